From an optimization exercise on the open Yosys and OpenROAD flow, aimed at small area, a short achievable clock period and few clock cycles per item; shortcuts taken in it are not production practice. Where RTL was checked, it was by simulation tests only, not by an equivalence proof against the original. Order is by start time. A run may have started before the one above it ended, and the first run may already hold edits. Not every run is shown, and edits may drop behaviour that the tests do not exercise. Function not checked in runs 3 to 6, 10 to 12 and 18: the RTL went through the layout flow alone. Power is estimated from default activity; no workload was simulated.

## run.sh

```bash
#!/bin/bash
# synth_recipe.tcl (not shown) runs the flow's synth.tcl, then flattens the netlist and writes it again
# the make line also repeats each setting of config.mk as NAME=value (left out here)
make -C /OpenROAD-flow-scripts/flow DESIGN_CONFIG=/design/flow/config.mk WORK_HOME=/design/flow/orfs CLKGATE_MAP_FILE= SYNTH_SCRIPT=/design/flow/synth_recipe.tcl finish
```

## config.mk

```make
export PLATFORM = sky130hd
export DESIGN_NAME = tkt_rx
export DESIGN_NICKNAME = tkt_rx
export VERILOG_FILES = /design/flow/design.v
export SDC_FILE = /design/flow/constraint.sdc
export NUM_CORES = 4
export LEC_CHECK = 0
export CAP_MARGIN = 20
export CORE_MARGIN = 2
export CORE_UTILIZATION = 40
export SLEW_MARGIN = 20
```

## constraint.sdc

```tcl
create_clock -name core_clock -period 10.0 [get_ports {clk}]
set_input_delay 2.0000 -clock core_clock [delete_from_list [all_inputs] [get_ports {clk}]]
set_output_delay 2.0000 -clock core_clock [all_outputs]
set_load 0.01 [all_outputs]
```

## design.v

```verilog
module tkt_rx (
    input  wire        clk,
    input  wire        rst,
    input  wire        cfg_we,
    output wire        cfg_ready,
    input  wire [4:0]  cfg_idx,
    input  wire        cfg_en,
    input  wire        cfg_xtd,
    input  wire [2:0]  cfg_len,
    input  wire [7:0]  cfg_maxgap,
    input  wire [9:0]  cfg_age,
    input  wire [31:0] cfg_id,
    input  wire        s_valid,
    output wire        s_ready,
    input  wire [31:0] s_data,
    input  wire [4:0]  s_conn,
    input  wire [6:0]  s_flen,
    input  wire        s_xtd,
    input  wire [15:0] s_stamp,
    output reg         r_valid,
    output reg  [4:0]  r_conn,
    output reg  [2:0]  r_reason,
    output reg         r_gap,
    output reg  [15:0] r_rejcnt
);
    localparam [1:0] ST_OFF = 2'd0, ST_START = 2'd1, ST_RUN = 2'd2;
    localparam [2:0] F_IDLE = 3'd0, F_BYTE = 3'd1, F_WAIT = 3'd2, F_CHECK = 3'd3;
    reg [31:0] c_id     [0:31];
    reg [2:0]  c_len    [0:31];
    reg        c_xtd    [0:31];
    reg [7:0]  c_maxgap [0:31];
    reg [9:0]  c_age    [0:31];
    reg [1:0]  c_state  [0:31];
    reg [15:0] c_seq    [0:31];
    reg [15:0] c_ts     [0:31];
    reg [2:0]  fsm;
    reg [4:0]  f_conn;
    reg [6:0]  f_flen;
    reg        f_xtd;
    reg [15:0] f_stamp;
    reg [31:0] crc;
    reg [31:0] sh;         
    reg [1:0]  bcnt;       
    reg [31:0] pend;       
    reg        pend_v;
    reg [4:0]  nleft;      
    reg [31:0] trailer;    
    reg [31:0] rx_crc;
    reg [15:0] rejcnt;
    function [31:0] crc_byte(input [31:0] c, input [7:0] b);
        integer i;
        reg [31:0] x;
        begin
            x = c ^ {24'd0, b};
            for (i = 0; i < 8; i = i + 1)
                x = x[0] ? ((x >> 1) ^ 32'h82F63B78) : (x >> 1);
            crc_byte = x;
        end
    endfunction
    function [6:0] len_bytes(input [2:0] code);
        case (code)
            3'd0: len_bytes = 7'd0;
            3'd1: len_bytes = 7'd4;
            3'd2: len_bytes = 7'd8;
            3'd3: len_bytes = 7'd12;
            3'd4: len_bytes = 7'd16;
            3'd5: len_bytes = 7'd24;
            3'd6: len_bytes = 7'd40;
            default: len_bytes = 7'd56;
        endcase
    endfunction
    assign cfg_ready = (fsm == F_IDLE);
    assign s_ready   = ((fsm == F_IDLE) && !cfg_we) || (fsm == F_WAIT);
    wire [1:0]  cs       = c_state[f_conn];
    wire [15:0] f_seq    = trailer[15:0];
    wire [15:0] f_ts     = trailer[31:16];
    wire [15:0] d        = f_seq - c_seq[f_conn];
    wire [15:0] tdiff    = f_ts - c_ts[f_conn];
    wire [15:0] age      = f_stamp - f_ts;
    wire [15:0] dm1      = d - 16'd1;
    wire        len_bad  = (f_flen != len_bytes(c_len[f_conn]) + 7'd8) || (f_xtd != c_xtd[f_conn]);
    wire        crc_bad  = ((crc ^ 32'hFFFFFFFF) != rx_crc);
    wire        run      = (cs == ST_RUN);
    wire        seq_bad  = run && ($signed(d) <= 0);
    wire        ts_bad   = run && $signed(tdiff) < 0;
    wire [9:0]  age_max  = (c_age[f_conn] > 10'd1000) ? 10'd1000 : c_age[f_conn];
    wire        age_bad  = (age_max != 10'd0) &&
                           (($signed(age) < -16'sd1) || ($signed(age) > $signed({6'd0, age_max})));
    wire        gap      = run && (dm1 > {8'd0, c_maxgap[f_conn]});
    reg  [2:0] reason;
    reg        gap_out;
    always @(*) begin
        gap_out = 1'b0;
        if (cs == ST_OFF)      reason = 3'd6;
        else if (len_bad)      reason = 3'd1;
        else if (crc_bad)      reason = 3'd2;
        else if (seq_bad)      reason = 3'd3;
        else if (ts_bad)       reason = 3'd4;
        else begin
            gap_out = gap;
            reason  = age_bad ? 3'd5 : 3'd0;
        end
    end
    integer k;
    always @(posedge clk) begin
        if (rst) begin
            fsm     <= F_IDLE;
            r_valid <= 1'b0;
            rejcnt  <= 16'd0;
            pend_v  <= 1'b0;
            for (k = 0; k < 32; k = k + 1)
                c_state[k] <= ST_OFF;
        end else begin
            r_valid <= 1'b0;
            if (cfg_we && cfg_ready) begin
                c_id[cfg_idx]     <= cfg_id;
                c_len[cfg_idx]    <= cfg_len;
                c_xtd[cfg_idx]    <= cfg_xtd;
                c_maxgap[cfg_idx] <= cfg_maxgap;
                c_age[cfg_idx]    <= cfg_age;
                if (!cfg_en)
                    c_state[cfg_idx] <= ST_OFF;
                else if (c_state[cfg_idx] == ST_OFF)
                    c_state[cfg_idx] <= ST_START;
            end
            case (fsm)
                F_IDLE: if (s_valid && s_ready) begin
                    f_conn  <= s_conn;
                    f_flen  <= s_flen;
                    f_xtd   <= s_xtd;
                    f_stamp <= s_stamp;
                    crc     <= 32'hFFFFFFFF;
                    sh      <= c_id[s_conn];
                    bcnt    <= 2'd0;
                    nleft   <= s_flen[6:2] - 5'd1;
                    if (s_flen[6:2] == 5'd1) begin
                        rx_crc <= s_data;
                        pend_v <= 1'b0;
                    end else begin
                        pend    <= s_data;
                        pend_v  <= 1'b1;
                    end
                    fsm <= F_BYTE;
                end
                F_BYTE: begin
                    crc  <= crc_byte(crc, sh[7:0]);
                    sh   <= sh >> 8;
                    bcnt <= bcnt + 2'd1;
                    if (bcnt == 2'd3) begin
                        if (pend_v) begin
                            sh      <= pend;
                            trailer <= pend;
                            pend_v  <= 1'b0;
                        end else if (nleft == 5'd0) begin
                            fsm <= F_CHECK;
                        end else begin
                            fsm <= F_WAIT;
                        end
                    end
                end
                F_WAIT: if (s_valid) begin
                    nleft <= nleft - 5'd1;
                    if (nleft == 5'd1) begin
                        rx_crc <= s_data;
                        fsm    <= F_CHECK;
                    end else begin
                        sh      <= s_data;
                        trailer <= s_data;
                        bcnt    <= 2'd0;
                        fsm     <= F_BYTE;
                    end
                end
                default: begin  
                    r_valid  <= 1'b1;
                    r_conn   <= f_conn;
                    r_reason <= reason;
                    r_gap    <= gap_out;
                    r_rejcnt <= rejcnt;
                    if (reason == 3'd0) begin
                        c_state[f_conn] <= ST_RUN;
                        c_seq[f_conn]   <= f_seq;
                        c_ts[f_conn]    <= f_ts;
                    end else if (reason != 3'd6) begin
                        if (rejcnt != 16'hFFFF) begin
                            rejcnt   <= rejcnt + 16'd1;
                            r_rejcnt <= rejcnt + 16'd1;
                        end
                    end
                    fsm <= F_IDLE;
                end
            endcase
        end
    end
endmodule
```

==> results of run 1 <==
-- per-stage QoR --
stage	cells	setup WS (ns)	hold WS (ns)	power [mW]	utilization, %
finish	10500	1.43	0.508	31.3	46.2
global route	10500	1.06	0.526	32.3	46.2
CTS	10500	1.60	0.503	31.5	46.2
detailed placement	9877	1.71	0.494	19.9	42.8
global placement	9871	1.72	0.483	19.9	42.8
floorplan	5738	1.72	0.424	18.2	-
-- cell usage in the layout (no fill, tap or decap), types with 69 or more instances in the layout --
cell type,count
a21oi_1,113
buf_4,177
clkbuf_1,71
clkbuf_16,324
clkdlybuf4s50_1,135
edfxtp_1,3037
ha_1,72
inv_1,69
mux2_2,71
mux2i_1,134
mux4_2,825
nand2_1,133
nor2_1,155
o21ai_0,73
xnor2_1,110
-- flip-flops by register name, indices dropped and copies added, names as in the netlist, 32 cells and up, named ones only --
signal,cells
c_id,1024
c_seq,512
c_ts,512
c_age,320
c_maxgap,256
c_len,96
c_state,64
c_xtd,32
crc,32
pend,32
rx_crc,32
sh,32
trailer,32
-- power by group --
part	total, mW	switching (mW)	internal, mW
combinational	4.94	2.95	1.99
sequential	14.7	0.177	14.5
clock	11.6	5.01	6.60
total	31.3	8.14	23.1
-- path summary, 6_finish.rpt --
| path | from | endpoint | slack (ns) |
|---|---|---|---|
| min reg2reg | rejcnt[1] | rejcnt[1] | 0.51 |
| max reg2reg | flip-flop | c_seq[20][5] | 1.43 |
| max | flip-flop | c_seq[20][5] | 1.43 |
| min | rejcnt[1] | rejcnt[1] | 0.51 |
-- final cells by class --
type | count | area [µm²] | area share, %
Sequential cell | 3062 | 91700 | 65.4
Multi-Input combinational cell | 2317 | 29600 | 21.1
Clock buffer | 395 | 8370 | 5.97
Tap cell | 4080 | 5100 | 3.64
Timing Repair Buffer | 351 | 3260 | 2.32
Clock inverter | 183 | 1790 | 1.27
Inverter | 70 | 263 | 0.187
Antenna cell | 8 | 20.0 | 0.0143
-- worst max-delay path, delay by kind of cell, from the launching register on --
family	cells	cell delay, ns
simple gates	10	3.66
fa+ha+maj	1	0.22
flops	1	0.85
buf+inv	3	1.37
compound gates	7	1.95
-- per-layer routing --
metal	track usage [%]	up-vias	share of wire, %
met3	3.46	512	7.0
met1	28.9	32900	41
met4	6.33	22	3.0
li1	-	24800	-
met2	34.5	2338	49
met5	0	-	0.046
-- kinds of logic (layout without fill, tap and decap cells) --
group / after synthesis / in the layout / synth area share [%]
multiplexers: 1039 / 1039 / 17.1
adder cells (fa/ha/maj): 76 / 76 / 0.790
AND/OR/NAND/NOR: 649 / 649 / 2.67
flip-flops: 3062 / 3062 / 75.0
XOR/XNOR: 154 / 154 / 1.10
other: 0 / 8 / 0
AO/OA/AOI/OAI: 399 / 399 / 2.14
buffers and inverters: 359 / 999 / 1.19
==> impl_metrics.env, run 1 <==
export IMPL_status="no timing/DRC/antenna violations"
export IMPL_max_freq_ghz=0.117
export IMPL_core_region_area_um2=304000
export IMPL_htreeDepth=5
export IMPL_setup_tns_ns=0
export IMPL_holdBufCountCts=0
export IMPL_fin_crit_sh_pct=85.7
export IMPL_fin_skew_ns=0.0825
export IMPL_cts_root_buffer="clkbuf_16"
export IMPL_drive_above_1_share_pct=26.4
export IMPL_maxCapViolCount=0
export IMPL_power_density_nw_per_um2=223
export IMPL_crit_top_cell="buf_4"
export IMPL_drc=0
export IMPL_yosysMostFrequentCell="edfxtp_1"
export IMPL_grt_pass1_wl_um=464000
export IMPL_die_x_um=557
export IMPL_drt_wl_total_um=328000
export IMPL_cts_buffers=320
export IMPL_finalNetCount=6323
export IMPL_first_pass_iters=5
export IMPL_timing_final_crit_period_ns=8.57
export IMPL_area_growth_pct=14.7
export IMPL_finalHoldViolations=0
export IMPL_ff2ff_path_depth=21
export IMPL_rows=202
export IMPL_wl_per_cell_um=31.3
export IMPL_setup_viol=0
export IMPL_ctsResizeCount=0
export IMPL_syn_num_nets=5939
export IMPL_critPathLaunchType="flip-flop"
export IMPL_fillers=25000
export IMPL_synth_seq_cells=3062
export IMPL_drt_iter0_markers=7157
export IMPL_peakVddDrop_v=0.000181
export IMPL_synth_area_um2=122000
export IMPL_worst_path_max_fanout=33
export IMPL_cts_sinks=3062
export IMPL_grt_max_degree=119
export IMPL_via_per_inst=5.79
export IMPL_clkTransAtPathRegs_ns=0.06
export IMPL_critPathMaxStageDelay_ns=0.89
export IMPL_synth_flop_cell="edfxtp_1"
export IMPL_grt_total_usage_pct=21.0
export IMPL_synth_avg_cell_area_um2=21.3
export IMPL_num_vias=60600
export IMPL_p_leak_nw=43.8
export IMPL_ys_warn_count=1
export IMPL_synth_edf_count=3037
export IMPL_clkLatencyLatePin_ns=0.94
export IMPL_cts_tree="built"
export IMPL_slew_headroom_pct=24.2
export IMPL_hold_depth=2
export IMPL_portBuffers=152
export IMPL_drv_slew=0
export IMPL_netlist_top_cells_count="edfxtp_1 (3037), mux4_2 (825), nor2_1 (221)"
export IMPL_crit_chain="buf_4 -> nand3b_1 -> o22ai_1 -> nor4_1 -> nand2_1 -> or4_1 -> a21oi_1 -> or2_2 -> ha_1 -> nor2b_1 -> o211ai_1 -> a21oi_1 -> o21ai_0 -> o2111a_1 -> nand4b_1 -> o311a_1 -> nor4b_2 -> nand2_1 -> buf_4 -> nor2_4 -> buf_4"
export IMPL_stdcell_area_um2=140000
export IMPL_hpwl_um=190000
export IMPL_antenna_found_initial=32
export IMPL_cp_slowest_cell="nor4_1"
export IMPL_synth_top_cell_by_area="edfxtp_1"
export IMPL_syn_inst=5738
export IMPL_post_cts_setup_buffers=0
export IMPL_placed_area_um2=130000
export IMPL_initial_utilization_pct=40.3
export IMPL_rsz0062_at_grt="false"
export IMPL_die_height_um=557
export IMPL_ys_types=82
export IMPL_drt_antenna_violating_nets=0
export IMPL_place_congestion=0.911
export IMPL_max_slew_worst_pin_slew_ns=1.13
export IMPL_async_reset_ff_share_pct=0
export IMPL_clk_path_buf_depth=4
export IMPL_critPathCaptureType="flip-flop"
export IMPL_critical_path_class="flip-flop to flip-flop"
export IMPL_ios=153
export IMPL_dieArea_um2=310000
export IMPL_grt_ovfl_total=0
export IMPL_hold_class="flip-flop to flip-flop"
export IMPL_synth_top_area_share_pct=74.6
export IMPL_critPathRequiredTime_ns=10.50
export IMPL_yosys_top_cells_area="edfxtp_1 (75%), mux4_2 (15%), mux2i_1 (1.1%), xnor2_1 (0.79%), ha_1 (0.76%)"
export IMPL_grt_pass1_vias=61500
export IMPL_arrival_ns=9.07
export IMPL_yosysSeqAreaShare_pct=75.0
Testbench counts, summed over its fixed seeds: cycles 116,095, frames 3,200.
==> inputs of run 2 (changes only) <==
==> design.v (replaced) <==
module tkt_rx (
    input  wire        clk,
    input  wire        rst,
    input  wire        cfg_we,
    output reg         cfg_ready,
    input  wire [4:0]  cfg_idx,
    input  wire        cfg_en,
    input  wire        cfg_xtd,
    input  wire [2:0]  cfg_len,
    input  wire [7:0]  cfg_maxgap,
    input  wire [9:0]  cfg_age,
    input  wire [31:0] cfg_id,
    input  wire        s_valid,
    output reg         s_ready,
    input  wire [31:0] s_data,
    input  wire [4:0]  s_conn,
    input  wire [6:0]  s_flen,
    input  wire        s_xtd,
    input  wire [15:0] s_stamp,
    output reg         r_valid,
    output reg  [4:0]  r_conn,
    output reg  [2:0]  r_reason,
    output reg         r_gap,
    output reg  [15:0] r_rejcnt
);
    function [31:0] crc_m(input [31:0] c);
        integer i;
        reg [31:0] x;
        begin
            x = c;
            for (i = 0; i < 32; i = i + 1)
                x = x[0] ? ((x >> 1) ^ 32'h82F63B78) : (x >> 1);
            crc_m = x;
        end
    endfunction
    function [4:0] len_words(input [2:0] code);
        case (code)
            3'd0: len_words = 5'd2;
            3'd1: len_words = 5'd3;
            3'd2: len_words = 5'd4;
            3'd3: len_words = 5'd5;
            3'd4: len_words = 5'd6;
            3'd5: len_words = 5'd8;
            3'd6: len_words = 5'd12;
            default: len_words = 5'd16;
        endcase
    endfunction
    function [3:0] flen_code(input [6:0] f);
        case (f)
            7'd8:  flen_code = 4'b1000;
            7'd12: flen_code = 4'b1001;
            7'd16: flen_code = 4'b1010;
            7'd20: flen_code = 4'b1011;
            7'd24: flen_code = 4'b1100;
            7'd32: flen_code = 4'b1101;
            7'd48: flen_code = 4'b1110;
            7'd64: flen_code = 4'b1111;
            default: flen_code = 4'b0000;
        endcase
    endfunction
    reg [1023:0] rg_k;      
    reg [95:0]   rg_len;
    reg [31:0]   rg_xtd;
    reg [255:0]  rg_mg;     
    reg [319:0]  rg_am;     
    reg [31:0]   rg_on;     
    reg [31:0]   rg_run;    
    reg [511:0]  rg_seq;
    reg [511:0]  rg_ts;
    reg [4:0]    ph;
    reg          in_v, in_first, in_last, in_tr;
    reg [31:0]   in_d;
    reg [4:0]    in_conn;
    reg [6:0]    in_flen;
    reg          in_xtd;
    reg [15:0]   in_stamp;
    reg [4:0]    ileft;     
    reg [31:0]   acc;       
    reg [4:0]    h_conn;
    reg [3:0]    h_fc;
    reg          h_xtd;
    reg [15:0]   h_sa;      
    reg [31:0]   trailer;   
    reg          held;      
    localparam RW = 85;
    reg [RW-1:0] q0, q1;
    reg          v0, v1;
    reg          s2_v;
    reg [2:0]    s2_reason;
    reg          s2_gap;
    reg          s2_rej;
    reg [7:0]    s2_wb;
    reg [1:0]    cfg_st;    
    reg [4:0]    cfg_cnt;
    wire        beat    = s_valid & s_ready;
    wire        ifirst  = (ileft == 5'd0);
    wire [4:0]  iwords  = s_flen[6:2];
    wire        ilast   = ifirst ? (iwords == 5'd1) : (ileft == 5'd1);
    wire        itr     = ifirst ? (iwords == 5'd2) : (ileft == 5'd2);
    wire [31:0] x  = (acc & {32{~in_first}}) ^ (in_d & {32{in_v}});
    wire [31:0] mx = crc_m(x);
    wire [15:0] stamp_now = in_first ? in_stamp : h_sa;
    wire [15:0] age       = stamp_now - in_d[31:16];
    wire        age_ok    = (age == 16'hFFFF) || (age <= 16'd1000);
    wire [9:0]  age10     = (age == 16'hFFFF) ? 10'd0 : age[9:0];
    wire        push     = (in_v & in_last) | held;
    wire        pop      = s2_v;
    wire        can_push = ~v1 | pop;
    wire        push_ok  = push & can_push;
    wire [RW-1:0] rec = {in_first ? in_conn : h_conn,
                         in_first ? flen_code(in_flen) : h_fc,
                         in_first ? in_xtd : h_xtd,
                         h_sa[10:0], trailer, x};
    wire [4:0]  q_conn = q0[84:80];
    wire [3:0]  q_fc   = q0[79:76];
    wire        q_xtd  = q0[75];
    wire        q_aok  = q0[74];
    wire [9:0]  q_age  = q0[73:64];
    wire [15:0] q_ts   = q0[63:48];
    wire [15:0] q_seq  = q0[47:32];
    wire [31:0] q_syn  = q0[31:0];
    wire [4:0]  cpos    = q_conn + ph;
    wire        aligned = (cpos[1:0] == 2'b00);
    wire [2:0]  tj      = cpos[4:2];
    wire        s1      = v0 & ~s2_v & aligned;
    reg [31:0] t_k;
    reg [2:0]  t_len;
    reg        t_xtd;
    reg [7:0]  t_mg;
    reg [9:0]  t_am;
    reg        t_on, t_run;
    reg [15:0] t_seq, t_ts;
    integer j;
    always @(*) begin
        t_k = 32'd0; t_len = 3'd0; t_xtd = 1'b0; t_mg = 8'd0; t_am = 10'd0;
        t_on = 1'b0; t_run = 1'b0; t_seq = 16'd0; t_ts = 16'd0;
        for (j = 0; j < 8; j = j + 1)
            if (tj == j) begin
                t_k   = rg_k[j*4*32 +: 32];
                t_len = rg_len[j*4*3 +: 3];
                t_xtd = rg_xtd[j*4];
                t_mg  = rg_mg[j*4*8 +: 8];
                t_am  = rg_am[j*4*10 +: 10];
                t_on  = rg_on[j*4];
                t_run = rg_run[j*4];
                t_seq = rg_seq[j*4*16 +: 16];
                t_ts  = rg_ts[j*4*16 +: 16];
            end
    end
    wire [15:0] d       = q_seq - t_seq;
    wire [15:0] tdiff   = q_ts - t_ts;
    wire        len_bad = ~q_fc[3] || (q_fc[2:0] != t_len) || (q_xtd != t_xtd);
    wire        crc_bad = (q_syn != ~t_k);
    wire        seq_bad = t_run && (d[15] || (d == 16'd0));
    wire        ts_bad  = t_run && tdiff[15];
    wire [15:0] dm1     = d - 16'd1;
    wire        gap     = t_run && (dm1 > {8'd0, t_mg});
    wire        age_bad = (t_am != 10'd0) && (~q_aok || (q_age > t_am));
    reg [2:0] reason;
    reg       gap_out;
    always @(*) begin
        gap_out = 1'b0;
        if (!t_on)             reason = 3'd6;
        else if (len_bad)      reason = 3'd1;
        else if (crc_bad)      reason = 3'd2;
        else if (seq_bad)      reason = 3'd3;
        else if (ts_bad)       reason = 3'd4;
        else begin
            gap_out = gap;
            reason  = age_bad ? 3'd5 : 3'd0;
        end
    end
    wire idle    = ifirst & ~in_v & ~held & ~v0 & ~s2_v & (cfg_st == 2'd0);
    wire cfg_acc = cfg_we & cfg_ready;
    wire [4:0] wpos = h_conn + ph;
    wire cfg_wr  = (cfg_st == 2'd2) && (wpos == 5'd1);
    wire [9:0] amax_in = (cfg_age > 10'd1000) ? 10'd1000 : cfg_age;
    wire v0_n = pop ? (v1 | push_ok) : (v0 | push_ok);
    wire v1_n = pop ? (v1 & push_ok) : (v1 | (v0 & push_ok));
    wire held_n     = push & ~can_push;
    wire push_n     = (beat & ilast) | held_n;
    wire can_push_n = ~v1_n | s1;
    wire first_n    = beat ? ilast : ifirst;
    wire cfg_busy_n = cfg_acc | ((cfg_st != 2'd0) & ~cfg_wr);
    integer p;
    always @(posedge clk) begin
        for (p = 0; p < 32; p = p + 1) begin
            rg_k  [((p+1)%32)*32 +: 32] <= rg_k  [p*32 +: 32];
            rg_len[((p+1)%32)*3  +: 3]  <= rg_len[p*3  +: 3];
            rg_xtd[(p+1)%32]            <= rg_xtd[p];
            rg_mg [((p+1)%32)*8  +: 8]  <= rg_mg [p*8  +: 8];
            rg_am [((p+1)%32)*10 +: 10] <= rg_am [p*10 +: 10];
            rg_on [(p+1)%32]            <= rg_on [p] & ~rst;
            rg_run[(p+1)%32]            <= rg_run[p];
            rg_seq[((p+1)%32)*16 +: 16] <= rg_seq[p*16 +: 16];
            rg_ts [((p+1)%32)*16 +: 16] <= rg_ts [p*16 +: 16];
        end
        for (p = 0; p < 8; p = p + 1)
            if (s2_wb[p]) begin
                rg_seq[(p*4+2)*16 +: 16] <= q_seq;
                rg_ts [(p*4+2)*16 +: 16] <= q_ts;
                rg_run[p*4+2]            <= 1'b1;
            end
        if (cfg_wr) begin
            rg_k  [2*32 +: 32] <= acc;
            rg_am [2*10 +: 10] <= trailer[9:0];
            rg_mg [2*8  +: 8]  <= trailer[17:10];
            rg_len[2*3  +: 3]  <= trailer[20:18];
            rg_xtd[2]          <= trailer[21];
            rg_on [2]          <= trailer[22] & ~rst;
            rg_run[2]          <= rg_on[1] & rg_run[1];
        end
        ph <= rst ? 5'd0 : ph + 5'd1;
        in_v     <= beat & ~rst;
        in_first <= beat & ifirst;
        in_last  <= beat & ilast;
        in_tr    <= beat & itr;
        in_d     <= s_data;
        in_conn  <= s_conn;
        in_flen  <= s_flen;
        in_xtd   <= s_xtd;
        in_stamp <= s_stamp;
        if (rst)
            ileft <= 5'd0;
        else if (beat)
            ileft <= ifirst ? iwords - 5'd1 : ileft - 5'd1;
        if (cfg_acc)
            acc <= ~cfg_id;
        else if (in_v | (cfg_st == 2'd1))
            acc <= (in_v & in_last) ? x : mx;
        else if (held)
            acc <= x;
        if (cfg_acc)
            h_conn <= cfg_idx;
        else if (in_first) begin
            h_conn <= in_conn;
            h_fc   <= flen_code(in_flen);
            h_xtd  <= in_xtd;
        end
        if (in_tr)
            h_sa <= {5'd0, age_ok, age10};
        else if (in_first)
            h_sa <= in_stamp;
        if (cfg_acc)
            trailer <= {9'd0, cfg_en, cfg_xtd, cfg_len, cfg_maxgap, amax_in};
        else if (in_tr)
            trailer <= in_d;
        held <= push & ~can_push & ~rst;
        if (pop) begin
            q0 <= v1 ? q1 : rec;
            if (v1 && push)
                q1 <= rec;
        end else if (push) begin
            if (!v0) q0 <= rec;
            else if (!v1) q1 <= rec;
        end
        v0 <= v0_n & ~rst;
        v1 <= v1_n & ~rst;
        s2_v      <= s1 & ~rst;
        s2_reason <= reason;
        s2_gap    <= gap_out;
        s2_rej    <= (reason != 3'd0) && (reason != 3'd6);
        for (p = 0; p < 8; p = p + 1)
            s2_wb[p] <= s1 && (tj == p) && (reason == 3'd0) && !rst;
        r_valid  <= s2_v & ~rst;
        r_conn   <= q_conn;
        r_reason <= s2_reason;
        r_gap    <= s2_gap;
        if (rst)
            r_rejcnt <= 16'd0;
        else if (s2_v && s2_rej && (r_rejcnt != 16'hFFFF))
            r_rejcnt <= r_rejcnt + 16'd1;
        if (rst) begin
            cfg_st <= 2'd0;
        end else if (cfg_acc) begin
            cfg_st  <= 2'd1;
            cfg_cnt <= len_words(cfg_len);
        end else if (cfg_st == 2'd1) begin
            cfg_cnt <= cfg_cnt - 5'd1;
            if (cfg_cnt == 5'd1)
                cfg_st <= 2'd2;
        end else if (cfg_wr) begin
            cfg_st <= 2'd0;
        end
        cfg_ready <= ~rst & cfg_we & ~cfg_acc & idle & ~beat;
        s_ready <= rst | (~(push_n & ~can_push_n) &
                          ~(first_n & (cfg_we | cfg_busy_n)));
    end
endmodule
==> impl_metrics.env, run 2 <==
export IMPL_status="no timing/DRC/antenna violations"
export IMPL_synth_top_area_share_pct=67.5
export IMPL_die_height_um=473
export IMPL_ios=153
export IMPL_synth_avg_cell_area_um2=14.5
export IMPL_min_to="rg_ts[386]"
export IMPL_drc=0
export IMPL_critical_path_class="flip-flop to flip-flop"
export IMPL_cts_sinks=3203
export IMPL_arrival_ns=8.19
export IMPL_finalNetCount=6598
export IMPL_drive_above_1_share_pct=16.6
export IMPL_die_x_um=473
export IMPL_cts_tree="built"
export IMPL_clk_path_buf_depth=4
export IMPL_synth_area_um2=88000
export IMPL_hpwl_um=124000
export IMPL_place_congestion=0.876
export IMPL_synth_flop_cell="dfxtp_1"
export IMPL_num_vias=44400
export IMPL_netlist_top_cells_count="dfxtp_1 (2968), mux2_2 (432), nand2_1 (364)"
export IMPL_cp_slowest_cell="a31oi_1"
export IMPL_drv_slew=0
export IMPL_finalHoldViolations=0
export IMPL_grt_ovfl_total=0
export IMPL_cts_root_buffer="clkbuf_16"
export IMPL_ys_warn_count=1
export IMPL_hold_class="flip-flop to flip-flop"
export IMPL_first_pass_iters=5
export IMPL_slew_headroom_pct=30.2
export IMPL_rows=172
export IMPL_syn_inst=6086
export IMPL_htreeDepth=5
export IMPL_largest_reg_flops=1024
export IMPL_rsz0062_at_grt="false"
export IMPL_ys_types=75
export IMPL_final_common_cell="dfxtp_1"
export IMPL_clkTransAtPathRegs_ns=0.06
export IMPL_initial_utilization_pct=40.1
export IMPL_crit_top_cell="o21ai_0"
export IMPL_ctsResizeCount=0
export IMPL_grt_pass1_vias=45100
export IMPL_synth_area_mux_share_pct=7.51
export IMPL_syn_num_nets=6295
export IMPL_drt_iter0_markers=3159
export IMPL_clkLatencyLatePin_ns=0.95
export IMPL_yosysMostFrequentCell="dfxtp_1"
export IMPL_grt_pass1_wl_um=290000
export IMPL_setup_tns_ns=0
export IMPL_synth_comb_area_leader="multiplexers"
export IMPL_ff2ff_path_depth=27
export IMPL_yosys_top_cells_area="dfxtp_1 (68%), edfxtp_1 (8.0%), mux2_2 (5.5%), xnor2_1 (2.7%), a21oi_1 (1.7%)"
export IMPL_maxCapViolCount=0
export IMPL_wl_per_cell_um=20.6
export IMPL_post_cts_setup_buffers=0
export IMPL_reg2reg_slack_ns=2.57
export IMPL_grt_total_usage_pct=17.3
export IMPL_dieArea_um2=224000
export IMPL_max_slew_worst_pin_slew_ns=1.04
export IMPL_synthSimpleGateAreaFrac_pct=4.46
export IMPL_cts_buffers=308
export IMPL_async_reset_ff_share_pct=0
export IMPL_r2r_end="s2_wb[2]"
export IMPL_setup_viol=0
export IMPL_regMostFlops="rg_k"
export IMPL_antenna_found_initial=6
export IMPL_reg_largest_list="rg_k: 1024 flops, rg_seq: 512 flops, rg_ts: 512 flops"
export IMPL_drt_antenna_violating_nets=0
export IMPL_drt_wl_total_um=195000
export IMPL_critPathCaptureType="flip-flop"
export IMPL_max_freq_ghz=0.135
export IMPL_synth_seq_cells=3203
export IMPL_synth_edf_count=235
export IMPL_worst_path_max_fanout=18
export IMPL_via_per_inst=4.68
export IMPL_hold_depth=0
export IMPL_core_region_area_um2=219000
export IMPL_timing_final_crit_period_ns=7.43
export IMPL_grt_max_degree=76
export IMPL_critPathMaxStageDelay_ns=0.54
export IMPL_synth_compound_area_share_pct=4.37
export IMPL_final_cell_mix="dfxtp_1 (2958), mux2_2 (432), nand2_1 (362)"
export IMPL_hp_start="rg_ts[370]"
export IMPL_r2r_start="q0[80]"
export IMPL_yosysSeqAreaShare_pct=75.5
export IMPL_portBuffers=152
export IMPL_synth_top_cell_by_area="dfxtp_1"
export IMPL_holdBufCountCts=0
export IMPL_synth_fa_ha_area_share_pct=1.23
export IMPL_fin_crit_sh_pct=74.3
export IMPL_critPathRequiredTime_ns=10.76
export IMPL_area_growth_pct=17.0
export IMPL_fin_skew_ns=0.0676
export IMPL_yosys_area_share_xor_xnor_pct=5.61
export IMPL_critPathLaunchType="flip-flop"
## run 2: kinds of logic after synthesis
kind of cell | after synthesis
multiplexers | 535
AO/OA/AOI/OAI | 637
XOR/XNOR | 457
adder cells (fa/ha/maj) | 84
buffers and inverters | 290
AND/OR/NAND/NOR | 880
flip-flops | 3203
## run 2: cell type report
| class | count | area [µm²] |
|---|---|---|
| fillers | 18900 | 116000 |
| well taps | 2871 | 3590 |
| clock inverters | 93 | 980 |
| repair buffers | 209 | 1990 |
| clock buffers | 442 | 9070 |
| multi-input cells | 2593 | 20600 |
| flip-flops and latches | 3203 | 66500 |
| diodes | 2 | 5.00 |
| inverters | 74 | 278 |
## run 2: worst max path at each step
stage / startpoint / endpoint / slack [ns] / cells past startpoint
floorplan: q0[80] / s2_wb[3] / 2.26 / 29
global placement: q0[80] / s2_wb[3] / 2.80 / 27
detailed placement: q0[80] / s2_wb[2] / 2.70 / 27
CTS: q0[80] / s2_wb[2] / 2.60 / 27
global route: q0[80] / s2_wb[2] / 1.93 / 27
finish: q0[80] / s2_wb[2] / 2.57 / 27
## run 2: metrics by stage
step	setup WS [ns]	cell area, µm²	cells	utilization [%]	hold slack, ns
floorplan	2.26	88000	6086	-	0.310
global placement	2.80	92900	8950	42.4	0.310
detailed placement	2.70	92900	8950	42.4	0.312
CTS	2.60	103000	9485	47.0	0.267
global route	1.93	103000	9486	47.0	0.276
finish	2.57	103000	9487	47.0	0.276
## run 2: metal layers
metal  vias to the layer above  share of wire [%]  GRT usage [%]
met5                         -                  0              0
met4                         0                2.6           5.27
met3                       276                4.9           3.06
met2                      1083                 43           26.1
met1                     21900                 49           25.3
li1                      21100                  -              -
## run 2: worst max-delay path, delay by kind of cell (launching register included)
family	cells	cell delay [ns]
AOI/OAI and AO/OA	16	3.65
xor gates and xnor gates	1	0.28
adders and majority gates	3	1.06
buffers and inverters	1	0.37
DFF	1	0.40
and+or+nand+nor	6	1.51
Testbench counts for the RTL of run 2, summed over its fixed seeds: cycles 23,015, frames 3,200.
Power of run 2 is left out: the tool's default activity adds up to more than one toggle a clock period on the data nets, which glitch-free logic cannot reach.
==> inputs of run 3 (changes only) <==
--- a/design.v
+++ b/design.v
@@ -68,12 +68,6 @@
     reg [511:0]  rg_seq;
     reg [511:0]  rg_ts;
     reg [4:0]    ph;
-    reg          in_v, in_first, in_last, in_tr;
-    reg [31:0]   in_d;
-    reg [4:0]    in_conn;
-    reg [6:0]    in_flen;
-    reg          in_xtd;
-    reg [15:0]   in_stamp;
     reg [4:0]    ileft;     
     reg [31:0]   acc;       
     reg [4:0]    h_conn;
@@ -85,6 +79,8 @@
     localparam RW = 85;
     reg [RW-1:0] q0, q1;
     reg          v0, v1;
+    reg          s1;
+    reg [7:0]    s1_sel;
     reg          s2_v;
     reg [2:0]    s2_reason;
     reg          s2_gap;
@@ -97,19 +93,23 @@
     wire [4:0]  iwords  = s_flen[6:2];
     wire        ilast   = ifirst ? (iwords == 5'd1) : (ileft == 5'd1);
     wire        itr     = ifirst ? (iwords == 5'd2) : (ileft == 5'd2);
-    wire [31:0] x  = (acc & {32{~in_first}}) ^ (in_d & {32{in_v}});
+    wire        b_first = beat & ifirst;
+    wire        b_last  = beat & ilast;
+    wire        b_tr    = beat & itr;
+    wire [31:0] x  = (acc & {32{~b_first}}) ^ (s_data & {32{beat}});
     wire [31:0] mx = crc_m(x);
-    wire [15:0] stamp_now = in_first ? in_stamp : h_sa;
-    wire [15:0] age       = stamp_now - in_d[31:16];
+    wire [15:0] stamp_now = ifirst ? s_stamp : h_sa;
+    wire [15:0] age       = stamp_now - s_data[31:16];
     wire        age_ok    = (age == 16'hFFFF) || (age <= 16'd1000);
     wire [9:0]  age10     = (age == 16'hFFFF) ? 10'd0 : age[9:0];
-    wire        push     = (in_v & in_last) | held;
+    wire        push     = b_last | held;
     wire        pop      = s2_v;
     wire        can_push = ~v1 | pop;
     wire        push_ok  = push & can_push;
-    wire [RW-1:0] rec = {in_first ? in_conn : h_conn,
-                         in_first ? flen_code(in_flen) : h_fc,
-                         in_first ? in_xtd : h_xtd,
+    wire [4:0]  rec_conn = b_first ? s_conn : h_conn;
+    wire [RW-1:0] rec = {rec_conn,
+                         b_first ? flen_code(s_flen) : h_fc,
+                         b_first ? s_xtd : h_xtd,
                          h_sa[10:0], trailer, x};
     wire [4:0]  q_conn = q0[84:80];
     wire [3:0]  q_fc   = q0[79:76];
@@ -119,10 +119,6 @@
     wire [15:0] q_ts   = q0[63:48];
     wire [15:0] q_seq  = q0[47:32];
     wire [31:0] q_syn  = q0[31:0];
-    wire [4:0]  cpos    = q_conn + ph;
-    wire        aligned = (cpos[1:0] == 2'b00);
-    wire [2:0]  tj      = cpos[4:2];
-    wire        s1      = v0 & ~s2_v & aligned;
     reg [31:0] t_k;
     reg [2:0]  t_len;
     reg        t_xtd;
@@ -134,27 +130,26 @@
     always @(*) begin
         t_k = 32'd0; t_len = 3'd0; t_xtd = 1'b0; t_mg = 8'd0; t_am = 10'd0;
         t_on = 1'b0; t_run = 1'b0; t_seq = 16'd0; t_ts = 16'd0;
-        for (j = 0; j < 8; j = j + 1)
-            if (tj == j) begin
-                t_k   = rg_k[j*4*32 +: 32];
-                t_len = rg_len[j*4*3 +: 3];
-                t_xtd = rg_xtd[j*4];
-                t_mg  = rg_mg[j*4*8 +: 8];
-                t_am  = rg_am[j*4*10 +: 10];
-                t_on  = rg_on[j*4];
-                t_run = rg_run[j*4];
-                t_seq = rg_seq[j*4*16 +: 16];
-                t_ts  = rg_ts[j*4*16 +: 16];
-            end
+        for (j = 0; j < 8; j = j + 1) begin
+            t_k   = t_k   | (rg_k  [j*4*32 +: 32] & {32{s1_sel[j]}});
+            t_len = t_len | (rg_len[j*4*3 +: 3]   & {3{s1_sel[j]}});
+            t_xtd = t_xtd | (rg_xtd[j*4]          & s1_sel[j]);
+            t_mg  = t_mg  | (rg_mg [j*4*8 +: 8]   & {8{s1_sel[j]}});
+            t_am  = t_am  | (rg_am [j*4*10 +: 10] & {10{s1_sel[j]}});
+            t_on  = t_on  | (rg_on [j*4]          & s1_sel[j]);
+            t_run = t_run | (rg_run[j*4]          & s1_sel[j]);
+            t_seq = t_seq | (rg_seq[j*4*16 +: 16] & {16{s1_sel[j]}});
+            t_ts  = t_ts  | (rg_ts [j*4*16 +: 16] & {16{s1_sel[j]}});
+        end
     end
     wire [15:0] d       = q_seq - t_seq;
     wire [15:0] tdiff   = q_ts - t_ts;
+    wire [15:0] e       = q_seq + ~t_seq + ~{8'd0, t_mg};
     wire        len_bad = ~q_fc[3] || (q_fc[2:0] != t_len) || (q_xtd != t_xtd);
     wire        crc_bad = (q_syn != ~t_k);
     wire        seq_bad = t_run && (d[15] || (d == 16'd0));
     wire        ts_bad  = t_run && tdiff[15];
-    wire [15:0] dm1     = d - 16'd1;
-    wire        gap     = t_run && (dm1 > {8'd0, t_mg});
+    wire        gap     = t_run && ~e[15];
     wire        age_bad = (t_am != 10'd0) && (~q_aok || (q_age > t_am));
     reg [2:0] reason;
     reg       gap_out;
@@ -170,7 +165,7 @@
             reason  = age_bad ? 3'd5 : 3'd0;
         end
     end
-    wire idle    = ifirst & ~in_v & ~held & ~v0 & ~s2_v & (cfg_st == 2'd0);
+    wire idle    = ifirst & ~held & ~v0 & ~s1 & ~s2_v & (cfg_st == 2'd0);
     wire cfg_acc = cfg_we & cfg_ready;
     wire [4:0] wpos = h_conn + ph;
     wire cfg_wr  = (cfg_st == 2'd2) && (wpos == 5'd1);
@@ -178,10 +173,12 @@
     wire v0_n = pop ? (v1 | push_ok) : (v0 | push_ok);
     wire v1_n = pop ? (v1 & push_ok) : (v1 | (v0 & push_ok));
     wire held_n     = push & ~can_push;
-    wire push_n     = (beat & ilast) | held_n;
-    wire can_push_n = ~v1_n | s1;
     wire first_n    = beat ? ilast : ifirst;
     wire cfg_busy_n = cfg_acc | ((cfg_st != 2'd0) & ~cfg_wr);
+    wire [4:0] ph_n = rst ? 5'd0 : ph + 5'd1;
+    wire [4:0] q0c_n = (pop ? v1 : v0) ? (pop ? q1[84:80] : q_conn) : rec_conn;
+    wire [4:0] cpos_n = q0c_n + ph_n;
+    wire       go_n   = v0_n & ~s1 & ~rst & (cpos_n[1:0] == 2'b00);
     integer p;
     always @(posedge clk) begin
         for (p = 0; p < 32; p = p + 1) begin
@@ -210,42 +207,31 @@
             rg_on [2]          <= trailer[22] & ~rst;
             rg_run[2]          <= rg_on[1] & rg_run[1];
         end
-        ph <= rst ? 5'd0 : ph + 5'd1;
-        in_v     <= beat & ~rst;
-        in_first <= beat & ifirst;
-        in_last  <= beat & ilast;
-        in_tr    <= beat & itr;
-        in_d     <= s_data;
-        in_conn  <= s_conn;
-        in_flen  <= s_flen;
-        in_xtd   <= s_xtd;
-        in_stamp <= s_stamp;
+        ph <= ph_n;
         if (rst)
             ileft <= 5'd0;
         else if (beat)
             ileft <= ifirst ? iwords - 5'd1 : ileft - 5'd1;
         if (cfg_acc)
             acc <= ~cfg_id;
-        else if (in_v | (cfg_st == 2'd1))
-            acc <= (in_v & in_last) ? x : mx;
-        else if (held)
-            acc <= x;
+        else if (beat | (cfg_st == 2'd1))
+            acc <= b_last ? x : mx;
         if (cfg_acc)
             h_conn <= cfg_idx;
-        else if (in_first) begin
-            h_conn <= in_conn;
-            h_fc   <= flen_code(in_flen);
-            h_xtd  <= in_xtd;
-        end
-        if (in_tr)
+        else if (b_first) begin
+            h_conn <= s_conn;
+            h_fc   <= flen_code(s_flen);
+            h_xtd  <= s_xtd;
+        end
+        if (b_tr)
             h_sa <= {5'd0, age_ok, age10};
-        else if (in_first)
-            h_sa <= in_stamp;
+        else if (b_first)
+            h_sa <= s_stamp;
         if (cfg_acc)
             trailer <= {9'd0, cfg_en, cfg_xtd, cfg_len, cfg_maxgap, amax_in};
-        else if (in_tr)
-            trailer <= in_d;
-        held <= push & ~can_push & ~rst;
+        else if (b_tr)
+            trailer <= s_data;
+        held <= held_n & ~rst;
         if (pop) begin
             q0 <= v1 ? q1 : rec;
             if (v1 && push)
@@ -256,12 +242,15 @@
         end
         v0 <= v0_n & ~rst;
         v1 <= v1_n & ~rst;
+        s1 <= go_n;
+        for (p = 0; p < 8; p = p + 1)
+            s1_sel[p] <= go_n && (cpos_n[4:2] == p);
         s2_v      <= s1 & ~rst;
         s2_reason <= reason;
         s2_gap    <= gap_out;
         s2_rej    <= (reason != 3'd0) && (reason != 3'd6);
         for (p = 0; p < 8; p = p + 1)
-            s2_wb[p] <= s1 && (tj == p) && (reason == 3'd0) && !rst;
+            s2_wb[p] <= s1_sel[p] && (reason == 3'd0) && !rst;
         r_valid  <= s2_v & ~rst;
         r_conn   <= q_conn;
         r_reason <= s2_reason;
@@ -283,7 +272,6 @@
             cfg_st <= 2'd0;
         end
         cfg_ready <= ~rst & cfg_we & ~cfg_acc & idle & ~beat;
-        s_ready <= rst | (~(push_n & ~can_push_n) &
-                          ~(first_n & (cfg_we | cfg_busy_n)));
+        s_ready <= rst | (~held_n & ~(first_n & (cfg_we | cfg_busy_n)));
     end
 endmodule
--- a/config.mk
+++ b/config.mk
@@ -5,6 +5,7 @@
 export SDC_FILE = /design/flow/constraint.sdc
 export NUM_CORES = 4
 export LEC_CHECK = 0
+export ABC_CLOCK_PERIOD_IN_PS = 3000
 export CAP_MARGIN = 20
 export CORE_MARGIN = 2
 export CORE_UTILIZATION = 40
==> impl_metrics.env, run 3 <==
export IMPL_status="no timing/DRC/antenna violations"
export IMPL_rsz0062_at_grt="false"
export IMPL_timing_final_crit_period_ns=7.76
export IMPL_via_per_inst=4.80
export IMPL_htreeDepth=5
export IMPL_netlist_top_cells_count="dfxtp_1 (2901), mux2_2 (413), a22oi_1 (372)"
export IMPL_cp_slowest_cell="clkdlybuf4s50_1"
export IMPL_largest_reg_flops=1024
export IMPL_synth_area_um2=87200
export IMPL_grt_max_degree=82
export IMPL_regMostFlops="rg_k"
export IMPL_cts_buffers=302
export IMPL_setup_tns_ns=0
export IMPL_clk_path_buf_depth=4
export IMPL_drt_iter0_markers=3329
export IMPL_synth_flop_cell="dfxtp_1"
export IMPL_hold_class="flip-flop to flip-flop"
export IMPL_ys_types=82
export IMPL_crit_top_cell="xnor2_1"
export IMPL_critPathCaptureType="flip-flop"
export IMPL_area_growth_pct=16.7
export IMPL_grt_pass1_vias=45300
export IMPL_critPathMaxStageDelay_ns=0.98
export IMPL_yosysMostFrequentCell="dfxtp_1"
export IMPL_reg_largest_list="rg_k: 1024 flops, rg_seq: 512 flops, rg_ts: 512 flops"
export IMPL_num_vias=45000
export IMPL_ios=153
export IMPL_slew_headroom_pct=35.8
export IMPL_die_x_um=471
export IMPL_first_pass_iters=5
export IMPL_finalHoldViolations=0
export IMPL_grt_total_usage_pct=18.8
export IMPL_core_region_area_um2=217000
export IMPL_placed_area_um2=91900
export IMPL_maxCapViolCount=0
export IMPL_fillers=19000
export IMPL_stdcell_area_um2=102000
export IMPL_setup_viol=0
export IMPL_antenna_cells=0
export IMPL_grt_pass1_wl_um=308000
export IMPL_yosysSeqAreaShare_pct=75.0
export IMPL_ctsResizeCount=0
export IMPL_drive_above_1_share_pct=15.9
export IMPL_finalNetCount=6528
export IMPL_yosys_top_cells_area="dfxtp_1 (67%), edfxtp_1 (8.5%), mux2_2 (5.3%), a22oi_1 (3.2%), xnor2_1 (2.3%)"
export IMPL_post_cts_setup_buffers=0
export IMPL_synth_top_area_share_pct=66.6
export IMPL_drt_antenna_violating_nets=0
export IMPL_async_reset_ff_share_pct=0
export IMPL_wl_per_cell_um=22.5
export IMPL_initial_utilization_pct=40.2
export IMPL_final_cell_mix="dfxtp_1 (2885), mux2_2 (413), a22oi_1 (372)"
export IMPL_synth_top_cell_by_area="dfxtp_1"
export IMPL_arrival_ns=8.38
export IMPL_cts_tree="built"
export IMPL_die_height_um=471
export IMPL_dieArea_um2=222000
export IMPL_cts_sinks=3147
export IMPL_rows=171
export IMPL_syn_num_nets=6259
export IMPL_clkTransAtPathRegs_ns=0.06
export IMPL_hpwl_um=133000
export IMPL_critPathLaunchType="input port"
export IMPL_max_freq_ghz=0.129
export IMPL_holdBufCountCts=0
export IMPL_place_congestion=0.885
export IMPL_max_slew_worst_pin_slew_ns=0.963
export IMPL_fin_skew_ns=0.102
export IMPL_grt_ovfl_total=0
export IMPL_fin_crit_sh_pct=77.6
export IMPL_antenna_found_initial=17
export IMPL_drv_slew=0
export IMPL_clkLatencyLatePin_ns=0.93
export IMPL_crit_chain="clkdlybuf4s50_1 -> xor2_1 -> a21oi_1 -> a311oi_2 -> xnor2_2 -> xnor2_2 -> xnor2_1 -> xnor2_1 -> xnor3_1 -> xor2_1 -> xor2_1 -> xnor3_1 -> xnor2_1 -> xnor2_1 -> xnor2_1 -> a211oi_1 -> a21oi_1"
export IMPL_drt_wl_total_um=211000
export IMPL_final_common_cell="dfxtp_1"
export IMPL_ys_warn_count=1
export IMPL_critPathRequiredTime_ns=10.62
export IMPL_syn_inst=6022
export IMPL_portBuffers=152
export IMPL_drc=0
export IMPL_synth_seq_cells=3147
export IMPL_worst_path_max_fanout=11
export IMPL_critical_path_class="input port to flip-flop"
export IMPL_synth_edf_count=246
export IMPL_cts_root_buffer="clkbuf_16"
export IMPL_synth_avg_cell_area_um2=14.5
==> run 3: cell types whose count changed after synthesis, moves of 33 or more <==
| cell | change |
|---|---|
| a21oi_1 | -94 |
| a221oi_1 | -41 |
| a22oi_1 | +358 |
| and4_1 | +50 |
| clkbuf_1 | +33 |
| dfxtp_1 | -67 |
| mux4_2 | -57 |
| nand2_1 | -130 |
| nand2b_1 | -34 |
| nand4_1 | +55 |
| nor2_1 | -69 |
| xnor2_1 | -45 |
| xor2_1 | +35 |
==> run 3: area by class of cell <==
type	instances	area, µm²	share of cell area (%)
clock buffers	437	8950	8.79
clock inverters	86	903	0.887
inverters	90	338	0.332
multi-input cells	2544	20500	20.2
flip-flops and latches	3147	65500	64.4
well taps	2854	3570	3.51
repair buffers	206	2000	1.96
==> run 3: cells by family (layout without fill, tap and decap cells) <==
family	count (synthesis)	count (layout)	share of synthesized area [%]
flip-flops	3147	3147	75.0
AO/OA/AOI/OAI	855	855	6.56
AND/OR/NAND/NOR	687	687	3.88
XOR/XNOR	451	451	5.68
multiplexers	439	439	5.63
buffers and inverters	331	819	1.52
adder cells (fa/ha/maj)	112	112	1.70
==> run 3: through the flow <==
stage               utilization (%)  hold slack, ns  instances  setup WS (ns)
floorplan                         -           0.310       6022           1.71
global placement               42.4           0.310       8840           1.49
detailed placement             42.4           0.312       8841           1.45
CTS                            46.9           0.245       9364           2.42
global route                   46.9           0.262       9364           2.08
finish                         46.9           0.244       9364           2.24
==> run 3: layer usage <==
metal	global-route usage, %	part of all wire, %	vias to the layer above
li1	-	-	21200
met1	26.0	47	22300
met2	30.1	46	1152
met3	2.90	4.4	365
met4	5.82	2.8	2
met5	0	0.0062	-
==> run 3: critical path: cells and delay by family <==
family                 cells  cell delay, ns
AO/OA/AOI/OAI              4            0.93
XOR/XNOR                  12            4.47
buffers and inverters      1            0.98
==> run 3: worst paths after layout <==
kind	startpoint	end	slack (ns)	cells after the start
worst min-delay path	rg_k[85]	rg_k[117]	0.24	0
worst min register to register	rg_k[85]	rg_k[117]	0.24	0
worst max register to register	ileft[0]	acc[20]	2.87	20
worst max-delay path	s_data[3]	acc[20]	2.24	17
Power of run 3 is left out for the same reason.
==> inputs of run 4 (changes only) <==
--- a/config.mk
+++ b/config.mk
@@ -5,7 +5,6 @@
 export SDC_FILE = /design/flow/constraint.sdc
 export NUM_CORES = 4
 export LEC_CHECK = 0
-export ABC_CLOCK_PERIOD_IN_PS = 3000
 export CAP_MARGIN = 20
 export CORE_MARGIN = 2
 export CORE_UTILIZATION = 40
==> impl_metrics.env, run 4 <==
export IMPL_area_growth_pct=16.7
export IMPL_synth_top_area_share_pct=66.6
export IMPL_regMostFlops="rg_k"
export IMPL_setup_tns_ns=0
export IMPL_worst_path_max_fanout=11
export IMPL_fin_skew_ns=0.102
export IMPL_synth_avg_cell_area_um2=14.5
export IMPL_yosysMostFrequentCell="dfxtp_1"
export IMPL_die_height_um=471
export IMPL_grt_total_usage_pct=18.8
export IMPL_clkTransAtPathRegs_ns=0.06
export IMPL_hold_class="flip-flop to flip-flop"
export IMPL_finalHoldViolations=0
export IMPL_syn_inst=6022
export IMPL_synth_edf_count=246
export IMPL_netlist_top_cells_count="dfxtp_1 (2901), mux2_2 (413), a22oi_1 (372)"
export IMPL_first_pass_iters=5
export IMPL_portBuffers=152
export IMPL_htreeDepth=5
export IMPL_max_freq_ghz=0.129
export IMPL_hpwl_um=133000
export IMPL_via_per_inst=4.80
export IMPL_synth_top_cell_by_area="dfxtp_1"
export IMPL_antenna_cells=0
export IMPL_timing_final_crit_period_ns=7.76
export IMPL_largest_reg_flops=1024
export IMPL_syn_num_nets=6259
export IMPL_synth_flop_cell="dfxtp_1"
export IMPL_rsz0062_at_grt="false"
export IMPL_cts_sinks=3147
export IMPL_ys_types=82
export IMPL_yosysSeqAreaShare_pct=75.0
export IMPL_arrival_ns=8.38
export IMPL_status="no timing/DRC/antenna violations"
export IMPL_whs_ns=0.244
export IMPL_ctsResizeCount=0
export IMPL_wl_per_cell_um=22.5
export IMPL_clk_path_buf_depth=4
export IMPL_maxCapViolCount=0
export IMPL_critical_path_class="input port to flip-flop"
export IMPL_grt_pass1_vias=45300
export IMPL_drt_iter0_markers=3329
export IMPL_fillers=19000
export IMPL_max_slew_worst_pin_slew_ns=0.963
export IMPL_post_cts_setup_buffers=0
export IMPL_rows=171
export IMPL_slew_headroom_pct=35.8
export IMPL_drt_antenna_violating_nets=0
export IMPL_async_reset_ff_share_pct=0
export IMPL_critPathCaptureType="flip-flop"
export IMPL_grt_ovfl_total=0
export IMPL_finalNetCount=6528
export IMPL_antenna_found_initial=17
export IMPL_synth_area_um2=87200
export IMPL_fin_crit_sh_pct=77.6
export IMPL_ios=153
export IMPL_critPathLaunchType="input port"
export IMPL_drv_slew=0
export IMPL_final_cell_mix="dfxtp_1 (2885), mux2_2 (413), a22oi_1 (372)"
export IMPL_num_vias=45000
export IMPL_dieArea_um2=222000
export IMPL_drt_wl_total_um=211000
export IMPL_setup_viol=0
export IMPL_critPathRequiredTime_ns=10.62
export IMPL_grt_max_degree=82
export IMPL_core_region_area_um2=217000
export IMPL_cts_tree="built"
export IMPL_cts_buffers=302
export IMPL_yosys_top_cells_area="dfxtp_1 (67%), edfxtp_1 (8.5%), mux2_2 (5.3%), a22oi_1 (3.2%), xnor2_1 (2.3%)"
export IMPL_holdBufCountCts=0
export IMPL_drive_above_1_share_pct=15.9
export IMPL_grt_pass1_wl_um=308000
export IMPL_ys_warn_count=1
export IMPL_die_x_um=471
export IMPL_drc=0
export IMPL_place_congestion=0.885
export IMPL_synth_seq_cells=3147
export IMPL_cts_root_buffer="clkbuf_16"
export IMPL_initial_utilization_pct=40.2
export IMPL_reg_largest_list="rg_k: 1024 flops, rg_seq: 512 flops, rg_ts: 512 flops"
export IMPL_clkLatencyLatePin_ns=0.93
export IMPL_final_common_cell="dfxtp_1"
-- run 4: routing by layer --
| metal | share of wire, % | track usage [%] |
|---|---|---|
| met3 | 4.4 | 2.90 |
| met1 | 47 | 26.0 |
| met2 | 46 | 30.1 |
| met5 | 0.0062 | 0 |
| met4 | 2.8 | 5.82 |
-- run 4: stage by stage --
stage / instance area (µm²) / utilization, % / worst slack, ns / cells
6_report: 102000 / 46.9 / 2.24 / 9364
5_1_grt: 102000 / 46.9 / 2.08 / 9364
4_1_cts: 102000 / 46.9 / 2.42 / 9364
3_5_place_dp: 91900 / 42.4 / 1.45 / 8841
3_3_place_gp: 91900 / 42.4 / 1.49 / 8840
2_1_floorplan: 87200 / - / 1.71 / 6022
-- run 4: area by class of cell --
class | count | area, µm² | area share (%)
Clock buffer | 437 | 8950 | 8.79
Clock inverter | 86 | 903 | 0.887
Inverter | 90 | 338 | 0.332
Multi-Input combinational cell | 2544 | 20500 | 20.2
Sequential cell | 3147 | 65500 | 64.4
Tap cell | 2854 | 3570 | 3.51
Timing Repair Buffer | 206 | 2000 | 1.96
-- run 4: critical path, stage by stage --
cell,delay [ns]
clkdlybuf4s50_1,0.98
xor2_1,0.34
a21oi_1,0.14
a311oi_2,0.44
xnor2_2,0.18
xnor2_2,0.60
xnor2_1,0.19
xnor2_1,0.45
xnor3_1,0.45
xor2_1,0.31
xor2_1,0.40
xnor3_1,0.59
xnor2_1,0.60
xnor2_1,0.18
xnor2_1,0.18
a211oi_1,0.28
a21oi_1,0.07
-- run 4: final timing paths --
| kind | from | endpoint | slack [ns] | cells past startpoint |
|---|---|---|---|---|
| max | s_data[3] | acc[20] | 2.24 | 17 |
| min | rg_k[85] | rg_k[117] | 0.24 | 0 |
| max reg2reg | ileft[0] | acc[20] | 2.87 | 20 |
| min reg2reg | rg_k[85] | rg_k[117] | 0.24 | 0 |
-- run 4: kinds of logic (layout without fill, tap and decap cells) --
logic type / count (synthesis) / in the layout / share of synthesized area (%)
mux: 439 / 439 / 5.63
flops: 3147 / 3147 / 75.0
xor+xnor: 451 / 451 / 5.68
compound gates: 855 / 855 / 6.56
buf+inv: 331 / 819 / 1.52
simple gates: 687 / 687 / 3.88
fa+ha+maj: 112 / 112 / 1.70
Power of run 4 is left out for the same reason.
==> inputs of run 5 (changes only) <==
--- a/design.v
+++ b/design.v
@@ -24,13 +24,39 @@
     output reg  [15:0] r_rejcnt
 );
     function [31:0] crc_m(input [31:0] c);
-        integer i;
-        reg [31:0] x;
         begin
-            x = c;
-            for (i = 0; i < 32; i = i + 1)
-                x = x[0] ? ((x >> 1) ^ 32'h82F63B78) : (x >> 1);
-            crc_m = x;
+            crc_m[0] = ^{c[1], c[2], c[4], c[5], c[6], c[7], c[9], c[11], c[14], c[15], c[16], c[20], c[23], c[24], c[25], c[26], c[27], c[28]};
+            crc_m[1] = ^{c[2], c[3], c[5], c[6], c[7], c[8], c[10], c[12], c[15], c[16], c[17], c[21], c[24], c[25], c[26], c[27], c[28], c[29]};
+            crc_m[2] = ^{c[3], c[4], c[6], c[7], c[8], c[9], c[11], c[13], c[16], c[17], c[18], c[22], c[25], c[26], c[27], c[28], c[29], c[30]};
+            crc_m[3] = ^{c[0], c[4], c[5], c[7], c[8], c[9], c[10], c[12], c[14], c[17], c[18], c[19], c[23], c[26], c[27], c[28], c[29], c[30], c[31]};
+            crc_m[4] = ^{c[0], c[2], c[4], c[7], c[8], c[10], c[13], c[14], c[16], c[18], c[19], c[23], c[25], c[26], c[29], c[30], c[31]};
+            crc_m[5] = ^{c[0], c[2], c[3], c[4], c[6], c[7], c[8], c[16], c[17], c[19], c[23], c[25], c[28], c[30], c[31]};
+            crc_m[6] = ^{c[2], c[3], c[6], c[8], c[11], c[14], c[15], c[16], c[17], c[18], c[23], c[25], c[27], c[28], c[29], c[31]};
+            crc_m[7] = ^{c[0], c[1], c[2], c[3], c[5], c[6], c[11], c[12], c[14], c[17], c[18], c[19], c[20], c[23], c[25], c[27], c[29], c[30]};
+            crc_m[8] = ^{c[1], c[2], c[3], c[4], c[6], c[7], c[12], c[13], c[15], c[18], c[19], c[20], c[21], c[24], c[26], c[28], c[30], c[31]};
+            crc_m[9] = ^{c[0], c[1], c[3], c[6], c[8], c[9], c[11], c[13], c[15], c[19], c[21], c[22], c[23], c[24], c[26], c[28], c[29], c[31]};
+            crc_m[10] = ^{c[5], c[6], c[10], c[11], c[12], c[15], c[22], c[26], c[28], c[29], c[30]};
+            crc_m[11] = ^{c[0], c[6], c[7], c[11], c[12], c[13], c[16], c[23], c[27], c[29], c[30], c[31]};
+            crc_m[12] = ^{c[2], c[4], c[5], c[6], c[8], c[9], c[11], c[12], c[13], c[15], c[16], c[17], c[20], c[23], c[25], c[26], c[27], c[30], c[31]};
+            crc_m[13] = ^{c[0], c[1], c[2], c[3], c[4], c[10], c[11], c[12], c[13], c[15], c[17], c[18], c[20], c[21], c[23], c[25], c[31]};
+            crc_m[14] = ^{c[3], c[6], c[7], c[9], c[12], c[13], c[15], c[18], c[19], c[20], c[21], c[22], c[23], c[25], c[27], c[28]};
+            crc_m[15] = ^{c[0], c[4], c[7], c[8], c[10], c[13], c[14], c[16], c[19], c[20], c[21], c[22], c[23], c[24], c[26], c[28], c[29]};
+            crc_m[16] = ^{c[0], c[1], c[5], c[8], c[9], c[11], c[14], c[15], c[17], c[20], c[21], c[22], c[23], c[24], c[25], c[27], c[29], c[30]};
+            crc_m[17] = ^{c[1], c[2], c[6], c[9], c[10], c[12], c[15], c[16], c[18], c[21], c[22], c[23], c[24], c[25], c[26], c[28], c[30], c[31]};
+            crc_m[18] = ^{c[0], c[1], c[3], c[4], c[5], c[6], c[9], c[10], c[13], c[14], c[15], c[17], c[19], c[20], c[22], c[28], c[29], c[31]};
+            crc_m[19] = ^{c[9], c[10], c[18], c[21], c[24], c[25], c[26], c[27], c[28], c[29], c[30]};
+            crc_m[20] = ^{c[10], c[11], c[19], c[22], c[25], c[26], c[27], c[28], c[29], c[30], c[31]};
+            crc_m[21] = ^{c[1], c[2], c[4], c[5], c[6], c[7], c[9], c[12], c[14], c[15], c[16], c[24], c[25], c[29], c[30], c[31]};
+            crc_m[22] = ^{c[0], c[1], c[3], c[4], c[8], c[9], c[10], c[11], c[13], c[14], c[17], c[20], c[23], c[24], c[27], c[28], c[30], c[31]};
+            crc_m[23] = ^{c[6], c[7], c[10], c[12], c[16], c[18], c[20], c[21], c[23], c[26], c[27], c[29], c[31]};
+            crc_m[24] = ^{c[0], c[1], c[2], c[4], c[5], c[6], c[8], c[9], c[13], c[14], c[15], c[16], c[17], c[19], c[20], c[21], c[22], c[23], c[25], c[26], c[30]};
+            crc_m[25] = ^{c[1], c[2], c[3], c[5], c[6], c[7], c[9], c[10], c[14], c[15], c[16], c[17], c[18], c[20], c[21], c[22], c[23], c[24], c[26], c[27], c[31]};
+            crc_m[26] = ^{c[0], c[1], c[3], c[5], c[8], c[9], c[10], c[14], c[17], c[18], c[19], c[20], c[21], c[22], c[26]};
+            crc_m[27] = ^{c[0], c[1], c[2], c[4], c[6], c[9], c[10], c[11], c[15], c[18], c[19], c[20], c[21], c[22], c[23], c[27]};
+            crc_m[28] = ^{c[0], c[1], c[2], c[3], c[5], c[7], c[10], c[11], c[12], c[16], c[19], c[20], c[21], c[22], c[23], c[24], c[28]};
+            crc_m[29] = ^{c[1], c[2], c[3], c[4], c[6], c[8], c[11], c[12], c[13], c[17], c[20], c[21], c[22], c[23], c[24], c[25], c[29]};
+            crc_m[30] = ^{c[0], c[2], c[3], c[4], c[5], c[7], c[9], c[12], c[13], c[14], c[18], c[21], c[22], c[23], c[24], c[25], c[26], c[30]};
+            crc_m[31] = ^{c[0], c[1], c[3], c[4], c[5], c[6], c[8], c[10], c[13], c[14], c[15], c[19], c[22], c[23], c[24], c[25], c[26], c[27], c[31]};
         end
     endfunction
     function [4:0] len_words(input [2:0] code);
==> impl_metrics.env, run 5 <==
export IMPL_status="no timing/DRC/antenna violations"
export IMPL_peakVddDrop_v=0.000205
export IMPL_drc=0
export IMPL_initial_utilization_pct=40.1
export IMPL_wl_per_cell_um=22.0
export IMPL_yosys_area_share_xor_xnor_pct=4.00
export IMPL_clkTransAtPathRegs_ns=0.06
export IMPL_holdBufCountCts=0
export IMPL_drv_slew=0
export IMPL_rows=170
export IMPL_cts_root_buffer="clkbuf_16"
export IMPL_wl_met2_um=90200
export IMPL_synth_top_cell_by_area="dfxtp_1"
export IMPL_ctsResizeCount=0
export IMPL_async_reset_ff_share_pct=0
export IMPL_crit_chain="clkdlybuf4s50_1 -> and2_4 -> buf_4 -> a21oi_1 -> a21oi_1 -> xnor2_4 -> xnor2_2 -> xor2_1 -> xnor3_1 -> a211o_1 -> o21ai_2"
export IMPL_clk_path_buf_depth=4
export IMPL_first_pass_iters=5
export IMPL_clkLatencyLatePin_ns=0.90
export IMPL_ys_types=84
export IMPL_synth_top_area_share_pct=67.5
export IMPL_syn_inst=5798
export IMPL_netlist_top_cells_count="dfxtp_1 (2901), mux2_2 (451), a22oi_1 (354)"
export IMPL_critical_path_class="input port to flip-flop"
export IMPL_die_height_um=468
export IMPL_post_cts_setup_buffers=0
export IMPL_via_per_inst=4.78
export IMPL_ios=153
export IMPL_cts_tree="built"
export IMPL_finalHoldViolations=0
export IMPL_htreeDepth=5
export IMPL_p_leak_nw=39.1
export IMPL_regMostFlops="rg_k"
export IMPL_critPathLaunchType="input port"
export IMPL_grt_pass1_wl_um=297000
export IMPL_portBuffers=152
export IMPL_worst_path_max_fanout=41
export IMPL_whs_ns=0.273
export IMPL_arrival_ns=6.31
export IMPL_final_cell_mix="dfxtp_1 (2885), mux2_2 (451), a22oi_1 (354)"
export IMPL_yosysMostFrequentCell="dfxtp_1"
export IMPL_power_density_nw_per_um2=311
export IMPL_synth_comb_area_leader="multiplexers"
export IMPL_grt_max_degree=77
export IMPL_synth_flop_cell="dfxtp_1"
export IMPL_max_freq_ghz=0.179
export IMPL_synth_avg_cell_area_um2=14.8
export IMPL_rsz0062_at_grt="false"
export IMPL_ys_warn_count=1
export IMPL_path_buf_inv=2
export IMPL_yosysSeqAreaShare_pct=76.1
export IMPL_fin_crit_sh_pct=55.8
export IMPL_crit_top_cell="a21oi_1"
export IMPL_grt_pass1_vias=44600
export IMPL_drt_iter0_markers=2967
export IMPL_wl_met1_um=97100
export IMPL_place_congestion=0.884
export IMPL_synth_fa_ha_area_share_pct=1.71
export IMPL_critPathMaxStageDelay_ns=0.85
export IMPL_cp_slowest_cell="a21oi_1"
export IMPL_reg_largest_list="rg_k: 1024 flops, rg_seq: 512 flops, rg_ts: 512 flops"
export IMPL_synth_area_um2=86000
export IMPL_core_region_area_um2=214000
export IMPL_maxCapViolCount=0
export IMPL_synth_compound_area_share_pct=6.08
export IMPL_hold_class="flip-flop to flip-flop"
export IMPL_cts_sinks=3147
export IMPL_slew_headroom_pct=25.3
export IMPL_fin_skew_ns=0.0661
export IMPL_die_x_um=468
export IMPL_dieArea_um2=219000
export IMPL_met3_length_um=8360
export IMPL_drt_antenna_violating_nets=0
export IMPL_num_vias=43800
export IMPL_grt_total_usage_pct=18.2
export IMPL_syn_num_nets=6034
export IMPL_synth_seq_cells=3147
export IMPL_synth_area_mux_share_pct=6.49
export IMPL_final_common_cell="dfxtp_1"
export IMPL_critPathRequiredTime_ns=10.73
export IMPL_top_layer="met5"
export IMPL_worst_path_dominant_cell_family="compound AO/OA/AOI/OAI gates"
export IMPL_finalPower_mw=31.3
export IMPL_max_slew_worst_pin_slew_ns=1.11
export IMPL_yosys_top_cells_area="dfxtp_1 (68%), edfxtp_1 (8.6%), mux2_2 (5.9%), a22oi_1 (3.1%), xnor2_1 (1.8%)"
export IMPL_grt_ovfl_total=0
export IMPL_antenna_found_initial=11
export IMPL_timing_final_crit_period_ns=5.58
export IMPL_setup_tns_ns=0
export IMPL_cts_buffers=301
export IMPL_finalNetCount=6332
export IMPL_area_growth_pct=17.1
export IMPL_setup_viol=0
export IMPL_synth_edf_count=246
export IMPL_critPathCaptureType="flip-flop"
export IMPL_largest_reg_flops=1024
export IMPL_hpwl_um=124000
export IMPL_synthSimpleGateAreaFrac_pct=4.23
export IMPL_drt_wl_total_um=201000
export IMPL_drive_above_1_share_pct=17.3
## run 5: power breakdown
| group | total, mW | internal [mW] | switching, mW |
|---|---|---|---|
| clock | 11.3 | 6.67 | 4.60 |
| sequential | 13.5 | 13.2 | 0.242 |
| combinational | 6.60 | 3.26 | 3.34 |
| total | 31.3 | 23.1 | 8.19 |
## run 5: final cells by class
| cell class | count | area, µm² |
|---|---|---|
| diodes | 5 | 12.5 |
| clock buffers | 416 | 8750 |
| clock inverters | 111 | 1170 |
| fillers | 18400 | 114000 |
| inverters | 83 | 312 |
| multi-input cells | 2359 | 19400 |
| flip-flops and latches | 3147 | 65500 |
| well taps | 2838 | 3550 |
| repair buffers | 204 | 1940 |
## run 5: kinds of logic (layout without fill, tap and decap cells)
logic type / count (synthesis) / in the layout
buffers and inverters: 292 / 814
adders and majority gates: 111 / 111
AOI/OAI and AO/OA: 727 / 727
and+or+nand+nor: 707 / 707
DFF: 3147 / 3147
xor gates and xnor gates: 321 / 321
other: 0 / 5
muxes: 493 / 493
## run 5: path summary, 6_finish.rpt
path                                  start           end  slack, ns  cells after the start
worst min-delay path            rg_seq[508]    rg_seq[12]       0.27                      0
worst max register to register    s1_sel[3]  s2_reason[2]       4.59                     12
worst min register to register  rg_seq[508]    rg_seq[12]       0.27                      0
worst max-delay path                s_valid        acc[9]       4.42                     11
## run 5: per-layer routing
layer  up-vias  GRT usage (%)
met5         -              0
met4         4           5.47
met3       339           2.67
met2       975           28.4
met1     21900           26.1
li1      20600              -
## run 5: per-stage QoR
step / cell area (µm²) / std cells / utilization, % / setup slack (ns)
5_1_grt: 101000 / 9158 / 47.0 / 4.23
3_3_place_gp: 90700 / 8631 / 42.4 / 3.56
2_1_floorplan: 86000 / 5798 / - / 2.57
4_1_cts: 101000 / 9158 / 47.0 / 4.46
3_5_place_dp: 90700 / 8631 / 42.4 / 3.56
6_report: 101000 / 9163 / 47.0 / 4.42
==> inputs of run 6 (changes only) <==
--- a/config.mk
+++ b/config.mk
@@ -8,4 +8,5 @@
 export CAP_MARGIN = 20
 export CORE_MARGIN = 2
 export CORE_UTILIZATION = 40
+export SETUP_SLACK_MARGIN = 5
 export SLEW_MARGIN = 20
==> impl_metrics.env, run 6 <==
export IMPL_netlist_top_cells_count="dfxtp_1 (2901), mux2_2 (451), a22oi_1 (354)"
export IMPL_cts_sinks=3147
export IMPL_cp_slowest_cell="clkdlybuf4s50_1"
export IMPL_reg_largest_list="rg_k: 1024 flops, rg_seq: 512 flops, rg_ts: 512 flops"
export IMPL_grt_max_degree=66
export IMPL_htreeDepth=5
export IMPL_place_congestion=0.862
export IMPL_first_pass_iters=6
export IMPL_setup_tns_ns=0
export IMPL_crit_chain="clkdlybuf4s50_1 -> and2_4 -> buf_8 -> a21oi_1 -> a21oi_4 -> xor2_4 -> xnor2_1 -> xnor3_1 -> xnor2_1 -> a21oi_1 -> o31a_1"
export IMPL_final_cells=9165
export IMPL_peakVddDrop_v=0.000237
export IMPL_antenna_found_initial=15
export IMPL_finalNetCount=6351
export IMPL_min_to="rg_ts[240]"
export IMPL_rsz0062_at_grt="true"
export IMPL_drt_wl_total_um=204000
export IMPL_grt_pass1_wl_um=297000
export IMPL_synth_edf_count=246
export IMPL_clkTransAtPathRegs_ns=0.06
export IMPL_p_leak_nw=39.2
export IMPL_via_per_inst=4.82
export IMPL_r2r_end="s2_reason[0]"
export IMPL_syn_num_nets=6034
export IMPL_reg2reg_slack_ns=5.19
export IMPL_worst_path_dominant_cell_family="XOR/XNOR gates"
export IMPL_initial_utilization_pct=40.1
export IMPL_synthSimpleGateAreaFrac_pct=4.23
export IMPL_die_height_um=468
export IMPL_synth_fa_ha_area_share_pct=1.71
export IMPL_critPathLaunchType="input port"
export IMPL_hpwl_um=125000
export IMPL_ff2ff_path_depth=15
export IMPL_critical_path_class="input port to flip-flop"
export IMPL_synth_comb_area_leader="multiplexers"
export IMPL_timing_final_crit_period_ns=5.04
export IMPL_ys_types=84
export IMPL_synth_flop_cell="dfxtp_1"
export IMPL_async_reset_ff_share_pct=0
export IMPL_fillers=18500
export IMPL_worst_path_max_fanout=26
export IMPL_hold_class="flip-flop to flip-flop"
export IMPL_final_cell_mix="dfxtp_1 (2885), mux2_2 (451), a22oi_1 (353)"
export IMPL_finalHoldViolations=0
export IMPL_drv_slew=0
export IMPL_drt_iter0_markers=3151
export IMPL_cts_tree="built"
export IMPL_wl_per_cell_um=22.2
export IMPL_clk_path_buf_depth=4
export IMPL_synth_top_cell_by_area="dfxtp_1"
export IMPL_slew_headroom_pct=23.4
export IMPL_critPathCaptureType="flip-flop"
export IMPL_arrival_ns=5.69
export IMPL_regMostFlops="rg_k"
export IMPL_core_region_area_um2=214000
export IMPL_max_freq_ghz=0.198
export IMPL_dieArea_um2=219000
export IMPL_r2r_start="s1_sel[6]"
export IMPL_hp_start="rg_ts[224]"
export IMPL_status="no timing/DRC/antenna violations"
export IMPL_largest_reg_flops=1024
export IMPL_die_x_um=468
export IMPL_drt_antenna_violating_nets=0
export IMPL_yosys_area_share_xor_xnor_pct=4.00
export IMPL_grt_pass1_vias=44200
export IMPL_cts_buffers=303
export IMPL_rows=170
export IMPL_clkLatencyLatePin_ns=0.92
export IMPL_critPathRequiredTime_ns=10.64
export IMPL_portBuffers=152
export IMPL_path_depth=11
export IMPL_yosysSeqAreaShare_pct=76.1
export IMPL_synth_area_um2=86000
export IMPL_syn_inst=5798
export IMPL_synth_seq_cells=3147
export IMPL_num_vias=44100
export IMPL_max_slew_worst_pin_slew_ns=1.15
export IMPL_cts_root_buffer="clkbuf_16"
export IMPL_drive_above_1_share_pct=17.3
export IMPL_synth_top_area_share_pct=67.5
export IMPL_ios=153
export IMPL_synth_compound_area_share_pct=6.08
export IMPL_holdBufCountCts=0
export IMPL_path_buf_inv=2
export IMPL_synth_avg_cell_area_um2=14.8
export IMPL_area_growth_pct=17.4
export IMPL_yosys_top_cells_area="dfxtp_1 (68%), edfxtp_1 (8.6%), mux2_2 (5.9%), a22oi_1 (3.1%), xnor2_1 (1.8%)"
export IMPL_fin_skew_ns=0.0730
export IMPL_numPlacedInstances=8628
export IMPL_grt_total_usage_pct=18.4
export IMPL_drc=0
export IMPL_final_common_cell="dfxtp_1"
export IMPL_fin_crit_sh_pct=50.4
export IMPL_synth_area_mux_share_pct=6.49
export IMPL_ys_warn_count=1
export IMPL_power_density_nw_per_um2=311
export IMPL_maxCapViolCount=0
export IMPL_setup_viol=0
export IMPL_critPathMaxStageDelay_ns=0.66
export IMPL_hold_depth=0
export IMPL_grt_ovfl_total=0
export IMPL_yosysMostFrequentCell="dfxtp_1"
[run 6: cell counts after synthesis]
No cell type changed its count.
[run 6: worst max-delay path by stage]
| stage | from | endpoint | slack, ns |
|---|---|---|---|
| after global routing | s_valid | acc[28] | 4.94 |
| after global placement | s_valid | acc[9] | 3.75 |
| final | s_valid | acc[28] | 4.96 |
| after detailed placement | s_valid | acc[9] | 3.68 |
| after CTS | s_valid | acc[28] | 5.02 |
| after floorplan | s_valid | s1_sel[0] | 5.03 |
[run 6: power by group]
group / internal [mW] / leakage [nW] / switching (mW)
logic: 3.31 / 8.67 / 3.35
clock network: 6.61 / 4.86 / 4.63
registers: 13.2 / 25.6 / 0.248
total: 23.1 / 39.2 / 8.23
[run 6: logic make-up after synthesis]
kind of cell	after synthesis
flops	3147
compound gates	727
simple gates	707
mux	493
xor+xnor	321
buf+inv	292
fa+ha+maj	111
[run 6: worst reg2reg max path, cell delays in order, from the launching register on]
cell	delay, ns
dfxtp_4	0.70
buf_12	0.40
a22oi_1	0.20
nand4_1	0.16
ha_1	0.19
inv_1	0.06
fa_1	0.44
a21o_1	0.20
a21o_1	0.21
a211oi_1	0.38
nor2_1	0.12
xor2_1	0.17
nor4_1	0.27
nand4_1	0.13
or4b_2	0.73
a31oi_2	0.32
[run 6: cell type report]
cell class	count	area [µm²]	area share (%)
Antenna cell	1	2.50	0.00248
Clock buffer	414	8730	8.65
Clock inverter	102	1120	1.11
Inverter	83	312	0.309
Multi-Input combinational cell	2362	19500	19.3
Sequential cell	3147	65500	64.9
Tap cell	2838	3550	3.52
Timing Repair Buffer	218	2180	2.16
[run 6: through the flow]
stage | hold slack [ns] | utilization [%] | instance area, µm² | power (mW) | worst slack, ns
floorplan | 0.310 | - | 86000 | 18.8 | 5.03
global placement | 0.310 | 42.4 | 90700 | 20.3 | 3.75
detailed placement | 0.312 | 42.4 | 90700 | 20.3 | 3.68
CTS | 0.260 | 47.0 | 101000 | 31.5 | 5.02
global route | 0.267 | 47.1 | 101000 | 32.6 | 4.94
finish | 0.255 | 47.1 | 101000 | 31.4 | 4.96
[run 6: repair_timing]
item	CTS	global route
endpoints found under the setup margin	130	86
pin swaps	2	2
cloned	3	0
gates resized for setup	12	14
setup buffers	6	11
[run 6: metal layers]
metal,GRT usage (%),part of all wire [%]
met1,25.6,47
met2,29.2,45
met5,0,0.025
met4,5.50,2.8
met3,3.18,4.8
==> inputs of run 7 (changes only) <==
--- a/design.v
+++ b/design.v
@@ -84,6 +84,33 @@
             default: flen_code = 4'b0000;
         endcase
     endfunction
+    function cout15(input [14:0] a, input [14:0] b, input cin);
+        reg [15:0] g, p;
+        reg [7:0]  g1, p1;
+        reg [3:0]  g2, p2;
+        reg [1:0]  g3, p3;
+        integer i;
+        begin
+            g = {a & b, cin};
+            p = {a | b, 1'b0};
+            for (i = 0; i < 8; i = i + 1) begin
+                g1[i] = g[2*i+1] | (p[2*i+1] & g[2*i]);
+                p1[i] = p[2*i+1] & p[2*i];
+            end
+            for (i = 0; i < 4; i = i + 1) begin
+                g2[i] = g1[2*i+1] | (p1[2*i+1] & g1[2*i]);
+                p2[i] = p1[2*i+1] & p1[2*i];
+            end
+            for (i = 0; i < 2; i = i + 1) begin
+                g3[i] = g2[2*i+1] | (p2[2*i+1] & g2[2*i]);
+                p3[i] = p2[2*i+1] & p2[2*i];
+            end
+            cout15 = g3[1] | (p3[1] & g3[0]);
+        end
+    endfunction
+    function neg16(input [15:0] a, input [15:0] b);
+        neg16 = a[15] ^ ~b[15] ^ cout15(a[14:0], ~b[14:0], 1'b1);
+    endfunction
     reg [1023:0] rg_k;      
     reg [95:0]   rg_len;
     reg [31:0]   rg_xtd;
@@ -94,24 +121,35 @@
     reg [511:0]  rg_seq;
     reg [511:0]  rg_ts;
     reg [4:0]    ph;
+    reg          in_v, in_first, in_last, in_tr;
+    reg [31:0]   in_d;
+    reg [4:0]    in_conn;
+    reg [6:0]    in_flen;
+    reg          in_xtd;
+    reg [15:0]   in_stamp;
     reg [4:0]    ileft;     
     reg [31:0]   acc;       
     reg [4:0]    h_conn;
     reg [3:0]    h_fc;
     reg          h_xtd;
-    reg [15:0]   h_sa;      
+    reg [15:0]   h_stamp;
     reg [31:0]   trailer;   
     reg          held;      
-    localparam RW = 85;
+    localparam RW = 90;
     reg [RW-1:0] q0, q1;
     reg          v0, v1;
     reg          s1;
     reg [7:0]    s1_sel;
     reg          s2_v;
-    reg [2:0]    s2_reason;
-    reg          s2_gap;
-    reg          s2_rej;
-    reg [7:0]    s2_wb;
+    reg [7:0]    s2_sel;
+    reg [15:0]   s2_seq, s2_ts;
+    reg [7:0]    s2_mg;
+    reg          s2_on, s2_run, s2_len_bad, s2_crc_bad, s2_age_bad;
+    reg          s3_v;
+    reg [2:0]    s3_reason;
+    reg          s3_gap;
+    reg          s3_rej;
+    reg [7:0]    s3_wb;
     reg [1:0]    cfg_st;    
     reg [4:0]    cfg_cnt;
     wire        beat    = s_valid & s_ready;
@@ -119,29 +157,22 @@
     wire [4:0]  iwords  = s_flen[6:2];
     wire        ilast   = ifirst ? (iwords == 5'd1) : (ileft == 5'd1);
     wire        itr     = ifirst ? (iwords == 5'd2) : (ileft == 5'd2);
-    wire        b_first = beat & ifirst;
-    wire        b_last  = beat & ilast;
-    wire        b_tr    = beat & itr;
-    wire [31:0] x  = (acc & {32{~b_first}}) ^ (s_data & {32{beat}});
+    wire [31:0] x  = (acc & {32{~in_first}}) ^ (in_d & {32{in_v}});
     wire [31:0] mx = crc_m(x);
-    wire [15:0] stamp_now = ifirst ? s_stamp : h_sa;
-    wire [15:0] age       = stamp_now - s_data[31:16];
-    wire        age_ok    = (age == 16'hFFFF) || (age <= 16'd1000);
-    wire [9:0]  age10     = (age == 16'hFFFF) ? 10'd0 : age[9:0];
-    wire        push     = b_last | held;
-    wire        pop      = s2_v;
+    wire        push     = (in_v & in_last) | held;
+    wire        pop      = s3_v;
     wire        can_push = ~v1 | pop;
     wire        push_ok  = push & can_push;
-    wire [4:0]  rec_conn = b_first ? s_conn : h_conn;
+    wire [4:0]  rec_conn = in_first ? in_conn : h_conn;
+    wire [15:0] rec_age  = h_stamp - trailer[31:16];
     wire [RW-1:0] rec = {rec_conn,
-                         b_first ? flen_code(s_flen) : h_fc,
-                         b_first ? s_xtd : h_xtd,
-                         h_sa[10:0], trailer, x};
-    wire [4:0]  q_conn = q0[84:80];
-    wire [3:0]  q_fc   = q0[79:76];
-    wire        q_xtd  = q0[75];
-    wire        q_aok  = q0[74];
-    wire [9:0]  q_age  = q0[73:64];
+                         in_first ? flen_code(in_flen) : h_fc,
+                         in_first ? in_xtd : h_xtd,
+                         rec_age, trailer, x};
+    wire [4:0]  q_conn = q0[89:85];
+    wire [3:0]  q_fc   = q0[84:81];
+    wire        q_xtd  = q0[80];
+    wire [15:0] q_age  = q0[79:64];
     wire [15:0] q_ts   = q0[63:48];
     wire [15:0] q_seq  = q0[47:32];
     wire [31:0] q_syn  = q0[31:0];
@@ -168,30 +199,34 @@
             t_ts  = t_ts  | (rg_ts [j*4*16 +: 16] & {16{s1_sel[j]}});
         end
     end
-    wire [15:0] d       = q_seq - t_seq;
-    wire [15:0] tdiff   = q_ts - t_ts;
-    wire [15:0] e       = q_seq + ~t_seq + ~{8'd0, t_mg};
-    wire        len_bad = ~q_fc[3] || (q_fc[2:0] != t_len) || (q_xtd != t_xtd);
-    wire        crc_bad = (q_syn != ~t_k);
-    wire        seq_bad = t_run && (d[15] || (d == 16'd0));
-    wire        ts_bad  = t_run && tdiff[15];
-    wire        gap     = t_run && ~e[15];
-    wire        age_bad = (t_am != 10'd0) && (~q_aok || (q_age > t_am));
+    wire len_bad = ~q_fc[3] || (q_fc[2:0] != t_len) || (q_xtd != t_xtd);
+    wire crc_bad = (q_syn != ~t_k);
+    wire age_ok  = (q_age == 16'hFFFF) || ((q_age[15:10] == 6'd0) && (q_age[9:0] <= t_am));
+    wire age_bad = (t_am != 10'd0) && !age_ok;
+    wire [15:0] g_m   = ~{8'd0, s2_mg};
+    wire [15:0] g_s   = q_seq ^ ~s2_seq ^ g_m;
+    wire [15:0] g_c   = {(q_seq[14:0] & ~s2_seq[14:0]) | (q_seq[14:0] & g_m[14:0]) |
+                         (~s2_seq[14:0] & g_m[14:0]), 1'b0};
+    wire seq_zero = (q_seq == s2_seq);
+    wire seq_neg  = neg16(q_seq, s2_seq);
+    wire seq_bad  = s2_run && (seq_zero || seq_neg);
+    wire ts_bad   = s2_run && neg16(q_ts, s2_ts);
+    wire gap      = s2_run && ~(g_s[15] ^ g_c[15] ^ cout15(g_s[14:0], g_c[14:0], 1'b0));
     reg [2:0] reason;
     reg       gap_out;
     always @(*) begin
         gap_out = 1'b0;
-        if (!t_on)             reason = 3'd6;
-        else if (len_bad)      reason = 3'd1;
-        else if (crc_bad)      reason = 3'd2;
+        if (!s2_on)            reason = 3'd6;
+        else if (s2_len_bad)   reason = 3'd1;
+        else if (s2_crc_bad)   reason = 3'd2;
         else if (seq_bad)      reason = 3'd3;
         else if (ts_bad)       reason = 3'd4;
         else begin
             gap_out = gap;
-            reason  = age_bad ? 3'd5 : 3'd0;
+            reason  = s2_age_bad ? 3'd5 : 3'd0;
         end
     end
-    wire idle    = ifirst & ~held & ~v0 & ~s1 & ~s2_v & (cfg_st == 2'd0);
+    wire idle    = ifirst & ~in_v & ~held & ~v0 & (cfg_st == 2'd0);
     wire cfg_acc = cfg_we & cfg_ready;
     wire [4:0] wpos = h_conn + ph;
     wire cfg_wr  = (cfg_st == 2'd2) && (wpos == 5'd1);
@@ -199,12 +234,14 @@
     wire v0_n = pop ? (v1 | push_ok) : (v0 | push_ok);
     wire v1_n = pop ? (v1 & push_ok) : (v1 | (v0 & push_ok));
     wire held_n     = push & ~can_push;
+    wire push_n     = (beat & ilast) | held_n;
+    wire can_push_n = ~v1_n | s2_v;
     wire first_n    = beat ? ilast : ifirst;
     wire cfg_busy_n = cfg_acc | ((cfg_st != 2'd0) & ~cfg_wr);
     wire [4:0] ph_n = rst ? 5'd0 : ph + 5'd1;
-    wire [4:0] q0c_n = (pop ? v1 : v0) ? (pop ? q1[84:80] : q_conn) : rec_conn;
+    wire [4:0] q0c_n = (pop ? v1 : v0) ? (pop ? q1[89:85] : q_conn) : rec_conn;
     wire [4:0] cpos_n = q0c_n + ph_n;
-    wire       go_n   = v0_n & ~s1 & ~rst & (cpos_n[1:0] == 2'b00);
+    wire       go_n   = v0_n & ~s1 & ~s2_v & ~rst & (cpos_n[1:0] == 2'b00);
     integer p;
     always @(posedge clk) begin
         for (p = 0; p < 32; p = p + 1) begin
@@ -219,10 +256,10 @@
             rg_ts [((p+1)%32)*16 +: 16] <= rg_ts [p*16 +: 16];
         end
         for (p = 0; p < 8; p = p + 1)
-            if (s2_wb[p]) begin
-                rg_seq[(p*4+2)*16 +: 16] <= q_seq;
-                rg_ts [(p*4+2)*16 +: 16] <= q_ts;
-                rg_run[p*4+2]            <= 1'b1;
+            if (s3_wb[p]) begin
+                rg_seq[(p*4+3)*16 +: 16] <= q_seq;
+                rg_ts [(p*4+3)*16 +: 16] <= q_ts;
+                rg_run[p*4+3]            <= 1'b1;
             end
         if (cfg_wr) begin
             rg_k  [2*32 +: 32] <= acc;
@@ -234,29 +271,35 @@
             rg_run[2]          <= rg_on[1] & rg_run[1];
         end
         ph <= ph_n;
+        in_v     <= beat & ~rst;
+        in_first <= beat & ifirst & ~rst;
+        in_last  <= beat & ilast & ~rst;
+        in_tr    <= beat & itr & ~rst;
+        in_d     <= s_data;
+        in_conn  <= s_conn;
+        in_flen  <= s_flen;
+        in_xtd   <= s_xtd;
+        in_stamp <= s_stamp;
         if (rst)
             ileft <= 5'd0;
         else if (beat)
             ileft <= ifirst ? iwords - 5'd1 : ileft - 5'd1;
         if (cfg_acc)
             acc <= ~cfg_id;
-        else if (beat | (cfg_st == 2'd1))
-            acc <= b_last ? x : mx;
+        else if (in_v | (cfg_st == 2'd1))
+            acc <= in_last ? x : mx;
         if (cfg_acc)
             h_conn <= cfg_idx;
-        else if (b_first) begin
-            h_conn <= s_conn;
-            h_fc   <= flen_code(s_flen);
-            h_xtd  <= s_xtd;
-        end
-        if (b_tr)
-            h_sa <= {5'd0, age_ok, age10};
-        else if (b_first)
-            h_sa <= s_stamp;
+        else if (in_first) begin
+            h_conn  <= in_conn;
+            h_fc    <= flen_code(in_flen);
+            h_xtd   <= in_xtd;
+            h_stamp <= in_stamp;
+        end
         if (cfg_acc)
             trailer <= {9'd0, cfg_en, cfg_xtd, cfg_len, cfg_maxgap, amax_in};
-        else if (b_tr)
-            trailer <= s_data;
+        else if (in_tr)
+            trailer <= in_d;
         held <= held_n & ~rst;
         if (pop) begin
             q0 <= v1 ? q1 : rec;
@@ -271,19 +314,29 @@
         s1 <= go_n;
         for (p = 0; p < 8; p = p + 1)
             s1_sel[p] <= go_n && (cpos_n[4:2] == p);
-        s2_v      <= s1 & ~rst;
-        s2_reason <= reason;
-        s2_gap    <= gap_out;
-        s2_rej    <= (reason != 3'd0) && (reason != 3'd6);
+        s2_v       <= s1 & ~rst;
+        s2_sel     <= s1_sel;
+        s2_seq     <= t_seq;
+        s2_ts      <= t_ts;
+        s2_mg      <= t_mg;
+        s2_on      <= t_on;
+        s2_run     <= t_run;
+        s2_len_bad <= len_bad;
+        s2_crc_bad <= crc_bad;
+        s2_age_bad <= age_bad;
+        s3_v      <= s2_v & ~rst;
+        s3_reason <= reason;
+        s3_gap    <= gap_out;
+        s3_rej    <= (reason != 3'd0) && (reason != 3'd6);
         for (p = 0; p < 8; p = p + 1)
-            s2_wb[p] <= s1_sel[p] && (reason == 3'd0) && !rst;
-        r_valid  <= s2_v & ~rst;
+            s3_wb[p] <= s2_v && s2_sel[p] && (reason == 3'd0) && !rst;
+        r_valid  <= s3_v & ~rst;
         r_conn   <= q_conn;
-        r_reason <= s2_reason;
-        r_gap    <= s2_gap;
+        r_reason <= s3_reason;
+        r_gap    <= s3_gap;
         if (rst)
             r_rejcnt <= 16'd0;
-        else if (s2_v && s2_rej && (r_rejcnt != 16'hFFFF))
+        else if (s3_v && s3_rej && (r_rejcnt != 16'hFFFF))
             r_rejcnt <= r_rejcnt + 16'd1;
         if (rst) begin
             cfg_st <= 2'd0;
@@ -298,6 +351,7 @@
             cfg_st <= 2'd0;
         end
         cfg_ready <= ~rst & cfg_we & ~cfg_acc & idle & ~beat;
-        s_ready <= rst | (~held_n & ~(first_n & (cfg_we | cfg_busy_n)));
+        s_ready <= rst | (~(push_n & ~can_push_n) &
+                          ~(first_n & (cfg_we | cfg_busy_n)));
     end
 endmodule
==> impl_metrics.env, run 7 <==
export IMPL_grt_pass1_wl_um=287000
export IMPL_rows=171
export IMPL_hold_depth=0
export IMPL_synth_top_cell_by_area="dfxtp_1"
export IMPL_maxCapViolCount=0
export IMPL_final_cell_mix="dfxtp_1 (2998), a22oi_1 (353), mux2_2 (322)"
export IMPL_slew_headroom_pct=21.9
export IMPL_clkLatencyLatePin_ns=0.91
export IMPL_wl_per_cell_um=20.8
export IMPL_synth_top_area_share_pct=69.3
export IMPL_critPathCaptureType="flip-flop"
export IMPL_clk_path_buf_depth=4
export IMPL_max_slew_worst_pin_slew_ns=1.17
export IMPL_yosysSeqAreaShare_pct=78.3
export IMPL_holdBufCountCts=0
export IMPL_die_height_um=471
export IMPL_drc=0
export IMPL_ff2ff_path_depth=11
export IMPL_clkTransAtPathRegs_ns=0.06
export IMPL_grt_max_degree=84
export IMPL_reg_largest_list="rg_k: 1024 flops, rg_seq: 512 flops, rg_ts: 512 flops"
export IMPL_final_common_cell="dfxtp_1"
export IMPL_grt_ovfl_total=0
export IMPL_synth_edf_count=261
export IMPL_cts_sinks=3276
export IMPL_post_cts_setup_buffers=0
export IMPL_async_reset_ff_share_pct=0
export IMPL_setup_viol=0
export IMPL_multi_input_area_um2=17700
export IMPL_netlist_top_cells_count="dfxtp_1 (3015), a22oi_1 (353), nand2_1 (324)"
export IMPL_timing_final_crit_period_ns=4.20
export IMPL_drt_iter0_markers=3003
export IMPL_hpwl_um=118000
export IMPL_htreeDepth=5
export IMPL_via_per_inst=4.69
export IMPL_cts_tree="built"
export IMPL_cts_root_buffer="clkbuf_16"
export IMPL_fin_crit_sh_pct=42.0
export IMPL_regArea_um2=68300
export IMPL_first_pass_iters=7
export IMPL_synth_area_um2=87100
export IMPL_synth_flop_cell="dfxtp_1"
export IMPL_critical_path_class="input port to flip-flop"
export IMPL_synth_seq_cells=3276
export IMPL_critPathLaunchType="input port"
export IMPL_power_density_nw_per_um2=318
export IMPL_grt_total_usage_pct=17.2
export IMPL_core_region_area_um2=217000
export IMPL_regMostFlops="rg_k"
export IMPL_syn_num_nets=6165
export IMPL_drv_slew=0
export IMPL_p_leak_nw=39.5
export IMPL_drt_antenna_violating_nets=0
export IMPL_largest_reg_flops=1024
export IMPL_num_vias=43700
export IMPL_drt_wl_total_um=194000
export IMPL_finalPower_mw=32.3
export IMPL_fin_skew_ns=0.0539
export IMPL_status="no timing/DRC/antenna violations"
export IMPL_ctsResizeCount=0
export IMPL_yosysMostFrequentCell="dfxtp_1"
export IMPL_ios=153
export IMPL_stdcell_area_um2=102000
export IMPL_setup_tns_ns=0
export IMPL_yosys_top_cells_area="dfxtp_1 (69%), edfxtp_1 (9.0%), mux2_2 (4.2%), a22oi_1 (3.0%), xnor2_1 (2.0%)"
export IMPL_hold_class="flip-flop to flip-flop"
export IMPL_placed_area_um2=91700
export IMPL_finalHoldViolations=0
export IMPL_max_freq_ghz=0.238
export IMPL_grt_pass1_vias=44400
export IMPL_initial_utilization_pct=40.2
export IMPL_finalNetCount=6454
export IMPL_synth_avg_cell_area_um2=14.6
export IMPL_peakVddDrop_v=0.000411
export IMPL_arrival_ns=4.61
export IMPL_worst_path_max_fanout=40
export IMPL_dieArea_um2=222000
export IMPL_drive_above_1_share_pct=14.0
export IMPL_ys_warn_count=1
export IMPL_ys_types=77
export IMPL_area_growth_pct=16.6
export IMPL_die_x_um=471
export IMPL_place_congestion=0.903
export IMPL_antenna_found_initial=15
export IMPL_critPathRequiredTime_ns=10.41
export IMPL_cts_buffers=308
export IMPL_fillers=18800
export IMPL_rsz0062_at_grt="false"
export IMPL_portBuffers=152
export IMPL_syn_inst=5958
-- run 7: final cells by class --
| cell class | count | share of cell area, % |
|---|---|---|
| clock buffer | 436 | 8.81 |
| clock inverter | 94 | 0.826 |
| inverter | 114 | 0.421 |
| timing repair buffer | 187 | 1.75 |
| multi-input combinational | 2360 | 17.4 |
| sequential | 3276 | 67.2 |
| antenna | 5 | 0.0123 |
| tap | 2854 | 3.52 |
-- run 7: worst paths after layout --
check | start | endpoint | slack (ns)
worst min-delay path | rg_k[804] | rg_k[836] | 0.28
worst max-delay path | cfg_we | trailer[18] | 5.80
worst min register to register | rg_k[804] | rg_k[836] | 0.28
worst max register to register | s1_sel[5] | s2_age_bad | 5.82
-- run 7: cells by family after synthesis --
| family | Yosys count | synth area share (%) |
|---|---|---|
| AO/OA/AOI/OAI | 643 | 5.16 |
| adder cells (fa/ha/maj) | 89 | 1.34 |
| buffers and inverters | 322 | 1.44 |
| multiplexers | 346 | 4.44 |
| XOR/XNOR | 356 | 4.40 |
| AND/OR/NAND/NOR | 926 | 4.93 |
| flip-flops | 3276 | 78.3 |
-- run 7: worst max-delay path, cell delays in order --
cell and delay, ns:
clkdlybuf4s50_1 0.46, and2_2 0.21, buf_4 0.24, inv_2 0.45
buf_4 0.54, nand2b_1 0.67
-- run 7: stage by stage --
step                cells  hold WS (ns)  worst slack, ns  utilization [%]
finish               9326         0.284             5.80             46.8
global route         9324         0.299             5.64             46.8
CTS                  9321         0.284             5.79             46.8
detailed placement   8791         0.312             4.92             42.3
global placement     8791         0.310             4.97             42.3
floorplan            5958         0.310             5.78                -
-- run 7: power by group --
group | switching, mW | internal [mW]
registers | 0.170 | 13.8
clock network | 4.71 | 6.52
logic | 3.60 | 3.46
total | 8.48 | 23.8
-- run 7: routing by layer --
layer / wire, µm / track usage, % / vias up
met5: 26 / 0 / -
met1: 91000 / 23.9 / 21600
met4: 5630 / 5.68 / 4
met3: 9010 / 2.84 / 370
met2: 88400 / 27.4 / 1092
li1: - / - / 20700
Testbench counts for the RTL of run 7, summed over its fixed seeds: cycles 23,327, frames 3,200.
==> inputs of run 8 (changes only) <==
==> flow/run.sh (new file) <==
#!/bin/bash
# The standard layout (standard.sh, standard synthesis unchanged),
# with the port buffers made as buf_4 cells instead of the default choice and
# timing repair aiming further below the clock period.
set -euo pipefail
bash standard.sh \
  BUFFER_PORTS_ARGS="-buffer_cell sky130_fd_sc_hd__buf_4" \
  SETUP_SLACK_MARGIN=${MARGIN:-6.5} \
  finish > orfs_make.log 2>&1
==> standard.sh (new file) <==
#!/bin/bash
# synth_recipe.tcl (not shown) runs the flow's synth.tcl, then flattens the netlist and writes it again
# the make line also repeats each setting of config.mk as NAME=value (left out here)
make -C /OpenROAD-flow-scripts/flow DESIGN_CONFIG=/design/flow/config.mk WORK_HOME=/design/flow/orfs CLKGATE_MAP_FILE= SYNTH_SCRIPT=/design/flow/synth_recipe.tcl "${@:-finish}"
removed: run.sh
==> impl_metrics.env, run 8 <==
export IMPL_status="no timing/DRC/antenna violations"
export IMPL_fin_skew_ns=0.0542
export IMPL_critPathLaunchType="flip-flop"
export IMPL_yosys_top_cells_area="dfxtp_1 (69%), edfxtp_1 (9.0%), mux2_2 (4.2%), a22oi_1 (3.0%), xnor2_1 (2.0%)"
export IMPL_synth_top_area_share_pct=69.3
export IMPL_syn_num_nets=6165
export IMPL_p_switching_mw=8.75
export IMPL_final_cell_mix="dfxtp_1 (2984), a22oi_1 (353), mux2_2 (322)"
export IMPL_netlist_top_cells_count="dfxtp_1 (3015), a22oi_1 (353), nand2_1 (324)"
export IMPL_max_slew_worst_pin_slew_ns=1.35
export IMPL_grt_total_usage_pct=17.5
export IMPL_grt_use_met1_pct=24.5
export IMPL_crit_chain="buf_6 -> buf_12 -> a22oi_1 -> and4_1 -> ha_1 -> a21o_1 -> a21o_1 -> a21oi_1 -> o211ai_1 -> a2111oi_0 -> a211oi_1"
export IMPL_drt_wl_total_um=197000
export IMPL_critical_path_class="flip-flop to flip-flop"
export IMPL_grt_ovfl_total=0
export IMPL_clk_path_buf_depth=4
export IMPL_ff2ff_path_depth=11
export IMPL_synth_area_um2=87100
export IMPL_crit_top_cell="a21o_1"
export IMPL_fillers=18600
export IMPL_arrival_ns=4.26
export IMPL_via_per_inst=4.68
export IMPL_yosysMostFrequentCell="dfxtp_1"
export IMPL_use_met2_pct=27.6
export IMPL_peakVddDrop_v=0.000348
export IMPL_core_region_area_um2=217000
export IMPL_grt_max_degree=69
export IMPL_worst_path_max_fanout=44
export IMPL_worst_path_dominant_cell_family="compound AO/OA/AOI/OAI gates"
export IMPL_p_leak_nw=40.1
export IMPL_clkTransAtPathRegs_ns=0.07
export IMPL_yosysSeqAreaShare_pct=78.3
export IMPL_maxCapViolCount=0
export IMPL_setup_viol=0
export IMPL_multi_input_area_um2=17900
export IMPL_comb_power_share_pct=22.3
export IMPL_syn_inst=5958
export IMPL_initial_utilization_pct=40.2
export IMPL_power_density_nw_per_um2=323
export IMPL_drive_above_1_share_pct=17.5
export IMPL_critPathRequiredTime_ns=10.76
export IMPL_cts_sinks=3276
export IMPL_rows=171
export IMPL_reg_largest_list="rg_k: 1024 flops, rg_seq: 512 flops, rg_ts: 512 flops"
export IMPL_wl_per_cell_um=21.0
export IMPL_die_x_um=471
export IMPL_slew_headroom_pct=8.88
export IMPL_finalNetCount=6481
export IMPL_first_pass_iters=5
export IMPL_ys_warn_count=1
export IMPL_critPathMaxStageDelay_ns=0.55
export IMPL_max_freq_ghz=0.286
export IMPL_cts_root_buffer="clkbuf_16"
export IMPL_pwr_share_clk_pct=35.2
export IMPL_holdBufCountCts=0
export IMPL_drt_iter0_markers=2912
export IMPL_antenna_found_initial=10
export IMPL_path_depth=11
export IMPL_min_to="rg_k[505]"
export IMPL_hold_class="flip-flop to flip-flop"
export IMPL_cts_buffers=307
export IMPL_regArea_um2=68300
export IMPL_r2r_end="s2_age_bad"
export IMPL_cts_tree="built"
export IMPL_grt_pass1_wl_um=291000
export IMPL_r2r_start="s1_sel[4]"
export IMPL_fin_crit_sh_pct=35.0
export IMPL_p_int_mw=24.3
export IMPL_critPathCaptureType="flip-flop"
export IMPL_whs_ns=0.286
export IMPL_power_frac_seq_pct=42.5
export IMPL_drv_slew=0
export IMPL_dieArea_um2=222000
export IMPL_hold_depth=0
export IMPL_cp_slowest_cell="buf_6"
export IMPL_final_common_cell="dfxtp_1"
export IMPL_async_reset_ff_share_pct=0
export IMPL_synth_top_cell_by_area="dfxtp_1"
export IMPL_ios=153
export IMPL_finalHoldViolations=0
export IMPL_htreeDepth=5
export IMPL_die_height_um=471
export IMPL_grt_pass1_vias=44400
export IMPL_largest_reg_flops=1024
export IMPL_synth_seq_cells=3276
export IMPL_busiest_layer="met2"
export IMPL_synth_avg_cell_area_um2=14.6
export IMPL_path_buf_inv=2
export IMPL_num_vias=43900
export IMPL_drt_antenna_violating_nets=0
export IMPL_clkLatencyLatePin_ns=0.90
export IMPL_hpwl_um=120000
export IMPL_synth_edf_count=261
export IMPL_rsz0062_at_grt="true"
export IMPL_place_congestion=0.928
export IMPL_portBuffers=152
export IMPL_regMostFlops="rg_k"
export IMPL_synth_flop_cell="dfxtp_1"
export IMPL_hp_start="rg_k[473]"
export IMPL_drc=0
export IMPL_timing_final_crit_period_ns=3.50
export IMPL_swShare_pct=26.5
export IMPL_post_route_util_pct=47.1
export IMPL_area_growth_pct=17.3
export IMPL_met3_usage_pct=3.04
export IMPL_ys_types=77
export IMPL_setup_tns_ns=0
export IMPL_reg2reg_slack_ns=6.50
run 8: cell count changes in the layout (fill, tap and decap cells not counted), sizes merged:
cell | previous run | this run
diode | 5 | 2
clkinv | 61 | 59
clkdlybuf4s50 | 151 | 0
buf | 36 | 215
clkinvlp | 6 | 9
bufinv | 11 | 20
run 8: worst max-delay path by stage:
stage	from	to	slack, ns
floorplan	rst	s1_sel[6]	6.21
global placement	cfg_we	trailer[4]	5.42
detailed placement	cfg_we	trailer[4]	5.37
CTS	s1_sel[5]	s2_age_bad	6.34
global route	s1_sel[3]	s2_age_bad	6.38
finish	s1_sel[4]	s2_age_bad	6.50
run 8: cells by family (layout without fill, tap and decap cells):
group                    count (synthesis)  in the layout  synth area share, %
AO/OA/AOI/OAI                          643            643                 5.16
multiplexers                           346            346                 4.44
XOR/XNOR                               356            356                 4.40
adder cells (fa/ha/maj)                 89             89                 1.34
flip-flops                            3276           3276                 78.3
AND/OR/NAND/NOR                        926            926                 4.93
other                                    0              2                    0
buffers and inverters                  322            869                 1.44
run 8: final cells by class:
class / count / share of cell area (%)
inverter: 114 / 0.419
tap: 2854 / 3.50
timing repair buffer: 215 / 1.68
sequential: 3276 / 66.8
clock buffer: 436 / 8.91
multi-input combinational: 2360 / 17.5
antenna: 2 / 0.00490
clock inverter: 104 / 1.10
run 8: repair_timing:
| item | CTS | global route |
|---|---|---|
| gates cloned | 0 | 0 |
| endpoints found under the setup margin | 138 | 126 |
| pin swaps | 1 | 8 |
| setup buffers | 1 | 28 |
| gates resized for setup | 29 | 25 |
run 8: power groups by stage:
| stage | clock network (mW) | logic, mW | registers, mW |
|---|---|---|---|
| 2_1_floorplan | 0 | 5.53 | 14.2 |
| 3_3_place_gp | 0 | 7.08 | 14.3 |
| 3_5_place_dp | 0 | 7.09 | 14.3 |
| 4_1_cts | 11.8 | 7.16 | 14.0 |
| 5_1_grt | 12.4 | 7.87 | 14.0 |
| 6_report | 11.6 | 7.38 | 14.0 |
run 8: through the flow:
step / instance area [µm²] / setup WS [ns] / std cells / total power, mW
detailed placement: 91400 / 5.37 / 8790 / 21.4
global placement: 91400 / 5.42 / 8790 / 21.4
floorplan: 87200 / 6.21 / 5958 / 19.7
global route: 102000 / 6.38 / 9361 / 34.3
finish: 102000 / 6.50 / 9361 / 33.0
CTS: 102000 / 6.34 / 9331 / 33.0
run 8: per-layer routing:
layer / wire length, µm / vias up
met5: 0 / -
met3: 9600 / 325
li1: - / 20700
met4: 5390 / 0
met2: 89700 / 1085
met1: 92000 / 21700
==> inputs of run 9 (changes only) <==
--- a/config.mk
+++ b/config.mk
@@ -8,5 +8,7 @@
 export CAP_MARGIN = 20
 export CORE_MARGIN = 2
 export CORE_UTILIZATION = 40
+export CTS_CLUSTER_DIAMETER = 100
+export CTS_CLUSTER_SIZE = 30
 export SETUP_SLACK_MARGIN = 5
 export SLEW_MARGIN = 20
==> impl_metrics.env, run 9 <==
export IMPL_arrival_ns=4.20
export IMPL_core_region_area_um2=217000
export IMPL_cp_slowest_cell="dfxtp_4"
export IMPL_holdBufCountCts=0
export IMPL_clkTransAtPathRegs_ns=0.12
export IMPL_peakVddDrop_v=0.000350
export IMPL_drt_wl_total_um=191000
export IMPL_worst_path_dominant_cell_family="compound AO/OA/AOI/OAI gates"
export IMPL_worst_path_max_fanout=37
export IMPL_final_cell_mix="dfxtp_1 (2995), a22oi_1 (353), mux2_2 (322)"
export IMPL_critical_path_class="flip-flop to flip-flop"
export IMPL_cts_buffers=120
export IMPL_synth_top_cell_by_area="dfxtp_1"
export IMPL_ff2ff_path_depth=10
export IMPL_grt_ovfl_total=0
export IMPL_ys_warn_count=1
export IMPL_setup_tns_ns=0
export IMPL_synth_area_um2=87100
export IMPL_dieArea_um2=222000
export IMPL_async_reset_ff_share_pct=0
export IMPL_synth_flop_cell="dfxtp_1"
export IMPL_drt_antenna_violating_nets=0
export IMPL_status="no timing/DRC/antenna violations"
export IMPL_die_x_um=471
export IMPL_area_growth_pct=9.30
export IMPL_timing_final_crit_period_ns=3.52
export IMPL_cts_sinks=3276
export IMPL_synth_comb_area_leader="compound AO/OA/AOI/OAI gates"
export IMPL_crit_end="s2_age_bad"
export IMPL_initial_utilization_pct=40.2
export IMPL_critPathRequiredTime_ns=10.68
export IMPL_syn_inst=5958
export IMPL_path_buf_inv=1
export IMPL_synth_edf_count=261
export IMPL_grt_total_usage_pct=16.9
export IMPL_synth_area_mux_share_pct=4.44
export IMPL_synthSimpleGateAreaFrac_pct=4.93
export IMPL_placed_area_um2=91400
export IMPL_max_freq_ghz=0.284
export IMPL_yosys_top_cells_area="dfxtp_1 (69%), edfxtp_1 (9.0%), mux2_2 (4.2%), a22oi_1 (3.0%), xnor2_1 (2.0%)"
export IMPL_ios=153
export IMPL_wl_per_cell_um=21.2
export IMPL_ys_types=77
export IMPL_hold_class="flip-flop to flip-flop"
export IMPL_first_pass_iters=6
export IMPL_p_leak_nw=36.6
export IMPL_critPathLaunchType="flip-flop"
export IMPL_regMostFlops="rg_k"
export IMPL_stdcell_area_um2=95200
export IMPL_clkLatencyLatePin_ns=0.79
export IMPL_finalNetCount=6284
export IMPL_synth_seq_cells=3276
export IMPL_setup_viol=0
export IMPL_yosysMostFrequentCell="dfxtp_1"
export IMPL_synth_top_area_share_pct=69.3
export IMPL_fin_crit_sh_pct=35.2
export IMPL_yosysSeqAreaShare_pct=78.3
export IMPL_syn_num_nets=6165
export IMPL_slew_headroom_pct=26.0
export IMPL_die_height_um=471
export IMPL_reg_largest_list="rg_k: 1024 flops, rg_seq: 512 flops, rg_ts: 512 flops"
export IMPL_portBuffers=152
export IMPL_grt_pass1_vias=42300
export IMPL_drc=0
export IMPL_maxCapViolCount=0
export IMPL_grt_max_degree=69
export IMPL_critPathCaptureType="flip-flop"
export IMPL_max_slew_worst_pin_slew_ns=1.10
export IMPL_netlist_top_cells_count="dfxtp_1 (3015), a22oi_1 (353), nand2_1 (324)"
export IMPL_drt_iter0_markers=3221
export IMPL_htreeDepth=3
export IMPL_post_place_ws_ns=5.37
export IMPL_hpwl_um=120000
export IMPL_via_per_inst=4.71
export IMPL_final_common_cell="dfxtp_1"
export IMPL_drive_above_1_share_pct=12.5
export IMPL_path_depth=10
export IMPL_synth_fa_ha_area_share_pct=1.34
export IMPL_finalPower_mw=27.4
export IMPL_r2r_start="s1_sel[3]"
export IMPL_drv_slew=0
export IMPL_crit_top_cell="a21o_1"
export IMPL_rsz0062_at_grt="true"
export IMPL_clk_path_buf_depth=3
export IMPL_critPathLaunch="s1_sel[3]"
export IMPL_yosys_area_share_xor_xnor_pct=4.40
export IMPL_antenna_found_initial=13
export IMPL_fin_skew_ns=0.0420
export IMPL_rows=171
export IMPL_power_density_nw_per_um2=288
export IMPL_cts_root_buffer="clkbuf_16"
export IMPL_critPathMaxStageDelay_ns=0.74
export IMPL_setup_slack_ns=6.48
export IMPL_finalHoldViolations=0
export IMPL_place_congestion=0.928
export IMPL_cts_tree="built"
export IMPL_synth_avg_cell_area_um2=14.6
export IMPL_largest_reg_flops=1024
export IMPL_r2r_end="s2_age_bad"
export IMPL_synth_compound_area_share_pct=5.16
export IMPL_num_vias=42400
export IMPL_crit_chain="buf_4 -> a22oi_1 -> and4_1 -> ha_1 -> a21o_1 -> a21o_1 -> a21oi_1 -> o211ai_1 -> a2111oi_0 -> a211oi_1"
export IMPL_grt_pass1_wl_um=282000
export IMPL_reg2reg_slack_ns=6.48
-- run 9: stage by stage --
stage	std cells	util (%)	hold WS [ns]
2_1_floorplan	5958	-	0.310
3_3_place_gp	8790	42.2	0.310
3_5_place_dp	8790	42.2	0.312
4_1_cts	8972	43.8	0.320
5_1_grt	8994	43.9	0.322
6_report	8994	43.9	0.318
-- run 9: cell families (layout without fill, tap and decap cells) --
group                      count (synthesis)  after routing
other                                      0              4
AOI/OAI and AO/OA                        643            643
and+or+nand+nor                          926            926
DFF                                     3276           3276
xor gates and xnor gates                 356            356
buffers and inverters                    322            500
adders and majority gates                 89             89
muxes                                    346            346
-- run 9: how the worst min path moves through the flow --
stage                       endpoint  startpoint  slack, ns  cells past startpoint
after floorplan                r_gap      s3_gap       0.31                      0
after detailed placement  rg_am[246]  rg_am[236]       0.31                      0
after global placement     rg_k[112]    rg_k[80]       0.31                      0
after CTS                 rg_am[123]  rg_am[113]       0.32                      0
final                     rg_am[206]  rg_am[196]       0.32                      0
after global routing      rg_mg[242]  rg_mg[234]       0.32                      0
-- run 9: what timing repair did --
item / 4_1_cts / 5_1_grt
gates cloned: 0 / 0
setup endpoints to repair: 123 / 152
resized for setup: 16 / 28
pin swaps: 0 / 7
setup buffers: 1 / 18
-- run 9: where the power goes --
part | switching [mW] | internal, mW
combinational | 3.78 | 3.54
sequential | 0.191 | 13.8
clock | 3.74 | 2.29
total | 7.72 | 19.7
-- run 9: layer usage --
layer / wire length (µm) / GRT usage, % / up-vias
li1: - / - / 20100
met1: 91700 / 24.3 / 21100
met2: 87100 / 27.0 / 832
met3: 7430 / 2.09 / 227
met4: 4770 / 4.36 / 2
met5: 13 / 0 / -
-- run 9: final cells by class --
type,instances,area (µm²)
Timing Repair Buffer,205,1650
Clock buffer,173,3230
Inverter,114,428
Clock inverter,8,153
Multi-Input combinational cell,2360,17900
Tap cell,2854,3570
Sequential cell,3276,68300
Fill cell,19300,122000
Antenna cell,4,10.0
==> inputs of run 10 (changes only) <==
--- a/design.v
+++ b/design.v
@@ -123,10 +123,6 @@
     reg [4:0]    ph;
     reg          in_v, in_first, in_last, in_tr;
     reg [31:0]   in_d;
-    reg [4:0]    in_conn;
-    reg [6:0]    in_flen;
-    reg          in_xtd;
-    reg [15:0]   in_stamp;
     reg [4:0]    ileft;     
     reg [31:0]   acc;       
     reg [4:0]    h_conn;
@@ -146,6 +142,7 @@
     reg [7:0]    s2_mg;
     reg          s2_on, s2_run, s2_len_bad, s2_crc_bad, s2_age_bad;
     reg          s3_v;
+    reg [15:0]   s3_seq, s3_ts;
     reg [2:0]    s3_reason;
     reg          s3_gap;
     reg          s3_rej;
@@ -160,15 +157,12 @@
     wire [31:0] x  = (acc & {32{~in_first}}) ^ (in_d & {32{in_v}});
     wire [31:0] mx = crc_m(x);
     wire        push     = (in_v & in_last) | held;
-    wire        pop      = s3_v;
+    wire        pop      = s2_v;
     wire        can_push = ~v1 | pop;
     wire        push_ok  = push & can_push;
-    wire [4:0]  rec_conn = in_first ? in_conn : h_conn;
+    wire [4:0]  rec_conn = h_conn;
     wire [15:0] rec_age  = h_stamp - trailer[31:16];
-    wire [RW-1:0] rec = {rec_conn,
-                         in_first ? flen_code(in_flen) : h_fc,
-                         in_first ? in_xtd : h_xtd,
-                         rec_age, trailer, x};
+    wire [RW-1:0] rec = {h_conn, h_fc, h_xtd, rec_age, trailer, x};
     wire [4:0]  q_conn = q0[89:85];
     wire [3:0]  q_fc   = q0[84:81];
     wire        q_xtd  = q0[80];
@@ -235,13 +229,13 @@
     wire v1_n = pop ? (v1 & push_ok) : (v1 | (v0 & push_ok));
     wire held_n     = push & ~can_push;
     wire push_n     = (beat & ilast) | held_n;
-    wire can_push_n = ~v1_n | s2_v;
+    wire can_push_n = ~v1_n | s1;
     wire first_n    = beat ? ilast : ifirst;
     wire cfg_busy_n = cfg_acc | ((cfg_st != 2'd0) & ~cfg_wr);
     wire [4:0] ph_n = rst ? 5'd0 : ph + 5'd1;
     wire [4:0] q0c_n = (pop ? v1 : v0) ? (pop ? q1[89:85] : q_conn) : rec_conn;
     wire [4:0] cpos_n = q0c_n + ph_n;
-    wire       go_n   = v0_n & ~s1 & ~s2_v & ~rst & (cpos_n[1:0] == 2'b00);
+    wire       go_n   = v0_n & ~s1 & ~rst & (cpos_n[1:0] == 2'b00);
     integer p;
     always @(posedge clk) begin
         for (p = 0; p < 32; p = p + 1) begin
@@ -257,8 +251,8 @@
         end
         for (p = 0; p < 8; p = p + 1)
             if (s3_wb[p]) begin
-                rg_seq[(p*4+3)*16 +: 16] <= q_seq;
-                rg_ts [(p*4+3)*16 +: 16] <= q_ts;
+                rg_seq[(p*4+3)*16 +: 16] <= s3_seq;
+                rg_ts [(p*4+3)*16 +: 16] <= s3_ts;
                 rg_run[p*4+3]            <= 1'b1;
             end
         if (cfg_wr) begin
@@ -276,10 +270,6 @@
         in_last  <= beat & ilast & ~rst;
         in_tr    <= beat & itr & ~rst;
         in_d     <= s_data;
-        in_conn  <= s_conn;
-        in_flen  <= s_flen;
-        in_xtd   <= s_xtd;
-        in_stamp <= s_stamp;
         if (rst)
             ileft <= 5'd0;
         else if (beat)
@@ -290,11 +280,11 @@
             acc <= in_last ? x : mx;
         if (cfg_acc)
             h_conn <= cfg_idx;
-        else if (in_first) begin
-            h_conn  <= in_conn;
-            h_fc    <= flen_code(in_flen);
-            h_xtd   <= in_xtd;
-            h_stamp <= in_stamp;
+        else if (beat & ifirst) begin
+            h_conn  <= s_conn;
+            h_fc    <= flen_code(s_flen);
+            h_xtd   <= s_xtd;
+            h_stamp <= s_stamp;
         end
         if (cfg_acc)
             trailer <= {9'd0, cfg_en, cfg_xtd, cfg_len, cfg_maxgap, amax_in};
@@ -325,13 +315,16 @@
         s2_crc_bad <= crc_bad;
         s2_age_bad <= age_bad;
         s3_v      <= s2_v & ~rst;
+        s3_seq    <= q_seq;
+        s3_ts     <= q_ts;
+        if (s2_v)
+            r_conn <= q_conn;
         s3_reason <= reason;
         s3_gap    <= gap_out;
         s3_rej    <= (reason != 3'd0) && (reason != 3'd6);
         for (p = 0; p < 8; p = p + 1)
             s3_wb[p] <= s2_v && s2_sel[p] && (reason == 3'd0) && !rst;
         r_valid  <= s3_v & ~rst;
-        r_conn   <= q_conn;
         r_reason <= s3_reason;
         r_gap    <= s3_gap;
         if (rst)
--- a/config.mk
+++ b/config.mk
@@ -8,7 +8,7 @@
 export CAP_MARGIN = 20
 export CORE_MARGIN = 2
 export CORE_UTILIZATION = 40
-export CTS_CLUSTER_DIAMETER = 100
-export CTS_CLUSTER_SIZE = 30
+export CTS_CLUSTER_DIAMETER = 80
+export CTS_CLUSTER_SIZE = 26
 export SETUP_SLACK_MARGIN = 5
 export SLEW_MARGIN = 20
==> impl_metrics.env, run 10 <==
export IMPL_cts_tree="built"
export IMPL_async_reset_ff_share_pct=0
export IMPL_ys_warn_count=1
export IMPL_arrival_ns=4.16
export IMPL_synth_comb_area_leader="simple AND/OR/NAND/NOR gates"
export IMPL_stdcell_area_um2=96300
export IMPL_final_cell_mix="dfxtp_1 (2984), nand2_1 (377), a22oi_1 (356)"
export IMPL_status="no timing/DRC/antenna violations"
export IMPL_critPathRequiredTime_ns=10.70
export IMPL_rows=171
export IMPL_hpwl_um=118000
export IMPL_portBuffers=152
export IMPL_initial_utilization_pct=40.2
export IMPL_p_leak_nw=37.0
export IMPL_critical_path_class="flip-flop to flip-flop"
export IMPL_syn_inst=5944
export IMPL_die_x_um=471
export IMPL_cts_buffers=150
export IMPL_r2r_start="s1_sel[0]"
export IMPL_largest_reg_flops=1024
export IMPL_synth_top_area_share_pct=68.9
export IMPL_holdBufCountCts=0
export IMPL_synth_compound_area_share_pct=5.03
export IMPL_final_cells=9012
export IMPL_timing_final_crit_period_ns=3.46
export IMPL_drt_antenna_violating_nets=0
export IMPL_critPathLaunch="s1_sel[0]"
export IMPL_htreeDepth=4
export IMPL_cts_sinks=3279
export IMPL_critPathCaptureType="flip-flop"
export IMPL_grt_ovfl_total=0
export IMPL_grt_max_degree=75
export IMPL_maxCapViolCount=0
export IMPL_peakVddDrop_v=0.000676
export IMPL_ios=153
export IMPL_drc=0
export IMPL_synth_area_um2=87400
export IMPL_max_freq_ghz=0.289
export IMPL_via_per_inst=4.71
export IMPL_fin_crit_sh_pct=34.6
export IMPL_ys_types=72
export IMPL_synth_fa_ha_area_share_pct=1.38
export IMPL_grt_total_usage_pct=16.8
export IMPL_num_vias=42500
export IMPL_placed_area_um2=91700
export IMPL_max_slew_worst_pin_slew_ns=1.04
export IMPL_fillers=19200
export IMPL_finalNetCount=6294
export IMPL_yosysMostFrequentCell="dfxtp_1"
export IMPL_slew_headroom_pct=30.2
export IMPL_cts_root_buffer="clkbuf_16"
export IMPL_finalHoldViolations=0
export IMPL_setup_tns_ns=0
export IMPL_critPathLaunchType="flip-flop"
export IMPL_reg_largest_list="rg_k: 1024 flops, rg_seq: 512 flops, rg_ts: 512 flops"
export IMPL_clkLatencyLatePin_ns=0.83
export IMPL_synth_edf_count=271
export IMPL_first_pass_iters=5
export IMPL_syn_num_nets=6154
export IMPL_place_congestion=0.877
export IMPL_drive_above_1_share_pct=13.5
export IMPL_crit_end="s2_age_bad"
export IMPL_setup_viol=0
export IMPL_regMostFlops="rg_k"
export IMPL_drt_wl_total_um=189000
export IMPL_hold_class="flip-flop to flip-flop"
export IMPL_synth_seq_cells=3279
export IMPL_dieArea_um2=222000
export IMPL_synth_area_mux_share_pct=4.38
export IMPL_drv_slew=0
export IMPL_fin_skew_ns=0.0249
export IMPL_worst_path_max_fanout=40
export IMPL_synth_top_cell_by_area="dfxtp_1"
export IMPL_grt_pass1_wl_um=280000
export IMPL_die_height_um=471
export IMPL_antenna_found_initial=6
export IMPL_r2r_end="s2_age_bad"
export IMPL_clk_path_buf_depth=3
export IMPL_synth_avg_cell_area_um2=14.7
export IMPL_wl_per_cell_um=21.0
export IMPL_power_density_nw_per_um2=295
export IMPL_synth_flop_cell="dfxtp_1"
export IMPL_reg2reg_slack_ns=6.54
export IMPL_ff2ff_path_depth=11
export IMPL_clkTransAtPathRegs_ns=0.10
export IMPL_synthSimpleGateAreaFrac_pct=5.14
export IMPL_post_route_util_pct=44.3
export IMPL_rsz0062_at_grt="true"
export IMPL_final_common_cell="dfxtp_1"
export IMPL_drt_iter0_markers=3138
export IMPL_netlist_top_cells_count="dfxtp_1 (3008), nand2_1 (379), a22oi_1 (356)"
export IMPL_grt_pass1_vias=42600
export IMPL_numPlacedInstances=8781
export IMPL_yosys_top_cells_area="dfxtp_1 (69%), edfxtp_1 (9.3%), mux2_2 (4.2%), a22oi_1 (3.1%), xnor2_1 (2.0%)"
export IMPL_yosysSeqAreaShare_pct=78.2
export IMPL_core_region_area_um2=217000
export IMPL_area_growth_pct=10.2
export IMPL_yosys_area_share_xor_xnor_pct=4.51
-- run 10: what timing repair did --
item | CTS | global route
endpoints found under the setup margin | 110 | 62
resized for setup | 20 | 13
cloned | 1 | 0
setup buffers | 1 | 3
pin swaps | 1 | 0
-- run 10: per-layer routing --
layer  vias up  global-route usage, %  routed length (µm)  share of wire [%]
li1      20200                      -                   -                  -
met1     21200                   23.9               91100                 48
met2       860                   26.7               86200                 45
met3       262                   2.14                7190                3.8
met4         4                   5.06                4930                2.6
met5         -                      0                  24              0.013
-- run 10: critical path, stage by stage, from the launching register on --
cell and delay, ns:
dfxtp_4 0.67, buf_8 0.39, buf_12 0.37, a22oi_1 0.15, and4_1 0.25, ha_1 0.30, a21o_1 0.19, a21o_1 0.16
a21oi_1 0.17, o211ai_1 0.11, a2111oi_0 0.46, a211oi_1 0.10
-- run 10: logic make-up (layout without fill, tap and decap cells) --
logic type | after synthesis | count (layout)
xor gates and xnor gates | 356 | 356
muxes | 342 | 342
buffers and inverters | 294 | 505
DFF | 3279 | 3279
and+or+nand+nor | 961 | 962
AOI/OAI and AO/OA | 620 | 620
other | 0 | 2
adders and majority gates | 92 | 92
-- run 10: layout make-up --
type | instances | area [µm²] | share of cell area [%]
multi-input combinational | 2372 | 18000 | 18.7
sequential | 3279 | 68400 | 71.1
timing repair buffer | 187 | 1510 | 1.57
tap | 2854 | 3570 | 3.71
clock buffer | 194 | 4000 | 4.16
clock inverter | 30 | 433 | 0.450
inverter | 94 | 353 | 0.366
antenna | 2 | 5.00 | 0.00520
-- run 10: worst min-delay path by stage --
| stage | slack (ns) | depth (start not counted) | end | from |
|---|---|---|---|---|
| floorplan | 0.31 | 0 | r_gap | s3_gap |
| global placement | 0.31 | 0 | rg_k[275] | rg_k[243] |
| detailed placement | 0.31 | 0 | rg_k[400] | rg_k[368] |
| CTS | 0.30 | 0 | rg_k[620] | rg_k[588] |
| global route | 0.31 | 0 | rg_k[253] | rg_k[221] |
| finish | 0.31 | 0 | rg_k[620] | rg_k[588] |
-- run 10: stage by stage --
step           worst slack, ns  power [mW]  hold WS [ns]
6_report                  6.54        28.4         0.306
3_3_place_gp              5.84        21.6         0.309
2_1_floorplan             6.16        20.1         0.310
3_5_place_dp              5.81        21.7         0.312
4_1_cts                   6.33        28.5         0.301
5_1_grt                   6.45        29.6         0.309
-- run 10: power breakdown --
| group | leakage (nW) | switching, mW | internal, mW |
|---|---|---|---|
| clock network | 2.15 | 4.00 | 2.91 |
| logic | 8.14 | 3.75 | 3.60 |
| registers | 26.7 | 0.234 | 13.9 |
| total | 37.0 | 7.99 | 20.4 |
==> inputs of run 11 (changes only) <==
--- a/flow/run.sh
+++ b/flow/run.sh
@@ -5,5 +5,5 @@
 set -euo pipefail
 bash standard.sh \
   BUFFER_PORTS_ARGS="-buffer_cell sky130_fd_sc_hd__buf_4" \
-  SETUP_SLACK_MARGIN=${MARGIN:-6.5} \
+  SETUP_SLACK_MARGIN=${MARGIN:-6.8} \
   finish > orfs_make.log 2>&1
--- a/config.mk
+++ b/config.mk
@@ -7,8 +7,8 @@
 export LEC_CHECK = 0
 export CAP_MARGIN = 20
 export CORE_MARGIN = 2
-export CORE_UTILIZATION = 40
-export CTS_CLUSTER_DIAMETER = 80
-export CTS_CLUSTER_SIZE = 26
+export CORE_UTILIZATION = 65
+export CTS_CLUSTER_DIAMETER = 60
+export CTS_CLUSTER_SIZE = 30
 export SETUP_SLACK_MARGIN = 5
 export SLEW_MARGIN = 20
==> impl_metrics.env, run 11 <==
export IMPL_grt_max_degree=94
export IMPL_area_growth_pct=10.3
export IMPL_post_place_ws_ns=5.62
export IMPL_reg_largest_list="rg_k: 1024 flops, rg_seq: 512 flops, rg_ts: 512 flops"
export IMPL_die_height_um=371
export IMPL_whs_ns=0.307
export IMPL_syn_inst=5944
export IMPL_yosysSeqAreaShare_pct=78.2
export IMPL_critPathLaunchType="flip-flop"
export IMPL_rsz0062_at_grt="true"
export IMPL_max_slew_worst_pin_slew_ns=1.07
export IMPL_pwr_share_clk_pct=25.7
export IMPL_critPathRequiredTime_ns=8.00
export IMPL_critPathMaxStageDelay_ns=0.47
export IMPL_maxCapViolCount=0
export IMPL_grt_pass1_wl_um=274000
export IMPL_synth_area_um2=87400
export IMPL_drive_above_1_share_pct=15.2
export IMPL_synth_top_cell_by_area="dfxtp_1"
export IMPL_wl_per_cell_um=23.3
export IMPL_slew_headroom_pct=28.7
export IMPL_clkTransAtPathRegs_ns=0.10
export IMPL_fin_crit_sh_pct=34.3
export IMPL_grt_ovfl_total=0
export IMPL_yosysMostFrequentCell="dfxtp_1"
export IMPL_clk_path_buf_depth=3
export IMPL_fillers=8881
export IMPL_drt_antenna_violating_nets=0
export IMPL_swShare_pct=28.5
export IMPL_timing_final_crit_period_ns=3.43
export IMPL_num_vias=42800
export IMPL_setup_viol=0
export IMPL_p_switching_mw=8.31
export IMPL_path_buf_inv=1
export IMPL_first_pass_iters=6
export IMPL_drv_slew=0
export IMPL_place_congestion=0.900
export IMPL_drt_iter0_markers=3241
export IMPL_largest_reg_flops=1024
export IMPL_syn_num_nets=6154
export IMPL_crit_chain="buf_6"
export IMPL_synth_edf_count=271
export IMPL_finalPower_mw=29.2
export IMPL_status="no timing/DRC/antenna violations"
export IMPL_hold_class="flip-flop to flip-flop"
export IMPL_holdBufCountCts=0
export IMPL_max_freq_ghz=0.292
export IMPL_setup_tns_ns=0
export IMPL_die_x_um=371
export IMPL_worst_path_dominant_cell_family="flip-flops"
export IMPL_ys_types=72
export IMPL_regMostFlops="rg_k"
export IMPL_peakVddDrop_v=0.000652
export IMPL_synth_flop_cell="dfxtp_1"
export IMPL_hpwl_um=115000
export IMPL_clkLatencyLatePin_ns=0.81
export IMPL_finalNetCount=6330
export IMPL_htreeDepth=4
export IMPL_via_per_inst=5.35
export IMPL_p_leak_nw=37.7
export IMPL_antenna_found_initial=8
export IMPL_final_common_cell="dfxtp_1"
export IMPL_arrival_ns=1.43
export IMPL_drc=0
export IMPL_worst_path_max_fanout=1
export IMPL_critical_path_class="flip-flop to output port"
export IMPL_setup_slack_ns=6.57
export IMPL_cp_slowest_cell="edfxtp_1"
export IMPL_cts_sinks=3279
export IMPL_comb_power_share_pct=25.9
export IMPL_cts_tree="built"
export IMPL_dieArea_um2=137000
export IMPL_power_frac_seq_pct=48.4
export IMPL_synth_avg_cell_area_um2=14.7
export IMPL_synth_top_area_share_pct=68.9
export IMPL_cts_root_buffer="clkbuf_16"
export IMPL_yosys_top_cells_area="dfxtp_1 (69%), edfxtp_1 (9.3%), mux2_2 (4.2%), a22oi_1 (3.1%), xnor2_1 (2.0%)"
export IMPL_final_cell_mix="dfxtp_1 (2966), nand2_1 (376), a22oi_1 (356)"
export IMPL_fin_skew_ns=0.0576
export IMPL_ys_warn_count=1
export IMPL_async_reset_ff_share_pct=0
export IMPL_critPathCaptureType="output port"
export IMPL_core_region_area_um2=133000
export IMPL_cts_buffers=153
export IMPL_drt_wl_total_um=186000
export IMPL_ios=153
export IMPL_netlist_top_cells_count="dfxtp_1 (3008), nand2_1 (379), a22oi_1 (356)"
export IMPL_rows=134
export IMPL_grt_pass1_vias=42400
export IMPL_grt_total_usage_pct=27.1
export IMPL_p_int_mw=20.9
export IMPL_synth_seq_cells=3279
export IMPL_power_density_nw_per_um2=303
export IMPL_portBuffers=152
export IMPL_initial_utilization_pct=65.5
export IMPL_finalHoldViolations=0
run 11: changes by cell type in the layout (fill, tap and decap cells not counted), sizes merged:
| cell | delta |
|---|---|
| and2 | -1 |
| clkbuf | -3 |
| inv | +21 |
| clkinv | +10 |
| nor3 | +1 |
| clkinvlp | +4 |
| bufinv | +3 |
| buf | +32 |
| diode | +4 |
run 11: through the flow:
step | cells | instance area [µm²] | util, %
6_report | 7997 | 96300 | 72.2
5_1_grt | 7994 | 96300 | 72.2
4_1_cts | 7982 | 96100 | 72.0
3_5_place_dp | 7700 | 90400 | 67.7
3_3_place_gp | 7699 | 90300 | 67.7
2_1_floorplan | 5944 | 87500 | -
run 11: power groups by stage:
stage	clock network, mW	logic (mW)	registers (mW)
global placement	0	7.21	14.4
floorplan	0	5.86	14.2
CTS	7.61	7.43	14.1
detailed placement	0	7.31	14.4
global route	8.08	8.08	14.1
finish	7.50	7.56	14.1
run 11: layer usage:
| metal | share of wire, % | track usage [%] |
|---|---|---|
| met4 | 3.5 | 9.59 |
| met2 | 46 | 43.5 |
| met5 | 0 | 0 |
| met1 | 46 | 38.5 |
| met3 | 4.0 | 3.08 |
run 11: worst paths after layout:
kind | endpoint | start | slack (ns) | cells after the start
max | r_conn[4] | r_conn[4] | 6.57 | 1
min | rg_mg[39] | rg_mg[31] | 0.31 | 0
max reg2reg | s2_age_bad | s1_sel[2] | 6.65 | 11
min reg2reg | rg_mg[39] | rg_mg[31] | 0.31 | 0
run 11: cell families (layout without fill, tap and decap cells):
| family | after synthesis | in the layout | share of synthesized area (%) |
|---|---|---|---|
| fa+ha+maj | 92 | 92 | 1.38 |
| xor+xnor | 356 | 356 | 4.51 |
| simple gates | 961 | 962 | 5.14 |
| compound gates | 620 | 620 | 5.03 |
| flops | 3279 | 3279 | 78.2 |
| other cells | 0 | 6 | 0 |
| buf+inv | 294 | 572 | 1.32 |
| mux | 342 | 342 | 4.38 |
run 11: repair_timing:
action / in CTS / in global routing
endpoints found under the setup margin: 101 / 78
cloned: 1 / 0
resized for setup: 83 / 32
setup buffers: 23 / 9
pin swaps: 5 / 6
run 11: cell type report:
class	count	area [µm²]	area share (%)
Sequential cell	3279	68500	71.1
Multi-Input combinational cell	2372	18100	18.8
Clock buffer	190	4310	4.48
Tap cell	1768	2210	2.30
Timing Repair Buffer	220	1930	2.00
Clock inverter	68	913	0.948
Inverter	94	353	0.366
Antenna cell	6	15.0	0.0156
==> inputs of run 12 (changes only) <==
--- a/flow/run.sh
+++ b/flow/run.sh
@@ -5,5 +5,5 @@
 set -euo pipefail
 bash standard.sh \
   BUFFER_PORTS_ARGS="-buffer_cell sky130_fd_sc_hd__buf_4" \
-  SETUP_SLACK_MARGIN=${MARGIN:-6.8} \
+  SETUP_SLACK_MARGIN=${MARGIN:-7.0} \
   finish > orfs_make.log 2>&1
==> impl_metrics.env, run 12 <==
export IMPL_status="no timing/DRC/antenna violations"
export IMPL_path_depth=1
export IMPL_crit_chain="buf_6"
export IMPL_path_buf_inv=1
export IMPL_max_slew_worst_pin_slew_ns=1.09
export IMPL_slew_headroom_pct=26.8
export IMPL_drive_above_1_share_pct=16.4
export IMPL_wl_per_cell_um=23.6
export IMPL_timing_final_crit_period_ns=3.40
export IMPL_cts_sinks=3279
export IMPL_critPathRequiredTime_ns=8.00
export IMPL_synth_avg_cell_area_um2=14.7
export IMPL_hpwl_um=115000
export IMPL_syn_num_nets=6154
export IMPL_clkLatencyLatePin_ns=0.81
export IMPL_die_x_um=371
export IMPL_final_common_cell="dfxtp_1"
export IMPL_rsz0062_at_grt="true"
export IMPL_regMostFlops="rg_k"
export IMPL_arrival_ns=1.40
export IMPL_grt_max_degree=92
export IMPL_drt_iter0_markers=3477
export IMPL_synth_area_um2=87400
export IMPL_critPathCaptureType="output port"
export IMPL_ys_types=72
export IMPL_final_cell_mix="dfxtp_1 (2965), nand2_1 (374), a22oi_1 (356)"
export IMPL_syn_inst=5944
export IMPL_ff2ff_path_depth=10
export IMPL_p_leak_nw=38.0
export IMPL_first_pass_iters=5
export IMPL_cts_buffers=148
export IMPL_peakVddDrop_v=0.000752
export IMPL_fin_skew_ns=0.0450
export IMPL_regArea_um2=68500
export IMPL_htreeDepth=4
export IMPL_drt_antenna_violating_nets=0
export IMPL_worst_path_max_fanout=1
export IMPL_yosysSeqAreaShare_pct=78.2
export IMPL_drt_wl_total_um=190000
export IMPL_initial_utilization_pct=65.5
export IMPL_rows=134
export IMPL_num_vias=43400
export IMPL_cts_tree="built"
export IMPL_finalNetCount=6390
export IMPL_portBuffers=152
export IMPL_r2r_start="s1_sel[1]"
export IMPL_maxCapViolCount=0
export IMPL_yosys_top_cells_area="dfxtp_1 (69%), edfxtp_1 (9.3%), mux2_2 (4.2%), a22oi_1 (3.1%), xnor2_1 (2.0%)"
export IMPL_critPathMaxStageDelay_ns=0.46
export IMPL_async_reset_ff_share_pct=0
export IMPL_yosysMostFrequentCell="dfxtp_1"
export IMPL_critical_path_class="flip-flop to output port"
export IMPL_reg_largest_list="rg_k: 1024 flops, rg_seq: 512 flops, rg_ts: 512 flops"
export IMPL_crit_end="r_conn[3]"
export IMPL_r2r_end="s2_age_bad"
export IMPL_via_per_inst=5.39
export IMPL_hold_class="flip-flop to flip-flop"
export IMPL_place_congestion=0.876
export IMPL_max_freq_ghz=0.294
export IMPL_cp_slowest_cell="edfxtp_1"
export IMPL_fillers=8802
export IMPL_synth_top_area_share_pct=68.9
export IMPL_dieArea_um2=137000
export IMPL_drv_slew=0
export IMPL_cts_root_buffer="clkbuf_16"
export IMPL_synth_flop_cell="dfxtp_1"
export IMPL_multi_input_area_um2=18400
export IMPL_final_cells=8048
export IMPL_drc=0
export IMPL_synth_top_cell_by_area="dfxtp_1"
export IMPL_setup_tns_ns=0
export IMPL_grt_total_usage_pct=27.4
export IMPL_largest_reg_flops=1024
export IMPL_clk_path_buf_depth=3
export IMPL_clkTransAtPathRegs_ns=0.10
export IMPL_fin_crit_sh_pct=34.0
export IMPL_synth_seq_cells=3279
export IMPL_critPathLaunchType="flip-flop"
export IMPL_ys_warn_count=1
export IMPL_grt_pass1_vias=42500
export IMPL_synth_edf_count=271
export IMPL_netlist_top_cells_count="dfxtp_1 (3008), nand2_1 (379), a22oi_1 (356)"
export IMPL_power_density_nw_per_um2=301
export IMPL_whs_ns=0.289
export IMPL_grt_ovfl_total=0
export IMPL_ios=153
export IMPL_area_growth_pct=11.2
export IMPL_grt_pass1_wl_um=276000
export IMPL_die_height_um=371
export IMPL_stdcell_area_um2=97100
export IMPL_placed_area_um2=90400
export IMPL_antenna_found_initial=13
export IMPL_numPlacedInstances=7699
export IMPL_core_region_area_um2=133000
export IMPL_finalPower_mw=29.3
export IMPL_reg2reg_slack_ns=6.89
export IMPL_setup_viol=0
export IMPL_finalHoldViolations=0
export IMPL_critPathLaunch="r_conn[3]"
export IMPL_worst_path_dominant_cell_family="flip-flops"
[run 12: repair_timing]
action / CTS / global route
pin swaps: 16 / 30
setup buffers: 46 / 46
hold buffers: 0 / 0
gates resized for setup: 120 / 54
endpoints found under the setup margin: 278 / 170
cloned: 3 / 3
[run 12: cell type report]
class                      instances  area share, %
antenna                            6         0.0155
clock inverter                    61          0.859
tap                             1768           2.28
sequential                      3279           70.5
inverter                          94          0.363
multi-input combinational       2372           19.0
clock buffer                     183           4.22
timing repair buffer             285           2.80
[run 12: worst min-delay path by stage]
| stage | start | end | slack (ns) | cells after the start |
|---|---|---|---|---|
| after floorplan | s3_gap | r_gap | 0.31 | 0 |
| after global placement | rg_k[738] | rg_k[770] | 0.31 | 0 |
| after detailed placement | rg_am[175] | rg_am[185] | 0.31 | 0 |
| after CTS | rg_k[66] | rg_k[98] | 0.28 | 0 |
| after global routing | rg_k[66] | rg_k[98] | 0.29 | 0 |
| final | rg_k[66] | rg_k[98] | 0.29 | 0 |
[run 12: layer usage]
metal  vias up  global-route usage [%]  wire (µm)
met5         -                       0         13
met2      1235                    42.3      85800
met3       323                    4.54      10400
met4         2                    11.8       8350
li1      20400                       -          -
met1     21400                    38.7      85500
[run 12: power by group]
group	switching, mW	internal, mW	total, mW
sequential	0.234	13.9	14.1
clock	4.05	3.23	7.28
combinational	3.90	3.96	7.87
[run 12: logic make-up after synthesis]
family | count (synthesis) | share of synthesized area [%]
adders and majority gates | 92 | 1.38
xor gates and xnor gates | 356 | 4.51
buffers and inverters | 294 | 1.32
muxes | 342 | 4.38
DFF | 3279 | 78.2
and+or+nand+nor | 961 | 5.14
AOI/OAI and AO/OA | 620 | 5.03
[run 12: through the flow]
step	setup slack (ns)	util, %
2_1_floorplan	6.16	-
3_3_place_gp	5.64	67.7
3_5_place_dp	5.65	67.7
4_1_cts	6.57	72.1
5_1_grt	6.58	72.8
6_report	6.60	72.8
==> inputs of run 13 (changes only) <==
--- a/design.v
+++ b/design.v
@@ -143,6 +143,7 @@
     reg          s2_on, s2_run, s2_len_bad, s2_crc_bad, s2_age_bad;
     reg          s3_v;
     reg [15:0]   s3_seq, s3_ts;
+    reg [4:0]    s3_conn;
     reg [2:0]    s3_reason;
     reg          s3_gap;
     reg          s3_rej;
@@ -317,14 +318,14 @@
         s3_v      <= s2_v & ~rst;
         s3_seq    <= q_seq;
         s3_ts     <= q_ts;
-        if (s2_v)
-            r_conn <= q_conn;
+        s3_conn   <= q_conn;
         s3_reason <= reason;
         s3_gap    <= gap_out;
         s3_rej    <= (reason != 3'd0) && (reason != 3'd6);
         for (p = 0; p < 8; p = p + 1)
             s3_wb[p] <= s2_v && s2_sel[p] && (reason == 3'd0) && !rst;
         r_valid  <= s3_v & ~rst;
+        r_conn   <= s3_conn;
         r_reason <= s3_reason;
         r_gap    <= s3_gap;
         if (rst)
==> impl_metrics.env, run 13 <==
export IMPL_drv_slew=0
export IMPL_setup_slack_ns=6.70
export IMPL_place_congestion=0.923
export IMPL_p_leak_nw=38.5
export IMPL_fin_skew_ns=0.0305
export IMPL_numPlacedInstances=7730
export IMPL_final_common_cell="dfxtp_1"
export IMPL_ys_types=75
export IMPL_initial_utilization_pct=65.5
export IMPL_path_buf_inv=1
export IMPL_synth_compound_area_share_pct=4.99
export IMPL_via_per_inst=5.35
export IMPL_critPathMaxStageDelay_ns=0.38
export IMPL_drt_iter0_markers=3731
export IMPL_final_cell_mix="dfxtp_1 (2969), nand2_1 (389), a22oi_1 (355)"
export IMPL_async_reset_ff_share_pct=0
export IMPL_yosys_area_share_xor_xnor_pct=4.47
export IMPL_synth_area_mux_share_pct=4.24
export IMPL_timing_final_crit_period_ns=3.30
export IMPL_arrival_ns=1.30
export IMPL_slew_headroom_pct=26.6
export IMPL_portBuffers=152
export IMPL_clkLatencyLatePin_ns=0.80
export IMPL_critPathLaunchType="flip-flop"
export IMPL_grt_pass1_wl_um=275000
export IMPL_grt_total_usage_pct=27.2
export IMPL_area_growth_pct=11.6
export IMPL_syn_num_nets=6195
export IMPL_max_freq_ghz=0.303
export IMPL_synth_avg_cell_area_um2=14.6
export IMPL_drt_antenna_violating_nets=0
export IMPL_synth_top_area_share_pct=69.0
export IMPL_synth_comb_area_leader="simple AND/OR/NAND/NOR gates"
export IMPL_synth_edf_count=266
export IMPL_power_density_nw_per_um2=305
export IMPL_yosys_top_cells_area="dfxtp_1 (69%), edfxtp_1 (9.1%), mux2_2 (4.0%), a22oi_1 (3.0%), xnor2_1 (2.0%)"
export IMPL_wl_per_cell_um=23.2
export IMPL_die_height_um=371
export IMPL_regMostFlops="rg_k"
export IMPL_synth_top_cell_by_area="dfxtp_1"
export IMPL_die_x_um=371
export IMPL_dieArea_um2=138000
export IMPL_clk_path_buf_depth=3
export IMPL_cts_tree="built"
export IMPL_netlist_top_cells_count="dfxtp_1 (3018), nand2_1 (391), a22oi_1 (355)"
export IMPL_busiest_layer="met2"
export IMPL_grt_use_met1_pct=38.0
export IMPL_grt_max_degree=88
export IMPL_critPathCaptureType="output port"
export IMPL_fin_crit_sh_pct=33.0
export IMPL_cts_buffers=153
export IMPL_status="no timing/DRC/antenna violations"
export IMPL_max_slew_worst_pin_slew_ns=1.10
export IMPL_yosysMostFrequentCell="dfxtp_1"
export IMPL_drc=0
export IMPL_syn_inst=5985
export IMPL_cts_sinks=3284
export IMPL_final_cells=8115
export IMPL_first_pass_iters=6
export IMPL_reg_largest_list="rg_k: 1024 flops, rg_seq: 512 flops, rg_ts: 512 flops"
export IMPL_cp_slowest_cell="dfxtp_4"
export IMPL_finalNetCount=6455
export IMPL_rsz0062_at_grt="true"
export IMPL_finalPower_mw=29.8
export IMPL_largest_reg_flops=1024
export IMPL_rows=134
export IMPL_crit_chain="buf_6"
export IMPL_peakVddDrop_v=0.000678
export IMPL_num_vias=43400
export IMPL_critPathRequiredTime_ns=8.00
export IMPL_htreeDepth=4
export IMPL_setup_tns_ns=0
export IMPL_synth_seq_cells=3284
export IMPL_synth_fa_ha_area_share_pct=1.38
export IMPL_use_met2_pct=43.1
export IMPL_grt_pass1_vias=42700
export IMPL_ys_warn_count=1
export IMPL_grt_ovfl_total=0
export IMPL_worst_path_max_fanout=3
export IMPL_synthSimpleGateAreaFrac_pct=5.45
export IMPL_synth_area_um2=87600
export IMPL_setup_viol=0
export IMPL_hpwl_um=114000
export IMPL_core_region_area_um2=134000
export IMPL_clkTransAtPathRegs_ns=0.11
export IMPL_hold_class="flip-flop to flip-flop"
export IMPL_drive_above_1_share_pct=17.2
export IMPL_finalHoldViolations=0
export IMPL_cts_root_buffer="clkbuf_16"
export IMPL_critical_path_class="flip-flop to output port"
export IMPL_ios=153
export IMPL_synth_flop_cell="dfxtp_1"
export IMPL_met3_usage_pct=3.48
export IMPL_yosysSeqAreaShare_pct=78.1
export IMPL_worst_path_dominant_cell_family="flip-flops"
export IMPL_antenna_found_initial=5
export IMPL_drt_wl_total_um=188000
export IMPL_post_place_ws_ns=5.70
export IMPL_maxCapViolCount=0
==> run 13: worst paths after layout <==
check | startpoint | to | slack [ns] | cells past startpoint
max reg2reg | acc[6] | acc[27] | 7.03 | 8
max | s_ready | s_ready | 6.70 | 1
min reg2reg | rg_k[994] | rg_k[2] | 0.32 | 0
min | rg_k[994] | rg_k[2] | 0.32 | 0
==> run 13: final cells by class <==
| cell class | count | area, µm² |
|---|---|---|
| Multi-Input combinational cell | 2402 | 18600 |
| Timing Repair Buffer | 312 | 2910 |
| Clock inverter | 76 | 986 |
| Fill cell | 8704 | 35900 |
| Clock buffer | 179 | 4160 |
| Antenna cell | 2 | 5.00 |
| Tap cell | 1768 | 2210 |
| Inverter | 92 | 349 |
| Sequential cell | 3284 | 68500 |
==> run 13: repair_timing <==
action | 4_1_cts | 5_1_grt
setup buffers | 55 | 65
resized for setup | 115 | 72
cloned | 5 | 3
hold buffers | 0 | 0
pin swaps | 20 | 28
setup endpoints to repair | 177 | 126
==> run 13: power by group <==
group          switching (mW)  leakage (nW)  total (mW)  internal, mW
combinational            4.10          9.22        8.19          4.10
clock                    4.17          2.50        7.45          3.28
sequential              0.260          26.8        14.1          13.9
total                    8.53          38.5        29.8          21.3
==> run 13: kinds of logic after synthesis <==
group,Yosys count
mux,332
simple gates,1009
flops,3284
compound gates,613
buf+inv,302
xor+xnor,353
fa+ha+maj,92
==> run 13: worst register-to-register path: stages (launching register included) <==
cell	delay, ns
edfxtp_1	0.52
nor2b_2	0.25
xnor2_4	0.28
xor3_1	0.39
xnor3_1	0.43
xnor3_1	0.43
nor2_1	0.13
xor2_1	0.17
mux2i_1	0.09
==> run 13: per-stage QoR <==
| step | utilization (%) | instance area [µm²] | hold WS [ns] |
|---|---|---|---|
| 6_report | 73.1 | 97700 | 0.317 |
| 5_1_grt | 73.1 | 97700 | 0.315 |
| 4_1_cts | 72.4 | 96700 | 0.314 |
| 3_5_place_dp | 67.8 | 90500 | 0.312 |
| 3_3_place_gp | 67.8 | 90500 | 0.310 |
| 2_1_floorplan | - | 87800 | 0.310 |
==> run 13: layer usage <==
metal	vias up	share of wire (%)	wire length [µm]
met5	-	0.0069	13
met3	280	4.4	8350
met1	21400	45	85600
met2	1090	46	86500
li1	20600	-	-
met4	2	4.1	7750
Testbench counts for the RTL of run 13, summed over its fixed seeds: cycles 23,023, frames 3,200.
==> inputs of run 14 (changes only) <==
--- a/flow/run.sh
+++ b/flow/run.sh
@@ -5,5 +5,5 @@
 set -euo pipefail
 bash standard.sh \
   BUFFER_PORTS_ARGS="-buffer_cell sky130_fd_sc_hd__buf_4" \
-  SETUP_SLACK_MARGIN=${MARGIN:-7.0} \
+  SETUP_SLACK_MARGIN=${MARGIN:-7.3} \
   finish > orfs_make.log 2>&1
==> impl_metrics.env, run 14 <==
export IMPL_power_density_nw_per_um2=329
export IMPL_final_common_cell="dfxtp_1"
export IMPL_swShare_pct=30.6
export IMPL_syn_num_nets=6195
export IMPL_synth_edf_count=266
export IMPL_critPathRequiredTime_ns=8.00
export IMPL_netlist_top_cells_count="dfxtp_1 (3018), nand2_1 (391), a22oi_1 (355)"
export IMPL_finalNetCount=6590
export IMPL_clk_path_buf_depth=3
export IMPL_fillers=8139
export IMPL_wl_per_cell_um=24.4
export IMPL_drt_iter0_markers=3986
export IMPL_grt_max_degree=99
export IMPL_grt_pass1_wl_um=282000
export IMPL_reg_largest_list="rg_k: 1024 flops, rg_seq: 512 flops, rg_ts: 512 flops"
export IMPL_die_height_um=371
export IMPL_antenna_found_initial=6
export IMPL_critPathLaunch="s_ready"
export IMPL_status="no timing/DRC/antenna violations"
export IMPL_critical_path_class="flip-flop to output port"
export IMPL_post_route_util_pct=75.7
export IMPL_max_freq_ghz=0.306
export IMPL_regMostFlops="rg_k"
export IMPL_crit_chain="buf_6"
export IMPL_place_congestion=0.913
export IMPL_final_cells=8250
export IMPL_ios=153
export IMPL_cts_tree="built"
export IMPL_drt_wl_total_um=201000
export IMPL_maxCapViolCount=0
export IMPL_hpwl_um=113000
export IMPL_fin_crit_sh_pct=32.7
export IMPL_drive_above_1_share_pct=21.9
export IMPL_finalHoldViolations=0
export IMPL_area_growth_pct=15.5
export IMPL_cts_buffers=155
export IMPL_critPathMaxStageDelay_ns=0.36
export IMPL_largest_reg_flops=1024
export IMPL_comb_power_share_pct=35.0
export IMPL_stdcell_area_um2=101000
export IMPL_first_pass_iters=6
export IMPL_ys_warn_count=1
export IMPL_worst_path_dominant_cell_family="flip-flops"
export IMPL_grt_pass1_vias=43400
export IMPL_critPathLaunchType="flip-flop"
export IMPL_pwr_share_clk_pct=22.6
export IMPL_timing_final_crit_period_ns=3.27
export IMPL_yosysMostFrequentCell="dfxtp_1"
export IMPL_clkLatencyLatePin_ns=0.82
export IMPL_fin_skew_ns=0.0452
export IMPL_synth_area_um2=87600
export IMPL_synth_flop_cell="dfxtp_1"
export IMPL_numPlacedInstances=7727
export IMPL_synth_top_area_share_pct=69.0
export IMPL_clkTransAtPathRegs_ns=0.10
export IMPL_max_slew_worst_pin_slew_ns=1.03
export IMPL_setup_tns_ns=0
export IMPL_grt_ovfl_total=0
export IMPL_hold_class="flip-flop to flip-flop"
export IMPL_rows=134
export IMPL_worst_path_max_fanout=3
export IMPL_synth_avg_cell_area_um2=14.6
export IMPL_cts_sinks=3284
export IMPL_power_frac_seq_pct=42.4
export IMPL_rsz0062_at_grt="true"
export IMPL_r2r_start="in_v"
export IMPL_core_region_area_um2=134000
export IMPL_p_leak_nw=40.1
export IMPL_cp_slowest_cell="dfxtp_4"
export IMPL_slew_headroom_pct=31.3
export IMPL_synth_seq_cells=3284
export IMPL_placed_area_um2=90800
export IMPL_ys_types=75
export IMPL_p_int_mw=23.1
export IMPL_drv_slew=0
export IMPL_path_buf_inv=1
export IMPL_syn_inst=5985
export IMPL_holdBufCountCts=0
export IMPL_drt_antenna_violating_nets=0
export IMPL_initial_utilization_pct=65.5
export IMPL_die_x_um=371
export IMPL_via_per_inst=5.43
export IMPL_portBuffers=152
export IMPL_arrival_ns=1.27
export IMPL_synth_top_cell_by_area="dfxtp_1"
export IMPL_grt_total_usage_pct=27.8
export IMPL_setup_viol=0
export IMPL_p_switching_mw=10.2
export IMPL_htreeDepth=4
export IMPL_critPathCaptureType="output port"
export IMPL_async_reset_ff_share_pct=0
export IMPL_hp_start="s3_conn[1]"
export IMPL_peakVddDrop_v=0.000982
export IMPL_yosys_top_cells_area="dfxtp_1 (69%), edfxtp_1 (9.1%), mux2_2 (4.0%), a22oi_1 (3.0%), xnor2_1 (2.0%)"
export IMPL_num_vias=44800
export IMPL_yosysSeqAreaShare_pct=78.1
export IMPL_final_cell_mix="dfxtp_1 (2968), nand2_1 (357), a22oi_1 (355)"
export IMPL_cts_root_buffer="clkbuf_16"
export IMPL_drc=0
export IMPL_dieArea_um2=138000
[run 14: cell counts after synthesis]
No cell type changed its count.
[run 14: final timing paths]
path,endpoint,cells after the start,slack (ns)
min reg2reg,r_conn[1],0,0.29
max,s_ready,1,6.73
min,r_conn[1],0,0.29
max reg2reg,acc[9],11,6.99
[run 14: final cells by class]
class | count | area, µm² | area share, %
flip-flops and latches | 3284 | 68500 | 67.7
multi-input cells | 2404 | 20300 | 20.1
well taps | 1768 | 2210 | 2.19
diodes | 2 | 5.00 | 0.00495
clock buffers | 181 | 4160 | 4.11
clock inverters | 76 | 1010 | 1.00
inverters | 92 | 357 | 0.352
repair buffers | 443 | 4600 | 4.54
[run 14: layer usage]
layer	routed length [µm]	GRT usage (%)	share of wire, %
met2	91100	43.4	45
met5	0	0	0
met3	11200	4.12	5.5
met4	11400	13.0	5.6
met1	87800	38.6	44
[run 14: cell families after synthesis]
group	after synthesis	synth area share, %
adders and majority gates	92	1.38
xor gates and xnor gates	353	4.47
muxes	332	4.24
AOI/OAI and AO/OA	613	4.99
and+or+nand+nor	1009	5.45
DFF	3284	78.1
buffers and inverters	302	1.37
[run 14: power groups by stage]
| stage | logic (mW) | clock network (mW) | registers, mW |
|---|---|---|---|
| 4_1_cts | 9.06 | 7.61 | 14.1 |
| 3_3_place_gp | 7.73 | 0 | 14.5 |
| 5_1_grt | 12.0 | 8.09 | 14.1 |
| 6_report | 11.7 | 7.53 | 14.1 |
| 2_1_floorplan | 6.28 | 0 | 14.2 |
| 3_5_place_dp | 7.80 | 0 | 14.5 |
[run 14: timing repair]
item                       in CTS  in global routing
setup endpoints to repair     318                142
gates resized for setup       234                246
setup buffers                 150                 96
cloned                         11                  7
pin swaps                     102                139
[run 14: through the flow]
step / hold WS, ns / setup slack, ns / total power, mW
after floorplan: 0.310 / 5.96 / 20.5
after global placement: 0.310 / 5.70 / 22.2
after detailed placement: 0.312 / 5.75 / 22.3
after CTS: 0.296 / 6.69 / 30.8
after global routing: 0.296 / 6.69 / 34.2
final: 0.294 / 6.73 / 33.3
==> inputs of run 15 (changes only) <==
--- a/flow/run.sh
+++ b/flow/run.sh
@@ -5,5 +5,5 @@
 set -euo pipefail
 bash standard.sh \
   BUFFER_PORTS_ARGS="-buffer_cell sky130_fd_sc_hd__buf_4" \
-  SETUP_SLACK_MARGIN=${MARGIN:-7.3} \
+  SETUP_SLACK_MARGIN=${MARGIN:-7.0} \
   finish > orfs_make.log 2>&1
--- a/config.mk
+++ b/config.mk
@@ -8,7 +8,7 @@
 export CAP_MARGIN = 20
 export CORE_MARGIN = 2
 export CORE_UTILIZATION = 65
-export CTS_CLUSTER_DIAMETER = 60
-export CTS_CLUSTER_SIZE = 30
+export CTS_CLUSTER_DIAMETER = 50
+export CTS_CLUSTER_SIZE = 36
 export SETUP_SLACK_MARGIN = 5
 export SLEW_MARGIN = 20
==> impl_metrics.env, run 15 <==
export IMPL_status="no timing/DRC/antenna violations"
export IMPL_holdBufCountCts=0
export IMPL_critPathCaptureType="output port"
export IMPL_yosys_top_cells_area="dfxtp_1 (69%), edfxtp_1 (9.1%), mux2_2 (4.0%), a22oi_1 (3.0%), xnor2_1 (2.0%)"
export IMPL_slew_headroom_pct=26.0
export IMPL_power_frac_seq_pct=45.6
export IMPL_die_x_um=371
export IMPL_finalHoldViolations=0
export IMPL_drt_iter0_markers=3652
export IMPL_wl_per_cell_um=23.2
export IMPL_grt_pass1_wl_um=276000
export IMPL_rows=134
export IMPL_syn_num_nets=6195
export IMPL_ff2ff_path_depth=9
export IMPL_fin_skew_ns=0.0507
export IMPL_drt_wl_total_um=190000
export IMPL_fin_crit_sh_pct=33.0
export IMPL_drt_antenna_violating_nets=0
export IMPL_finalPower_mw=31.0
export IMPL_num_vias=43600
export IMPL_drc=0
export IMPL_peakVddDrop_v=0.000670
export IMPL_post_place_ws_ns=5.70
export IMPL_worst_path_max_fanout=3
export IMPL_synth_area_um2=87600
export IMPL_dieArea_um2=138000
export IMPL_critical_path_class="flip-flop to output port"
export IMPL_initial_utilization_pct=65.5
export IMPL_clkLatencyLatePin_ns=0.84
export IMPL_synth_edf_count=266
export IMPL_htreeDepth=4
export IMPL_p_leak_nw=39.2
export IMPL_fillers=8502
export IMPL_grt_max_degree=88
export IMPL_setup_viol=0
export IMPL_p_int_mw=21.8
export IMPL_cts_root_buffer="clkbuf_16"
export IMPL_synth_flop_cell="dfxtp_1"
export IMPL_grt_pass1_vias=42900
export IMPL_worst_path_dominant_cell_family="flip-flops"
export IMPL_yosysMostFrequentCell="dfxtp_1"
export IMPL_crit_chain="buf_6"
export IMPL_area_growth_pct=13.3
export IMPL_finalNetCount=6462
export IMPL_ys_warn_count=1
export IMPL_grt_ovfl_total=0
export IMPL_clkTransAtPathRegs_ns=0.12
export IMPL_hpwl_um=114000
export IMPL_path_buf_inv=1
export IMPL_place_congestion=0.923
export IMPL_ys_types=75
export IMPL_timing_final_crit_period_ns=3.30
export IMPL_final_cell_mix="dfxtp_1 (2970), nand2_1 (389), a22oi_1 (355)"
export IMPL_antenna_found_initial=7
export IMPL_power_density_nw_per_um2=313
export IMPL_synth_avg_cell_area_um2=14.6
export IMPL_rsz0062_at_grt="true"
export IMPL_max_freq_ghz=0.303
export IMPL_synth_seq_cells=3284
export IMPL_synth_top_cell_by_area="dfxtp_1"
export IMPL_max_slew_worst_pin_slew_ns=1.11
export IMPL_comb_power_share_pct=26.1
export IMPL_critPathMaxStageDelay_ns=0.37
export IMPL_netlist_top_cells_count="dfxtp_1 (3018), nand2_1 (391), a22oi_1 (355)"
export IMPL_cts_buffers=177
export IMPL_post_route_util_pct=74.2
export IMPL_swShare_pct=29.6
export IMPL_async_reset_ff_share_pct=0
export IMPL_hold_class="flip-flop to flip-flop"
export IMPL_r2r_start="acc[9]"
export IMPL_setup_slack_ns=6.70
export IMPL_cp_slowest_cell="dfxtp_4"
export IMPL_die_height_um=371
export IMPL_setup_tns_ns=0
export IMPL_portBuffers=152
export IMPL_synth_top_area_share_pct=69.0
export IMPL_clk_path_buf_depth=3
export IMPL_core_region_area_um2=134000
export IMPL_syn_inst=5985
export IMPL_largest_reg_flops=1024
export IMPL_pwr_share_clk_pct=28.4
export IMPL_grt_total_usage_pct=27.3
export IMPL_hold_depth=0
export IMPL_critPathLaunch="s_ready"
export IMPL_p_switching_mw=9.21
export IMPL_via_per_inst=5.33
export IMPL_drive_above_1_share_pct=18.1
export IMPL_reg_largest_list="rg_k: 1024 flops, rg_seq: 512 flops, rg_ts: 512 flops"
export IMPL_regMostFlops="rg_k"
export IMPL_final_common_cell="dfxtp_1"
export IMPL_arrival_ns=1.30
export IMPL_drv_slew=0
export IMPL_cts_tree="built"
export IMPL_cts_sinks=3284
export IMPL_critPathRequiredTime_ns=8.00
export IMPL_maxCapViolCount=0
export IMPL_critPathLaunchType="flip-flop"
export IMPL_path_depth=1
export IMPL_hp_start="rg_k[183]"
export IMPL_first_pass_iters=7
export IMPL_ios=153
export IMPL_yosysSeqAreaShare_pct=78.1
## run 15: cell counts after synthesis
Identical to the previous run, type by type.
## run 15: cell type report
cell class	instances	area, µm²	area share (%)
sequential	3284	68500	69.1
multi-input combinational	2402	18600	18.7
clock buffer	189	4640	4.68
timing repair buffer	295	2750	2.77
tap	1768	2210	2.23
clock inverter	147	2170	2.19
inverter	92	349	0.352
antenna	5	12.5	0.0126
## run 15: logic make-up (layout without fill, tap and decap cells)
kind of cell	count (synthesis)	after routing	share of synthesized area [%]
AOI/OAI and AO/OA	613	613	4.99
DFF	3284	3284	78.1
and+or+nand+nor	1009	1012	5.45
buffers and inverters	302	723	1.37
adders and majority gates	92	92	1.38
other	0	5	0
xor gates and xnor gates	353	353	4.47
muxes	332	332	4.24
## run 15: layer usage
metal  GRT usage [%]  vias up  part of all wire (%)
met5               0        -                     0
met4            12.3        0                   4.4
met3            3.80      327                   4.8
met2            43.0     1128                    46
met1            37.9    21400                    45
li1                -    20700                     -
## run 15: worst paths after layout
| kind | endpoint | slack (ns) |
|---|---|---|
| setup / recovery | s_ready | 6.70 |
| hold / removal | rg_k[215] | 0.31 |
| setup reg to reg | acc[17] | 7.03 |
| hold reg to reg | rg_k[215] | 0.31 |
## run 15: timing repair
action / CTS / global route
gates resized for setup: 115 / 65
setup buffers: 49 / 55
hold endpoints to repair: 0 / 0
endpoints found under the setup margin: 182 / 160
pin swaps: 17 / 31
gates cloned: 3 / 4
## run 15: per-stage QoR
step | std cells | area [µm²] | hold WS, ns
CTS | 8118 | 98300 | 0.307
global route | 8179 | 99200 | 0.314
detailed placement | 7730 | 90500 | 0.312
global placement | 7729 | 90500 | 0.310
finish | 8182 | 99200 | 0.306
floorplan | 5985 | 87800 | 0.310
## run 15: power by group through the flow
| stage | clock [mW] | combinational, mW | sequential [mW] |
|---|---|---|---|
| after floorplan | 0 | 5.90 | 14.2 |
| after global placement | 0 | 7.26 | 14.5 |
| after detailed placement | 0 | 7.34 | 14.5 |
| after CTS | 8.92 | 7.59 | 14.2 |
| after global routing | 9.39 | 8.64 | 14.1 |
| final | 8.80 | 8.10 | 14.1 |
==> inputs of run 16 (changes only) <==
==> flow/run.sh (replaced) <==
#!/bin/bash
# The standard layout (standard.sh, standard synthesis unchanged),
# with the port buffers made as buf_2 cells instead of the default choice and
# timing repair aiming further below the clock period.
set -euo pipefail
bash standard.sh \
  BUFFER_PORTS_ARGS="-buffer_cell sky130_fd_sc_hd__buf_2" \
  SETUP_SLACK_MARGIN=${MARGIN:-7.0} \
  finish > orfs_make.log 2>&1
--- a/config.mk
+++ b/config.mk
@@ -8,7 +8,7 @@
 export CAP_MARGIN = 20
 export CORE_MARGIN = 2
 export CORE_UTILIZATION = 65
-export CTS_CLUSTER_DIAMETER = 50
-export CTS_CLUSTER_SIZE = 36
+export CTS_CLUSTER_DIAMETER = 60
+export CTS_CLUSTER_SIZE = 30
 export SETUP_SLACK_MARGIN = 5
 export SLEW_MARGIN = 20
==> impl_metrics.env, run 16 <==
export IMPL_status="no timing/DRC/antenna violations"
export IMPL_rsz0062_at_grt="true"
export IMPL_arrival_ns=1.30
export IMPL_synth_area_um2=87600
export IMPL_hold_class="flip-flop to flip-flop"
export IMPL_setup_viol=0
export IMPL_finalHoldViolations=0
export IMPL_whs_ns=0.309
export IMPL_yosysMostFrequentCell="dfxtp_1"
export IMPL_netlist_top_cells_count="dfxtp_1 (3018), nand2_1 (391), a22oi_1 (355)"
export IMPL_regMostFlops="rg_k"
export IMPL_pwr_share_clk_pct=25.1
export IMPL_drive_above_1_share_pct=17.2
export IMPL_dieArea_um2=138000
export IMPL_antenna_found_initial=6
export IMPL_area_growth_pct=11.4
export IMPL_r2r_end="q0[79]"
export IMPL_yosys_top_cells_area="dfxtp_1 (69%), edfxtp_1 (9.1%), mux2_2 (4.0%), a22oi_1 (3.0%), xnor2_1 (2.0%)"
export IMPL_num_vias=43500
export IMPL_synth_top_cell_by_area="dfxtp_1"
export IMPL_yosysSeqAreaShare_pct=78.1
export IMPL_fin_crit_sh_pct=33.0
export IMPL_swShare_pct=29.4
export IMPL_setup_tns_ns=0
export IMPL_final_common_cell="dfxtp_1"
export IMPL_power_frac_seq_pct=46.9
export IMPL_critPathRequiredTime_ns=8.00
export IMPL_critPathMaxStageDelay_ns=0.38
export IMPL_crit_chain="buf_6"
export IMPL_hpwl_um=113000
export IMPL_finalPower_mw=30.1
export IMPL_cp_slowest_cell="dfxtp_4"
export IMPL_grt_max_degree=87
export IMPL_rows=134
export IMPL_max_freq_ghz=0.303
export IMPL_path_buf_inv=1
export IMPL_min_to="rg_k[635]"
export IMPL_core_region_area_um2=134000
export IMPL_power_density_nw_per_um2=309
export IMPL_peakVddDrop_v=0.000440
export IMPL_place_congestion=0.919
export IMPL_grt_ovfl_total=0
export IMPL_synth_avg_cell_area_um2=14.6
export IMPL_slew_headroom_pct=37.8
export IMPL_cts_buffers=153
export IMPL_die_height_um=371
export IMPL_clkTransAtPathRegs_ns=0.11
export IMPL_grt_total_usage_pct=27.2
export IMPL_synth_flop_cell="dfxtp_1"
export IMPL_r2r_start="trailer[23]"
export IMPL_critical_path_class="flip-flop to output port"
export IMPL_largest_reg_flops=1024
export IMPL_clk_path_buf_depth=3
export IMPL_portBuffers=152
export IMPL_ys_warn_count=1
export IMPL_ff2ff_path_depth=9
export IMPL_cts_tree="built"
export IMPL_die_x_um=371
export IMPL_cts_root_buffer="clkbuf_16"
export IMPL_drv_slew=0
export IMPL_maxCapViolCount=0
export IMPL_first_pass_iters=6
export IMPL_worst_path_dominant_cell_family="flip-flops"
export IMPL_hp_start="rg_k[603]"
export IMPL_async_reset_ff_share_pct=0
export IMPL_critPathLaunchType="flip-flop"
export IMPL_regArea_um2=68500
export IMPL_timing_final_crit_period_ns=3.30
export IMPL_finalNetCount=6466
export IMPL_ys_types=75
export IMPL_grt_pass1_wl_um=277000
export IMPL_critPathCaptureType="output port"
export IMPL_comb_power_share_pct=28.0
export IMPL_p_int_mw=21.3
export IMPL_p_leak_nw=38.5
export IMPL_worst_path_max_fanout=1
export IMPL_via_per_inst=5.35
export IMPL_syn_num_nets=6195
export IMPL_synth_top_area_share_pct=69.0
export IMPL_hold_depth=0
export IMPL_drc=0
export IMPL_grt_pass1_vias=43200
export IMPL_reg_largest_list="rg_k: 1024 flops, rg_seq: 512 flops, rg_ts: 512 flops"
export IMPL_drt_iter0_markers=3235
export IMPL_drt_wl_total_um=188000
export IMPL_clkLatencyLatePin_ns=0.81
export IMPL_drt_antenna_violating_nets=0
export IMPL_fillers=8761
export IMPL_syn_inst=5985
export IMPL_multi_input_area_um2=18500
export IMPL_initial_utilization_pct=65.5
export IMPL_ios=153
export IMPL_final_cell_mix="dfxtp_1 (2976), nand2_1 (384), a22oi_1 (355)"
export IMPL_fin_skew_ns=0.0303
export IMPL_post_place_ws_ns=5.65
export IMPL_synth_seq_cells=3284
export IMPL_reg2reg_slack_ns=7.01
export IMPL_htreeDepth=4
export IMPL_max_slew_worst_pin_slew_ns=0.933
export IMPL_p_switching_mw=8.86
export IMPL_setup_slack_ns=6.70
export IMPL_cts_sinks=3284
export IMPL_wl_per_cell_um=23.1
export IMPL_synth_edf_count=266
-- run 16: changes by cell type in the layout (fill, tap and decap cells not counted), sizes merged --
cell      delta
diode        -1
nor2         -1
clkinv      -15
bufinv       +2
buf         +28
bufbuf       +2
clkbuf      -10
inv         -50
clkinvlp     -2
-- run 16: what timing repair did --
item,CTS,global route
endpoints found under the hold margin,0,0
setup buffers,75,53
hold buffers,0,0
pin swaps,25,20
endpoints found under the setup margin,189,129
gates cloned,5,2
gates resized for setup,108,72
-- run 16: worst max path at each step --
stage                       start        end  slack, ns  depth (start not counted)
after floorplan               rst  s1_sel[4]       5.96                         14
after global placement        rst  s1_sel[4]       5.64                         13
after detailed placement      rst  s1_sel[4]       5.65                         10
after CTS                 r_valid    r_valid       6.64                          1
after global routing      r_valid    r_valid       6.65                          1
final                     r_valid    r_valid       6.70                          1
-- run 16: cell families after synthesis --
| family | synth area share (%) |
|---|---|
| flops | 78.1 |
| xor+xnor | 4.47 |
| buf+inv | 1.37 |
| mux | 4.24 |
| simple gates | 5.45 |
| fa+ha+maj | 1.38 |
| compound gates | 4.99 |
-- run 16: power groups by stage --
stage	clock [mW]	combinational (mW)	sequential, mW
floorplan	0	5.90	14.2
global placement	0	7.55	14.5
detailed placement	0	7.61	14.5
CTS	7.67	7.99	14.1
global route	8.17	8.93	14.1
finish	7.56	8.44	14.1
-- run 16: per-stage QoR --
step                area, µm²  instances  utilization, %
floorplan               87800       5985               -
global placement        90200       7734            67.5
detailed placement      90200       7734            67.5
CTS                     96700       8076            72.4
global route            97600       8131            73.0
finish                  97600       8135            73.0
-- run 16: metal layers --
| layer | vias up | global-route usage (%) | routed length (µm) |
|---|---|---|---|
| met5 | - | 0 | 0 |
| met4 | 0 | 11.3 | 8410 |
| met3 | 327 | 3.68 | 9520 |
| met2 | 1205 | 43.1 | 85500 |
| met1 | 21400 | 38.0 | 84500 |
| li1 | 20600 | - | - |
-- run 16: cell type report --
| class | instances | share of cell area [%] |
|---|---|---|
| Sequential cell | 3284 | 70.2 |
| Clock inverter | 82 | 1.19 |
| Multi-Input combinational cell | 2401 | 19.0 |
| Clock buffer | 180 | 4.22 |
| Tap cell | 1768 | 2.27 |
| Antenna cell | 4 | 0.0103 |
| Timing Repair Buffer | 324 | 2.78 |
| Inverter | 92 | 0.358 |
==> inputs of run 17 (changes only) <==
==> flow/run.sh (replaced) <==
#!/bin/bash
# The standard layout (standard.sh, standard synthesis unchanged),
# with the port buffers made as buf_4 cells instead of the default choice and
# timing repair aiming further below the clock period.
set -euo pipefail
bash standard.sh \
  BUFFER_PORTS_ARGS="-buffer_cell sky130_fd_sc_hd__buf_4" \
  SETUP_SLACK_MARGIN=${MARGIN:-7.0} \
  finish > orfs_make.log 2>&1
--- a/config.mk
+++ b/config.mk
@@ -5,10 +5,10 @@
 export SDC_FILE = /design/flow/constraint.sdc
 export NUM_CORES = 4
 export LEC_CHECK = 0
-export CAP_MARGIN = 20
+export CAP_MARGIN = 5
 export CORE_MARGIN = 2
 export CORE_UTILIZATION = 65
 export CTS_CLUSTER_DIAMETER = 60
 export CTS_CLUSTER_SIZE = 30
 export SETUP_SLACK_MARGIN = 5
-export SLEW_MARGIN = 20
+export SLEW_MARGIN = 5
==> impl_metrics.env, run 17 <==
export IMPL_wl_per_cell_um=23.2
export IMPL_drc=0
export IMPL_setup_tns_ns=0
export IMPL_async_reset_ff_share_pct=0
export IMPL_netlist_top_cells_count="dfxtp_1 (3018), nand2_1 (391), a22oi_1 (355)"
export IMPL_drt_wl_total_um=187000
export IMPL_first_pass_iters=5
export IMPL_rows=134
export IMPL_fin_crit_sh_pct=32.9
export IMPL_path_buf_inv=1
export IMPL_critical_path_class="flip-flop to output port"
export IMPL_clk_path_buf_depth=3
export IMPL_clkLatencyLatePin_ns=0.80
export IMPL_numPlacedInstances=7729
export IMPL_synth_top_cell_by_area="dfxtp_1"
export IMPL_setup_viol=0
export IMPL_cts_buffers=152
export IMPL_cts_sinks=3284
export IMPL_final_cells=8095
export IMPL_worst_path_dominant_cell_family="flip-flops"
export IMPL_synth_avg_cell_area_um2=14.6
export IMPL_num_vias=43400
export IMPL_ys_types=75
export IMPL_arrival_ns=1.29
export IMPL_cts_root_buffer="clkbuf_16"
export IMPL_htreeDepth=4
export IMPL_yosys_top_cells_area="dfxtp_1 (69%), edfxtp_1 (9.1%), mux2_2 (4.0%), a22oi_1 (3.0%), xnor2_1 (2.0%)"
export IMPL_hold_class="flip-flop to flip-flop"
export IMPL_ios=153
export IMPL_drv_slew=0
export IMPL_top_layer="met5"
export IMPL_synth_area_um2=87600
export IMPL_whs_ns=0.320
export IMPL_die_x_um=371
export IMPL_grt_pass1_vias=42500
export IMPL_final_common_cell="dfxtp_1"
export IMPL_power_density_nw_per_um2=304
export IMPL_grt_ovfl_total=0
export IMPL_timing_final_crit_period_ns=3.29
export IMPL_syn_inst=5985
export IMPL_synth_edf_count=266
export IMPL_final_cell_mix="dfxtp_1 (2971), nand2_1 (389), a22oi_1 (355)"
export IMPL_finalNetCount=6435
export IMPL_crit_chain="buf_6"
export IMPL_drive_above_1_share_pct=16.5
export IMPL_die_height_um=371
export IMPL_maxCapViolCount=0
export IMPL_cp_slowest_cell="dfxtp_4"
export IMPL_drt_antenna_violating_nets=0
export IMPL_met3_length_um=8260
export IMPL_hpwl_um=113000
export IMPL_regMostFlops="rg_k"
export IMPL_yosysSeqAreaShare_pct=78.1
export IMPL_ys_warn_count=1
export IMPL_critPathMaxStageDelay_ns=0.38
export IMPL_max_slew_worst_pin_slew_ns=1.12
export IMPL_drt_iter0_markers=3393
export IMPL_wl_met1_um=85000
export IMPL_cts_tree="built"
export IMPL_critPathCaptureType="output port"
export IMPL_synth_seq_cells=3284
export IMPL_rsz0062_at_grt="true"
export IMPL_core_region_area_um2=134000
export IMPL_syn_num_nets=6195
export IMPL_peakVddDrop_v=0.000701
export IMPL_area_growth_pct=11.0
export IMPL_fin_skew_ns=0.0319
export IMPL_synth_top_area_share_pct=69.0
export IMPL_via_per_inst=5.36
export IMPL_worst_path_max_fanout=3
export IMPL_grt_total_usage_pct=27.1
export IMPL_initial_utilization_pct=65.5
export IMPL_wl_met2_um=86400
export IMPL_clkTransAtPathRegs_ns=0.10
export IMPL_synth_flop_cell="dfxtp_1"
export IMPL_p_leak_nw=38.3
export IMPL_largest_reg_flops=1024
export IMPL_reg_largest_list="rg_k: 1024 flops, rg_seq: 512 flops, rg_ts: 512 flops"
export IMPL_antenna_found_initial=4
export IMPL_yosysMostFrequentCell="dfxtp_1"
export IMPL_finalHoldViolations=0
export IMPL_slew_headroom_pct=25.1
export IMPL_place_congestion=0.923
export IMPL_dieArea_um2=138000
export IMPL_grt_max_degree=88
export IMPL_status="no timing/DRC/antenna violations"
export IMPL_critPathRequiredTime_ns=8.00
export IMPL_grt_pass1_wl_um=274000
export IMPL_max_freq_ghz=0.304
export IMPL_critPathLaunchType="flip-flop"
export IMPL_portBuffers=152
## run 17: cell type report
type / count / area, µm²
sequential: 3284 / 68500
timing repair buffer: 293 / 2720
fill: 8855 / 36400
clock inverter: 77 / 960
clock buffer: 177 / 4060
antenna: 2 / 5.00
tap: 1768 / 2210
multi-input combinational: 2402 / 18400
inverter: 92 / 349
## run 17: logic make-up after synthesis
logic type               synth area share [%]
AND/OR/NAND/NOR                          5.45
adder cells (fa/ha/maj)                  1.38
flip-flops                               78.1
XOR/XNOR                                 4.47
multiplexers                             4.24
AO/OA/AOI/OAI                            4.99
buffers and inverters                    1.37
## run 17: report_power, final
group          total, mW  switching [mW]  internal (mW)
registers           14.2           0.270           13.9
clock network       7.34            4.16           3.18
logic               8.04            4.03           4.01
## run 17: metrics by stage
stage / util (%) / area (µm²) / setup WS (ns) / power [mW]
6_report: 72.8 / 97300 / 6.71 / 29.5
5_1_grt: 72.8 / 97300 / 6.66 / 30.6
4_1_cts: 72.3 / 96600 / 6.64 / 29.3
3_5_place_dp: 67.8 / 90500 / 5.69 / 21.8
3_3_place_gp: 67.8 / 90500 / 5.70 / 21.7
2_1_floorplan: - / 87800 / 5.96 / 20.1
## run 17: path summary, 6_finish.rpt
kind,start,endpoint,slack [ns],depth (start not counted)
min reg2reg,rg_seq[250],rg_seq[266],0.32,0
max reg2reg,acc[9],acc[17],7.01,9
min,rg_seq[250],rg_seq[266],0.32,0
max,s_ready,s_ready,6.71,1
## run 17: repair_timing
| action | in CTS | in global routing |
|---|---|---|
| setup endpoints to repair | 176 | 124 |
| pin swaps | 23 | 24 |
| gates resized for setup | 113 | 42 |
| gates cloned | 4 | 2 |
| setup buffers | 62 | 42 |
| hold buffers | 0 | 0 |
| hold endpoints to repair | 0 | 0 |
## run 17: per-layer routing
metal / vias up / GRT usage (%)
li1: 20600 / -
met1: 21400 / 37.9
met4: 2 / 11.1
met3: 311 / 3.53
met2: 1099 / 43.1
met5: - / 0
==> inputs of run 18 (changes only) <==
--- a/design.v
+++ b/design.v
@@ -128,17 +128,19 @@
     reg [4:0]    h_conn;
     reg [3:0]    h_fc;
     reg          h_xtd;
-    reg [15:0]   h_stamp;
+    reg [15:0]   h_sa;      
     reg [31:0]   trailer;   
     reg          held;      
-    localparam RW = 90;
+    localparam RW = 85;
     reg [RW-1:0] q0, q1;
     reg          v0, v1;
     reg          s1;
     reg [7:0]    s1_sel;
     reg          s2_v;
     reg [7:0]    s2_sel;
-    reg [15:0]   s2_seq, s2_ts;
+    reg [15:0]   s2_seq, s2_ts;      
+    reg [15:0]   s2_fseq, s2_fts;    
+    reg [4:0]    s2_conn;
     reg [7:0]    s2_mg;
     reg          s2_on, s2_run, s2_len_bad, s2_crc_bad, s2_age_bad;
     reg          s3_v;
@@ -158,16 +160,19 @@
     wire [31:0] x  = (acc & {32{~in_first}}) ^ (in_d & {32{in_v}});
     wire [31:0] mx = crc_m(x);
     wire        push     = (in_v & in_last) | held;
-    wire        pop      = s2_v;
+    wire        pop      = s1;
     wire        can_push = ~v1 | pop;
     wire        push_ok  = push & can_push;
     wire [4:0]  rec_conn = h_conn;
-    wire [15:0] rec_age  = h_stamp - trailer[31:16];
-    wire [RW-1:0] rec = {h_conn, h_fc, h_xtd, rec_age, trailer, x};
-    wire [4:0]  q_conn = q0[89:85];
-    wire [3:0]  q_fc   = q0[84:81];
-    wire        q_xtd  = q0[80];
-    wire [15:0] q_age  = q0[79:64];
+    wire [RW-1:0] rec = {h_conn, h_fc, h_xtd, h_sa[10:0], trailer, x};
+    wire [15:0] age     = h_sa - in_d[31:16];
+    wire        age_in  = (age == 16'hFFFF) || (age <= 16'd1000);
+    wire [9:0]  age10   = (age == 16'hFFFF) ? 10'd0 : age[9:0];
+    wire [4:0]  q_conn = q0[84:80];
+    wire [3:0]  q_fc   = q0[79:76];
+    wire        q_xtd  = q0[75];
+    wire        q_aok  = q0[74];
+    wire [9:0]  q_age  = q0[73:64];
     wire [15:0] q_ts   = q0[63:48];
     wire [15:0] q_seq  = q0[47:32];
     wire [31:0] q_syn  = q0[31:0];
@@ -196,16 +201,15 @@
     end
     wire len_bad = ~q_fc[3] || (q_fc[2:0] != t_len) || (q_xtd != t_xtd);
     wire crc_bad = (q_syn != ~t_k);
-    wire age_ok  = (q_age == 16'hFFFF) || ((q_age[15:10] == 6'd0) && (q_age[9:0] <= t_am));
-    wire age_bad = (t_am != 10'd0) && !age_ok;
+    wire age_bad = (t_am != 10'd0) && (~q_aok || (q_age > t_am));
     wire [15:0] g_m   = ~{8'd0, s2_mg};
-    wire [15:0] g_s   = q_seq ^ ~s2_seq ^ g_m;
-    wire [15:0] g_c   = {(q_seq[14:0] & ~s2_seq[14:0]) | (q_seq[14:0] & g_m[14:0]) |
+    wire [15:0] g_s   = s2_fseq ^ ~s2_seq ^ g_m;
+    wire [15:0] g_c   = {(s2_fseq[14:0] & ~s2_seq[14:0]) | (s2_fseq[14:0] & g_m[14:0]) |
                          (~s2_seq[14:0] & g_m[14:0]), 1'b0};
-    wire seq_zero = (q_seq == s2_seq);
-    wire seq_neg  = neg16(q_seq, s2_seq);
+    wire seq_zero = (s2_fseq == s2_seq);
+    wire seq_neg  = neg16(s2_fseq, s2_seq);
     wire seq_bad  = s2_run && (seq_zero || seq_neg);
-    wire ts_bad   = s2_run && neg16(q_ts, s2_ts);
+    wire ts_bad   = s2_run && neg16(s2_fts, s2_ts);
     wire gap      = s2_run && ~(g_s[15] ^ g_c[15] ^ cout15(g_s[14:0], g_c[14:0], 1'b0));
     reg [2:0] reason;
     reg       gap_out;
@@ -230,13 +234,13 @@
     wire v1_n = pop ? (v1 & push_ok) : (v1 | (v0 & push_ok));
     wire held_n     = push & ~can_push;
     wire push_n     = (beat & ilast) | held_n;
-    wire can_push_n = ~v1_n | s1;
+    wire can_push_n = ~v1_n | go_n;
     wire first_n    = beat ? ilast : ifirst;
     wire cfg_busy_n = cfg_acc | ((cfg_st != 2'd0) & ~cfg_wr);
     wire [4:0] ph_n = rst ? 5'd0 : ph + 5'd1;
-    wire [4:0] q0c_n = (pop ? v1 : v0) ? (pop ? q1[89:85] : q_conn) : rec_conn;
+    wire [4:0] q0c_n = (pop ? v1 : v0) ? (pop ? q1[84:80] : q_conn) : rec_conn;
     wire [4:0] cpos_n = q0c_n + ph_n;
-    wire       go_n   = v0_n & ~s1 & ~rst & (cpos_n[1:0] == 2'b00);
+    wire       go_n   = v0_n & ~rst & (cpos_n[1:0] == 2'b00);
     integer p;
     always @(posedge clk) begin
         for (p = 0; p < 32; p = p + 1) begin
@@ -285,8 +289,11 @@
             h_conn  <= s_conn;
             h_fc    <= flen_code(s_flen);
             h_xtd   <= s_xtd;
-            h_stamp <= s_stamp;
         end
+        if (in_tr)
+            h_sa <= {5'd0, age_in, age10};
+        else if (beat & ifirst)
+            h_sa <= s_stamp;
         if (cfg_acc)
             trailer <= {9'd0, cfg_en, cfg_xtd, cfg_len, cfg_maxgap, amax_in};
         else if (in_tr)
@@ -308,6 +315,9 @@
         s2_v       <= s1 & ~rst;
         s2_sel     <= s1_sel;
         s2_seq     <= t_seq;
+        s2_fseq    <= q_seq;
+        s2_fts     <= q_ts;
+        s2_conn    <= q_conn;
         s2_ts      <= t_ts;
         s2_mg      <= t_mg;
         s2_on      <= t_on;
@@ -316,9 +326,9 @@
         s2_crc_bad <= crc_bad;
         s2_age_bad <= age_bad;
         s3_v      <= s2_v & ~rst;
-        s3_seq    <= q_seq;
-        s3_ts     <= q_ts;
-        s3_conn   <= q_conn;
+        s3_seq    <= s2_fseq;
+        s3_ts     <= s2_fts;
+        s3_conn   <= s2_conn;
         s3_reason <= reason;
         s3_gap    <= gap_out;
         s3_rej    <= (reason != 3'd0) && (reason != 3'd6);
==> impl_metrics.env, run 18 <==
export IMPL_status="no timing/DRC/antenna violations"
export IMPL_clkLatencyLatePin_ns=0.82
export IMPL_via_per_inst=5.36
export IMPL_critPathLaunchType="flip-flop"
export IMPL_maxCapViolCount=0
export IMPL_largest_reg_flops=1024
export IMPL_final_cell_mix="dfxtp_1 (3001), mux2_2 (432), a22oi_1 (356)"
export IMPL_netlist_top_cells_count="dfxtp_1 (3060), mux2_2 (432), a22oi_1 (356)"
export IMPL_yosys_top_cells_area="dfxtp_1 (70%), edfxtp_1 (8.6%), mux2_2 (5.5%), a22oi_1 (3.0%), xnor2_1 (2.0%)"
export IMPL_core_region_area_um2=134000
export IMPL_p_leak_nw=38.5
export IMPL_clk_path_buf_depth=3
export IMPL_setup_viol=0
export IMPL_synth_flop_cell="dfxtp_1"
export IMPL_worst_path_max_fanout=5
export IMPL_ff2ff_path_depth=15
export IMPL_finalPower_mw=29.7
export IMPL_portBuffers=152
export IMPL_critPathMaxStageDelay_ns=0.37
export IMPL_max_slew_worst_pin_slew_ns=1.03
export IMPL_area_growth_pct=12.0
export IMPL_yosys_area_share_xor_xnor_pct=4.44
export IMPL_yosysMostFrequentCell="dfxtp_1"
export IMPL_drt_wl_total_um=185000
export IMPL_rsz0062_at_grt="true"
export IMPL_syn_num_nets=6032
export IMPL_hold_class="flip-flop to flip-flop"
export IMPL_slew_headroom_pct=31.2
export IMPL_initial_utilization_pct=65.7
export IMPL_synth_area_mux_share_pct=5.80
export IMPL_timing_final_crit_period_ns=3.29
export IMPL_drt_antenna_violating_nets=0
export IMPL_critPathRequiredTime_ns=8.00
export IMPL_max_freq_ghz=0.304
export IMPL_grt_total_usage_pct=26.6
export IMPL_yosysSeqAreaShare_pct=78.3
export IMPL_antenna_found_initial=12
export IMPL_min_to="rg_k[213]"
export IMPL_synth_fa_ha_area_share_pct=1.35
export IMPL_reg_largest_list="rg_k: 1024 flops, rg_seq: 512 flops, rg_ts: 512 flops"
export IMPL_cts_sinks=3311
export IMPL_hp_start="rg_k[181]"
export IMPL_cp_slowest_cell="dfxtp_4"
export IMPL_clkTransAtPathRegs_ns=0.10
export IMPL_num_vias=42700
export IMPL_cts_tree="built"
export IMPL_synthSimpleGateAreaFrac_pct=3.64
export IMPL_synth_avg_cell_area_um2=15.1
export IMPL_cts_buffers=151
export IMPL_r2r_end="h_sa[10]"
export IMPL_die_height_um=372
export IMPL_synth_area_um2=87900
export IMPL_setup_tns_ns=0
export IMPL_power_density_nw_per_um2=302
export IMPL_synth_compound_area_share_pct=5.19
export IMPL_wl_per_cell_um=23.2
export IMPL_die_x_um=372
export IMPL_ys_types=81
export IMPL_ios=153
export IMPL_holdBufCountCts=0
export IMPL_drt_iter0_markers=3191
export IMPL_async_reset_ff_share_pct=0
export IMPL_grt_pass1_vias=42600
export IMPL_peakVddDrop_v=0.000333
export IMPL_ys_warn_count=1
export IMPL_synth_seq_cells=3311
export IMPL_regMostFlops="rg_k"
export IMPL_reg2reg_slack_ns=6.84
export IMPL_stdcell_area_um2=98500
export IMPL_grt_max_degree=62
export IMPL_grt_ovfl_total=0
export IMPL_synth_top_cell_by_area="dfxtp_1"
export IMPL_drv_slew=0
export IMPL_htreeDepth=4
export IMPL_finalNetCount=6297
export IMPL_place_congestion=0.911
export IMPL_final_common_cell="dfxtp_1"
export IMPL_r2r_start="h_sa[0]"
export IMPL_fin_crit_sh_pct=32.9
export IMPL_path_buf_inv=1
export IMPL_drive_above_1_share_pct=19.6
export IMPL_critical_path_class="flip-flop to output port"
export IMPL_syn_inst=5822
export IMPL_cts_root_buffer="clkbuf_16"
export IMPL_synth_edf_count=251
export IMPL_rows=134
export IMPL_first_pass_iters=6
export IMPL_synth_comb_area_leader="multiplexers"
export IMPL_fin_skew_ns=0.0392
export IMPL_crit_chain="buf_6"
export IMPL_arrival_ns=1.29
export IMPL_critPathCaptureType="output port"
export IMPL_dieArea_um2=138000
export IMPL_hold_depth=0
export IMPL_synth_top_area_share_pct=69.7
export IMPL_placed_area_um2=90900
export IMPL_hpwl_um=110000
export IMPL_drc=0
export IMPL_grt_pass1_wl_um=271000
export IMPL_finalHoldViolations=0
export IMPL_fillers=8647
export IMPL_worst_path_dominant_cell_family="flip-flops"
==> run 18: cell types whose count changed in the layout (fill, tap and decap cells not counted), moves of 12 or more <==
| cell | delta |
|---|---|
| o21ai_1 | +29 |
| inv_1 | +15 |
| nand2_1 | -218 |
| mux2_2 | +121 |
| nor3_1 | -12 |
| dfxtp_1 | +30 |
| dfxtp_2 | +14 |
| a221oi_1 | -15 |
| nor2_1 | -132 |
| a21oi_1 | +47 |
| edfxtp_1 | -15 |
==> run 18: per-layer routing <==
| layer | global-route usage [%] | part of all wire, % | wire (µm) |
|---|---|---|---|
| met1 | 37.6 | 46 | 84900 |
| met2 | 42.6 | 46 | 85800 |
| met3 | 3.96 | 4.6 | 8560 |
| met4 | 8.56 | 3.0 | 5540 |
| met5 | 0 | 0.032 | 60 |
==> run 18: how the worst max path moves through the flow <==
stage	from	end	cells after the start
final	r_rejcnt[6]	r_rejcnt[6]	1
after global routing	r_rejcnt[14]	r_rejcnt[14]	1
after CTS	s_ready	s_ready	1
after detailed placement	rst	s1_sel[7]	11
after global placement	rst	s1_sel[7]	11
after floorplan	rst	s1_sel[4]	13
==> run 18: metrics by stage <==
| stage | hold WS [ns] | utilization [%] | setup slack, ns | instances |
|---|---|---|---|---|
| 5_1_grt | 0.309 | 73.6 | 6.67 | 7961 |
| 3_5_place_dp | 0.312 | 68.0 | 5.66 | 7583 |
| 4_1_cts | 0.300 | 72.8 | 6.66 | 7898 |
| 2_1_floorplan | 0.310 | - | 6.18 | 5822 |
| 6_report | 0.304 | 73.6 | 6.71 | 7963 |
| 3_3_place_gp | 0.310 | 68.0 | 5.66 | 7583 |
==> run 18: where the power goes <==
group / total [mW] / internal, mW / switching (mW) / leakage, nW
Clock: 7.55 / 3.33 / 4.22 / 2.54
Sequential: 14.1 / 14.0 / 0.187 / 27.0
Combinational: 7.99 / 3.88 / 4.11 / 8.99
Total: 29.7 / 21.2 / 8.52 / 38.5
==> run 18: layout make-up <==
cell class	count	area [µm²]	share of cell area, %
Antenna cell	4	10.0	0.0102
Clock buffer	184	4130	4.20
Clock inverter	73	1130	1.14
Multi-Input combinational cell	2210	18800	19.1
Timing Repair Buffer	303	2780	2.83
Tap cell	1768	2210	2.25
Inverter	110	420	0.427
Sequential cell	3311	68900	70.0
==> run 18: kinds of logic (layout without fill, tap and decap cells) <==
logic type	Yosys count	count (layout)
mux	455	455
fa+ha+maj	90	90
simple gates	629	630
flops	3311	3311
xor+xnor	361	361
other cells	0	4
compound gates	674	674
buf+inv	302	670
==> run 18: repair_timing <==
action / in CTS / in global routing
gates cloned: 3 / 2
setup endpoints to repair: 216 / 206
pin swaps: 29 / 36
gates resized for setup: 157 / 68
setup buffers: 55 / 59

==> static timing again, ports no longer ideal <==
In the flow no input, the clock included, has a driving cell. The finished layouts below were timed again as built, in two steps. Step 1 assumes that a clkbuf_16 drives the clock port and a buf_2 every other input. Step 2, shift: input delay + t, output delay - t, t = (earliest + latest rising clock arrival at the registers) / 2. This alone moves slack from input paths to output paths. Slacks: ideal / step 1 / step 2; pairs: ideal / step 1.
run	t, ns	setup WS [ns]	worst setup path after step 2	pins driven straight from the clock port
run 1	0.990	1.434 / 1.434 / 1.434	register to register	1
run 2	0.986	2.568 / 2.568 / 2.568	register to register	1
run 3	0.969	2.239 / 2.307 / 1.338	input to register	1
run 4	0.969	2.239 / 2.307 / 1.338	input to register	1
run 5	0.961	4.420 / 4.482 / 3.521	input to register	1
run 6	0.973	4.956 / 5.019 / 4.046	input to register	1
run 7	0.971	5.802 / 5.821 / 4.864	input to register	1
run 8	0.961	6.499 / 6.487 / 5.719	input to register	1
run 9	0.863	6.477 / 6.477 / 5.745	input to register	1
run 10	0.901	6.537 / 6.453 / 5.841	input to register	1
run 11	0.853	6.575 / 6.500 / 6.055	input to register	1
run 12	0.867	6.601 / 6.524 / 6.059	input to register	1
run 13	0.859	6.704 / 6.630 / 5.979	input to register	1
run 14	0.873	6.730 / 6.653 / 6.064	input to register	1
run 15	0.889	6.699 / 6.625 / 6.012	input to register	1
run 16	0.870	6.701 / 6.626 / 6.039	input to register	1
run 17	0.869	6.706 / 6.626 / 6.022	input to register	1
run 18	0.879	6.712 / 6.634 / 6.118	input to register	1
After both steps setup and hold are still met in every run listed. For run 7, which loses most, drivers alone change the setup slack by +0.019 ns; drivers and shift together by -0.938 ns.
